What follows belongs to an exercise in optimizing a design on an open flow for small area, a short achievable clock period and few clock cycles per item; a production flow would make more cautious choices.
At most, simulation tests tie the RTL to the original design; equivalence was not proved.
Order is by start time. A run may have started before the one above it ended, and the first run may already hold edits.
Some runs may be left out. An edit can pass the tests and still lose a function that they never use.
For runs 2 to 6, 10 to 13, 25, 29 and 32, only the layout was checked, not whether the RTL still works.
Power is estimated from default activity; no workload was simulated.

## flow/design.v

```verilog
module pwm_minp (
    input  wire        clk,
    input  wire        rst,
    input  wire        in_valid,
    output wire        in_ready,
    input  wire [18:0] in_per,           
    input  wire [13:0] in_dly_r,         
    input  wire [13:0] in_dly_f,         
    input  wire [10:0] in_duty_max,      
    input  wire        in_clamp,         
    input  wire        in_clear,         
    input  wire [7:0]  in_ls,            
    input  wire [75:0] in_h,             
    input  wire [3:0]  in_centre,        
    output reg         out_valid,
    output reg  [7:0]  out_ls,           
    output reg  [75:0] out_on,           
    output reg  [75:0] out_off,          
    output reg  [3:0]  out_drop,         
    output reg  [3:0]  out_raise         
);
    assign in_ready = 1'b1;
    localparam [13:0] T_MIN = 14'd2000;    
    reg        s0_valid;
    reg [18:0] s0_per;
    reg [13:0] s0_dly_r, s0_dly_f;
    reg [10:0] s0_duty_max;
    reg        s0_clamp, s0_clear;
    reg [7:0]  s0_ls;
    reg [75:0] s0_h;
    reg [3:0]  s0_centre;
    always @(posedge clk) begin
        if (rst)
            s0_valid <= 1'b0;
        else
            s0_valid <= in_valid;
        if (in_valid) begin
            s0_per      <= in_per;
            s0_dly_r    <= in_dly_r;
            s0_dly_f    <= in_dly_f;
            s0_duty_max <= in_duty_max;
            s0_clamp    <= in_clamp;
            s0_clear    <= in_clear;
            s0_ls       <= in_ls;
            s0_h        <= in_h;
            s0_centre   <= in_centre;
        end
    end
    wire [29:0] duty_prod = s0_duty_max * s0_per;
    wire [19:0] max_h     = duty_prod[29:10];
    wire [14:0] thr_h     = T_MIN + s0_dly_r;
    wire [14:0] thr_l     = T_MIN + s0_dly_f;
    reg  signed [15:0] carry [0:3];
    wire [1:0]         leg_ls    [0:3];
    wire [18:0]        leg_on    [0:3];
    wire [18:0]        leg_off   [0:3];
    wire               leg_drop  [0:3];
    wire               leg_raise [0:3];
    wire signed [15:0] leg_carry [0:3];
    genvar l;
    generate
        for (l = 0; l < 4; l = l + 1) begin : g_leg
            pwm_minp_leg leg (
                .per       (s0_per),
                .max_h     (max_h),
                .thr_h     (thr_h),
                .thr_l     (thr_l),
                .clamp     (s0_clamp),
                .ls_in     (s0_ls[2*l +: 2]),
                .h_in      (s0_h[19*l +: 19]),
                .centre    (s0_centre[l]),
                .carry_in  (s0_clear ? 16'sd0 : carry[l]),
                .ls_out    (leg_ls[l]),
                .on        (leg_on[l]),
                .off       (leg_off[l]),
                .drop      (leg_drop[l]),
                .raise     (leg_raise[l]),
                .carry_out (leg_carry[l])
            );
            always @(posedge clk) begin
                if (rst) begin
                    carry[l] <= 16'sd0;
                end else if (s0_valid) begin
                    carry[l] <= leg_carry[l];
                end
            end
            always @(posedge clk) begin
                if (rst) begin
                    out_ls[2*l +: 2]     <= 2'd0;
                    out_on[19*l +: 19]   <= 19'd0;
                    out_off[19*l +: 19]  <= 19'd0;
                    out_drop[l]          <= 1'b0;
                    out_raise[l]         <= 1'b0;
                end else if (s0_valid) begin
                    out_ls[2*l +: 2]     <= leg_ls[l];
                    out_on[19*l +: 19]   <= leg_on[l];
                    out_off[19*l +: 19]  <= leg_off[l];
                    out_drop[l]          <= leg_drop[l];
                    out_raise[l]         <= leg_raise[l];
                end
            end
        end
    endgenerate
    always @(posedge clk) begin
        if (rst)
            out_valid <= 1'b0;
        else
            out_valid <= s0_valid;
    end
endmodule
module pwm_minp_leg (
    input  wire [18:0]        per,
    input  wire [19:0]        max_h,
    input  wire [14:0]        thr_h,
    input  wire [14:0]        thr_l,
    input  wire               clamp,
    input  wire [1:0]         ls_in,
    input  wire [18:0]        h_in,
    input  wire               centre,
    input  wire signed [15:0] carry_in,
    output reg  [1:0]         ls_out,
    output reg  [18:0]        on,
    output reg  [18:0]        off,
    output reg                drop,
    output reg                raise,
    output reg  signed [15:0] carry_out
);
    localparam [1:0] LS_SWITCH = 2'd0, LS_LOW = 2'd1, LS_HIGH = 2'd2, LS_HIZ = 2'd3;
    reg signed [21:0] h;         
    reg signed [21:0] lo;        
    reg               clampform;
    reg        [19:0] hp;        
    always @(*) begin
        ls_out    = ls_in;
        on        = 19'd0;
        off       = 19'd0;
        drop      = 1'b0;
        raise     = 1'b0;
        carry_out = 16'sd0;
        clampform = clamp;
        h         = $signed({3'b000, h_in});
        lo        = 22'sd0;
        hp        = 20'd0;
        if (ls_in != LS_SWITCH) begin
            if (ls_in == LS_HIGH)
                off = per;
        end else begin
            if (h + carry_in > $signed({2'b00, max_h}))
                clampform = 1'b1;
            else
                h = h + carry_in;
            if (h < 0)
                h = 22'sd0;
            else if (h > $signed({3'b000, per}))
                h = $signed({3'b000, per});
            if (h > 0 && h < $signed({7'd0, thr_h})) begin
                if (!clampform) begin
                    carry_out = h[15:0];
                    h         = 22'sd0;
                    drop      = 1'b1;
                end else begin
                    h         = $signed({7'd0, thr_h});
                    raise     = 1'b1;
                end
            end
            lo = $signed({3'b000, per}) - h;
            if (lo > 0 && lo < $signed({7'd0, thr_l})) begin
                if (!clampform && ({1'b0, per} <= max_h)) begin
                    carry_out = -lo[15:0];
                    h         = $signed({3'b000, per});
                    drop      = 1'b1;
                end else begin
                    h         = $signed({3'b000, per}) - $signed({7'd0, thr_l});
                    raise     = 1'b1;
                end
            end
            hp = h[19:0];
            if (hp == 20'd0) begin
                ls_out = LS_LOW;
            end else if (hp == {1'b0, per}) begin
                ls_out = LS_HIGH;
                off    = per;
            end else if (centre) begin
                on  = ({1'b0, per} - hp + 20'd1) >> 1;
                off = on + hp[18:0];
            end else begin
                off = hp[19:1];
                on  = per - (hp[18:0] - hp[19:1]);
            end
        end
    end
endmodule
```

## flow/run.sh

```bash
#!/bin/bash
# synth_recipe.tcl (not shown) runs the flow's synth.tcl, then flattens the netlist and writes it again
# the make line also repeats each setting of config.mk as NAME=value (left out here)
make -C /OpenROAD-flow-scripts/flow DESIGN_CONFIG=/design/flow/config.mk WORK_HOME=/design/flow/orfs CLKGATE_MAP_FILE= SYNTH_SCRIPT=/design/flow/synth_recipe.tcl finish
```

## flow/config.mk

```make
export PLATFORM = sky130hd
export DESIGN_NAME = pwm_minp
export DESIGN_NICKNAME = pwm_minp
export VERILOG_FILES = /design/flow/design.v
export SDC_FILE = /design/flow/constraint.sdc
export NUM_CORES = 4
export LEC_CHECK = 0
export CAP_MARGIN = 20
export CORE_MARGIN = 2
export CORE_UTILIZATION = 40
export SLEW_MARGIN = 20
```

## flow/constraint.sdc

```tcl
create_clock -name core_clock -period 26.0 [get_ports {clk}]
set_input_delay 5.2000 -clock core_clock [delete_from_list [all_inputs] [get_ports {clk}]]
set_output_delay 5.2000 -clock core_clock [all_outputs]
set_load 0.01 [all_outputs]
```

==> flow_summary.toml, run 1 <==
[floorplan]
core_um2 = 143000
ios = 321
core.rowCount = 139
die_x_um = 384
die-area_um2 = 147000
start_util_pct = 40.2
die_h_um = 384

[sta]
finClkSkew_ns = 0.0483
fin_crit_ns = 24.52
drv_slew = 0
finalCritPeriodShare_pct = 94.3
worst_slew_pin_slew_ns = 1.20
fmax_mhz = 40.8
max-slew-margin-rel_pct = 20.0
finalHoldViolCount = 0
setup_slack_ns = 1.48
setup_viol = 0

[drt]
firstDrtPassIters = 8
ant_nets = 0
vias_per_cell = 6.11
routedWlPerCell_um = 27.4
drt-total-wl_um = 265000
drc = 0
drtIter0Drc = 5676
num_vias = 59200

[global_routing]
overflow = 0
grt_max_degree = 146
grt_use_met2_pct = 54.4
met3_usage_pct = 6.84
track_usage_pct = 34.7
gr-usage-met1_pct = 45.4
gr-max-usage-layer = "met2"
grt_pass1_vias = 56400
antenna_found_initial = 19
grt_pass1_wl_um = 378000

[worst_setup_path]
slowest_stage = "fa_1"
reg2reg_depth = 114
r2r_end = "out_off[37]"
required_ns = 26.57
critical_path.max_stage_delay_ns = 0.58
critPathLaunchType = "flop"
cp.arrival_ns = 25.09
endpoint_kind = "flop"
worst_path_most_repeated_cell = "a21oi_1"
reg2reg_from = "s0_per[8]"
criticalPathCategory = "reg -> reg"
rrSetupSlack_ns = 1.48
path_max_fanout = 18

[yosys]
async_flop_share_pct = 0
netlist_area_um2 = 57700
synth_commonest_cells = "ha_1 (801), nand2_1 (691), inv_1 (618)"
synth_area_per_cell_um2 = 7.82
ys_ff_latch = 382
netlist_top_cells_area = "ha_1 (17%), dfxtp_1 (8.1%), edfxtp_1 (7.7%), fa_1 (6.9%), xnor2_1 (5.9%)"
yosys_warnings = 4
synth_cell_type_count = 122
ys_seq_area_share_pct = 15.8
yosysTopAreaCell = "ha_1"
synthFlopType = "dfxtp_1"
synth_cells = 7373
synth-edff-count = 148
yosysTopAreaCellShare_pct = 17.4
post-synth-top-count-cell = "ha_1"
synth_fp_nets = 8525

[clock_network]
htree_levels = 2
worstSkewPairLatency_ns = 0.67
clkTransAtPathRegs_ns = 0.06
clk_root_buffer_cell = "clkbuf_16"
numCtsBuffers = 47
clock_sinks = 382
cts_tree = "built"
clk_path_buf_depth = 3

[final_layout]
finalNetCount = 8885
area_growth_syn_to_layout_pct = 15.2
drive_gt1_share_pct = 8.12
final_util_pct = 46.3

[run]
drv_cap = 0

[place]
place_hpwl_um = 210000
port_buffers = 319
gp_congestion = 1.06
place_ws_ns = 0.772

[worst_hold_path]
holdCritPathClass = "reg -> reg"
worstHoldStart = "out_on[31]"
min_path_cells = 2
holdPathEnd = "out_on[31]"

[run_status]
status = "timing/DRC/antenna clean"
## cell families after synthesis
family	count (synthesis)	share of synthesized area, %
AND/OR/NAND/NOR	2324	19.2
XOR/XNOR	496	7.72
multiplexers	178	3.27
other	1	0.00650
flip-flops	382	15.8
adder cells (fa/ha/maj)	1018	24.6
buffers and inverters	972	6.46
AO/OA/AOI/OAI	2002	22.9
## what timing repair did
action                                  in CTS  in global routing
endpoints found under the hold margin        0                  0
setup buffers                                0                 69
endpoints found under the setup margin       0                 45
hold buffers                                 0                  0
gates resized for setup                      0                 20
## critical path: cells and delay by family (launching register included)
kind	cells	cell delay, ns
AOI/OAI and AO/OA	54	9.90
adders and majority gates	17	6.37
and+or+nand+nor	23	3.79
buffers and inverters	12	1.65
muxes	4	1.43
xor gates and xnor gates	4	0.73
DFF	1	0.51
## how the worst max path moves through the flow
| stage | from | to | slack [ns] |
|---|---|---|---|
| 3_3_place_gp | s0_per[10] | out_off[18] | 1.20 |
| 4_1_cts | s0_per[10] | out_off[37] | 0.60 |
| 2_1_floorplan | s0_per[8] | out_off[18] | 1.04 |
| 3_5_place_dp | s0_per[10] | out_off[37] | 0.77 |
| 6_report | s0_per[8] | out_off[37] | 1.48 |
| 5_1_grt | s0_per[4] | out_off[37] | -0.01 |
## placed cells by master (no fill, tap or decap), types with 20 or more instances in the layout
cell and count:
ha_1 801, nand2_1 691, inv_1 617, nor2_1 611, a21oi_1 553, o21ai_0 393
xnor2_1 384, clkdlybuf4s50_1 317, buf_4 317, dfxtp_1 233, fa_1 200, nor3_1 184
nand3_1 180, o21bai_1 160, a21o_1 159, edfxtp_1 148, and2_1 124, nor2b_1 122
xor2_1 100, mux2i_1 93, mux2_2 79, nand4_1 74, a211oi_1 74, a22oi_1 74
o21a_1 60, nand2b_1 53, clkbuf_16 52, o211ai_1 50, or3_1 49, nor4_1 49
a221oi_1 47, a31oi_1 45, and3_1 43, o31ai_1 34, o21ai_1 28, or4_1 26
or2_2 22, o22ai_1 21, a21boi_0 20
## state kept, by name, summed over array words and instances (netlist names)
signal and cells:
out_off 76, out_on 76, s0_h 76, carry 64, s0_per 19, s0_dly_f 14, s0_dly_r 14, s0_duty_max 11
out_ls 8, s0_ls 8, out_drop 4, out_raise 4, s0_centre 4, out_valid 1, s0_clamp 1, s0_clear 1
s0_valid 1
## routing by layer
metal / part of all wire [%] / up-vias / routed length, um
met5: 0.029 / - / 76
met4: 5.8 / 10 / 15300
met3: 9.6 / 661 / 25500
met2: 44 / 2900 / 116000
met1: 41 / 28500 / 108000
li1: - / 27100 / -
## area by class of cell
cell class              instances  area (um2)
clock inverters                20         218
repair buffers                646        5770
fillers                     14300       76900
clock buffers                  68        1440
well taps                    1903        2380
flip-flops and latches        382        9130
inverters                     635        2390
multi-input cells            6021       45100
diodes                          5        12.5
## per-stage QoR
step	std cells	instance area [um2]	TNS [ns]	hold slack [ns]
floorplan	7373	57700	0	0.436
global placement	9516	64000	0	0.451
detailed placement	9516	64000	0	0.454
CTS	9604	65600	0	0.462
global route	9676	66400	-0.0131	0.484
finish	9680	66400	0	0.462
Testbench counts, summed over its fixed seeds: cycles 32,016, items 32,000.
Power of run 1 is left out: the tool's default activity adds up to more than one toggle a clock period on the data nets, which glitch-free logic cannot reach.
==> run 2: changes to the inputs <==
==> flow/design.v (replaced) <==
module pwm_minp (
    input  wire        clk,
    input  wire        rst,
    input  wire        in_valid,
    output wire        in_ready,
    input  wire [18:0] in_per,
    input  wire [13:0] in_dly_r,
    input  wire [13:0] in_dly_f,
    input  wire [10:0] in_duty_max,
    input  wire        in_clamp,
    input  wire        in_clear,
    input  wire [7:0]  in_ls,
    input  wire [75:0] in_h,
    input  wire [3:0]  in_centre,
    output reg         out_valid,
    output reg  [7:0]  out_ls,
    output reg  [75:0] out_on,
    output reg  [75:0] out_off,
    output reg  [3:0]  out_drop,
    output reg  [3:0]  out_raise
);
    assign in_ready = 1'b1;
    reg        s0_valid;
    reg [18:0] s0_per;
    reg [13:0] s0_dly_r, s0_dly_f;
    reg [10:0] s0_duty_max;
    reg        s0_clamp, s0_clear;
    reg [7:0]  s0_ls;
    reg [75:0] s0_h;
    reg [3:0]  s0_centre;
    always @(posedge clk) begin
        s0_valid    <= in_valid & ~rst;
        s0_per      <= in_per;
        s0_dly_r    <= in_dly_r;
        s0_dly_f    <= in_dly_f;
        s0_duty_max <= in_duty_max;
        s0_clamp    <= in_clamp;
        s0_clear    <= in_clear;
        s0_ls       <= in_ls;
        s0_h        <= in_h;
        s0_centre   <= in_centre;
    end
    wire [29:0] duty_prod = s0_duty_max * s0_per;
    wire [14:0] thr_h0    = 15'd2000 + s0_dly_r;
    wire [14:0] thr_l0    = 15'd2000 + s0_dly_f;
    wire [18:0] pmt0      = s0_per - thr_l0;
    reg        s1_valid;
    reg [18:0] s1_per, s1_max_h, s1_pmt;
    reg [14:0] s1_thr_h;
    reg        s1_full, s1_clamp, s1_clear;
    reg [7:0]  s1_ls;
    reg [75:0] s1_h;
    reg [3:0]  s1_centre;
    reg [3:0]  s1_nz, s1_sh, s1_sl, s1_isper;
    reg [63:0] s1_hmp;            
    integer k;
    always @(posedge clk) begin
        s1_valid  <= s0_valid & ~rst;
        s1_per    <= s0_per;
        s1_max_h  <= duty_prod[28:10];
        s1_pmt    <= pmt0;
        s1_thr_h  <= thr_h0;
        s1_full   <= s0_duty_max[10];
        s1_clamp  <= s0_clamp;
        s1_clear  <= s0_clear;
        s1_ls     <= s0_ls;
        s1_h      <= s0_h;
        s1_centre <= s0_centre;
        for (k = 0; k < 4; k = k + 1) begin
            s1_nz[k]           <= |s0_h[19*k +: 19];
            s1_sh[k]           <= (s0_h[19*k +: 19] < {4'd0, thr_h0});
            s1_sl[k]           <= (s0_h[19*k +: 19] > pmt0);
            s1_isper[k]        <= (s0_h[19*k +: 19] == s0_per);
            s1_hmp[16*k +: 16] <= s0_h[19*k +: 16] - s0_per[15:0];
        end
    end
    reg [15:0] carry [0:3];
    reg rst_q;
    always @(posedge clk) rst_q <= rst;
    reg        s2_valid;
    reg [18:0] s2_per;
    reg [7:0]  s2_ls;
    reg [75:0] s2_h;
    reg [3:0]  s2_centre, s2_drop, s2_raise;
    genvar l;
    generate
        for (l = 0; l < 4; l = l + 1) begin : g_leg
            wire [18:0] h   = s1_h[19*l +: 19];
            wire [15:0] c   = s1_clear ? 16'd0 : carry[l];
            wire        sw  = (s1_ls[2*l +: 2] == 2'd0);
            wire signed [19:0] hc   = $signed({1'b0, h}) + $signed(c);
            wire               over = hc > $signed({1'b0, s1_max_h});
            wire               neg  = hc[19];
            wire [15:0]        hcmp = s1_hmp[16*l +: 16] + c;
            wire nz_c    = ~neg & (|hc);
            wire sh_c    = nz_c & (hc[18:0] < {4'd0, s1_thr_h});
            wire isper_c = ~neg & (hc[18:0] == s1_per);
            wire sl_c    = ~neg & (hc[18:0] > s1_pmt) & ~isper_c;
            wire nz    = over ? s1_nz[l] : nz_c;
            wire sh    = over ? s1_sh[l] & s1_nz[l] : sh_c;
            wire isper = over ? s1_isper[l] : isper_c;
            wire sl    = over ? s1_sl[l] & ~s1_isper[l] : sl_c;
            wire cf    = s1_clamp | over;
            wire dropH  = sh & ~cf;
            wire raiseH = sh & cf;
            wire dropL  = sl & ~cf & s1_full;
            wire raiseL = sl & ~(~cf & s1_full);
            wire [15:0] c_h  = over ? h[15:0] : hc[15:0];
            wire [15:0] c_hm = over ? s1_hmp[16*l +: 16] : hcmp;
            wire [15:0] c_o  = ~sw ? 16'd0 : dropH ? c_h : dropL ? c_hm : 16'd0;
            wire [18:0] h1 = over ? h : (neg ? 19'd0 : hc[18:0]);
            wire [18:0] h3 = raiseH ? {4'd0, s1_thr_h} : raiseL ? s1_pmt : h1;
            wire isLow  = ~nz | dropH;
            wire isHigh = isper | dropL;
            always @(posedge clk) begin
                if (rst_q)
                    carry[l] <= 16'd0;
                else if (s1_valid)
                    carry[l] <= c_o;
            end
            always @(posedge clk) begin
                s2_h[19*l +: 19] <= h3;
                s2_ls[2*l +: 2]  <= ~sw ? s1_ls[2*l +: 2] : isLow ? 2'd1 : isHigh ? 2'd2 : 2'd0;
                s2_drop[l]       <= sw & (dropH | dropL);
                s2_raise[l]      <= sw & (raiseH | raiseL);
            end
        end
    endgenerate
    always @(posedge clk) begin
        s2_valid  <= s1_valid & ~rst;
        s2_per    <= s1_per;
        s2_centre <= s1_centre;
    end
    wire [19:0] per1 = {1'b0, s2_per} + 20'd1;
    generate
        for (l = 0; l < 4; l = l + 1) begin : g_place
            wire [18:0] h3  = s2_h[19*l +: 19];
            wire [1:0]  ls  = s2_ls[2*l +: 2];
            wire [19:0] a   = s2_centre[l] ? per1 : {s2_per, 1'b0};
            wire [19:0] b   = s2_centre[l] ? per1 : 20'd0;
            wire [19:0] son = a - {1'b0, h3};
            wire [19:0] sof = b + {1'b0, h3};
            always @(posedge clk) begin
                out_ls[2*l +: 2]    <= ls;
                out_on[19*l +: 19]  <= (ls == 2'd0) ? son[19:1] : 19'd0;
                out_off[19*l +: 19] <= (ls == 2'd0) ? sof[19:1] : (ls == 2'd2) ? s2_per : 19'd0;
            end
        end
    endgenerate
    always @(posedge clk) begin
        out_valid <= s2_valid & ~rst;
        out_drop  <= s2_drop;
        out_raise <= s2_raise;
    end
endmodule
--- a/flow/config.mk
+++ b/flow/config.mk
@@ -5,6 +5,7 @@
 export SDC_FILE = /design/flow/constraint.sdc
 export NUM_CORES = 4
 export LEC_CHECK = 0
+export ABC_AREA = 1
 export CAP_MARGIN = 20
 export CORE_MARGIN = 2
 export CORE_UTILIZATION = 40
==> flow_summary.toml, run 2 <==
[yosys]
yosys_warnings = 2
post-synth-top-count-cell = "nand2_1"
synth_cell_type_count = 67
async_flop_share_pct = 0
synth_cells = 8178
netlist_top_cells_area = "dfxtp_1 (26%), ha_1 (15%), nand2_1 (13%), inv_1 (7.5%), fa_1 (5.7%)"
synth_commonest_cells = "nand2_1 (1933), inv_1 (1147), dfxtp_1 (743)"
yosysTopAreaCellShare_pct = 25.8
netlist_area_um2 = 57600
ys_seq_area_share_pct = 25.8
synth-edff-count = 0
ys_ff_latch = 743
yosysTopAreaCell = "dfxtp_1"
synthFlopType = "dfxtp_1"
synth_area_per_cell_um2 = 7.04
synth_fp_nets = 9192

[clock_network]
clkTransAtPathRegs_ns = 0.06
clk_path_buf_depth = 3
clk_root_buffer_cell = "clkbuf_16"
cts_resized = 0
cts_tree = "built"
postCtsHoldBufs = 0
numCtsBuffers = 84
clock_sinks = 743
worstSkewPairLatency_ns = 0.74
cts_post_setup_buffers_inserted = 0
htree_levels = 3

[worst_setup_path]
cp.arrival_ns = 8.21
path_max_fanout = 52
required_ns = 26.61
critical_path.max_stage_delay_ns = 0.61
r2r_end = "s2_h[72]"
endpoint_kind = "flop"
slowest_stage = "buf_4"
cp_top_family = "simple AND/OR/NAND/NOR gates"
reg2reg_depth = 40
criticalPathCategory = "reg -> reg"
rrSetupSlack_ns = 18.40
critPathLaunchType = "flop"
reg2reg_from = "s1_clear"
path_buf_inv = 9
crit_start = "s1_clear"
worst_path_most_repeated_cell = "nand2_1"

[place]
port_buffers = 319
post_dp_cell_area_um2 = 62700
place_hpwl_um = 204000
gp_congestion = 1.04
place_ws_ns = 18.59
dp.cells = 10300

[sta]
max-slew-margin-rel_pct = 16.3
worst_slew_pin_slew_ns = 1.24
setup_slack_ns = 18.40
finalHoldViolCount = 0
finClkSkew_ns = 0.0467
holdWs_ns = 0.323
finalCritPeriodShare_pct = 29.2
drv_slew = 0
rsz0062_at_grt = "no"
setup_viol = 0
setup_tns_ns = 0
fin_crit_ns = 7.60
fmax_mhz = 132

[drt]
ant_nets = 0
drc = 0
firstDrtPassIters = 6
vias_per_cell = 5.52
drt-total-wl_um = 255000
routedWlPerCell_um = 24.4
drtIter0Drc = 6005
num_vias = 57600

[power]
ir_worst_vdd_mv = 0.0841
power.total_mw = 5.91
seq_power_share_pct = 27.1
power.density_nw_per_um2 = 90.1
internal_power_mw = 3.18
netSwitchingFraction_pct = 46.3
p_leak_nw = 33.3
clockPowerShare_pct = 21.4
power_switching_mw = 2.73
comb_power_share_pct = 51.5

[floorplan]
die_x_um = 383
die-area_um2 = 147000
core_um2 = 143000
die_h_um = 383
start_util_pct = 40.2
ios = 321
core.rowCount = 139

[global_routing]
antenna_found_initial = 17
track_usage_pct = 33.7
grt_pass1_wl_um = 363000
grt_max_degree = 53
grt_pass1_vias = 53800
overflow = 0

[final_layout]
area_growth_syn_to_layout_pct = 14.0
final_cell_mix = "nand2_1 (1933), inv_1 (1146), dfxtp_1 (742)"
final_common_cell = "nand2_1"
drive_gt1_share_pct = 4.31
fin_cells = 10400
final_util_pct = 45.8
fin_area_um2 = 65600
finalNetCount = 9469

[worst_hold_path]
holdPathEnd = "s1_ls[0]"
holdCritPathClass = "reg -> reg"
worstHoldStart = "s0_ls[0]"
min_path_cells = 0

[run_status]
status = "timing/DRC/antenna clean"

[run]
drv_cap = 0
==> run 2: kinds of logic (layout without fill, tap and decap cells) <==
family          after synthesis  count (layout)  share of synthesized area (%)
fa+ha+maj                   863             863                           20.9
simple gates               3534            3534                           26.2
mux                           1               1                         0.0174
xor+xnor                    226             226                           3.49
buf+inv                    1396            1740                           9.52
flops                       743             743                           25.8
other cells                   1               6                        0.00651
compound gates             1414            1414                           14.1
==> run 2: how the worst max path moves through the flow <==
stage | endpoint | slack [ns] | cells past startpoint
floorplan | out_drop[0] | 20.47 | 0
global placement | s2_h[72] | 18.65 | 40
detailed placement | s2_h[72] | 18.59 | 40
CTS | s2_h[72] | 18.54 | 40
global route | s2_h[72] | 17.78 | 40
finish | s2_h[72] | 18.40 | 40
==> run 2: power by group through the flow <==
stage               Sequential [mW]  Clock (mW)  Combinational (mW)
floorplan                      1.52           0                1.99
global placement               1.62           0                2.93
detailed placement             1.62           0                2.97
CTS                            1.59        1.29                2.98
global route                   1.61        1.33                3.38
finish                         1.60        1.26                3.05
==> run 2: worst register-to-register path, delay by kind of cell (launching register included) <==
| kind | cells | cell delay (ns) |
|---|---|---|
| buffers and inverters | 9 | 2.88 |
| and+or+nand+nor | 28 | 3.65 |
| AOI/OAI and AO/OA | 1 | 0.21 |
| adders and majority gates | 2 | 0.43 |
| DFF | 1 | 0.30 |
==> run 2: final cells by class <==
type                            instances  area (um2)
Antenna cell                            5        12.5
Tap cell                             1903        2380
Sequential cell                       743       14900
Inverter                             1208        4540
Fill cell                           14600       77700
Multi-Input combinational cell       6039       37200
Clock inverter                         47         626
Clock buffer                          106        2310
Timing Repair Buffer                  379        3640
==> run 2: layer usage <==
metal	vias up	part of all wire [%]	global-route usage, %
met3	541	8.8	5.42
li1	27400	-	-
met2	2672	43	52.0
met4	2	6.0	17.4
met5	-	0.0055	0
met1	27000	43	45.5
==> run 3: changes to the inputs <==
--- a/flow/design.v
+++ b/flow/design.v
@@ -52,7 +52,6 @@
     reg [75:0] s1_h;
     reg [3:0]  s1_centre;
     reg [3:0]  s1_nz, s1_sh, s1_sl, s1_isper;
-    reg [63:0] s1_hmp;            
     integer k;
     always @(posedge clk) begin
         s1_valid  <= s0_valid & ~rst;
@@ -67,16 +66,19 @@
         s1_h      <= s0_h;
         s1_centre <= s0_centre;
         for (k = 0; k < 4; k = k + 1) begin
-            s1_nz[k]           <= |s0_h[19*k +: 19];
-            s1_sh[k]           <= (s0_h[19*k +: 19] < {4'd0, thr_h0});
-            s1_sl[k]           <= (s0_h[19*k +: 19] > pmt0);
-            s1_isper[k]        <= (s0_h[19*k +: 19] == s0_per);
-            s1_hmp[16*k +: 16] <= s0_h[19*k +: 16] - s0_per[15:0];
+            s1_nz[k]    <= |s0_h[19*k +: 19];
+            s1_sh[k]    <= (s0_h[19*k+15 +: 4] == 4'd0) && (s0_h[19*k +: 15] < thr_h0);
+            s1_sl[k]    <= (s0_h[19*k +: 19] > pmt0) && (s0_h[19*k +: 19] != s0_per);
+            s1_isper[k] <= (s0_h[19*k +: 19] == s0_per);
         end
     end
-    reg [15:0] carry [0:3];
+    reg [18:0] cv [0:3];         
+    reg [3:0]  cf_low;           
+    reg [18:0] per_c;            
     reg rst_q;
     always @(posedge clk) rst_q <= rst;
+    always @(posedge clk)
+        if (s1_valid) per_c <= s1_per;
     reg        s2_valid;
     reg [18:0] s2_per;
     reg [7:0]  s2_ls;
@@ -86,37 +88,43 @@
     generate
         for (l = 0; l < 4; l = l + 1) begin : g_leg
             wire [18:0] h   = s1_h[19*l +: 19];
-            wire [15:0] c   = s1_clear ? 16'd0 : carry[l];
             wire        sw  = (s1_ls[2*l +: 2] == 2'd0);
-            wire signed [19:0] hc   = $signed({1'b0, h}) + $signed(c);
-            wire               over = hc > $signed({1'b0, s1_max_h});
-            wire               neg  = hc[19];
-            wire [15:0]        hcmp = s1_hmp[16*l +: 16] + c;
-            wire nz_c    = ~neg & (|hc);
-            wire sh_c    = nz_c & (hc[18:0] < {4'd0, s1_thr_h});
+            wire [18:0] v   = s1_clear ? 19'd0 : cv[l];
+            wire        f   = ~s1_clear & cf_low[l];
+            wire [19:0] x0 = {1'b0, h};
+            wire [19:0] x1 = {1'b0, v};
+            wire [19:0] x2 = f ? {1'b1, ~per_c} : 20'd0;
+            wire [19:0] cs_s = x0 ^ x1 ^ x2;
+            wire [19:0] cs_c = (x0 & x1) | (x0 & x2) | (x1 & x2);
+            wire [19:0] hc;
+            add_bk #(20) u_hc (.a(cs_s), .b({cs_c[18:0], f}), .ci(1'b0), .s(hc), .co());
+            wire neg  = hc[19];
+            wire over = ~neg & (hc[18:0] > s1_max_h);
+            wire nz_c    = ~neg & (|hc[18:0]);
+            wire sh_c    = nz_c & (hc[18:15] == 4'd0) & (hc[14:0] < s1_thr_h);
             wire isper_c = ~neg & (hc[18:0] == s1_per);
             wire sl_c    = ~neg & (hc[18:0] > s1_pmt) & ~isper_c;
-            wire nz    = over ? s1_nz[l] : nz_c;
+            wire nz    = over ? s1_nz[l]    : nz_c;
             wire sh    = over ? s1_sh[l] & s1_nz[l] : sh_c;
             wire isper = over ? s1_isper[l] : isper_c;
-            wire sl    = over ? s1_sl[l] & ~s1_isper[l] : sl_c;
+            wire sl    = over ? s1_sl[l]    : sl_c;
             wire cf    = s1_clamp | over;
             wire dropH  = sh & ~cf;
             wire raiseH = sh & cf;
             wire dropL  = sl & ~cf & s1_full;
             wire raiseL = sl & ~(~cf & s1_full);
-            wire [15:0] c_h  = over ? h[15:0] : hc[15:0];
-            wire [15:0] c_hm = over ? s1_hmp[16*l +: 16] : hcmp;
-            wire [15:0] c_o  = ~sw ? 16'd0 : dropH ? c_h : dropL ? c_hm : 16'd0;
             wire [18:0] h1 = over ? h : (neg ? 19'd0 : hc[18:0]);
             wire [18:0] h3 = raiseH ? {4'd0, s1_thr_h} : raiseL ? s1_pmt : h1;
             wire isLow  = ~nz | dropH;
             wire isHigh = isper | dropL;
             always @(posedge clk) begin
-                if (rst_q)
-                    carry[l] <= 16'd0;
-                else if (s1_valid)
-                    carry[l] <= c_o;
+                if (rst_q) begin
+                    cv[l]     <= 19'd0;
+                    cf_low[l] <= 1'b0;
+                end else if (s1_valid) begin
+                    cv[l]     <= (sw & (dropH | dropL)) ? hc[18:0] : 19'd0;
+                    cf_low[l] <= sw & dropL;
+                end
             end
             always @(posedge clk) begin
                 s2_h[19*l +: 19] <= h3;
@@ -138,8 +146,9 @@
             wire [1:0]  ls  = s2_ls[2*l +: 2];
             wire [19:0] a   = s2_centre[l] ? per1 : {s2_per, 1'b0};
             wire [19:0] b   = s2_centre[l] ? per1 : 20'd0;
-            wire [19:0] son = a - {1'b0, h3};
-            wire [19:0] sof = b + {1'b0, h3};
+            wire [19:0] son, sof;
+            add_bk #(20) u_on  (.a(a), .b({1'b1, ~h3}), .ci(1'b1), .s(son), .co());
+            add_bk #(20) u_off (.a(b), .b({1'b0, h3}),  .ci(1'b0), .s(sof), .co());
             always @(posedge clk) begin
                 out_ls[2*l +: 2]    <= ls;
                 out_on[19*l +: 19]  <= (ls == 2'd0) ? son[19:1] : 19'd0;
@@ -153,3 +162,35 @@
         out_raise <= s2_raise;
     end
 endmodule
+module add_bk #(parameter W = 20) (
+    input  wire [W-1:0] a,
+    input  wire [W-1:0] b,
+    input  wire         ci,
+    output wire [W-1:0] s,
+    output wire         co
+);
+    reg [W-1:0] g, p;
+    reg [W:0]   c;
+    integer i, d;
+    wire [W-1:0] p0 = a ^ b;
+    wire [W-1:0] g0 = a & b;
+    always @* begin
+        g = g0;
+        p = p0;
+        g[0] = g[0] | (p[0] & ci);
+        for (d = 1; d < (1 << $clog2(W)); d = d * 2)
+            for (i = 2*d - 1; i < W; i = i + 2*d) begin
+                g[i] = g[i] | (p[i] & g[i-d]);
+                p[i] = p[i] & p[i-d];
+            end
+        for (d = (1 << ($clog2(W) - 1)) / 2; d >= 1; d = d / 2)
+            for (i = 3*d - 1; i < W; i = i + 2*d) begin
+                g[i] = g[i] | (p[i] & g[i-d]);
+                p[i] = p[i] & p[i-d];
+            end
+        c[0] = ci;
+        for (i = 0; i < W; i = i + 1) c[i+1] = g[i];
+    end
+    assign s  = p0 ^ c[W-1:0];
+    assign co = c[W];
+endmodule
--- a/flow/config.mk
+++ b/flow/config.mk
@@ -6,7 +6,7 @@
 export NUM_CORES = 4
 export LEC_CHECK = 0
 export ABC_AREA = 1
-export CAP_MARGIN = 20
+export CAP_MARGIN = 50
 export CORE_MARGIN = 2
 export CORE_UTILIZATION = 40
-export SLEW_MARGIN = 20
+export SLEW_MARGIN = 70
==> flow_summary.toml, run 3 <==
[run_status]
status = "timing/DRC/antenna clean"

[place]
place_hpwl_um = 170000
dp.cells = 8322
port_buffers = 319
gp_congestion = 1.07

[worst_hold_path]
min_path_cells = 0
holdCritPathClass = "reg -> reg"
worstHoldStart = "s0_ls[5]"
holdPathEnd = "s1_ls[5]"

[worst_setup_path]
critPathLaunchType = "flop"
reg2reg_depth = 36
endpoint_kind = "flop"
r2r_end = "s2_h[33]"
worst_path_most_repeated_cell = "nor2_1"
slowest_stage = "fa_1"
path_max_fanout = 44
critical_path.max_stage_delay_ns = 0.64
cp.arrival_ns = 7.92
criticalPathCategory = "reg -> reg"
required_ns = 26.66
reg2reg_from = "s1_clear"
rrSetupSlack_ns = 18.75

[clock_network]
htree_levels = 3
cts_post_setup_buffers_inserted = 0
postCtsHoldBufs = 0
clk_root_buffer_cell = "clkbuf_16"
clk_path_buf_depth = 3
numCtsBuffers = 83
clkTransAtPathRegs_ns = 0.06
clock_sinks = 714
cts_resized = 0
cts_tree = "built"
worstSkewPairLatency_ns = 0.76

[final_layout]
seq_area_um2 = 14600
multi_input_area_um2 = 32600
drive_gt1_share_pct = 7.07
area_growth_syn_to_layout_pct = 17.3
fillers = 12500
final_cell_mix = "nand2_1 (1417), inv_1 (939), dfxtp_1 (656)"
fin_cells = 8479
final_common_cell = "nand2_1"
finalNetCount = 7872

[sta]
worst_slew_pin_slew_ns = 0.542
fin_crit_ns = 7.25
finClkSkew_ns = 0.0531
finalHoldViolCount = 0
setup_viol = 0
max-slew-margin-rel_pct = 63.6
drv_slew = 0
finalCritPeriodShare_pct = 27.9
fmax_mhz = 138
holdWs_ns = 0.324
rsz0062_at_grt = "no"
setup_tns_ns = 0

[power]
ir_worst_vdd_mv = 0.0962
comb_power_share_pct = 51.4
power.total_mw = 5.82
internal_power_mw = 3.20
p_leak_nw = 29.3
clockPowerShare_pct = 22.1
seq_power_share_pct = 26.6
netSwitchingFraction_pct = 45.1
power_switching_mw = 2.62
power.density_nw_per_um2 = 97.0

[drt]
drc = 0
drt-total-wl_um = 212000
ant_nets = 0
num_vias = 45700
firstDrtPassIters = 6
routedWlPerCell_um = 25.0
vias_per_cell = 5.38
drtIter0Drc = 4500

[yosys]
yosysTopAreaCellShare_pct = 27.2
synthFlopType = "dfxtp_1"
yosysTopAreaCell = "dfxtp_1"
netlist_top_cells_area = "dfxtp_1 (27%), ha_1 (15%), fa_1 (14%), nand2_1 (11%), inv_1 (7.4%)"
ys_seq_area_share_pct = 28.3
synth_cells = 6449
synth_area_per_cell_um2 = 7.93
post-synth-top-count-cell = "nand2_1"
synth_fp_nets = 7575
ys_ff_latch = 714
synth-edff-count = 19
netlist_area_um2 = 51100
synth_cell_type_count = 58
synth_commonest_cells = "nand2_1 (1432), inv_1 (1010), dfxtp_1 (695)"
async_flop_share_pct = 0
yosys_warnings = 3

[global_routing]
grt_pass1_wl_um = 302000
grt_max_degree = 45
overflow = 0
track_usage_pct = 31.9
antenna_found_initial = 14
grt_pass1_vias = 43900

[floorplan]
core_um2 = 127000
die_x_um = 362
die-area_um2 = 131000
start_util_pct = 40.2
die_h_um = 362
core.rowCount = 131
ios = 321

[run]
drv_cap = 0
run 3: cell count changes after synthesis, moves of 51 or more:
cell / change
inv_1: -137
nand4_1: -63
nor2_1: -97
o21ai_0: -154
nand3_1: -311
ha_1: -72
xnor2_1: +68
a21oi_1: -251
nand2_1: -501
fa_1: +184
xor2_1: -51
run 3: cells by family (layout without fill, tap and decap cells):
group           after synthesis  after routing  share of synthesized area [%]
buf+inv                    1219           1583                           9.18
other cells                   1              5                        0.00733
fa+ha+maj                   975            975                           29.0
xor+xnor                    241            241                           4.13
flops                       714            714                           28.3
compound gates              849            849                           9.63
simple gates               2450           2450                           19.8
run 3: layout make-up:
cell class	count	share of cell area [%]
Tap cell	1662	3.47
Antenna cell	4	0.0167
Timing Repair Buffer	399	6.41
Inverter	1032	6.50
Clock inverter	46	1.17
Clock buffer	106	3.89
Multi-Input combinational cell	4516	54.3
Sequential cell	714	24.3
run 3: worst max-delay path by stage:
stage	start	end	slack (ns)	depth (start not counted)
6_report	s1_clear	s2_h[33]	18.75	36
5_1_grt	s1_clear	s2_h[51]	17.97	37
4_1_cts	s1_clear	s2_h[70]	18.65	36
3_5_place_dp	s1_clear	s2_h[68]	18.72	36
3_3_place_gp	s1_clear	s2_h[51]	18.35	37
2_1_floorplan	s1_clear	cv[1][9]	20.42	37
run 3: metrics by stage:
stage / instance area [um2] / util, % / setup slack [ns]
floorplan: 51100 / - / 20.42
global placement: 56100 / 44.1 / 18.35
detailed placement: 56800 / 44.7 / 18.72
CTS: 59900 / 47.1 / 18.65
global route: 60000 / 47.2 / 17.97
finish: 60000 / 47.2 / 18.75
run 3: worst max-delay path: cells and delay by family (launching register included):
family | cells | cell delay, ns
buffers and inverters | 8 | 1.30
and+or+nand+nor | 18 | 2.30
adders and majority gates | 5 | 1.99
DFF | 1 | 0.44
AOI/OAI and AO/OA | 5 | 1.04
run 3: power by group through the flow:
stage	registers [mW]	logic [mW]	clock network (mW)
6_report	1.55	2.99	1.28
5_1_grt	1.56	3.32	1.35
4_1_cts	1.54	2.93	1.31
3_5_place_dp	1.57	2.91	0
3_3_place_gp	1.56	2.83	0
2_1_floorplan	1.48	1.89	0
run 3: per-layer routing:
metal,part of all wire (%),global-route usage [%]
met5,0.027,0
met4,6.0,16.5
met3,9.5,6.81
met2,43,49.5
met1,41,41.9
==> run 4: changes to the inputs <==
--- a/flow/config.mk
+++ b/flow/config.mk
@@ -6,7 +6,7 @@
 export NUM_CORES = 4
 export LEC_CHECK = 0
 export ABC_AREA = 1
-export CAP_MARGIN = 50
+export CAP_MARGIN = 20
 export CORE_MARGIN = 2
 export CORE_UTILIZATION = 40
-export SLEW_MARGIN = 70
+export SLEW_MARGIN = 20
==> flow_summary.toml, run 4 <==
[power]
clockPowerShare_pct = 22.2
netSwitchingFraction_pct = 44.8
internal_power_mw = 3.18
seq_power_share_pct = 26.7
power_switching_mw = 2.59
comb_power_share_pct = 51.1
p_leak_nw = 29.1
power.total_mw = 5.77
ir_worst_vdd_mv = 0.0935
power.density_nw_per_um2 = 97.7

[final_layout]
finalNetCount = 7855
area_growth_syn_to_layout_pct = 15.5
final_cell_mix = "nand2_1 (1432), inv_1 (1009), dfxtp_1 (693)"
multi_input_area_um2 = 32000
fillers = 12600
seq_area_um2 = 14500
drive_gt1_share_pct = 4.11
final_common_cell = "nand2_1"

[worst_setup_path]
cp.arrival_ns = 8.67
rrSetupSlack_ns = 17.93
critPathLaunchType = "flop"
required_ns = 26.60
cp_top_family = "simple AND/OR/NAND/NOR gates"
path_max_fanout = 44
endpoint_kind = "flop"
criticalPathCategory = "reg -> reg"
slowest_stage = "fa_1"
reg2reg_from = "s1_clear"
worst_path_most_repeated_cell = "nor2_1"
path_buf_inv = 7
r2r_end = "s2_h[51]"
critical_path.max_stage_delay_ns = 0.64
reg2reg_depth = 37

[sta]
finalHoldViolCount = 0
fmax_mhz = 124
setup_viol = 0
worst_slew_pin_slew_ns = 1.20
drv_slew = 0
setup_tns_ns = 0
finalCritPeriodShare_pct = 31.0
fin_crit_ns = 8.07
max-slew-margin-rel_pct = 19.9
rsz0062_at_grt = "no"
finClkSkew_ns = 0.0563

[yosys]
synth_area_per_cell_um2 = 7.93
netlist_top_cells_area = "dfxtp_1 (27%), ha_1 (15%), fa_1 (14%), nand2_1 (11%), inv_1 (7.4%)"
synth_cell_type_count = 58
synthFlopType = "dfxtp_1"
ys_seq_area_share_pct = 28.3
async_flop_share_pct = 0
synth_fp_nets = 7575
post-synth-top-count-cell = "nand2_1"
synth_commonest_cells = "nand2_1 (1432), inv_1 (1010), dfxtp_1 (695)"
synth_cells = 6449
yosysTopAreaCellShare_pct = 27.2
yosys_warnings = 3
netlist_area_um2 = 51100
ys_ff_latch = 714
yosysTopAreaCell = "dfxtp_1"
synth-edff-count = 19

[global_routing]
grt_max_degree = 57
grt_pass1_vias = 43800
track_usage_pct = 31.8
grt_pass1_wl_um = 301000
antenna_found_initial = 10
overflow = 0

[drt]
num_vias = 45700
drtIter0Drc = 4540
drt-total-wl_um = 212000
firstDrtPassIters = 8
routedWlPerCell_um = 25.0
drc = 0
vias_per_cell = 5.40
ant_nets = 0

[clock_network]
cts_resized = 0
worstSkewPairLatency_ns = 0.72
clkTransAtPathRegs_ns = 0.06
cts_post_setup_buffers_inserted = 0
postCtsHoldBufs = 0
clk_path_buf_depth = 3
numCtsBuffers = 84
clock_sinks = 714
cts_tree = "built"
htree_levels = 3
clk_root_buffer_cell = "clkbuf_16"

[floorplan]
die_x_um = 362
ios = 321
die-area_um2 = 131000
die_h_um = 362
start_util_pct = 40.2
core_um2 = 127000
core.rowCount = 131

[worst_hold_path]
holdPathEnd = "s1_ls[5]"
holdCritPathClass = "reg -> reg"
min_path_cells = 0
worstHoldStart = "s0_ls[5]"

[place]
port_buffers = 319
gp_congestion = 1.07
place_hpwl_um = 169000

[run]
drv_cap = 0

[run_status]
status = "timing/DRC/antenna clean"
## run 4: per-layer routing
layer / track usage [%] / vias to the layer above / share of wire (%)
met5: 0 / - / 0.029
met4: 17.1 / 10 / 6.3
met3: 6.73 / 561 / 9.3
met2: 49.0 / 2332 / 43
met1: 41.7 / 21700 / 41
li1: - / 21100 / -
## run 4: cells by family after synthesis
kind of cell | Yosys count | share of synthesized area (%)
other | 1 | 0.00733
DFF | 714 | 28.3
buffers and inverters | 1219 | 9.18
and+or+nand+nor | 2450 | 19.8
xor gates and xnor gates | 241 | 4.13
adders and majority gates | 975 | 29.0
AOI/OAI and AO/OA | 849 | 9.63
## run 4: power groups by stage
stage	registers [mW]	clock network (mW)	logic [mW]
6_report	1.54	1.28	2.95
5_1_grt	1.55	1.34	3.27
4_1_cts	1.54	1.30	2.89
3_5_place_dp	1.56	0	2.88
3_3_place_gp	1.56	0	2.83
2_1_floorplan	1.48	0	1.89
## run 4: worst reg2reg max path: cells and delay by family, from the launching register on
| kind | cells | cell delay, ns |
|---|---|---|
| and+or+nand+nor | 21 | 3.49 |
| adders and majority gates | 5 | 2.04 |
| AOI/OAI and AO/OA | 4 | 0.77 |
| buffers and inverters | 7 | 1.34 |
| DFF | 1 | 0.34 |
## run 4: area by class of cell
class | count | share of cell area [%]
repair buffers | 381 | 6.20
multi-input cells | 4516 | 54.1
clock inverters | 44 | 1.08
diodes | 2 | 0.00848
inverters | 1032 | 6.57
well taps | 1662 | 3.52
clock buffers | 107 | 3.95
flip-flops and latches | 714 | 24.5
## run 4: how the worst max path moves through the flow
stage / endpoint / cells past startpoint / from / slack (ns)
floorplan: cv[1][9] / 37 / s1_clear / 20.42
global placement: s2_h[51] / 37 / s1_clear / 18.35
detailed placement: s2_h[51] / 37 / s1_clear / 18.12
CTS: s2_h[51] / 37 / s1_clear / 18.09
global route: s2_h[51] / 37 / s1_clear / 17.04
finish: s2_h[51] / 37 / s1_clear / 17.93
## run 4: metrics by stage
| step | utilization (%) | setup WS (ns) | instance area [um2] | cells | hold slack [ns] |
|---|---|---|---|---|---|
| after floorplan | - | 20.42 | 51100 | 6449 | 0.310 |
| final | 46.4 | 17.93 | 59000 | 8458 | 0.323 |
| after detailed placement | 44.1 | 18.12 | 56100 | 8305 | 0.312 |
| after global placement | 44.1 | 18.35 | 56100 | 8305 | 0.310 |
| after global routing | 46.4 | 17.04 | 59000 | 8456 | 0.332 |
| after CTS | 46.4 | 18.09 | 59000 | 8456 | 0.325 |
==> run 5: changes to the inputs <==
--- a/flow/design.v
+++ b/flow/design.v
@@ -40,37 +40,28 @@
         s0_h        <= in_h;
         s0_centre   <= in_centre;
     end
-    wire [29:0] duty_prod = s0_duty_max * s0_per;
+    wire [28:0] duty_prod = s0_duty_max[9:0] * s0_per;
     wire [14:0] thr_h0    = 15'd2000 + s0_dly_r;
     wire [14:0] thr_l0    = 15'd2000 + s0_dly_f;
     wire [18:0] pmt0      = s0_per - thr_l0;
     reg        s1_valid;
     reg [18:0] s1_per, s1_max_h, s1_pmt;
     reg [14:0] s1_thr_h;
-    reg        s1_full, s1_clamp, s1_clear;
+    reg        s1_full, s1_clamp;
     reg [7:0]  s1_ls;
     reg [75:0] s1_h;
     reg [3:0]  s1_centre;
-    reg [3:0]  s1_nz, s1_sh, s1_sl, s1_isper;
-    integer k;
     always @(posedge clk) begin
         s1_valid  <= s0_valid & ~rst;
         s1_per    <= s0_per;
-        s1_max_h  <= duty_prod[28:10];
+        s1_max_h  <= duty_prod[28:10] | (s0_duty_max[10] ? s0_per : 19'd0);
         s1_pmt    <= pmt0;
         s1_thr_h  <= thr_h0;
         s1_full   <= s0_duty_max[10];
         s1_clamp  <= s0_clamp;
-        s1_clear  <= s0_clear;
         s1_ls     <= s0_ls;
         s1_h      <= s0_h;
         s1_centre <= s0_centre;
-        for (k = 0; k < 4; k = k + 1) begin
-            s1_nz[k]    <= |s0_h[19*k +: 19];
-            s1_sh[k]    <= (s0_h[19*k+15 +: 4] == 4'd0) && (s0_h[19*k +: 15] < thr_h0);
-            s1_sl[k]    <= (s0_h[19*k +: 19] > pmt0) && (s0_h[19*k +: 19] != s0_per);
-            s1_isper[k] <= (s0_h[19*k +: 19] == s0_per);
-        end
     end
     reg [18:0] cv [0:3];         
     reg [3:0]  cf_low;           
@@ -79,6 +70,7 @@
     always @(posedge clk) rst_q <= rst;
     always @(posedge clk)
         if (s1_valid) per_c <= s1_per;
+    wire c_zero = rst_q | (s0_valid & s0_clear);
     reg        s2_valid;
     reg [18:0] s2_per;
     reg [7:0]  s2_ls;
@@ -89,8 +81,12 @@
         for (l = 0; l < 4; l = l + 1) begin : g_leg
             wire [18:0] h   = s1_h[19*l +: 19];
             wire        sw  = (s1_ls[2*l +: 2] == 2'd0);
-            wire [18:0] v   = s1_clear ? 19'd0 : cv[l];
-            wire        f   = ~s1_clear & cf_low[l];
+            wire [18:0] v   = cv[l];
+            wire        f   = cf_low[l];
+            wire r_nz    = |h;
+            wire r_sh    = r_nz & (h[18:15] == 4'd0) & (h[14:0] < s1_thr_h);
+            wire r_isper = (h == s1_per);
+            wire r_sl    = (h > s1_pmt) & ~r_isper;
             wire [19:0] x0 = {1'b0, h};
             wire [19:0] x1 = {1'b0, v};
             wire [19:0] x2 = f ? {1'b1, ~per_c} : 20'd0;
@@ -104,10 +100,10 @@
             wire sh_c    = nz_c & (hc[18:15] == 4'd0) & (hc[14:0] < s1_thr_h);
             wire isper_c = ~neg & (hc[18:0] == s1_per);
             wire sl_c    = ~neg & (hc[18:0] > s1_pmt) & ~isper_c;
-            wire nz    = over ? s1_nz[l]    : nz_c;
-            wire sh    = over ? s1_sh[l] & s1_nz[l] : sh_c;
-            wire isper = over ? s1_isper[l] : isper_c;
-            wire sl    = over ? s1_sl[l]    : sl_c;
+            wire nz    = over ? r_nz    : nz_c;
+            wire sh    = over ? r_sh    : sh_c;
+            wire isper = over ? r_isper : isper_c;
+            wire sl    = over ? r_sl    : sl_c;
             wire cf    = s1_clamp | over;
             wire dropH  = sh & ~cf;
             wire raiseH = sh & cf;
@@ -118,7 +114,7 @@
             wire isLow  = ~nz | dropH;
             wire isHigh = isper | dropL;
             always @(posedge clk) begin
-                if (rst_q) begin
+                if (c_zero) begin
                     cv[l]     <= 19'd0;
                     cf_low[l] <= 1'b0;
                 end else if (s1_valid) begin
--- a/flow/config.mk
+++ b/flow/config.mk
@@ -6,7 +6,7 @@
 export NUM_CORES = 4
 export LEC_CHECK = 0
 export ABC_AREA = 1
-export CAP_MARGIN = 20
+export CAP_MARGIN = 50
 export CORE_MARGIN = 2
 export CORE_UTILIZATION = 40
-export SLEW_MARGIN = 20
+export SLEW_MARGIN = 70
==> flow_summary.toml, run 5 <==
[yosys]
synth_commonest_cells = "nand2_1 (1334), inv_1 (968), dfxtp_1 (678)"
netlist_top_cells_area = "dfxtp_1 (27%), ha_1 (16%), fa_1 (13%), nand2_1 (10%), inv_1 (7.2%)"
post-synth-top-count-cell = "nand2_1"
synth_compound_area_share_pct = 9.92
synth.area.mux_share_pct = 0
synth_fp_nets = 7427
synth-edff-count = 19
yosys_warnings = 3
synthXorXnorAreaFrac_pct = 3.94
netlist_area_um2 = 50200
synth_cell_type_count = 53
synth_cells = 6318
ys_ff_latch = 697
async_flop_share_pct = 0
synthFlopType = "dfxtp_1"
yosysTopAreaCell = "dfxtp_1"
synth_area_per_cell_um2 = 7.94
yosysTopAreaCellShare_pct = 27.0
synthAdderAreaFrac_pct = 28.8
synth-simple-area-share_pct = 20.0
synth_comb_area_leader = "adder cells"
ys_seq_area_share_pct = 28.2

[worst_setup_path]
criticalPathCategory = "reg -> out"
cp_top_family = "buffers and inverters"
reg2reg_depth = 32
slowest_stage = "clkdlybuf4s50_1"
path_buf_inv = 1
r2r_end = "cv[1][13]"
required_ns = 20.80
reg2reg_from = "per_c[0]"
critPathLaunchType = "flop"
crit_chain = "clkdlybuf4s50_1"
rrSetupSlack_ns = 19.16
path_max_fanout = 1
critical_path.max_stage_delay_ns = 0.59
endpoint_kind = "output pin"
cp.arrival_ns = 1.78

[clock_network]
clk_root_buffer_cell = "clkbuf_16"
clkTransAtPathRegs_ns = 0.06
cts_resized = 0
cts_post_setup_buffers_inserted = 0
worstSkewPairLatency_ns = 0.74
htree_levels = 3
clock_sinks = 697
postCtsHoldBufs = 0
clk_path_buf_depth = 3
numCtsBuffers = 81
cts_tree = "built"

[place]
post_dp_cell_area_um2 = 55900
dp.cells = 8175
gp_congestion = 1.07
place_hpwl_um = 162000
port_buffers = 319

[global_routing]
antenna_found_initial = 12
track_usage_pct = 32.5
grt_max_degree = 50
grt_use_met2_pct = 50.0
grt_pass1_vias = 43800
overflow = 0
met3_usage_pct = 6.19
grt_pass1_wl_um = 301000
gr-usage-met1_pct = 42.4
gr-max-usage-layer = "met2"

[final_layout]
area_growth_syn_to_layout_pct = 17.2
final_common_cell = "nand2_1"
finalNetCount = 7733
fin_cells = 8330
fin_area_um2 = 58800
drive_gt1_share_pct = 7.94
final_cell_mix = "nand2_1 (1315), inv_1 (905), ha_1 (628)"

[drt]
num_vias = 45800
firstDrtPassIters = 6
drc = 0
drt-total-wl_um = 210000
routedWlPerCell_um = 25.2
vias_per_cell = 5.49
drtIter0Drc = 4963
ant_nets = 0

[run]
drv_cap = 0

[sta]
fin_crit_ns = 6.98
worst_slew_pin_slew_ns = 0.494
rsz0062_at_grt = "no"
drv_slew = 0
finClkSkew_ns = 0.0475
setup_viol = 0
max-slew-margin-rel_pct = 66.8
finalCritPeriodShare_pct = 26.8
finalHoldViolCount = 0
setup_tns_ns = 0
fmax_mhz = 143

[power]
power.density_nw_per_um2 = 91.8
p_leak_nw = 28.8
ir_worst_vdd_mv = 0.0608

[floorplan]
die_x_um = 358
core_um2 = 124000
die-area_um2 = 128000
ios = 321
start_util_pct = 40.4
die_h_um = 358
core.rowCount = 129

[run_status]
status = "timing/DRC/antenna clean"

[worst_hold_path]
holdPathEnd = "s1_h[32]"
worstHoldStart = "s0_h[32]"
min_path_cells = 0
holdCritPathClass = "reg -> reg"
run 5: cell types whose count changed after synthesis, sizes merged, moves of 14 or more:
cell,previous run,this run
buf,65,79
inv,1023,981
nand4,65,104
fa,347,330
nor4,37,15
nand2,1450,1350
nor2,507,465
xnor2,127,142
xor2,114,82
clkbuf,122,108
nand3,325,389
dfxtp,695,678
run 5: where the power goes:
part | internal [mW] | switching, mW
Clock | 0.681 | 0.514
Combinational | 1.03 | 1.70
Sequential | 1.28 | 0.209
Total | 2.98 | 2.42
run 5: worst max path at each step:
| stage | slack, ns | start | cells past startpoint | end |
|---|---|---|---|---|
| after floorplan | 20.47 | out_drop[0] | 0 | out_drop[0] |
| after global placement | 18.85 | cf_low[3] | 34 | s2_h[72] |
| after detailed placement | 19.24 | per_c[0] | 35 | s2_h[64] |
| after CTS | 19.02 | out_drop[1] | 1 | out_drop[1] |
| after global routing | 18.80 | per_c[0] | 32 | cv[1][17] |
| final | 19.02 | out_drop[1] | 1 | out_drop[1] |
run 5: layout make-up:
class                      count  area (um2)
fill                       12100       65300
multi-input combinational   4442       32000
sequential                   697       14300
timing repair buffer         410        3910
inverter                     992        3770
clock buffer                  98        2170
tap                         1637        2050
clock inverter                52         624
antenna                        2        5.00
run 5: cells by family (layout without fill, tap and decap cells):
family / count (synthesis) / count (layout)
AND/OR/NAND/NOR: 2395 / 2395
buffers and inverters: 1179 / 1552
adder cells (fa/ha/maj): 958 / 958
AO/OA/AOI/OAI: 864 / 864
flip-flops: 697 / 697
XOR/XNOR: 224 / 224
other: 1 / 3
run 5: worst register-to-register path, delay by kind of cell (launching register included):
family          cells  cell delay (ns)
flops               1             0.35
fa+ha+maj           5             1.73
compound gates      9             1.72
buf+inv             7             1.33
simple gates       11             1.59
run 5: per-layer routing:
| layer | share of wire [%] | wire (um) |
|---|---|---|
| met5 | 0.036 | 76 |
| met4 | 6.9 | 14600 |
| met3 | 9.3 | 19500 |
| met2 | 43 | 90400 |
| met1 | 41 | 85600 |
run 5: through the flow:
step	power (mW)	hold WS, ns	utilization, %	setup WS [ns]
floorplan	3.14	0.310	-	20.47
global placement	4.09	0.311	44.3	18.85
detailed placement	4.16	0.312	45.1	19.24
CTS	5.38	0.325	47.3	19.02
global route	5.77	0.329	47.4	18.80
finish	5.40	0.319	47.4	19.02
==> run 6: changes to the inputs <==
--- a/flow/config.mk
+++ b/flow/config.mk
@@ -6,7 +6,7 @@
 export NUM_CORES = 4
 export LEC_CHECK = 0
 export ABC_AREA = 1
-export CAP_MARGIN = 50
+export CAP_MARGIN = 75
 export CORE_MARGIN = 2
 export CORE_UTILIZATION = 40
-export SLEW_MARGIN = 70
+export SLEW_MARGIN = 85
==> flow_summary.toml, run 6 <==
[clock_network]
clk_root_buffer_cell = "clkbuf_16"
cts_tree = "built"
htree_levels = 3
clock_sinks = 697
numCtsBuffers = 80
clkTransAtPathRegs_ns = 0.06
worstSkewPairLatency_ns = 0.74
clk_path_buf_depth = 3
cts_resized = 0
cts_post_setup_buffers_inserted = 0
postCtsHoldBufs = 0

[yosys]
synth-edff-count = 19
netlist_top_cells_area = "dfxtp_1 (27%), ha_1 (16%), fa_1 (13%), nand2_1 (10%), inv_1 (7.2%)"
yosysTopAreaCellShare_pct = 27.0
synth_fp_nets = 7427
yosysTopAreaCell = "dfxtp_1"
synth_commonest_cells = "nand2_1 (1334), inv_1 (968), dfxtp_1 (678)"
netlist_area_um2 = 50200
ys_ff_latch = 697
synthFlopType = "dfxtp_1"
yosys_warnings = 3
synth_cell_type_count = 53
post-synth-top-count-cell = "nand2_1"
synth_cells = 6318
synth_area_per_cell_um2 = 7.94
ys_seq_area_share_pct = 28.2
async_flop_share_pct = 0

[power]
ir_worst_vdd_mv = 0.0631
power.density_nw_per_um2 = 89.8
internal_power_mw = 3.24
comb_power_share_pct = 55.1
power.total_mw = 5.88
clockPowerShare_pct = 19.6
seq_power_share_pct = 25.3
p_leak_nw = 30.8
power_switching_mw = 2.65
netSwitchingFraction_pct = 45.0

[drt]
dr_wl_met3_um = 20000
drc = 0
num_vias = 46900
firstDrtPassIters = 9
ant_nets = 0
routed.top_layer = "met5"
routedWlPerCell_um = 24.8
vias_per_cell = 5.47
drt-total-wl_um = 213000
dr_wl_met2_um = 92700
drtIter0Drc = 4435
m1WireLength_um = 84800

[worst_setup_path]
critPathLaunchType = "flop"
required_ns = 20.80
cp_top_family = "buffers and inverters"
path_buf_inv = 1
crit_chain = "clkdlybuf4s50_1"
crit_start = "out_drop[1]"
path_max_fanout = 1
critical_path.max_stage_delay_ns = 0.59
cp.arrival_ns = 1.75
criticalPathCategory = "reg -> out"
endpoint_kind = "output pin"
slowest_stage = "clkdlybuf4s50_1"
reg2reg_from = "per_c[0]"

[final_layout]
finalNetCount = 7971
drive_gt1_share_pct = 20.1
area_growth_syn_to_layout_pct = 30.6
final_cell_mix = "nand2_1 (1286), inv_1 (832), ha_1 (597)"
final_common_cell = "nand2_1"

[global_routing]
grt_max_degree = 26
antenna_found_initial = 6
grt_pass1_wl_um = 307000
overflow = 0
grt_pass1_vias = 45600
track_usage_pct = 32.9

[floorplan]
core.rowCount = 129
ios = 321
die_x_um = 358
die-area_um2 = 128000
die_h_um = 358
core_um2 = 124000
start_util_pct = 40.4

[place]
place_ws_ns = 19.33
place_hpwl_um = 172000
port_buffers = 319
gp_congestion = 1.07

[worst_hold_path]
holdCritPathClass = "reg -> reg"
worstHoldStart = "s0_h[64]"

[sta]
fmax_mhz = 144
finalCritPeriodShare_pct = 26.7
drv_slew = 0
setup_viol = 0
fin_crit_ns = 6.95
setup_tns_ns = 0
rsz0062_at_grt = "no"
finalHoldViolCount = 0
setup_slack_ns = 19.05
finClkSkew_ns = 0.0442

[run]
drv_cap = 0

[run_status]
status = "timing/DRC/antenna clean"
==> run 6: power groups by stage <==
stage | combinational [mW] | clock, mW | sequential (mW)
finish | 3.24 | 1.15 | 1.49
global route | 3.55 | 1.22 | 1.50
CTS | 3.13 | 1.18 | 1.48
detailed placement | 3.11 | 0 | 1.51
global placement | 2.59 | 0 | 1.50
floorplan | 1.72 | 0 | 1.42
==> run 6: layout make-up <==
| class | count | area (um2) |
|---|---|---|
| Inverter | 992 | 4080 |
| Antenna cell | 3 | 7.51 |
| Clock buffer | 104 | 2220 |
| Timing Repair Buffer | 649 | 6400 |
| Sequential cell | 697 | 14700 |
| Fill cell | 11400 | 58600 |
| Multi-Input combinational cell | 4442 | 35600 |
| Clock inverter | 45 | 497 |
| Tap cell | 1637 | 2050 |
==> run 6: worst paths after layout <==
path                 end  cells after the start  slack, ns
max reg2reg     s2_ls[7]                     38      19.08
min             s1_h[64]                      0       0.32
max          out_drop[1]                      1      19.05
min reg2reg     s1_h[64]                      0       0.32
==> run 6: cell families after synthesis <==
family	after synthesis	synth area share [%]
xor gates and xnor gates	224	3.94
adders and majority gates	958	28.8
DFF	697	28.2
AOI/OAI and AO/OA	864	9.92
buffers and inverters	1179	9.13
other	1	0.00747
and+or+nand+nor	2395	20.0
==> run 6: stage by stage <==
step | cell area (um2) | hold WS, ns | util, % | instances
after floorplan | 50200 | 0.310 | - | 6318
after global placement | 55000 | 0.311 | 44.3 | 8148
after detailed placement | 62000 | 0.312 | 50.0 | 8400
after CTS | 64700 | 0.324 | 52.2 | 8549
after global routing | 65500 | 0.324 | 52.8 | 8566
final | 65500 | 0.316 | 52.8 | 8569
==> run 6: layer usage <==
metal	global-route usage, %	vias to the layer above
met5	0	-
met4	20.1	6
met3	6.92	645
met2	50.8	2387
met1	42.2	22300
li1	-	21500
==> run 7: changes to the inputs <==
--- a/flow/design.v
+++ b/flow/design.v
@@ -165,6 +165,7 @@
     output wire [W-1:0] s,
     output wire         co
 );
+    localparam LG = (W <= 2) ? 1 : (W <= 4) ? 2 : (W <= 8) ? 3 : (W <= 16) ? 4 : (W <= 32) ? 5 : 6;
     reg [W-1:0] g, p;
     reg [W:0]   c;
     integer i, d;
@@ -174,12 +175,12 @@
         g = g0;
         p = p0;
         g[0] = g[0] | (p[0] & ci);
-        for (d = 1; d < (1 << $clog2(W)); d = d * 2)
+        for (d = 1; d < (1 << LG); d = d * 2)
             for (i = 2*d - 1; i < W; i = i + 2*d) begin
                 g[i] = g[i] | (p[i] & g[i-d]);
                 p[i] = p[i] & p[i-d];
             end
-        for (d = (1 << ($clog2(W) - 1)) / 2; d >= 1; d = d / 2)
+        for (d = (1 << (LG - 1)) / 2; d >= 1; d = d / 2)
             for (i = 3*d - 1; i < W; i = i + 2*d) begin
                 g[i] = g[i] | (p[i] & g[i-d]);
                 p[i] = p[i] & p[i-d];
--- a/flow/config.mk
+++ b/flow/config.mk
@@ -6,7 +6,7 @@
 export NUM_CORES = 4
 export LEC_CHECK = 0
 export ABC_AREA = 1
-export CAP_MARGIN = 75
+export CAP_MARGIN = 50
 export CORE_MARGIN = 2
 export CORE_UTILIZATION = 40
-export SLEW_MARGIN = 85
+export SLEW_MARGIN = 70
==> flow_summary.toml, run 7 <==
[global_routing]
gr-usage-met1_pct = 42.4
overflow = 0
antenna_found_initial = 12
grt_max_degree = 50
grt_use_met2_pct = 50.0
met3_usage_pct = 6.19
gr-max-usage-layer = "met2"
track_usage_pct = 32.5
grt_pass1_wl_um = 301000
grt_pass1_vias = 43800

[final_layout]
final_util_pct = 47.4
final_common_cell = "nand2_1"
fin_cells = 8330
finalNetCount = 7733
final_cell_mix = "nand2_1 (1315), inv_1 (905), ha_1 (628)"
fin_area_um2 = 58800
drive_gt1_share_pct = 7.94
area_growth_syn_to_layout_pct = 17.2

[clock_network]
cts_tree = "built"
clk_path_buf_depth = 3
htree_levels = 3
clk_root_buffer_cell = "clkbuf_16"
cts_resized = 0
postCtsHoldBufs = 0
cts_post_setup_buffers_inserted = 0
worstSkewPairLatency_ns = 0.74
numCtsBuffers = 81
clock_sinks = 697
clkTransAtPathRegs_ns = 0.06

[place]
post_dp_cell_area_um2 = 55900
place_ws_ns = 19.24
place_hpwl_um = 162000
dp.cells = 8175
gp_congestion = 1.07
port_buffers = 319

[power]
power.total_mw = 5.40
p_leak_nw = 28.8
power.density_nw_per_um2 = 91.8
ir_worst_vdd_mv = 0.0608

[drt]
drt-total-wl_um = 210000
num_vias = 45800
vias_per_cell = 5.49
ant_nets = 0
drc = 0
routedWlPerCell_um = 25.2
firstDrtPassIters = 6
drtIter0Drc = 4963

[run_status]
status = "timing/DRC/antenna clean"

[yosys]
synth_commonest_cells = "nand2_1 (1334), inv_1 (968), dfxtp_1 (678)"
netlist_area_um2 = 50200
yosys_warnings = 3
ys_ff_latch = 697
yosysTopAreaCell = "dfxtp_1"
post-synth-top-count-cell = "nand2_1"
synth_area_per_cell_um2 = 7.94
synth-edff-count = 19
synth_cells = 6318
synth_cell_type_count = 53
synthFlopType = "dfxtp_1"
async_flop_share_pct = 0
netlist_top_cells_area = "dfxtp_1 (27%), ha_1 (16%), fa_1 (13%), nand2_1 (10%), inv_1 (7.2%)"
yosysTopAreaCellShare_pct = 27.0
ys_seq_area_share_pct = 28.2
synth_fp_nets = 7427

[floorplan]
die-area_um2 = 128000
die_x_um = 358
die_h_um = 358
ios = 321
core.rowCount = 129
start_util_pct = 40.4
core_um2 = 124000

[sta]
rsz0062_at_grt = "no"
setup_tns_ns = 0
drv_slew = 0
max-slew-margin-rel_pct = 66.8
worst_slew_pin_slew_ns = 0.494
fmax_mhz = 143
setup_viol = 0
finalHoldViolCount = 0
fin_crit_ns = 6.98
setup_slack_ns = 19.02
finClkSkew_ns = 0.0475
finalCritPeriodShare_pct = 26.8
holdWs_ns = 0.319

[worst_setup_path]
slowest_stage = "clkdlybuf4s50_1"
critical_path.max_stage_delay_ns = 0.59
endpoint_kind = "output pin"
critPathLaunchType = "flop"
criticalPathCategory = "reg -> out"
path_max_fanout = 1
cp_top_family = "buffers and inverters"
crit_chain = "clkdlybuf4s50_1"
path_buf_inv = 1
cp.arrival_ns = 1.78
required_ns = 20.80

[run]
drv_cap = 0

[worst_hold_path]
holdCritPathClass = "reg -> reg"
## run 7: cell counts after synthesis
No cell type changed its count.
## run 7: worst paths after layout
| kind | from | end | slack, ns | cells past startpoint |
|---|---|---|---|---|
| max | out_drop[1] | out_drop[1] | 19.02 | 1 |
| min reg2reg | s0_h[32] | s1_h[32] | 0.32 | 0 |
| min | s0_h[32] | s1_h[32] | 0.32 | 0 |
| max reg2reg | per_c[0] | cv[1][13] | 19.16 | 32 |
## run 7: layer usage
layer | up-vias | part of all wire (%)
met5 | - | 0.036
met4 | 10 | 6.9
met3 | 595 | 9.3
met2 | 2381 | 43
met1 | 21800 | 41
li1 | 21000 | -
## run 7: final cells by class
type | instances | area (um2)
clock inverter | 52 | 624
sequential | 697 | 14300
antenna | 2 | 5.00
clock buffer | 98 | 2170
inverter | 992 | 3770
fill | 12100 | 65300
timing repair buffer | 410 | 3910
multi-input combinational | 4442 | 32000
tap | 1637 | 2050
## run 7: kinds of logic after synthesis
logic type | share of synthesized area [%]
AO/OA/AOI/OAI | 9.92
XOR/XNOR | 3.94
AND/OR/NAND/NOR | 20.0
other | 0.00747
adder cells (fa/ha/maj) | 28.8
buffers and inverters | 9.13
flip-flops | 28.2
## run 7: power breakdown
part / switching, mW / internal, mW
sequential: 0.209 / 1.28
clock: 0.514 / 0.681
combinational: 1.70 / 1.03
total: 2.42 / 2.98
Testbench counts for the RTL of run 7, summed over its fixed seeds: cycles 32,032, items 32,000.
==> run 8: changes to the inputs <==
==> flow/flow/run.sh (new file) <==
#!/bin/bash
# The standard layout, with every port buffered by a buf_1 instead of the
# buffer_ports default.
set -euo pipefail
export BUFFER_PORTS_ARGS="-buffer_cell sky130_fd_sc_hd__buf_1"
bash standard.sh > standard.log 2>&1
==> flow/standard.sh (new file) <==
#!/bin/bash
# synth_recipe.tcl (not shown) runs the flow's synth.tcl, then flattens the netlist and writes it again
# the make line also repeats each setting of config.mk as NAME=value (left out here)
make -C /OpenROAD-flow-scripts/flow DESIGN_CONFIG=/design/flow/config.mk WORK_HOME=/design/flow/orfs CLKGATE_MAP_FILE= SYNTH_SCRIPT=/design/flow/synth_recipe.tcl "${@:-finish}"
removed: flow/run.sh
==> flow_summary.toml, run 8 <==
[floorplan]
core.rowCount = 129
start_util_pct = 40.4
die_x_um = 358
die_h_um = 358
core_um2 = 124000
die-area_um2 = 128000
ios = 321

[yosys]
ys_seq_area_share_pct = 28.2
netlist_top_cells_area = "dfxtp_1 (27%), ha_1 (16%), fa_1 (13%), nand2_1 (10%), inv_1 (7.2%)"
synth_area_per_cell_um2 = 7.94
synth-edff-count = 19
synth_commonest_cells = "nand2_1 (1334), inv_1 (968), dfxtp_1 (678)"
yosys_warnings = 3
post-synth-top-count-cell = "nand2_1"
synth_cells = 6318
yosysTopAreaCellShare_pct = 27.0
async_flop_share_pct = 0
ys_ff_latch = 697
synth_cell_type_count = 53
synth_fp_nets = 7427
synthFlopType = "dfxtp_1"
yosysTopAreaCell = "dfxtp_1"
netlist_area_um2 = 50200

[drt]
num_vias = 45600
routedWlPerCell_um = 25.1
ant_nets = 0
vias_per_cell = 5.46
drc = 0
drtIter0Drc = 5081
firstDrtPassIters = 6
drt-total-wl_um = 210000

[clock_network]
postCtsHoldBufs = 0
clkTransAtPathRegs_ns = 0.06
numCtsBuffers = 81
cts_post_setup_buffers_inserted = 0
worstSkewPairLatency_ns = 0.74
clk_root_buffer_cell = "clkbuf_16"
htree_levels = 3
clk_path_buf_depth = 3
cts_resized = 0
cts_tree = "built"
clock_sinks = 697

[final_layout]
fin_area_um2 = 56900
fin_cells = 8341
area_growth_syn_to_layout_pct = 13.4
final_util_pct = 45.9
fillers = 12400
drive_gt1_share_pct = 8.03
finalNetCount = 7739
final_common_cell = "nand2_1"
final_cell_mix = "nand2_1 (1316), inv_1 (903), ha_1 (628)"

[place]
place_ws_ns = 19.44
gp_congestion = 1.07
dp.cells = 8183
post_dp_cell_area_um2 = 54000
port_buffers = 319
place_hpwl_um = 163000

[run]
drv_cap = 0

[sta]
worst_slew_pin_slew_ns = 0.500
finalCritPeriodShare_pct = 26.0
finClkSkew_ns = 0.0550
setup_tns_ns = 0
holdWs_ns = 0.319
rsz0062_at_grt = "no"
setup_viol = 0
fmax_mhz = 148
finalHoldViolCount = 0
drv_slew = 0
fin_crit_ns = 6.75
setup_slack_ns = 19.25
max-slew-margin-rel_pct = 66.3

[worst_setup_path]
reg2reg_depth = 32
required_ns = 26.62
worst_path_most_repeated_cell = "inv_1"
critical_path.max_stage_delay_ns = 0.56
crit_start = "per_c[0]"
cp.arrival_ns = 7.37
endpoint_kind = "flop"
path_max_fanout = 49
criticalPathCategory = "reg -> reg"
reg2reg_from = "per_c[0]"
slowest_stage = "fa_1"
critPathLaunchType = "flop"

[power]
ir_worst_vdd_mv = 0.0521
p_leak_nw = 28.1
power.density_nw_per_um2 = 93.0
power.total_mw = 5.29

[global_routing]
grt_pass1_vias = 43200
antenna_found_initial = 13
grt_max_degree = 50
met3_usage_pct = 6.82
gr-usage-met1_pct = 41.7
track_usage_pct = 32.2
gr-max-usage-layer = "met2"
grt_pass1_wl_um = 298000
overflow = 0
grt_use_met2_pct = 48.9

[worst_hold_path]
holdCritPathClass = "reg -> reg"
worstHoldStart = "s0_h[46]"
min_path_cells = 0

[run_status]
status = "timing/DRC/antenna clean"
## run 8: critical path: cells and delay by family, from the launching register on
family | cells | cell delay [ns]
compound gates | 9 | 1.71
flops | 1 | 0.35
fa+ha+maj | 5 | 1.71
simple gates | 11 | 1.49
buf+inv | 7 | 1.29
## run 8: layer usage
| layer | wire (um) | share of wire (%) |
|---|---|---|
| met1 | 84500 | 40 |
| met5 | 77 | 0.037 |
| met2 | 89800 | 43 |
| met4 | 15300 | 7.3 |
| met3 | 19900 | 9.5 |
## run 8: kinds of logic (layout without fill, tap and decap cells)
kind of cell | Yosys count | in the layout | share of synthesized area [%]
fa+ha+maj | 958 | 958 | 28.8
other cells | 1 | 7 | 0.00747
buf+inv | 1179 | 1559 | 9.13
flops | 697 | 697 | 28.2
compound gates | 864 | 864 | 9.92
simple gates | 2395 | 2395 | 20.0
xor+xnor | 224 | 224 | 3.94
## run 8: layout make-up
class,count,area [um2],share of cell area [%]
Tap cell,1637,2050,3.60
Antenna cell,6,15.0,0.0264
Clock buffer,106,2320,4.08
Sequential cell,697,14300,25.1
Multi-Input combinational cell,4442,31900,56.1
Inverter,992,3770,6.63
Timing Repair Buffer,416,2000,3.52
Clock inverter,45,520,0.915
## run 8: where the power goes
group          switching [mW]  internal, mW
Sequential              0.209          1.28
Clock                   0.521         0.676
Combinational            1.69         0.918
Total                    2.42          2.87
## run 8: final timing paths
| path | slack, ns | endpoint |
|---|---|---|
| setup / recovery | 19.25 | cv[1][16] |
| hold / removal | 0.32 | s1_h[46] |
| hold reg to reg | 0.32 | s1_h[46] |
| setup reg to reg | 19.25 | cv[1][16] |
==> run 9: changes to the inputs <==
==> flow/flow/run.sh (replaced) <==
#!/bin/bash
# The standard layout, with every port buffered by a buf_2 instead of the
# buffer_ports default.
set -euo pipefail
export BUFFER_PORTS_ARGS="-buffer_cell sky130_fd_sc_hd__buf_2"
bash standard.sh > standard.log 2>&1
==> flow_summary.toml, run 9 <==
[run_status]
status = "timing/DRC/antenna clean"

[worst_setup_path]
slowest_stage = "fa_1"
reg2reg_from = "per_c[0]"
crit_start = "per_c[0]"
cp.arrival_ns = 7.32
worst_path_most_repeated_cell = "nor2_1"
path_max_fanout = 28
required_ns = 26.65
critPathLaunchType = "flop"
criticalPathCategory = "reg -> reg"
endpoint_kind = "flop"
critical_path.max_stage_delay_ns = 0.74

[power]
seq_power_share_pct = 27.7
internal_power_mw = 2.92
clockPowerShare_pct = 22.9
ir_worst_vdd_mv = 0.0618
netSwitchingFraction_pct = 45.4
p_leak_nw = 29.1
comb_power_share_pct = 49.4
power.density_nw_per_um2 = 93.4
power_switching_mw = 2.43

[sta]
setup_viol = 0
max-slew-margin-rel_pct = 66.5
worst_slew_pin_slew_ns = 0.502
drv_slew = 0
fin_crit_ns = 6.67
finalHoldViolCount = 0
rsz0062_at_grt = "no"
fmax_mhz = 150
setup_tns_ns = 0
setup_slack_ns = 19.33
finClkSkew_ns = 0.0560
finalCritPeriodShare_pct = 25.7

[yosys]
post-synth-top-count-cell = "nand2_1"
synth-edff-count = 19
synth_cells = 6318
netlist_area_um2 = 50200
yosysTopAreaCellShare_pct = 27.0
ys_seq_area_share_pct = 28.2
synthFlopType = "dfxtp_1"
synth_area_per_cell_um2 = 7.94
async_flop_share_pct = 0
netlist_top_cells_area = "dfxtp_1 (27%), ha_1 (16%), fa_1 (13%), nand2_1 (10%), inv_1 (7.2%)"
synth_cell_type_count = 53
ys_ff_latch = 697
synth_fp_nets = 7427
synth_commonest_cells = "nand2_1 (1334), inv_1 (968), dfxtp_1 (678)"
yosys_warnings = 3
yosysTopAreaCell = "dfxtp_1"

[final_layout]
drive_gt1_share_pct = 12.7
final_util_pct = 46.2
fin_cells = 8322
finalNetCount = 7729
area_growth_syn_to_layout_pct = 14.2
fillers = 12300
final_common_cell = "nand2_1"
fin_area_um2 = 57300
final_cell_mix = "nand2_1 (1317), inv_1 (900), ha_1 (628)"

[floorplan]
core.rowCount = 129
die-area_um2 = 128000
core_um2 = 124000
ios = 321
die_x_um = 358
start_util_pct = 40.4
die_h_um = 358

[global_routing]
grt_pass1_vias = 44200
grt_pass1_wl_um = 301000
grt_max_degree = 50
gr-max-usage-layer = "met2"
overflow = 0
track_usage_pct = 32.4
antenna_found_initial = 6
grt_use_met2_pct = 50.1
met3_usage_pct = 6.41
gr-usage-met1_pct = 42.0

[worst_hold_path]
holdCritPathClass = "reg -> reg"
worstHoldStart = "s0_h[43]"

[clock_network]
clkTransAtPathRegs_ns = 0.06
worstSkewPairLatency_ns = 0.76
numCtsBuffers = 80
clock_sinks = 697
cts_tree = "built"
postCtsHoldBufs = 0
clk_root_buffer_cell = "clkbuf_16"
htree_levels = 3
clk_path_buf_depth = 3
cts_post_setup_buffers_inserted = 0
cts_resized = 0

[drt]
drt-total-wl_um = 210000
num_vias = 45500
firstDrtPassIters = 6
drc = 0
drtIter0Drc = 4893
routedWlPerCell_um = 25.3
vias_per_cell = 5.47
ant_nets = 0

[place]
dp.cells = 8174
port_buffers = 319
place_hpwl_um = 163000
place_ws_ns = 19.51
post_dp_cell_area_um2 = 54300
gp_congestion = 1.06

[run]
drv_cap = 0
run 9: changes by cell type in the layout (fill, tap and decap cells not counted), sizes merged:
| cell | previous run | this run |
|---|---|---|
| buf | 414 | 406 |
| bufinv | 3 | 9 |
| clkbuf | 107 | 99 |
| clkdlybuf4s18 | 1 | 0 |
| clkinv | 32 | 28 |
| clkinvlp | 9 | 7 |
| diode | 6 | 2 |
| inv | 993 | 995 |
run 9: layer usage:
layer,vias up,wire length (um)
met4,2,15300
li1,21000,-
met2,2240,90500
met3,603,19300
met1,21700,85200
met5,-,14
run 9: critical path: cells and delay by family (launching register included):
| family | cells | cell delay [ns] |
|---|---|---|
| flip-flops | 1 | 0.35 |
| adder cells (fa/ha/maj) | 5 | 2.09 |
| buffers and inverters | 6 | 0.85 |
| AO/OA/AOI/OAI | 6 | 0.86 |
| AND/OR/NAND/NOR | 17 | 2.39 |
run 9: worst paths after layout:
| kind | slack, ns | to | depth (start not counted) |
|---|---|---|---|
| worst min-delay path | 0.32 | s1_h[43] | 0 |
| worst min register to register | 0.32 | s1_h[43] | 0 |
| worst max register to register | 19.33 | s2_h[66] | 34 |
| worst max-delay path | 19.33 | s2_h[66] | 34 |
run 9: through the flow:
| stage | hold WS [ns] | power, mW |
|---|---|---|
| 2_1_floorplan | 0.310 | 3.14 |
| 3_3_place_gp | 0.312 | 4.01 |
| 3_5_place_dp | 0.312 | 4.08 |
| 4_1_cts | 0.324 | 5.32 |
| 5_1_grt | 0.330 | 5.73 |
| 6_report | 0.322 | 5.35 |
run 9: cell families (layout without fill, tap and decap cells):
family                   after synthesis  in the layout  synth area share (%)
XOR/XNOR                             224            224                  3.94
adder cells (fa/ha/maj)              958            958                  28.8
other                                  1              3               0.00747
AO/OA/AOI/OAI                        864            864                  9.92
flip-flops                           697            697                  28.2
buffers and inverters               1179           1544                  9.13
AND/OR/NAND/NOR                     2395           2395                  20.0
run 9: area by class of cell:
class                           count  area [um2]  share of cell area [%]
Multi-Input combinational cell   4442       32000                    55.8
Sequential cell                   697       14300                    25.0
Inverter                          992        3780                    6.60
Timing Repair Buffer              407        2310                    4.04
Clock buffer                       98        2170                    3.79
Tap cell                         1637        2050                    3.57
Clock inverter                     47         696                    1.21
Antenna cell                        2        5.00                 0.00873
run 9: power groups by stage:
stage | Combinational (mW) | Clock, mW | Sequential [mW]
6_report | 2.64 | 1.23 | 1.48
5_1_grt | 2.94 | 1.29 | 1.49
4_1_cts | 2.59 | 1.25 | 1.48
3_5_place_dp | 2.57 | 0 | 1.50
3_3_place_gp | 2.51 | 0 | 1.50
2_1_floorplan | 1.72 | 0 | 1.42
==> run 10: changes to the inputs <==
--- a/flow/design.v
+++ b/flow/design.v
@@ -60,10 +60,11 @@
         s1_full   <= s0_duty_max[10];
         s1_clamp  <= s0_clamp;
         s1_ls     <= s0_ls;
-        s1_h      <= s0_h;
+        s1_h      <= s0_valid ? s0_h : 76'd0;
         s1_centre <= s0_centre;
     end
     reg [18:0] cv [0:3];         
+    reg [3:0]  cnz;              
     reg [3:0]  cf_low;           
     reg [18:0] per_c;            
     reg rst_q;
@@ -81,46 +82,44 @@
         for (l = 0; l < 4; l = l + 1) begin : g_leg
             wire [18:0] h   = s1_h[19*l +: 19];
             wire        sw  = (s1_ls[2*l +: 2] == 2'd0);
-            wire [18:0] v   = cv[l];
-            wire        f   = cf_low[l];
-            wire r_nz    = |h;
-            wire r_sh    = r_nz & (h[18:15] == 4'd0) & (h[14:0] < s1_thr_h);
-            wire r_isper = (h == s1_per);
-            wire r_sl    = (h > s1_pmt) & ~r_isper;
-            wire [19:0] x0 = {1'b0, h};
-            wire [19:0] x1 = {1'b0, v};
-            wire [19:0] x2 = f ? {1'b1, ~per_c} : 20'd0;
-            wire [19:0] cs_s = x0 ^ x1 ^ x2;
-            wire [19:0] cs_c = (x0 & x1) | (x0 & x2) | (x1 & x2);
+            wire [18:0] v   = cnz[l] ? cv[l] : 19'd0;
+            wire        f   = s1_valid & cf_low[l];
+            wire [20:0] x0 = {2'b00, h};
+            wire [20:0] x1 = {2'b00, v};
+            wire [20:0] x2 = f ? {2'b11, ~per_c} : 21'd0;
+            wire [20:0] s1 = x0 ^ x1 ^ x2;
+            wire [20:0] c1 = {(x0[19:0] & x1[19:0]) | (x0[19:0] & x2[19:0]) | (x1[19:0] & x2[19:0]), f};
             wire [19:0] hc;
-            add_bk #(20) u_hc (.a(cs_s), .b({cs_c[18:0], f}), .ci(1'b0), .s(hc), .co());
-            wire neg  = hc[19];
-            wire over = ~neg & (hc[18:0] > s1_max_h);
-            wire nz_c    = ~neg & (|hc[18:0]);
-            wire sh_c    = nz_c & (hc[18:15] == 4'd0) & (hc[14:0] < s1_thr_h);
-            wire isper_c = ~neg & (hc[18:0] == s1_per);
-            wire sl_c    = ~neg & (hc[18:0] > s1_pmt) & ~isper_c;
-            wire nz    = over ? r_nz    : nz_c;
-            wire sh    = over ? r_sh    : sh_c;
-            wire isper = over ? r_isper : isper_c;
-            wire sl    = over ? r_sl    : sl_c;
-            wire cf    = s1_clamp | over;
+            add_bk #(20) u_hc (.a(s1[19:0]), .b(c1[19:0]), .ci(1'b0), .s(hc), .co());
+            wire neg = hc[19];
+            wire [20:0] x3 = {2'b11, ~s1_max_h};
+            wire [20:0] s2 = s1 ^ c1 ^ x3;
+            wire [20:0] c2 = {(s1[19:0] & c1[19:0]) | (s1[19:0] & x3[19:0]) | (c1[19:0] & x3[19:0]), 1'b0};
+            wire [20:0] d2;
+            add_bk #(21) u_ov (.a(s2), .b(c2), .ci(1'b0), .s(d2), .co());
+            wire over = ~d2[20];
+            wire [18:0] h1    = over ? h : (neg ? 19'd0 : hc[18:0]);
+            wire        nz    = |h1;
+            wire        sh    = nz & (h1[18:15] == 4'd0) & (h1[14:0] < s1_thr_h);
+            wire        isper = (h1 == s1_per);
+            wire        sl    = (h1 > s1_pmt) & ~isper;
+            wire        cf    = s1_clamp | over;
             wire dropH  = sh & ~cf;
             wire raiseH = sh & cf;
             wire dropL  = sl & ~cf & s1_full;
             wire raiseL = sl & ~(~cf & s1_full);
-            wire [18:0] h1 = over ? h : (neg ? 19'd0 : hc[18:0]);
             wire [18:0] h3 = raiseH ? {4'd0, s1_thr_h} : raiseL ? s1_pmt : h1;
             wire isLow  = ~nz | dropH;
             wire isHigh = isper | dropL;
             always @(posedge clk) begin
                 if (c_zero) begin
-                    cv[l]     <= 19'd0;
+                    cnz[l]    <= 1'b0;
                     cf_low[l] <= 1'b0;
                 end else if (s1_valid) begin
-                    cv[l]     <= (sw & (dropH | dropL)) ? hc[18:0] : 19'd0;
+                    cnz[l]    <= sw & (dropH | dropL);
                     cf_low[l] <= sw & dropL;
                 end
+                cv[l] <= hc[18:0];
             end
             always @(posedge clk) begin
                 s2_h[19*l +: 19] <= h3;
==> flow_summary.toml, run 10 <==
[place]
port_buffers = 319
gp_congestion = 1.02
place_hpwl_um = 144000

[drt]
num_vias = 41200
routedWlPerCell_um = 23.2
firstDrtPassIters = 8
ant_nets = 0
vias_per_cell = 5.20
drtIter0Drc = 3929
drc = 0
drt-total-wl_um = 184000

[clock_network]
postCtsHoldBufs = 0
numCtsBuffers = 83
cts_post_setup_buffers_inserted = 0
cts_resized = 0
cts_tree = "built"
clock_sinks = 701
htree_levels = 3
worstSkewPairLatency_ns = 0.72
clk_root_buffer_cell = "clkbuf_16"
clkTransAtPathRegs_ns = 0.07
clk_path_buf_depth = 3

[worst_setup_path]
crit_start = "s1_valid"
worst_path_most_repeated_cell = "nand2_1"
path_max_fanout = 35
slowest_stage = "fa_1"
rrSetupSlack_ns = 17.25
endpoint_kind = "flop"
critPathLaunchType = "flop"
required_ns = 26.57
cp.arrival_ns = 9.32
critical_path.max_stage_delay_ns = 0.55
criticalPathCategory = "reg -> reg"
reg2reg_from = "s1_valid"

[final_layout]
final_util_pct = 46.0
final_cell_mix = "nand2_1 (1274), inv_1 (1068), dfxtp_1 (637)"
area_growth_syn_to_layout_pct = 14.5
finalNetCount = 7278
fillers = 12000
final_common_cell = "nand2_1"
multi_input_area_um2 = 29100
drive_gt1_share_pct = 12.6
seq_area_um2 = 14300

[sta]
finalCritPeriodShare_pct = 33.7
max-slew-margin-rel_pct = 64.3
rsz0062_at_grt = "no"
finalHoldViolCount = 0
worst_slew_pin_slew_ns = 0.535
finClkSkew_ns = 0.0301
fmax_mhz = 114
drv_slew = 0
fin_crit_ns = 8.75
setup_viol = 0
setup_tns_ns = 0

[yosys]
netlist_area_um2 = 47900
async_flop_share_pct = 0
synth_fp_nets = 6962
synth_cells = 5913
post-synth-top-count-cell = "nand2_1"
synth-edff-count = 19
ys_seq_area_share_pct = 29.7
ys_ff_latch = 701
yosys_warnings = 4
yosysTopAreaCell = "dfxtp_1"
synth_area_per_cell_um2 = 8.11
synth_commonest_cells = "nand2_1 (1287), inv_1 (1136), dfxtp_1 (682)"
netlist_top_cells_area = "dfxtp_1 (28%), fa_1 (17%), ha_1 (13%), nand2_1 (10%), inv_1 (8.9%)"
yosysTopAreaCellShare_pct = 28.5
synth_cell_type_count = 55
synthFlopType = "dfxtp_1"

[worst_hold_path]
worstHoldStart = "s0_ls[7]"
holdCritPathClass = "reg -> reg"

[global_routing]
gr-max-usage-layer = "met2"
grt_max_degree = 48
antenna_found_initial = 15
grt_use_met2_pct = 47.2
gr-usage-met1_pct = 39.8
overflow = 0
grt_pass1_vias = 40100
grt_pass1_wl_um = 265000
track_usage_pct = 29.9
met3_usage_pct = 5.27

[run]
drv_cap = 0

[power]
clockPowerShare_pct = 24.7
ir_worst_vdd_mv = 0.0591
netSwitchingFraction_pct = 43.1
power.total_mw = 5.00
seq_power_share_pct = 29.4
power.density_nw_per_um2 = 91.0
comb_power_share_pct = 45.8
internal_power_mw = 2.84
power_switching_mw = 2.15
p_leak_nw = 29.5

[floorplan]
ios = 321
die_x_um = 350
start_util_pct = 40.1
die_h_um = 350
core_um2 = 119000
core.rowCount = 127
die-area_um2 = 123000

[run_status]
status = "timing/DRC/antenna clean"
-- run 10: cell types whose count changed after synthesis, sizes merged, moves of 52 or more --
cell | previous run | this run
a21oi | 361 | 229
fa | 330 | 402
inv | 981 | 1143
xor2 | 82 | 30
nor2 | 465 | 388
ha | 628 | 496
-- run 10: area by class of cell --
type                    instances  area share, %
repair buffers                387           3.91
clock buffers                 110           4.40
multi-input cells            3894           53.0
diodes                          3         0.0137
well taps                    1612           3.67
clock inverters                41          0.891
inverters                    1162           8.07
flip-flops and latches        701           26.1
-- run 10: routing by layer --
metal / up-vias / wire length [um]
met5: - / 13
met4: 2 / 9080
met3: 405 / 15200
met2: 1779 / 82100
met1: 19800 / 77500
li1: 19200 / -
-- run 10: final timing paths --
path / cells after the start / endpoint
worst max-delay path: 44 / s2_h[65]
worst min-delay path: 0 / s1_ls[7]
worst max register to register: 44 / s2_h[65]
worst min register to register: 0 / s1_ls[7]
-- run 10: worst max-delay path, delay by kind of cell, from the launching register on --
kind / cells / cell delay (ns)
compound gates: 15 / 2.69
fa+ha+maj: 5 / 1.56
buf+inv: 11 / 1.73
flops: 1 / 0.32
simple gates: 13 / 2.23
-- run 10: cells by family after synthesis --
family | Yosys count | synth area share [%]
AOI/OAI and AO/OA | 666 | 8.12
buffers and inverters | 1318 | 10.7
xor gates and xnor gates | 135 | 2.47
other | 1 | 0.00782
adders and majority gates | 898 | 29.7
DFF | 701 | 29.7
and+or+nand+nor | 2194 | 19.3
-- run 10: power groups by stage --
| stage | Combinational (mW) | Clock [mW] | Sequential (mW) |
|---|---|---|---|
| final | 2.29 | 1.24 | 1.47 |
| after global routing | 2.58 | 1.30 | 1.48 |
| after CTS | 2.28 | 1.26 | 1.47 |
| after detailed placement | 2.26 | 0 | 1.49 |
| after global placement | 2.21 | 0 | 1.48 |
| after floorplan | 1.50 | 0 | 1.44 |
-- run 10: stage by stage --
step	area (um2)	worst slack, ns	cells	hold slack, ns
after floorplan	47900	18.14	5913	0.310
after global placement	51200	16.52	7742	0.312
after detailed placement	51900	17.40	7753	0.312
after CTS	54800	17.31	7904	0.312
after global routing	54900	16.52	7907	0.312
final	54900	17.25	7910	0.313
==> run 11: changes to the inputs <==
--- a/flow/design.v
+++ b/flow/design.v
@@ -84,30 +84,33 @@
             wire        sw  = (s1_ls[2*l +: 2] == 2'd0);
             wire [18:0] v   = cnz[l] ? cv[l] : 19'd0;
             wire        f   = s1_valid & cf_low[l];
-            wire [20:0] x0 = {2'b00, h};
-            wire [20:0] x1 = {2'b00, v};
-            wire [20:0] x2 = f ? {2'b11, ~per_c} : 21'd0;
-            wire [20:0] s1 = x0 ^ x1 ^ x2;
-            wire [20:0] c1 = {(x0[19:0] & x1[19:0]) | (x0[19:0] & x2[19:0]) | (x1[19:0] & x2[19:0]), f};
+            wire r_nz    = |h;
+            wire r_sh    = r_nz & (h[18:15] == 4'd0) & (h[14:0] < s1_thr_h);
+            wire r_isper = (h == s1_per);
+            wire r_sl    = (h > s1_pmt) & ~r_isper;
+            wire [19:0] x0 = {1'b0, h};
+            wire [19:0] x1 = {1'b0, v};
+            wire [19:0] x2 = f ? {1'b1, ~per_c} : 20'd0;
+            wire [19:0] cs_s = x0 ^ x1 ^ x2;
+            wire [19:0] cs_c = (x0 & x1) | (x0 & x2) | (x1 & x2);
             wire [19:0] hc;
-            add_bk #(20) u_hc (.a(s1[19:0]), .b(c1[19:0]), .ci(1'b0), .s(hc), .co());
-            wire neg = hc[19];
-            wire [20:0] x3 = {2'b11, ~s1_max_h};
-            wire [20:0] s2 = s1 ^ c1 ^ x3;
-            wire [20:0] c2 = {(s1[19:0] & c1[19:0]) | (s1[19:0] & x3[19:0]) | (c1[19:0] & x3[19:0]), 1'b0};
-            wire [20:0] d2;
-            add_bk #(21) u_ov (.a(s2), .b(c2), .ci(1'b0), .s(d2), .co());
-            wire over = ~d2[20];
-            wire [18:0] h1    = over ? h : (neg ? 19'd0 : hc[18:0]);
-            wire        nz    = |h1;
-            wire        sh    = nz & (h1[18:15] == 4'd0) & (h1[14:0] < s1_thr_h);
-            wire        isper = (h1 == s1_per);
-            wire        sl    = (h1 > s1_pmt) & ~isper;
-            wire        cf    = s1_clamp | over;
+            add_bk #(20) u_hc (.a(cs_s), .b({cs_c[18:0], f}), .ci(1'b0), .s(hc), .co());
+            wire neg  = hc[19];
+            wire over = ~neg & (hc[18:0] > s1_max_h);
+            wire nz_c    = ~neg & (|hc[18:0]);
+            wire sh_c    = nz_c & (hc[18:15] == 4'd0) & (hc[14:0] < s1_thr_h);
+            wire isper_c = ~neg & (hc[18:0] == s1_per);
+            wire sl_c    = ~neg & (hc[18:0] > s1_pmt) & ~isper_c;
+            wire nz    = over ? r_nz    : nz_c;
+            wire sh    = over ? r_sh    : sh_c;
+            wire isper = over ? r_isper : isper_c;
+            wire sl    = over ? r_sl    : sl_c;
+            wire cf    = s1_clamp | over;
             wire dropH  = sh & ~cf;
             wire raiseH = sh & cf;
             wire dropL  = sl & ~cf & s1_full;
             wire raiseL = sl & ~(~cf & s1_full);
+            wire [18:0] h1 = over ? h : (neg ? 19'd0 : hc[18:0]);
             wire [18:0] h3 = raiseH ? {4'd0, s1_thr_h} : raiseL ? s1_pmt : h1;
             wire isLow  = ~nz | dropH;
             wire isHigh = isper | dropL;
==> flow_summary.toml, run 11 <==
[run_status]
status = "timing/DRC/antenna clean"

[global_routing]
grt_pass1_vias = 44500
antenna_found_initial = 4
track_usage_pct = 31.9
overflow = 0
grt_max_degree = 46
grt_pass1_wl_um = 303000

[floorplan]
die-area_um2 = 131000
start_util_pct = 40.3
core.rowCount = 131
core_um2 = 128000
die_x_um = 362
ios = 321
die_h_um = 362

[sta]
setup_viol = 0
setup_tns_ns = 0
finalCritPeriodShare_pct = 28.5
finClkSkew_ns = 0.0431
fin_crit_ns = 7.41
fmax_mhz = 135
finalHoldViolCount = 0
rsz0062_at_grt = "no"
setup_slack_ns = 18.59
holdWs_ns = 0.322
drv_slew = 0
worst_slew_pin_slew_ns = 0.504
max-slew-margin-rel_pct = 66.4

[worst_setup_path]
endpoint_kind = "flop"
worst_path_most_repeated_cell = "nand2_1"
required_ns = 26.60
reg2reg_from = "s1_valid"
slowest_stage = "fa_1"
cp.arrival_ns = 8.01
critical_path.max_stage_delay_ns = 0.52
reg2reg_depth = 32
criticalPathCategory = "reg -> reg"
r2r_end = "s2_h[65]"
critPathLaunchType = "flop"
rrSetupSlack_ns = 18.59
path_max_fanout = 45

[place]
port_buffers = 319
place_hpwl_um = 162000
gp_congestion = 1.01
place_ws_ns = 18.90

[clock_network]
worstSkewPairLatency_ns = 0.74
postCtsHoldBufs = 0
clk_root_buffer_cell = "clkbuf_16"
cts_post_setup_buffers_inserted = 0
htree_levels = 3
clock_sinks = 701
clk_path_buf_depth = 3
clkTransAtPathRegs_ns = 0.06
cts_resized = 0
numCtsBuffers = 82
cts_tree = "built"

[final_layout]
finalNetCount = 8097
area_growth_syn_to_layout_pct = 13.8
final_util_pct = 45.8
final_cell_mix = "nand2_1 (1749), inv_1 (1003), ha_1 (628)"
final_common_cell = "nand2_1"
drive_gt1_share_pct = 11.8

[drt]
num_vias = 46200
firstDrtPassIters = 7
vias_per_cell = 5.29
drc = 0
drt-total-wl_um = 211000
routedWlPerCell_um = 24.2
drtIter0Drc = 4419
ant_nets = 0

[worst_hold_path]
holdPathEnd = "out_raise[3]"
worstHoldStart = "s2_raise[3]"
holdCritPathClass = "reg -> reg"
min_path_cells = 0

[yosys]
synth-edff-count = 19
async_flop_share_pct = 0
ys_ff_latch = 701
netlist_top_cells_area = "dfxtp_1 (27%), ha_1 (15%), fa_1 (13%), nand2_1 (13%), inv_1 (7.9%)"
post-synth-top-count-cell = "nand2_1"
synth_commonest_cells = "nand2_1 (1756), inv_1 (1077), dfxtp_1 (682)"
netlist_area_um2 = 51300
ys_seq_area_share_pct = 27.7
yosysTopAreaCellShare_pct = 26.6
yosys_warnings = 3
synth_cells = 6698
synth_area_per_cell_um2 = 7.67
yosysTopAreaCell = "dfxtp_1"
synth_fp_nets = 7807
synth_cell_type_count = 60
synthFlopType = "dfxtp_1"

[power]
ir_worst_vdd_mv = 0.0638
power.density_nw_per_um2 = 87.0
p_leak_nw = 31.9

[run]
drv_cap = 0
==> run 11: critical path: cells and delay by family, from the launching register on <==
kind	cells	cell delay (ns)
buffers and inverters	8	1.48
AOI/OAI and AO/OA	4	1.22
and+or+nand+nor	15	2.36
adders and majority gates	5	1.66
DFF	1	0.51
==> run 11: power breakdown <==
| group | switching [mW] | internal, mW |
|---|---|---|
| logic | 1.57 | 0.852 |
| registers | 0.152 | 1.27 |
| clock network | 0.524 | 0.713 |
==> run 11: worst max-delay path by stage <==
stage	start	to	slack, ns	cells after the start
final	s1_valid	s2_h[65]	18.59	32
after global routing	s1_valid	s2_h[63]	18.16	32
after CTS	s1_valid	s2_ls[7]	18.86	31
after detailed placement	s1_valid	s2_ls[7]	18.90	31
after global placement	s1_valid	s2_h[34]	17.96	30
after floorplan	s1_valid	s2_h[24]	20.38	32
==> run 11: area by class of cell <==
cell class / instances / area (um2)
antenna: 4 / 10.0
clock buffer: 106 / 2280
clock inverter: 46 / 613
fill: 12900 / 69100
inverter: 1103 / 4220
multi-input combinational: 4710 / 32600
sequential: 701 / 14400
tap: 1662 / 2080
timing repair buffer: 390 / 2200
==> run 11: cell families (layout without fill, tap and decap cells) <==
family                   count (synthesis)  in the layout  synth area share [%]
AND/OR/NAND/NOR                       2792           2792                  22.5
AO/OA/AOI/OAI                          776            776                  8.73
flip-flops                             701            701                  27.7
XOR/XNOR                               183            183                  3.14
other                                    1              5               0.00730
buffers and inverters                 1287           1645                  9.76
adder cells (fa/ha/maj)                958            958                  28.2
==> run 11: per-layer routing <==
metal / GRT usage (%) / part of all wire [%] / up-vias
li1: - / - / 21700
met1: 41.4 / 41 / 21600
met2: 48.5 / 42 / 2190
met3: 6.33 / 8.7 / 591
met4: 20.3 / 7.6 / 4
met5: 0 / 0.012 / -
==> run 11: stage by stage <==
stage | total power, mW | instance area, um2 | instances
finish | 5.08 | 58400 | 8722
detailed placement | 3.81 | 55500 | 8566
floorplan | 2.99 | 51300 | 6698
global route | 5.44 | 58400 | 8718
CTS | 5.07 | 58400 | 8718
global placement | 3.76 | 54600 | 8550
==> run 12: changes to the inputs <==
==> flow/flow/run.sh (replaced) <==
#!/bin/bash
# The standard layout, with every port buffered by a buf_2 instead of the
# buffer_ports default, and timing repair aiming at 19.5 ns of setup slack.
set -euo pipefail
export BUFFER_PORTS_ARGS="-buffer_cell sky130_fd_sc_hd__buf_2"
export SETUP_SLACK_MARGIN=19.5
bash standard.sh > standard.log 2>&1
==> flow_summary.toml, run 12 <==
[power]
power.total_mw = 5.13
power.density_nw_per_um2 = 86.9
ir_worst_vdd_mv = 0.0634
p_leak_nw = 32.1

[worst_setup_path]
cp.arrival_ns = 1.22
r2r_end = "s2_h[39]"
critical_path.max_stage_delay_ns = 0.36
rrSetupSlack_ns = 19.80
criticalPathCategory = "reg -> out"
crit_chain = "buf_2"
critPathLaunchType = "flop"
cp_top_family = "flip-flops"
crit_start = "out_drop[3]"
setup.worst_path.end = "out_drop[3]"
reg2reg_depth = 30
endpoint_kind = "output pin"
path_buf_inv = 1
path_depth = 1
path_max_fanout = 1
required_ns = 20.80
slowest_stage = "dfxtp_2"
reg2reg_from = "s1_valid"

[yosys]
synthFlopType = "dfxtp_1"
synth_cell_type_count = 60
netlist_top_cells_area = "dfxtp_1 (27%), ha_1 (15%), fa_1 (13%), nand2_1 (13%), inv_1 (7.9%)"
netlist_area_um2 = 51300
async_flop_share_pct = 0
synth_fp_nets = 7807
post-synth-top-count-cell = "nand2_1"
synth_area_per_cell_um2 = 7.67
ys_seq_area_share_pct = 27.7
synth_commonest_cells = "nand2_1 (1756), inv_1 (1077), dfxtp_1 (682)"
yosysTopAreaCell = "dfxtp_1"
ys_ff_latch = 701
yosysTopAreaCellShare_pct = 26.6
synth_cells = 6698
yosys_warnings = 3
synth-edff-count = 19

[final_layout]
area_growth_syn_to_layout_pct = 15.0
final_cell_mix = "nand2_1 (1742), inv_1 (999), ha_1 (628)"
final_util_pct = 46.3
finalNetCount = 8128
fin_cells = 8756
drive_gt1_share_pct = 12.8
final_common_cell = "nand2_1"
fin_area_um2 = 59000

[worst_hold_path]
holdCritPathClass = "reg -> reg"

[sta]
worst_slew_pin_slew_ns = 0.526
drv_slew = 0
setup_tns_ns = 0
max-slew-margin-rel_pct = 64.7
setup_viol = 0
finClkSkew_ns = 0.0465
finalHoldViolCount = 0
fmax_mhz = 156
setup_slack_ns = 19.58
rsz0062_at_grt = "no"
finalCritPeriodShare_pct = 24.7
fin_crit_ns = 6.42
holdWs_ns = 0.322

[global_routing]
grt_max_degree = 46
grt_pass1_wl_um = 304000
track_usage_pct = 32.0
overflow = 0
antenna_found_initial = 6
grt_pass1_vias = 44600

[clock_network]
cts_tree = "built"
clk_path_buf_depth = 3
worstSkewPairLatency_ns = 0.74
numCtsBuffers = 82
htree_levels = 3
clock_sinks = 701
postCtsHoldBufs = 0
clkTransAtPathRegs_ns = 0.06
clk_root_buffer_cell = "clkbuf_16"

[floorplan]
die_h_um = 362
die_x_um = 362
start_util_pct = 40.3
core_um2 = 128000
core.rowCount = 131
die-area_um2 = 131000
ios = 321

[place]
post_dp_cell_area_um2 = 55500
place_hpwl_um = 162000
port_buffers = 319
gp_congestion = 1.01
dp.cells = 8566
place_ws_ns = 18.90

[drt]
vias_per_cell = 5.32
drt-total-wl_um = 213000
drtIter0Drc = 4743
routedWlPerCell_um = 24.4
ant_nets = 0
num_vias = 46600
drc = 0
firstDrtPassIters = 7

[run_status]
status = "timing/DRC/antenna clean"

[run]
drv_cap = 0
==> run 12: cell counts after synthesis <==
Identical to the previous run, type by type.
==> run 12: kinds of logic after synthesis <==
| kind of cell | Yosys count | synth area share, % |
|---|---|---|
| fa+ha+maj | 958 | 28.2 |
| simple gates | 2792 | 22.5 |
| other cells | 1 | 0.00730 |
| flops | 701 | 27.7 |
| compound gates | 776 | 8.73 |
| xor+xnor | 183 | 3.14 |
| buf+inv | 1287 | 9.76 |
==> run 12: report_power, final <==
group / switching, mW / internal (mW)
sequential: 0.152 / 1.27
clock: 0.524 / 0.713
combinational: 1.60 / 0.870
==> run 12: timing repair <==
| action | CTS | global route |
|---|---|---|
| gates resized for setup | 26 | 54 |
| hold endpoints to repair | 0 | 0 |
| endpoints found under the setup margin | 91 | 97 |
| pin swaps | 6 | 12 |
| gates cloned | 4 | 9 |
| setup buffers | 4 | 14 |
==> run 12: worst min path at each step <==
stage,start,to,slack [ns],cells after the start
after floorplan,s2_drop[0],out_drop[0],0.31,0
after global placement,s2_drop[3],out_drop[3],0.31,0
after detailed placement,s0_ls[1],s1_ls[1],0.31,0
after CTS,s2_raise[3],out_raise[3],0.32,0
after global routing,s2_raise[3],out_raise[3],0.33,0
final,s2_raise[3],out_raise[3],0.32,0
==> run 12: final cells by class <==
class | count | area (um2)
fill | 12900 | 68500
multi-input combinational | 4723 | 33000
sequential | 701 | 14400
inverter | 1103 | 4250
timing repair buffer | 408 | 2360
clock buffer | 106 | 2280
tap | 1662 | 2080
clock inverter | 46 | 613
antenna | 7 | 17.5
==> run 12: metal layers <==
| layer | vias up | share of wire (%) | global-route usage (%) |
|---|---|---|---|
| li1 | 21800 | - | - |
| met2 | 2275 | 42 | 49.0 |
| met3 | 650 | 9.1 | 6.51 |
| met5 | - | 0.019 | 0 |
| met4 | 6 | 7.8 | 19.9 |
| met1 | 21800 | 41 | 41.4 |
==> run 13: changes to the inputs <==
--- a/flow/design.v
+++ b/flow/design.v
@@ -66,6 +66,7 @@
     reg [18:0] cv [0:3];         
     reg [3:0]  cnz;              
     reg [3:0]  cf_low;           
+    reg [3:0]  cf_use;           
     reg [18:0] per_c;            
     reg rst_q;
     always @(posedge clk) rst_q <= rst;
@@ -83,7 +84,7 @@
             wire [18:0] h   = s1_h[19*l +: 19];
             wire        sw  = (s1_ls[2*l +: 2] == 2'd0);
             wire [18:0] v   = cnz[l] ? cv[l] : 19'd0;
-            wire        f   = s1_valid & cf_low[l];
+            wire        f   = cf_use[l];
             wire r_nz    = |h;
             wire r_sh    = r_nz & (h[18:15] == 4'd0) & (h[14:0] < s1_thr_h);
             wire r_isper = (h == s1_per);
@@ -122,6 +123,7 @@
                     cnz[l]    <= sw & (dropH | dropL);
                     cf_low[l] <= sw & dropL;
                 end
+                cf_use[l] <= ~c_zero & s0_valid & ~rst & (s1_valid ? sw & dropL : cf_low[l]);
                 cv[l] <= hc[18:0];
             end
             always @(posedge clk) begin
==> flow/flow/run.sh (replaced) <==
#!/bin/bash
# The standard layout, with every port buffered by a buf_2 instead of the
# buffer_ports default, and timing repair aiming at 20.5 ns of setup slack.
set -euo pipefail
export BUFFER_PORTS_ARGS="-buffer_cell sky130_fd_sc_hd__buf_2"
export SETUP_SLACK_MARGIN=20.5
bash standard.sh > standard.log 2>&1
==> flow_summary.toml, run 13 <==
[worst_setup_path]
endpoint_kind = "output pin"
required_ns = 20.80
path_max_fanout = 1
cp_top_family = "flip-flops"
path_buf_inv = 1
critical_path.max_stage_delay_ns = 0.33
slowest_stage = "dfxtp_2"
criticalPathCategory = "reg -> out"
critPathLaunchType = "flop"
cp.arrival_ns = 1.17
crit_chain = "buf_6"

[sta]
setup_tns_ns = 0
fmax_mhz = 157
finalHoldViolCount = 0
max-slew-margin-rel_pct = 60.5
finalCritPeriodShare_pct = 24.5
fin_crit_ns = 6.37
rsz0062_at_grt = "yes"
drv_slew = 0
setup_slack_ns = 19.63
worst_slew_pin_slew_ns = 0.592
finClkSkew_ns = 0.0588
setup_viol = 0

[drt]
firstDrtPassIters = 6
vias_per_cell = 5.45
routedWlPerCell_um = 25.4
drtIter0Drc = 4843
drc = 0
drt-total-wl_um = 219000
num_vias = 46900
ant_nets = 0

[power]
internal_power_mw = 2.95
seq_power_share_pct = 28.2
p_leak_nw = 32.0
comb_power_share_pct = 48.6
power.density_nw_per_um2 = 86.2
netSwitchingFraction_pct = 44.2
power.total_mw = 5.28
power_switching_mw = 2.33
clockPowerShare_pct = 23.2
ir_worst_vdd_mv = 0.0708

[clock_network]
clk_root_buffer_cell = "clkbuf_16"
numCtsBuffers = 83
worstSkewPairLatency_ns = 0.73
clock_sinks = 705
cts_tree = "built"
clkTransAtPathRegs_ns = 0.06
clk_path_buf_depth = 3
postCtsHoldBufs = 0
htree_levels = 3

[yosys]
ys_ff_latch = 705
synth-edff-count = 19
synth_cells = 6449
yosys_warnings = 3
post-synth-top-count-cell = "nand2_1"
synth_cell_type_count = 55
yosysTopAreaCell = "dfxtp_1"
yosysTopAreaCellShare_pct = 27.1
netlist_top_cells_area = "dfxtp_1 (27%), ha_1 (16%), fa_1 (13%), nand2_1 (11%), inv_1 (7.4%)"
ys_seq_area_share_pct = 28.2
async_flop_share_pct = 0
synthFlopType = "dfxtp_1"
synth_area_per_cell_um2 = 7.85
synth_fp_nets = 7558
netlist_area_um2 = 50600
synth_commonest_cells = "nand2_1 (1521), inv_1 (1002), dfxtp_1 (686)"

[place]
place_hpwl_um = 164000
port_buffers = 319
place_ws_ns = 19.12
gp_congestion = 1.04
dp.cells = 8333

[final_layout]
seq_area_um2 = 14700
fillers = 12200
final_common_cell = "nand2_1"
fin_cells = 8607
multi_input_area_um2 = 33500
final_cell_mix = "nand2_1 (1479), inv_1 (901), ha_1 (619)"
drive_gt1_share_pct = 18.7
area_growth_syn_to_layout_pct = 21.0
finalNetCount = 7987

[run_status]
status = "timing/DRC/antenna clean"

[floorplan]
start_util_pct = 40.3
die_x_um = 360
die_h_um = 360
ios = 321
die-area_um2 = 129000
core_um2 = 126000
core.rowCount = 130

[global_routing]
grt_pass1_vias = 45200
grt_pass1_wl_um = 310000
grt_max_degree = 48
antenna_found_initial = 14
track_usage_pct = 33.0
overflow = 0

[worst_hold_path]
holdCritPathClass = "reg -> reg"

[run]
drv_cap = 0
## run 13: changes by cell type in the layout (fill, tap and decap cells not counted), moves of 32 or more
cell	delta
dfxtp_1	-174
dfxtp_2	+170
inv_2	+32
buf_4	+51
nor2_1	-38
inv_1	-98
nand2_1	-263
xor2_1	+36
buf_6	+190
o21ai_0	-40
buf_2	-170
## run 13: area by class of cell
| cell class | count | area share, % |
|---|---|---|
| repair inverters | 1 | 0.0143 |
| clock inverters | 44 | 0.837 |
| diodes | 9 | 0.0367 |
| flip-flops and latches | 705 | 24.0 |
| inverters | 1034 | 6.52 |
| well taps | 1650 | 3.37 |
| clock buffers | 111 | 3.81 |
| repair buffers | 487 | 6.80 |
| multi-input cells | 4566 | 54.6 |
## run 13: metal layers
layer	vias to the layer above	part of all wire [%]	track usage (%)
li1	21500	-	-
met1	22300	39	41.7
met2	2504	44	51.3
met3	643	10	7.82
met4	12	7.2	19.7
met5	-	0.035	0
## run 13: repair_timing
item | CTS | global route
cloned | 15 | 15
setup buffers | 37 | 42
pin swaps | 36 | 68
gates resized for setup | 348 | 176
setup endpoints to repair | 273 | 273
hold endpoints to repair | 0 | 0
## run 13: power by group through the flow
| stage | Combinational (mW) | Clock, mW | Sequential (mW) |
|---|---|---|---|
| 6_report | 2.57 | 1.22 | 1.49 |
| 5_1_grt | 2.84 | 1.29 | 1.50 |
| 4_1_cts | 2.46 | 1.25 | 1.48 |
| 3_5_place_dp | 2.32 | 0 | 1.49 |
| 3_3_place_gp | 2.26 | 0 | 1.49 |
| 2_1_floorplan | 1.54 | 0 | 1.41 |
## run 13: cell families after synthesis
group	synth area share, %
other	0.00741
DFF	28.2
and+or+nand+nor	20.9
xor gates and xnor gates	4.04
AOI/OAI and AO/OA	9.12
adders and majority gates	28.6
buffers and inverters	9.17
## run 13: metrics by stage
| stage | hold WS, ns | instance area [um2] | utilization [%] |
|---|---|---|---|
| global placement | 0.311 | 54300 | 43.2 |
| CTS | 0.324 | 60200 | 47.9 |
| finish | 0.320 | 61300 | 48.8 |
| floorplan | 0.310 | 50900 | - |
| detailed placement | 0.312 | 55100 | 43.9 |
| global route | 0.328 | 61300 | 48.8 |
## run 13: worst paths after layout
kind | start | end | slack (ns) | depth (start not counted)
worst max-delay path | out_on[2] | out_on[2] | 19.63 | 1
worst min-delay path | s0_ls[1] | s1_ls[1] | 0.32 | 0
worst max register to register | per_c[6] | s2_h[66] | 20.60 | 28
worst min register to register | s0_ls[1] | s1_ls[1] | 0.32 | 0
==> run 14: changes to the inputs <==
--- a/flow/design.v
+++ b/flow/design.v
@@ -40,7 +40,8 @@
         s0_h        <= in_h;
         s0_centre   <= in_centre;
     end
-    wire [28:0] duty_prod = s0_duty_max[9:0] * s0_per;
+    wire [18:0] duty_hi;
+    pwm_minp_mul u_mul (.d(s0_duty_max[9:0]), .p(s0_per), .y(duty_hi));
     wire [14:0] thr_h0    = 15'd2000 + s0_dly_r;
     wire [14:0] thr_l0    = 15'd2000 + s0_dly_f;
     wire [18:0] pmt0      = s0_per - thr_l0;
@@ -54,19 +55,17 @@
     always @(posedge clk) begin
         s1_valid  <= s0_valid & ~rst;
         s1_per    <= s0_per;
-        s1_max_h  <= duty_prod[28:10] | (s0_duty_max[10] ? s0_per : 19'd0);
+        s1_max_h  <= duty_hi | (s0_duty_max[10] ? s0_per : 19'd0);
         s1_pmt    <= pmt0;
         s1_thr_h  <= thr_h0;
         s1_full   <= s0_duty_max[10];
         s1_clamp  <= s0_clamp;
         s1_ls     <= s0_ls;
-        s1_h      <= s0_valid ? s0_h : 76'd0;
+        s1_h      <= s0_h;
         s1_centre <= s0_centre;
     end
     reg [18:0] cv [0:3];         
-    reg [3:0]  cnz;              
     reg [3:0]  cf_low;           
-    reg [3:0]  cf_use;           
     reg [18:0] per_c;            
     reg rst_q;
     always @(posedge clk) rst_q <= rst;
@@ -83,8 +82,8 @@
         for (l = 0; l < 4; l = l + 1) begin : g_leg
             wire [18:0] h   = s1_h[19*l +: 19];
             wire        sw  = (s1_ls[2*l +: 2] == 2'd0);
-            wire [18:0] v   = cnz[l] ? cv[l] : 19'd0;
-            wire        f   = cf_use[l];
+            wire [18:0] v   = cv[l];
+            wire        f   = cf_low[l];
             wire r_nz    = |h;
             wire r_sh    = r_nz & (h[18:15] == 4'd0) & (h[14:0] < s1_thr_h);
             wire r_isper = (h == s1_per);
@@ -117,14 +116,12 @@
             wire isHigh = isper | dropL;
             always @(posedge clk) begin
                 if (c_zero) begin
-                    cnz[l]    <= 1'b0;
+                    cv[l]     <= 19'd0;
                     cf_low[l] <= 1'b0;
                 end else if (s1_valid) begin
-                    cnz[l]    <= sw & (dropH | dropL);
+                    cv[l]     <= (sw & (dropH | dropL)) ? hc[18:0] : 19'd0;
                     cf_low[l] <= sw & dropL;
                 end
-                cf_use[l] <= ~c_zero & s0_valid & ~rst & (s1_valid ? sw & dropL : cf_low[l]);
-                cv[l] <= hc[18:0];
             end
             always @(posedge clk) begin
                 s2_h[19*l +: 19] <= h3;
@@ -161,6 +158,33 @@
         out_drop  <= s2_drop;
         out_raise <= s2_raise;
     end
+endmodule
+module pwm_minp_mul (input [9:0] d, input [18:0] p, output [18:0] y);
+    wire [28:0] r [0:9];
+    genvar i;
+    generate for (i = 0; i < 10; i = i + 1) begin : g_pp
+        assign r[i] = d[i] ? ({10'd0, p} << i) : 29'd0;
+    end endgenerate
+    wire [28:0] a1, b1, a2, b2, a3, b3;      
+    pwm_minp_csa29 l1a (r[0], r[1], r[2], a1, b1);
+    pwm_minp_csa29 l1b (r[3], r[4], r[5], a2, b2);
+    pwm_minp_csa29 l1c (r[6], r[7], r[8], a3, b3);
+    wire [28:0] a4, b4, a5, b5;              
+    pwm_minp_csa29 l2a (a1, b1, a2, a4, b4);
+    pwm_minp_csa29 l2b (b2, a3, b3, a5, b5);
+    wire [28:0] a6, b6;                      
+    pwm_minp_csa29 l3a (a4, b4, a5, a6, b6);
+    wire [28:0] a7, b7;                      
+    pwm_minp_csa29 l4a (a6, b6, b5, a7, b7);
+    wire [28:0] a8, b8;                      
+    pwm_minp_csa29 l5a (a7, b7, r[9], a8, b8);
+    wire [28:0] sum;
+    add_bk #(29) fin (.a(a8), .b(b8), .ci(1'b0), .s(sum), .co());
+    assign y = sum[28:10];
+endmodule
+module pwm_minp_csa29 (input [28:0] x, y, z, output [28:0] s, output [28:0] c);
+    assign s = x ^ y ^ z;
+    assign c = {(x[27:0] & y[27:0]) | (x[27:0] & z[27:0]) | (y[27:0] & z[27:0]), 1'b0};
 endmodule
 module add_bk #(parameter W = 20) (
     input  wire [W-1:0] a,
==> flow/flow/run.sh (replaced) <==
#!/bin/bash
# The standard layout, with every port buffered by a buf_2 instead of the
# buffer_ports default, and timing repair aiming at 19.5 ns of setup slack.
set -euo pipefail
export BUFFER_PORTS_ARGS="-buffer_cell sky130_fd_sc_hd__buf_2"
export SETUP_SLACK_MARGIN=19.5
bash standard.sh > standard.log 2>&1
--- a/flow/config.mk
+++ b/flow/config.mk
@@ -9,4 +9,5 @@
 export CAP_MARGIN = 50
 export CORE_MARGIN = 2
 export CORE_UTILIZATION = 40
+export CTS_BUF_LIST = sky130_fd_sc_hd__clkbuf_8
 export SLEW_MARGIN = 70
==> flow_summary.toml, run 14 <==
[yosys]
netlist_top_cells_area = "dfxtp_1 (27%), ha_1 (15%), fa_1 (14%), nand2_1 (9.5%), inv_1 (7.3%)"
ys_ff_latch = 697
synth_commonest_cells = "nand2_1 (1264), inv_1 (972), dfxtp_1 (678)"
synth_cell_type_count = 63
synth_fp_nets = 7303
yosys_warnings = 5
yosysTopAreaCell = "dfxtp_1"
post-synth-top-count-cell = "nand2_1"
async_flop_share_pct = 0
ys_seq_area_share_pct = 28.3
synthFlopType = "dfxtp_1"
synth-edff-count = 19
synth_area_per_cell_um2 = 8.06
yosysTopAreaCellShare_pct = 27.2
synth_cells = 6199
netlist_area_um2 = 50000

[worst_hold_path]
worstHoldStart = "s0_h[8]"
holdCritPathClass = "reg -> reg"

[run_status]
status = "timing/DRC/antenna clean"

[worst_setup_path]
path_buf_inv = 1
endpoint_kind = "output pin"
crit_start = "out_on[18]"
required_ns = 20.80
criticalPathCategory = "reg -> out"
reg2reg_from = "cf_low[3]"
slowest_stage = "dfxtp_2"
cp.arrival_ns = 1.39
critical_path.max_stage_delay_ns = 0.35
cp_top_family = "flip-flops"
critPathLaunchType = "flop"
path_max_fanout = 1
crit_chain = "buf_6"

[sta]
finalHoldViolCount = 0
max-slew-margin-rel_pct = 65.4
fin_crit_ns = 6.59
finClkSkew_ns = 0.0679
holdWs_ns = 0.282
worst_slew_pin_slew_ns = 0.520
fmax_mhz = 152
rsz0062_at_grt = "yes"
drv_slew = 0
finalCritPeriodShare_pct = 25.3
setup_viol = 0
setup_tns_ns = 0

[clock_network]
cts_tree = "built"
htree_levels = 3
postCtsHoldBufs = 0
numCtsBuffers = 121
clock_sinks = 697
clkTransAtPathRegs_ns = 0.07
worstSkewPairLatency_ns = 0.94
clk_path_buf_depth = 3
clk_root_buffer_cell = "clkbuf_8"

[final_layout]
final_util_pct = 47.0
fin_cells = 8310
final_common_cell = "nand2_1"
area_growth_syn_to_layout_pct = 16.6
final_cell_mix = "nand2_1 (1246), inv_1 (946), ha_1 (607)"
drive_gt1_share_pct = 15.8
finalNetCount = 7668

[drt]
num_vias = 45000
drc = 0
vias_per_cell = 5.41
firstDrtPassIters = 9
drtIter0Drc = 4548
drt-total-wl_um = 204000
routedWlPerCell_um = 24.5
ant_nets = 0

[floorplan]
ios = 321
die_h_um = 357
die-area_um2 = 128000
core.rowCount = 129
start_util_pct = 40.4
die_x_um = 357
core_um2 = 124000

[global_routing]
overflow = 0
grt_pass1_vias = 43300
track_usage_pct = 31.5
grt_max_degree = 47
grt_pass1_wl_um = 291000
antenna_found_initial = 16

[power]
power.total_mw = 5.11
p_leak_nw = 29.5
power.density_nw_per_um2 = 87.8
ir_worst_vdd_mv = 0.0493

[run]
drv_cap = 0

[place]
port_buffers = 319
place_hpwl_um = 153000
dp.cells = 8060
gp_congestion = 1.02
[run 14: metal layers]
| metal | up-vias | GRT usage (%) | share of wire [%] |
|---|---|---|---|
| met1 | 21100 | 39.8 | 39 |
| met2 | 2437 | 47.0 | 42 |
| met3 | 690 | 8.19 | 10 |
| li1 | 20700 | - | - |
| met4 | 8 | 21.6 | 7.9 |
| met5 | - | 0.704 | 0.084 |
[run 14: cells by family after synthesis]
| family | share of synthesized area [%] |
|---|---|
| AO/OA/AOI/OAI | 9.77 |
| XOR/XNOR | 4.24 |
| adder cells (fa/ha/maj) | 29.1 |
| buffers and inverters | 9.21 |
| flip-flops | 28.3 |
| other | 0.00751 |
| AND/OR/NAND/NOR | 19.4 |
[run 14: cell type report]
class	count	area (um2)
fill	12200	65600
antenna	9	22.5
clock inverter	73	764
clock buffer	150	2060
timing repair buffer	423	3110
sequential	697	14400
tap	1637	2050
inverter	1003	3820
multi-input combinational	4318	32000
[run 14: per-stage QoR]
step	setup slack (ns)	area, um2
2_1_floorplan	20.45	50000
3_3_place_gp	18.96	53300
3_5_place_dp	19.41	54200
4_1_cts	19.35	57500
5_1_grt	19.36	58200
6_report	19.41	58200
[run 14: final timing paths]
check	endpoint	cells after the start	slack, ns
max	out_on[18]	1	19.41
min	s1_h[8]	0	0.28
max reg2reg	cv[3][15]	33	19.71
min reg2reg	s1_h[8]	0	0.28
[run 14: power breakdown]
group | internal, mW | switching (mW) | total [mW]
combinational | 0.956 | 1.51 | 2.47
sequential | 1.28 | 0.189 | 1.47
clock | 0.650 | 0.520 | 1.17
total | 2.89 | 2.22 | 5.11
[run 14: repair_timing]
item | CTS | global route
pin swaps | 0 | 8
resized for setup | 127 | 122
cloned | 0 | 5
setup buffers | 0 | 12
setup endpoints to repair | 192 | 333
Testbench counts for the RTL of run 14, summed over its fixed seeds: cycles 32,032, items 32,000.
==> run 15: changes to the inputs <==
--- a/flow/config.mk
+++ b/flow/config.mk
@@ -9,5 +9,6 @@
 export CAP_MARGIN = 50
 export CORE_MARGIN = 2
 export CORE_UTILIZATION = 40
-export CTS_BUF_LIST = sky130_fd_sc_hd__clkbuf_8
+export CTS_CLUSTER_DIAMETER = 100
+export CTS_CLUSTER_SIZE = 20
 export SLEW_MARGIN = 70
==> flow_summary.toml, run 15 <==
[worst_setup_path]
critical_path.max_stage_delay_ns = 0.41
slowest_stage = "dfxtp_1"
criticalPathCategory = "reg -> out"
reg2reg_depth = 33
path_buf_inv = 1
cp_top_family = "flip-flops"
path_max_fanout = 1
critPathLaunchType = "flop"
cp.arrival_ns = 1.25
path_depth = 1
endpoint_kind = "output pin"
required_ns = 20.80
crit_chain = "buf_2"

[place]
gp_congestion = 1.02
port_buffers = 319
place_ws_ns = 19.41
place_hpwl_um = 153000

[clock_network]
numCtsBuffers = 51
clock_sinks = 697
clk_path_buf_depth = 3
worstSkewPairLatency_ns = 0.68
clk_root_buffer_cell = "clkbuf_16"
postCtsHoldBufs = 0
cts_tree = "built"
htree_levels = 2
clkTransAtPathRegs_ns = 0.08

[final_layout]
final_cell_mix = "nand2_1 (1247), inv_1 (919), ha_1 (607)"
area_growth_syn_to_layout_pct = 12.6
finalNetCount = 7598
multi_input_area_um2 = 32000
drive_gt1_share_pct = 12.8
seq_area_um2 = 14300
final_common_cell = "nand2_1"
fillers = 12400
final_util_pct = 45.4

[drt]
firstDrtPassIters = 9
ant_nets = 0
drt-total-wl_um = 202000
routedWlPerCell_um = 24.7
num_vias = 44300
drc = 0
drtIter0Drc = 4618
vias_per_cell = 5.43

[sta]
rsz0062_at_grt = "no"
drv_slew = 0
finalHoldViolCount = 0
max-slew-margin-rel_pct = 66.4
finClkSkew_ns = 0.0274
setup_slack_ns = 19.55
setup_viol = 0
finalCritPeriodShare_pct = 24.8
worst_slew_pin_slew_ns = 0.504
fmax_mhz = 155
fin_crit_ns = 6.45
setup_tns_ns = 0

[yosys]
async_flop_share_pct = 0
synth_fp_nets = 7303
synth_cell_type_count = 63
synth-edff-count = 19
synth_commonest_cells = "nand2_1 (1264), inv_1 (972), dfxtp_1 (678)"
yosysTopAreaCell = "dfxtp_1"
yosysTopAreaCellShare_pct = 27.2
ys_seq_area_share_pct = 28.3
post-synth-top-count-cell = "nand2_1"
synthFlopType = "dfxtp_1"
synth_area_per_cell_um2 = 8.06
ys_ff_latch = 697
netlist_area_um2 = 50000
synth_cells = 6199
yosys_warnings = 5
netlist_top_cells_area = "dfxtp_1 (27%), ha_1 (15%), fa_1 (14%), nand2_1 (9.5%), inv_1 (7.3%)"

[floorplan]
die-area_um2 = 128000
start_util_pct = 40.4
ios = 321
core.rowCount = 129
die_x_um = 357
core_um2 = 124000
die_h_um = 357

[global_routing]
grt_max_degree = 47
grt_pass1_wl_um = 289000
track_usage_pct = 31.2
grt_pass1_vias = 42500
antenna_found_initial = 13
overflow = 0

[power]
p_leak_nw = 28.6
ir_worst_vdd_mv = 0.0594
power.density_nw_per_um2 = 83.7

[run_status]
status = "timing/DRC/antenna clean"

[worst_hold_path]
min_path_cells = 0
holdCritPathClass = "reg -> reg"

[run]
drv_cap = 0
-- run 15: cell counts after synthesis --
No cell type changed its count.
-- run 15: power breakdown --
group / switching, mW / internal (mW)
clock network: 0.447 / 0.395
registers: 0.177 / 1.27
logic: 1.51 / 0.904
total: 2.14 / 2.57
-- run 15: cells by family (layout without fill, tap and decap cells) --
logic type	count (synthesis)	after routing	synth area share, %
simple gates	2283	2286	19.4
buf+inv	1189	1508	9.21
fa+ha+maj	953	953	29.1
compound gates	840	840	9.77
flops	697	697	28.3
xor+xnor	236	236	4.24
other cells	1	11	0.00751
-- run 15: path summary, 6_finish.rpt --
kind	start	slack, ns	to
max	out_drop[2]	19.55	out_drop[2]
min	s0_ls[7]	0.33	s1_ls[7]
max reg2reg	cf_low[3]	19.72	cv[3][15]
min reg2reg	s0_ls[7]	0.33	s1_ls[7]
-- run 15: layer usage --
metal  up-vias  track usage [%]  wire [um]
li1      20500                -          -
met1     20800             39.8      80300
met2      2388             46.9      85300
met3       617             7.46      21000
met5         -                0         54
met4         8             20.4      15100
-- run 15: layout make-up --
| type | count | area share, % |
|---|---|---|
| Antenna cell | 10 | 0.0445 |
| Clock buffer | 56 | 2.36 |
| Clock inverter | 24 | 0.565 |
| Inverter | 1003 | 6.78 |
| Multi-Input combinational cell | 4316 | 56.8 |
| Sequential cell | 697 | 25.4 |
| Tap cell | 1637 | 3.64 |
| Timing Repair Buffer | 425 | 4.41 |
-- run 15: per-stage QoR --
stage                     power, mW  hold WS, ns  cell area (um2)  instances
after global placement         3.75        0.311            53300       8034
after global routing           5.10        0.333            56200       8158
final                          4.71        0.325            56300       8168
after floorplan                3.00        0.310            50000       6199
after CTS                      4.67        0.323            55900       8140
after detailed placement       3.82        0.312            54200       8060
-- run 15: timing repair --
item                       in CTS  in global routing
setup buffers                   0                 14
pin swaps                       0                  6
setup endpoints to repair      20                165
resized for setup               5                 32
gates cloned                    0                  3
==> run 16: changes to the inputs <==
--- a/flow/design.v
+++ b/flow/design.v
@@ -40,8 +40,7 @@
         s0_h        <= in_h;
         s0_centre   <= in_centre;
     end
-    wire [18:0] duty_hi;
-    pwm_minp_mul u_mul (.d(s0_duty_max[9:0]), .p(s0_per), .y(duty_hi));
+    wire [28:0] duty_prod = s0_duty_max[9:0] * s0_per;
     wire [14:0] thr_h0    = 15'd2000 + s0_dly_r;
     wire [14:0] thr_l0    = 15'd2000 + s0_dly_f;
     wire [18:0] pmt0      = s0_per - thr_l0;
@@ -55,7 +54,7 @@
     always @(posedge clk) begin
         s1_valid  <= s0_valid & ~rst;
         s1_per    <= s0_per;
-        s1_max_h  <= duty_hi | (s0_duty_max[10] ? s0_per : 19'd0);
+        s1_max_h  <= duty_prod[28:10] | (s0_duty_max[10] ? s0_per : 19'd0);
         s1_pmt    <= pmt0;
         s1_thr_h  <= thr_h0;
         s1_full   <= s0_duty_max[10];
@@ -159,33 +158,6 @@
         out_raise <= s2_raise;
     end
 endmodule
-module pwm_minp_mul (input [9:0] d, input [18:0] p, output [18:0] y);
-    wire [28:0] r [0:9];
-    genvar i;
-    generate for (i = 0; i < 10; i = i + 1) begin : g_pp
-        assign r[i] = d[i] ? ({10'd0, p} << i) : 29'd0;
-    end endgenerate
-    wire [28:0] a1, b1, a2, b2, a3, b3;      
-    pwm_minp_csa29 l1a (r[0], r[1], r[2], a1, b1);
-    pwm_minp_csa29 l1b (r[3], r[4], r[5], a2, b2);
-    pwm_minp_csa29 l1c (r[6], r[7], r[8], a3, b3);
-    wire [28:0] a4, b4, a5, b5;              
-    pwm_minp_csa29 l2a (a1, b1, a2, a4, b4);
-    pwm_minp_csa29 l2b (b2, a3, b3, a5, b5);
-    wire [28:0] a6, b6;                      
-    pwm_minp_csa29 l3a (a4, b4, a5, a6, b6);
-    wire [28:0] a7, b7;                      
-    pwm_minp_csa29 l4a (a6, b6, b5, a7, b7);
-    wire [28:0] a8, b8;                      
-    pwm_minp_csa29 l5a (a7, b7, r[9], a8, b8);
-    wire [28:0] sum;
-    add_bk #(29) fin (.a(a8), .b(b8), .ci(1'b0), .s(sum), .co());
-    assign y = sum[28:10];
-endmodule
-module pwm_minp_csa29 (input [28:0] x, y, z, output [28:0] s, output [28:0] c);
-    assign s = x ^ y ^ z;
-    assign c = {(x[27:0] & y[27:0]) | (x[27:0] & z[27:0]) | (y[27:0] & z[27:0]), 1'b0};
-endmodule
 module add_bk #(parameter W = 20) (
     input  wire [W-1:0] a,
     input  wire [W-1:0] b,
--- a/flow/config.mk
+++ b/flow/config.mk
@@ -9,6 +9,4 @@
 export CAP_MARGIN = 50
 export CORE_MARGIN = 2
 export CORE_UTILIZATION = 40
-export CTS_CLUSTER_DIAMETER = 100
-export CTS_CLUSTER_SIZE = 20
 export SLEW_MARGIN = 70
==> flow_summary.toml, run 16 <==
[sta]
fmax_mhz = 154
finalHoldViolCount = 0
finalCritPeriodShare_pct = 24.9
setup_viol = 0
finClkSkew_ns = 0.0586
worst_slew_pin_slew_ns = 0.513
rsz0062_at_grt = "yes"
setup_tns_ns = 0
drv_slew = 0
max-slew-margin-rel_pct = 65.8
fin_crit_ns = 6.48

[yosys]
yosysTopAreaCell = "dfxtp_1"
synth_fp_nets = 7427
async_flop_share_pct = 0
yosys_warnings = 3
netlist_top_cells_area = "dfxtp_1 (27%), ha_1 (16%), fa_1 (13%), nand2_1 (10%), inv_1 (7.2%)"
synth_cells = 6318
yosysTopAreaCellShare_pct = 27.0
synthFlopType = "dfxtp_1"
ys_seq_area_share_pct = 28.2
netlist_area_um2 = 50200
synth_cell_type_count = 53
synth_area_per_cell_um2 = 7.94
post-synth-top-count-cell = "nand2_1"
ys_ff_latch = 697
synth-edff-count = 19
synth_commonest_cells = "nand2_1 (1334), inv_1 (968), dfxtp_1 (678)"

[worst_setup_path]
reg2reg_from = "per_c[0]"
critical_path.max_stage_delay_ns = 0.41
cp.arrival_ns = 1.28
path_max_fanout = 1
required_ns = 20.80
cp_top_family = "flip-flops"
crit_start = "out_raise[1]"
path_buf_inv = 1
critPathLaunchType = "flop"
crit_chain = "buf_2"
slowest_stage = "dfxtp_1"
criticalPathCategory = "reg -> out"
endpoint_kind = "output pin"

[power]
p_leak_nw = 29.2
power.density_nw_per_um2 = 93.4
ir_worst_vdd_mv = 0.0617

[floorplan]
die_x_um = 358
die-area_um2 = 128000
start_util_pct = 40.4
core_um2 = 124000
ios = 321
die_h_um = 358
core.rowCount = 129

[global_routing]
grt_pass1_vias = 44200
grt_pass1_wl_um = 301000
track_usage_pct = 32.4
antenna_found_initial = 6
grt_max_degree = 50
overflow = 0

[worst_hold_path]
worstHoldStart = "s0_h[43]"
holdCritPathClass = "reg -> reg"

[drt]
vias_per_cell = 5.50
drt-total-wl_um = 211000
ant_nets = 0
firstDrtPassIters = 9
routedWlPerCell_um = 25.4
num_vias = 45800
drtIter0Drc = 4788
drc = 0

[final_layout]
finalNetCount = 7743
area_growth_syn_to_layout_pct = 14.8
fin_cells = 8335
drive_gt1_share_pct = 13.1
final_cell_mix = "nand2_1 (1316), inv_1 (895), ha_1 (628)"
final_common_cell = "nand2_1"
fillers = 12300

[place]
port_buffers = 319
dp.cells = 8174
gp_congestion = 1.06
place_hpwl_um = 163000

[clock_network]
clk_root_buffer_cell = "clkbuf_16"
clk_path_buf_depth = 3
worstSkewPairLatency_ns = 0.76
postCtsHoldBufs = 0
clock_sinks = 697
cts_tree = "built"
htree_levels = 3
clkTransAtPathRegs_ns = 0.06
numCtsBuffers = 80

[run_status]
status = "timing/DRC/antenna clean"

[run]
drv_cap = 0
## run 16: cell count changes after synthesis, moves of 13 or more
cell / previous run / this run
a21oi_1: 297 / 359
o21ai_0: 249 / 218
fa_1: 346 / 330
buf_2: 32 / 45
xor2_1: 65 / 80
nand2_1: 1264 / 1334
ha_1: 607 / 628
nand3_1: 325 / 388
nand3_2: 17 / 1
clkbuf_1: 121 / 108
xnor2_1: 164 / 142
o22ai_1: 38 / 57
nand4_1: 135 / 104
o21ai_1: 27 / 10
## run 16: final timing paths
check	endpoint	slack, ns	cells past startpoint
max	out_raise[1]	19.52	1
min	s1_h[43]	0.32	0
max reg2reg	cv[2][17]	19.89	33
min reg2reg	s1_h[43]	0.32	0
## run 16: layer usage
metal  share of wire, %  GRT usage, %  up-vias
met5             0.0066             0        -
met4                7.4          19.6        2
met3                9.2          6.41      644
met2                 43          50.1     2365
met1                 41          42.0    21800
li1                   -             -    21000
## run 16: layout make-up
cell class	instances	area (um2)	share of cell area [%]
multi-input combinational	4446	32100	55.8
sequential	697	14300	24.9
clock inverter	47	696	1.21
clock buffer	98	2170	3.77
tap	1637	2050	3.56
antenna	1	2.50	0.00434
timing repair buffer	417	2400	4.17
inverter	992	3800	6.61
## run 16: cells by family after synthesis
family | after synthesis | share of synthesized area [%]
flip-flops | 697 | 28.2
other | 1 | 0.00747
adder cells (fa/ha/maj) | 958 | 28.8
buffers and inverters | 1179 | 9.13
AND/OR/NAND/NOR | 2395 | 20.0
AO/OA/AOI/OAI | 864 | 9.92
XOR/XNOR | 224 | 3.94
## run 16: timing repair
| item | in CTS | in global routing |
|---|---|---|
| gates resized for setup | 2 | 50 |
| gates cloned | 0 | 4 |
| setup buffers | 0 | 10 |
| setup endpoints to repair | 2 | 166 |
| pin swaps | 0 | 7 |
## run 16: power breakdown
group / internal (mW) / switching, mW / total (mW)
Combinational: 0.960 / 1.71 / 2.67
Clock: 0.703 / 0.523 / 1.23
Sequential: 1.27 / 0.207 / 1.48
Total: 2.94 / 2.44 / 5.38
## run 16: per-stage QoR
step	instance area [um2]	power (mW)	utilization (%)	worst slack, ns	hold WS [ns]
after floorplan	50200	3.14	-	20.47	0.310
after global placement	53400	4.01	43.0	18.78	0.312
after detailed placement	54300	4.08	43.8	19.51	0.312
after CTS	57200	5.32	46.1	19.51	0.324
after global routing	57600	5.76	46.4	19.49	0.330
final	57600	5.38	46.4	19.52	0.322
Testbench counts for the RTL of run 16, summed over its fixed seeds: cycles 32,032, items 32,000.
==> run 17: changes to the inputs <==
--- a/flow/design.v
+++ b/flow/design.v
@@ -40,7 +40,8 @@
         s0_h        <= in_h;
         s0_centre   <= in_centre;
     end
-    wire [28:0] duty_prod = s0_duty_max[9:0] * s0_per;
+    wire [18:0] duty_hi;
+    pwm_minp_mul u_mul (.d(s0_duty_max[9:0]), .p(s0_per), .y(duty_hi));
     wire [14:0] thr_h0    = 15'd2000 + s0_dly_r;
     wire [14:0] thr_l0    = 15'd2000 + s0_dly_f;
     wire [18:0] pmt0      = s0_per - thr_l0;
@@ -54,7 +55,7 @@
     always @(posedge clk) begin
         s1_valid  <= s0_valid & ~rst;
         s1_per    <= s0_per;
-        s1_max_h  <= duty_prod[28:10] | (s0_duty_max[10] ? s0_per : 19'd0);
+        s1_max_h  <= duty_hi | (s0_duty_max[10] ? s0_per : 19'd0);
         s1_pmt    <= pmt0;
         s1_thr_h  <= thr_h0;
         s1_full   <= s0_duty_max[10];
@@ -158,6 +159,33 @@
         out_raise <= s2_raise;
     end
 endmodule
+module pwm_minp_mul (input [9:0] d, input [18:0] p, output [18:0] y);
+    wire [28:0] r [0:9];
+    genvar i;
+    generate for (i = 0; i < 10; i = i + 1) begin : g_pp
+        assign r[i] = d[i] ? ({10'd0, p} << i) : 29'd0;
+    end endgenerate
+    wire [28:0] a1, b1, a2, b2, a3, b3;      
+    pwm_minp_csa29 l1a (r[0], r[1], r[2], a1, b1);
+    pwm_minp_csa29 l1b (r[3], r[4], r[5], a2, b2);
+    pwm_minp_csa29 l1c (r[6], r[7], r[8], a3, b3);
+    wire [28:0] a4, b4, a5, b5;              
+    pwm_minp_csa29 l2a (a1, b1, a2, a4, b4);
+    pwm_minp_csa29 l2b (b2, a3, b3, a5, b5);
+    wire [28:0] a6, b6;                      
+    pwm_minp_csa29 l3a (a4, b4, a5, a6, b6);
+    wire [28:0] a7, b7;                      
+    pwm_minp_csa29 l4a (a6, b6, b5, a7, b7);
+    wire [28:0] a8, b8;                      
+    pwm_minp_csa29 l5a (a7, b7, r[9], a8, b8);
+    wire [28:0] sum;
+    add_bk #(29) fin (.a(a8), .b(b8), .ci(1'b0), .s(sum), .co());
+    assign y = sum[28:10];
+endmodule
+module pwm_minp_csa29 (input [28:0] x, y, z, output [28:0] s, output [28:0] c);
+    assign s = x ^ y ^ z;
+    assign c = {(x[27:0] & y[27:0]) | (x[27:0] & z[27:0]) | (y[27:0] & z[27:0]), 1'b0};
+endmodule
 module add_bk #(parameter W = 20) (
     input  wire [W-1:0] a,
     input  wire [W-1:0] b,
--- a/flow/config.mk
+++ b/flow/config.mk
@@ -9,4 +9,6 @@
 export CAP_MARGIN = 50
 export CORE_MARGIN = 2
 export CORE_UTILIZATION = 40
+export CTS_CLUSTER_DIAMETER = 120
+export CTS_CLUSTER_SIZE = 25
 export SLEW_MARGIN = 70
==> flow_summary.toml, run 17 <==
[sta]
rsz0062_at_grt = "no"
setup_tns_ns = 0
drv_slew = 0
finClkSkew_ns = 0.0289
finalCritPeriodShare_pct = 24.7
setup_viol = 0
fin_crit_ns = 6.41
fmax_mhz = 156
finalHoldViolCount = 0

[worst_setup_path]
critical_path.max_stage_delay_ns = 0.41
crit_chain = "buf_2"
required_ns = 20.80
slowest_stage = "dfxtp_1"
cp.arrival_ns = 1.21
criticalPathCategory = "reg -> out"
critPathLaunchType = "flop"
path_buf_inv = 1
endpoint_kind = "output pin"
cp_top_family = "flip-flops"
path_max_fanout = 1

[yosys]
synth_area_per_cell_um2 = 8.06
synth_commonest_cells = "nand2_1 (1264), inv_1 (972), dfxtp_1 (678)"
synth-edff-count = 19
synth_fp_nets = 7303
synthFlopType = "dfxtp_1"
netlist_top_cells_area = "dfxtp_1 (27%), ha_1 (15%), fa_1 (14%), nand2_1 (9.5%), inv_1 (7.3%)"
yosys_warnings = 5
netlist_area_um2 = 50000
yosysTopAreaCell = "dfxtp_1"
ys_ff_latch = 697
yosysTopAreaCellShare_pct = 27.2
ys_seq_area_share_pct = 28.3
synth_cell_type_count = 63
async_flop_share_pct = 0
post-synth-top-count-cell = "nand2_1"
synth_cells = 6199

[clock_network]
numCtsBuffers = 38
clkTransAtPathRegs_ns = 0.10
cts_tree = "built"
clk_root_buffer_cell = "clkbuf_16"
clock_sinks = 697
htree_levels = 2
worstSkewPairLatency_ns = 0.66
clk_path_buf_depth = 3

[global_routing]
overflow = 0
track_usage_pct = 31.1
grt_pass1_vias = 42300
grt_pass1_wl_um = 288000
grt_max_degree = 47
antenna_found_initial = 11

[drt]
drc = 0
routedWlPerCell_um = 24.7
vias_per_cell = 5.43
drtIter0Drc = 4821
drt-total-wl_um = 202000
firstDrtPassIters = 8
num_vias = 44200
ant_nets = 0

[place]
gp_congestion = 1.02
port_buffers = 319
place_hpwl_um = 153000

[final_layout]
area_growth_syn_to_layout_pct = 11.8
fillers = 12400
final_cell_mix = "nand2_1 (1247), inv_1 (919), ha_1 (607)"
drive_gt1_share_pct = 12.5
finalNetCount = 7586
final_common_cell = "nand2_1"

[floorplan]
die-area_um2 = 128000
core.rowCount = 129
die_h_um = 357
start_util_pct = 40.4
core_um2 = 124000
ios = 321
die_x_um = 357

[power]
power_switching_mw = 2.10
power.total_mw = 4.59
comb_power_share_pct = 52.6
p_leak_nw = 28.5
netSwitchingFraction_pct = 45.7
ir_worst_vdd_mv = 0.0536
seq_power_share_pct = 31.6
power.density_nw_per_um2 = 82.2
clockPowerShare_pct = 15.8
internal_power_mw = 2.49

[run]
drv_cap = 0

[run_status]
status = "timing/DRC/antenna clean"

[worst_hold_path]
holdCritPathClass = "reg -> reg"
==> run 17: changes by cell type after synthesis, sizes merged, moves of 11 or more <==
cell    delta
a21oi     -54
xnor2     +28
o21bai    -11
o22ai     -19
xor2      -16
ha        -21
clkbuf    +13
fa        +16
buf       -14
nand4     +31
nand2     -75
nor2      -13
nand3     -46
o21ai     +51
==> run 17: final cells by class <==
class	count	area [um2]	area share [%]
tap	1637	2050	3.67
sequential	697	14300	25.6
antenna	6	15.0	0.0269
inverter	1003	3820	6.83
timing repair buffer	425	2480	4.44
clock buffer	45	1040	1.86
clock inverter	14	226	0.405
multi-input combinational	4317	32000	57.2
==> run 17: cell families (layout without fill, tap and decap cells) <==
logic type      after synthesis  after routing  share of synthesized area [%]
compound gates              840            840                           9.77
buf+inv                    1189           1487                           9.21
other cells                   1              7                        0.00751
fa+ha+maj                   953            953                           29.1
flops                       697            697                           28.3
xor+xnor                    236            236                           4.24
simple gates               2283           2287                           19.4
==> run 17: through the flow <==
step                      instance area (um2)  hold slack (ns)  util [%]  worst slack, ns  cells
after floorplan                         50000            0.310         -            20.45   6199
after global placement                  53300            0.311      43.0            18.96   8034
after detailed placement                54200            0.312      43.8            19.41   8060
after CTS                               55500            0.320      44.8            19.52   8119
after global routing                    55900            0.321      45.1            19.46   8138
final                                   55900            0.317      45.1            19.59   8144
==> run 17: path summary, 6_finish.rpt <==
check	startpoint	to	slack [ns]	depth (start not counted)
min reg2reg	s0_h[12]	s1_h[12]	0.32	0
min	s0_h[12]	s1_h[12]	0.32	0
max	out_drop[2]	out_drop[2]	19.59	1
max reg2reg	cf_low[3]	cv[3][15]	19.66	34
==> run 17: power groups by stage <==
stage / Clock, mW / Sequential (mW) / Combinational [mW]
after floorplan: 0 / 1.42 / 1.58
after detailed placement: 0 / 1.47 / 2.35
after CTS: 0.750 / 1.45 / 2.36
final: 0.726 / 1.45 / 2.42
after global routing: 0.781 / 1.46 / 2.73
after global placement: 0 / 1.47 / 2.28
==> run 17: metal layers <==
layer / track usage, % / share of wire, % / vias to the layer above / wire length (um)
met5: 0 / 0.039 / - / 78
met4: 19.4 / 7.2 / 10 / 14600
met3: 6.78 / 10 / 605 / 20300
met2: 47.3 / 43 / 2341 / 85800
met1: 40.1 / 40 / 20800 / 80900
li1: - / - / 20400 / -
==> run 17: timing repair <==
| action | CTS | global route |
|---|---|---|
| pin swaps | 0 | 7 |
| hold buffers | 0 | 0 |
| endpoints found under the setup margin | 19 | 165 |
| cloned | 0 | 4 |
| setup buffers | 0 | 14 |
| gates resized for setup | 5 | 34 |
Testbench counts for the RTL of run 17, summed over its fixed seeds: cycles 32,032, items 32,000.
==> run 18: changes to the inputs <==
==> flow/config.mk (replaced) <==
export PLATFORM = sky130hd
export DESIGN_NAME = pwm_minp
export DESIGN_NICKNAME = pwm_minp
export VERILOG_FILES = /design/flow/design.v
export SDC_FILE = /design/flow/constraint.sdc
export NUM_CORES = 4
export LEC_CHECK = 0
export ABC_AREA = 0
export CAP_MARGIN = 50
export CORE_MARGIN = 2
export CORE_UTILIZATION = 40
export CTS_CLUSTER_DIAMETER = 100
export CTS_CLUSTER_SIZE = 20
export SLEW_MARGIN = 70
==> flow_summary.toml, run 18 <==
[place]
port_buffers = 319
post_dp_cell_area_um2 = 53500
dp.cells = 7029
gp_congestion = 1.02
place_hpwl_um = 145000

[clock_network]
htree_levels = 2
postCtsHoldBufs = 0
worstSkewPairLatency_ns = 0.68
clk_path_buf_depth = 3
clkTransAtPathRegs_ns = 0.09
numCtsBuffers = 47
clock_sinks = 697
cts_tree = "built"
clk_root_buffer_cell = "clkbuf_16"

[floorplan]
die-area_um2 = 124000
core_um2 = 120000
die_x_um = 352
core.rowCount = 127
die_h_um = 352
start_util_pct = 40.4
ios = 321

[final_layout]
area_growth_syn_to_layout_pct = 16.5
fin_area_um2 = 56500
final_util_pct = 47.0
drive_gt1_share_pct = 17.5
final_common_cell = "ha_1"
fin_cells = 7190
final_cell_mix = "ha_1 (604), dfxtp_1 (601), inv_1 (540)"
finalNetCount = 6651

[global_routing]
antenna_found_initial = 23
grt_pass1_vias = 39300
grt_max_degree = 37
track_usage_pct = 29.8
grt_pass1_wl_um = 271000
overflow = 0

[worst_setup_path]
slowest_stage = "fa_2"
reg2reg_from = "per_c[1]"
r2r_end = "cv[2][10]"
cp.arrival_ns = 7.01
path_max_fanout = 6
required_ns = 26.60
crit_chain = "nand2b_1 > fa_1 > fa_2 > nor2b_1 > o21ai_1 > nand2b_1 > a21o_1 > a31o_2 > a21o_1 > a21o_1 > a21oi_1 > fa_2 > inv_1 > ha_1 > nand4_1 > nor2_1 > a31oi_4 > and2_4 > a22oi_4 > buf_12 > nand4b_1 > a21boi_4 > or4_4 > o21ai_2"
critPathLaunchType = "flop"
critical_path.max_stage_delay_ns = 0.71
endpoint_kind = "flop"
rrSetupSlack_ns = 19.59
criticalPathCategory = "reg -> reg"
reg2reg_depth = 24
worst_path_most_repeated_cell = "a21o_1"

[worst_hold_path]
holdCritPathClass = "reg -> reg"
min_path_cells = 0
holdPathEnd = "s1_h[3]"
worstHoldStart = "s0_h[3]"

[drt]
num_vias = 40300
drt-total-wl_um = 190000
routedWlPerCell_um = 26.5
drtIter0Drc = 3782
drc = 0
firstDrtPassIters = 8
ant_nets = 0
vias_per_cell = 5.61

[sta]
finalHoldViolCount = 0
fmax_mhz = 156
worst_slew_pin_slew_ns = 0.523
finalCritPeriodShare_pct = 24.7
holdWs_ns = 0.318
fin_crit_ns = 6.41
setup_viol = 0
finClkSkew_ns = 0.0401
rsz0062_at_grt = "yes"
max-slew-margin-rel_pct = 65.1
drv_slew = 0
setup_tns_ns = 0

[yosys]
synth_cell_type_count = 84
netlist_area_um2 = 48500
synth-edff-count = 19
synth_commonest_cells = "dfxtp_1 (678), ha_1 (607), inv_1 (584)"
ys_seq_area_share_pct = 29.2
netlist_top_cells_area = "dfxtp_1 (28%), ha_1 (16%), fa_1 (14%), inv_1 (4.5%), a21o_1 (3.5%)"
async_flop_share_pct = 0
yosysTopAreaCellShare_pct = 28.0
synth_cells = 5134
synth_fp_nets = 6238
yosys_warnings = 5
yosysTopAreaCell = "dfxtp_1"
ys_ff_latch = 697
synthFlopType = "dfxtp_1"
post-synth-top-count-cell = "dfxtp_1"
synth_area_per_cell_um2 = 9.45

[power]
power.density_nw_per_um2 = 83.4
ir_worst_vdd_mv = 0.0592
p_leak_nw = 27.2

[run]
drv_cap = 0

[run_status]
status = "timing/DRC/antenna clean"
run 18: cell types whose count changed after synthesis, moves of 47 or more:
cell      delta
inv_1      -388
nand2_1    -966
a21o_1     +179
mux2i_1    +112
o21bai_1    -47
nand3_1    -246
nor2b_1     +78
xor2_1      +74
o21ai_0     -50
nor2_1      -93
and2_1     +193
a21oi_1     -94
nand2b_1    +69
run 18: per-stage QoR:
step | setup slack [ns] | power, mW
detailed placement | 18.67 | 3.80
global route | 19.41 | 5.03
CTS | 19.50 | 4.65
finish | 19.59 | 4.71
floorplan | 19.68 | 2.96
global placement | 18.38 | 3.72
run 18: power breakdown:
part	internal (mW)	total, mW	leakage, nW	switching [mW]
Sequential	1.27	1.49	5.84	0.216
Combinational	1.04	2.44	20.6	1.41
Clock	0.354	0.778	0.700	0.423
Total	2.67	4.71	27.2	2.04
run 18: worst max-delay path, delay by kind of cell (launching register included):
family / cells / cell delay (ns)
flops: 1 / 0.64
simple gates: 8 / 1.94
compound gates: 10 / 1.51
fa+ha+maj: 4 / 1.92
buf+inv: 2 / 0.32
run 18: area by class of cell:
type                            count  area [um2]
Multi-Input combinational cell   3677       33000
Tap cell                         1612        2020
Timing Repair Buffer              535        3550
Sequential cell                   697       14300
Clock buffer                       54        1250
Inverter                          589        2230
Fill cell                       11500       63600
Clock inverter                     15         169
Antenna cell                       11        27.5
run 18: timing repair:
item | in CTS | in global routing
gates cloned | 9 | 4
endpoints found under the setup margin | 168 | 169
setup buffers | 30 | 32
pin swaps | 18 | 45
gates resized for setup | 48 | 87
run 18: how the worst max path moves through the flow:
| stage | endpoint | startpoint |
|---|---|---|
| 2_1_floorplan | s2_h[51] | cf_low[2] |
| 3_3_place_gp | cv[0][15] | cf_low[0] |
| 3_5_place_dp | cv[2][10] | per_c[0] |
| 4_1_cts | s2_h[59] | per_c[0] |
| 5_1_grt | s2_h[10] | per_c[0] |
| 6_report | cv[2][10] | per_c[1] |
run 18: kinds of logic (layout without fill, tap and decap cells):
group           count (synthesis)  count (layout)  synth area share [%]
simple gates                 1396            1397                  14.5
fa+ha+maj                     953             953                  29.9
xor+xnor                      306             306                  5.60
buf+inv                       765            1193                  6.01
other cells                     1              12               0.00773
flops                         697             697                  29.2
compound gates                877             881                  11.9
mux                           139             139                  2.94
run 18: routing by layer:
layer / GRT usage (%) / routed length (um) / up-vias / part of all wire (%)
met1: 38.8 / 77500 / 19500 / 41
met3: 6.30 / 17900 / 618 / 9.4
met2: 45.5 / 81700 / 2132 / 43
li1: - / - / 18100 / -
met5: 0 / 111 / - / 0.058
met4: 17.2 / 13100 / 18 / 6.9
==> run 19: changes to the inputs <==
==> flow/flow/run.sh (replaced) <==
#!/bin/bash
# The standard layout, with every port buffered by a buf_1 instead of the
# buffer_ports default, and timing repair aiming at 19.5 ns of setup slack.
set -euo pipefail
export BUFFER_PORTS_ARGS="-buffer_cell sky130_fd_sc_hd__buf_1"
export SETUP_SLACK_MARGIN=19.5
bash standard.sh > standard.log 2>&1
==> flow/config.mk (replaced) <==
export PLATFORM = sky130hd
export DESIGN_NAME = pwm_minp
export DESIGN_NICKNAME = pwm_minp
export VERILOG_FILES = /design/flow/design.v
export SDC_FILE = /design/flow/constraint.sdc
export NUM_CORES = 4
export LEC_CHECK = 0
export ABC_AREA = 1
export CAP_MARGIN = 30
export CORE_MARGIN = 2
export CORE_UTILIZATION = 40
export CTS_CLUSTER_DIAMETER = 120
export CTS_CLUSTER_SIZE = 25
export SLEW_MARGIN = 50
==> flow_summary.toml, run 19 <==
[run_status]
status = "timing/DRC/antenna clean"

[worst_setup_path]
setup.worst_path.end = "out_drop[2]"
critical_path.max_stage_delay_ns = 0.41
required_ns = 20.80
r2r_end = "s2_h[65]"
endpoint_kind = "output pin"
crit_chain = "buf_1"
reg2reg_from = "per_c[2]"
rrSetupSlack_ns = 19.78
crit_start = "out_drop[2]"
reg2reg_depth = 30
critPathLaunchType = "flop"
path_depth = 1
cp.arrival_ns = 1.23
criticalPathCategory = "reg -> out"
path_max_fanout = 1
cp_top_family = "flip-flops"
path_buf_inv = 1
slowest_stage = "dfxtp_1"

[worst_hold_path]
min_path_cells = 0
holdCritPathClass = "reg -> reg"

[drt]
num_vias = 44300
drt-total-wl_um = 202000
firstDrtPassIters = 7
drtIter0Drc = 5031
ant_nets = 0
drc = 0
routedWlPerCell_um = 24.9
vias_per_cell = 5.44

[sta]
worst_slew_pin_slew_ns = 0.834
setup_tns_ns = 0
finalCritPeriodShare_pct = 24.7
fin_crit_ns = 6.43
drv_slew = 0
fmax_mhz = 156
setup_viol = 0
rsz0062_at_grt = "yes"
finalHoldViolCount = 0
max-slew-margin-rel_pct = 44.4
finClkSkew_ns = 0.0437

[clock_network]
clock_sinks = 697
cts_tree = "built"
numCtsBuffers = 39
clkTransAtPathRegs_ns = 0.10
worstSkewPairLatency_ns = 0.67
clk_root_buffer_cell = "clkbuf_16"
htree_levels = 2
clk_path_buf_depth = 3
postCtsHoldBufs = 0

[yosys]
synth_commonest_cells = "nand2_1 (1264), inv_1 (972), dfxtp_1 (678)"
ys_ff_latch = 697
netlist_area_um2 = 50000
yosysTopAreaCell = "dfxtp_1"
async_flop_share_pct = 0
yosys_warnings = 5
post-synth-top-count-cell = "nand2_1"
synth_fp_nets = 7303
synth_cell_type_count = 63
synth-edff-count = 19
yosysTopAreaCellShare_pct = 27.2
ys_seq_area_share_pct = 28.3
synth_cells = 6199
synthFlopType = "dfxtp_1"
netlist_top_cells_area = "dfxtp_1 (27%), ha_1 (15%), fa_1 (14%), nand2_1 (9.5%), inv_1 (7.3%)"
synth_area_per_cell_um2 = 8.06

[run]
drv_cap = 0

[final_layout]
fin_cells = 8132
final_common_cell = "nand2_1"
multi_input_area_um2 = 31700
seq_area_um2 = 14200
finalNetCount = 7571
final_cell_mix = "nand2_1 (1248), inv_1 (962), dfxtp_1 (650)"
fillers = 12600
final_util_pct = 44.4
area_growth_syn_to_layout_pct = 9.94
drive_gt1_share_pct = 5.29

[global_routing]
track_usage_pct = 31.0
grt_pass1_vias = 42000
overflow = 0
grt_max_degree = 53
grt_pass1_wl_um = 286000
antenna_found_initial = 10

[power]
p_leak_nw = 27.3
power.density_nw_per_um2 = 82.6
ir_worst_vdd_mv = 0.0555

[place]
port_buffers = 319
gp_congestion = 1.02
dp.cells = 8037
place_hpwl_um = 151000

[floorplan]
ios = 321
start_util_pct = 40.4
die_x_um = 357
die_h_um = 357
core_um2 = 124000
core.rowCount = 129
die-area_um2 = 128000
==> run 19: cell count changes after synthesis, moves of 74 or more <==
cell / before / now
xor2_1: 139 / 65
nand3_1: 79 / 325
a21oi_1: 203 / 297
inv_1: 584 / 972
nor2_1: 355 / 448
nor2b_1: 78 / 0
mux2i_1: 112 / 0
nand2_1: 298 / 1264
and2_1: 197 / 4
a21o_1: 226 / 47
==> run 19: worst min-delay path by stage <==
stage | from | endpoint | slack, ns
floorplan | s2_drop[0] | out_drop[0] | 0.31
global placement | s0_h[75] | s1_h[75] | 0.31
detailed placement | s0_h[43] | s1_h[43] | 0.31
CTS | s0_ls[1] | s1_ls[1] | 0.33
global route | s0_h[67] | s1_h[67] | 0.34
finish | s0_ls[1] | s1_ls[1] | 0.32
==> run 19: where the power goes <==
part / switching [mW] / total (mW) / internal (mW) / leakage (nW)
Clock: 0.415 / 0.720 / 0.306 / 0.619
Sequential: 0.176 / 1.45 / 1.27 / 5.83
Combinational: 1.50 / 2.37 / 0.875 / 20.8
==> run 19: repair_timing <==
action,in CTS,in global routing
endpoints found under the setup margin,129,169
resized for setup,22,64
setup buffers,1,16
gates cloned,0,8
pin swaps,1,8
==> run 19: layout make-up <==
class	instances	share of cell area (%)
multi-input cells	4321	57.7
flip-flops and latches	697	25.8
inverters	1003	6.92
well taps	1637	3.73
repair buffers	405	3.45
clock buffers	42	1.84
clock inverters	19	0.462
diodes	8	0.0364
==> run 19: metrics by stage <==
stage	worst slack (ns)	cell area, um2	power, mW	hold slack [ns]
after floorplan	20.45	50000	3.00	0.310
after global placement	19.03	52900	3.71	0.311
after detailed placement	18.82	53100	3.76	0.312
after CTS	19.49	54400	4.49	0.326
after global routing	19.41	54900	4.91	0.339
final	19.57	54900	4.54	0.321
==> run 19: logic make-up (layout without fill, tap and decap cells) <==
kind of cell,count (synthesis),after routing,synth area share [%]
AOI/OAI and AO/OA,840,840,9.77
xor gates and xnor gates,236,236,4.24
adders and majority gates,953,953,29.1
buffers and inverters,1189,1469,9.21
DFF,697,697,28.3
other,1,9,0.00751
and+or+nand+nor,2283,2291,19.4
==> run 19: layer usage <==
layer | track usage, % | vias to the layer above | wire length (um)
li1 | - | 20400 | -
met1 | 40.1 | 20900 | 81700
met2 | 47.5 | 2369 | 85900
met3 | 6.06 | 590 | 19900
met4 | 19.0 | 12 | 14500
met5 | 0 | - | 83
==> run 20: changes to the inputs <==
==> flow/flow/run.sh (replaced) <==
#!/bin/bash
# The standard layout, with every port buffered by a buf_2 instead of the
# buffer_ports default, and timing repair aiming at 19.5 ns of setup slack.
set -euo pipefail
export BUFFER_PORTS_ARGS="-buffer_cell sky130_fd_sc_hd__buf_2"
export SETUP_SLACK_MARGIN=19.5
bash standard.sh > standard.log 2>&1
--- a/flow/config.mk
+++ b/flow/config.mk
@@ -6,9 +6,9 @@
 export NUM_CORES = 4
 export LEC_CHECK = 0
 export ABC_AREA = 1
-export CAP_MARGIN = 30
+export CAP_MARGIN = 50
 export CORE_MARGIN = 2
-export CORE_UTILIZATION = 40
+export CORE_UTILIZATION = 55
 export CTS_CLUSTER_DIAMETER = 120
 export CTS_CLUSTER_SIZE = 25
-export SLEW_MARGIN = 50
+export SLEW_MARGIN = 70
==> flow_summary.toml, run 20 <==
[worst_setup_path]
critPathLaunchType = "flop"
required_ns = 20.80
cp_top_family = "flip-flops"
crit_chain = "buf_2"
criticalPathCategory = "reg -> out"
endpoint_kind = "output pin"
rrSetupSlack_ns = 19.83
critical_path.max_stage_delay_ns = 0.39
path_buf_inv = 1
r2r_end = "cv[1][11]"
path_max_fanout = 1
reg2reg_from = "per_c[0]"
crit_start = "out_drop[2]"
reg2reg_depth = 35
cp.arrival_ns = 1.20
slowest_stage = "dfxtp_1"

[power]
power.total_mw = 4.56
clockPowerShare_pct = 15.2
seq_power_share_pct = 31.5
comb_power_share_pct = 53.4
p_leak_nw = 28.4
internal_power_mw = 2.48
ir_worst_vdd_mv = 0.0672
netSwitchingFraction_pct = 45.6
power_switching_mw = 2.08
power.density_nw_per_um2 = 82.5

[drt]
m1WireLength_um = 72800
num_vias = 44600
dr_wl_met3_um = 20200
routedWlPerCell_um = 24.5
ant_nets = 0
dr_wl_met2_um = 80600
drtIter0Drc = 4842
routed.top_layer = "met5"
drc = 0
vias_per_cell = 5.79
drt-total-wl_um = 189000
firstDrtPassIters = 8

[yosys]
post-synth-top-count-cell = "nand2_1"
synth_commonest_cells = "nand2_1 (1264), inv_1 (972), dfxtp_1 (678)"
async_flop_share_pct = 0
synth_cell_type_count = 63
yosysTopAreaCellShare_pct = 27.2
synth_area_per_cell_um2 = 8.06
synth-edff-count = 19
synth_cells = 6199
ys_ff_latch = 697
netlist_area_um2 = 50000
yosysTopAreaCell = "dfxtp_1"
yosys_warnings = 5
netlist_top_cells_area = "dfxtp_1 (27%), ha_1 (15%), fa_1 (14%), nand2_1 (9.5%), inv_1 (7.3%)"
synth_fp_nets = 7303
synthFlopType = "dfxtp_1"
ys_seq_area_share_pct = 28.3

[sta]
setup_tns_ns = 0
finClkSkew_ns = 0.0448
fmax_mhz = 156
finalCritPeriodShare_pct = 24.6
fin_crit_ns = 6.40
finalHoldViolCount = 0
rsz0062_at_grt = "no"
setup_viol = 0
setup_slack_ns = 19.60
max-slew-margin-rel_pct = 64.9
drv_slew = 0
worst_slew_pin_slew_ns = 0.525

[clock_network]
clkTransAtPathRegs_ns = 0.11
htree_levels = 2
numCtsBuffers = 38
clock_sinks = 697
clk_path_buf_depth = 3
worstSkewPairLatency_ns = 0.68
clk_root_buffer_cell = "clkbuf_16"
postCtsHoldBufs = 0
cts_tree = "built"

[worst_hold_path]
min_path_cells = 0
holdPathEnd = "s1_h[66]"
holdCritPathClass = "reg -> reg"
worstHoldStart = "s0_h[66]"

[global_routing]
grt_max_degree = 43
track_usage_pct = 39.6
grt_pass1_vias = 41400
overflow = 0
grt_pass1_wl_um = 271000
antenna_found_initial = 10

[place]
place_ws_ns = 19.11
gp_congestion = 1.04
port_buffers = 319
place_hpwl_um = 145000
dp.cells = 7598

[floorplan]
ios = 321
core_um2 = 90000
die_h_um = 305
die-area_um2 = 93300
die_x_um = 305
start_util_pct = 55.5
core.rowCount = 110

[run_status]
status = "timing/DRC/antenna clean"

[final_layout]
final_cell_mix = "nand2_1 (1249), inv_1 (919), ha_1 (607), dfxtp_1 (607), nor2_1 (442)"
final_util_pct = 61.4
area_growth_syn_to_layout_pct = 10.6
finalNetCount = 7592
fillers = 8313
fin_cells = 7696
final_common_cell = "nand2_1"
drive_gt1_share_pct = 12.3

[run]
drv_cap = 0
[run 20: cell counts after synthesis]
No cell type changed its count.
[run 20: worst max-delay path by stage]
stage	endpoint	cells after the start	slack, ns
2_1_floorplan	s1_max_h[17]	24	20.45
3_3_place_gp	s2_h[18]	30	19.17
3_5_place_dp	cv[0][16]	33	19.11
4_1_cts	cv[0][1]	33	19.56
5_1_grt	s2_h[64]	33	19.48
6_report	out_drop[2]	1	19.60
[run 20: layout make-up]
cell class	count	area [um2]	share of cell area, %
Clock buffer	44	1000	1.82
Sequential cell	697	14300	25.8
Timing Repair Buffer	430	2460	4.45
Clock inverter	13	186	0.338
Tap cell	1176	1470	2.66
Antenna cell	15	37.5	0.0680
Inverter	1003	3810	6.90
Multi-Input combinational cell	4318	32000	57.9
[run 20: per-layer routing]
layer	GRT usage, %	vias up
met3	9.46	679
met5	0	-
met2	60.4	2500
met1	49.9	20900
li1	-	20500
met4	26.6	8
[run 20: repair_timing]
item                       in CTS  in global routing
setup buffers                   0                 20
pin swaps                       0                  7
resized for setup               6                 31
gates cloned                    0                  5
setup endpoints to repair      62                161
[run 20: stage by stage]
step / hold WS, ns / instance area, um2
floorplan: 0.310 / 50000
global placement: 0.310 / 52700
detailed placement: 0.312 / 53500
CTS: 0.321 / 54800
global route: 0.327 / 55200
finish: 0.313 / 55200
[run 20: logic make-up after synthesis]
family / Yosys count / synth area share [%]
and+or+nand+nor: 2283 / 19.4
other: 1 / 0.00751
adders and majority gates: 953 / 29.1
xor gates and xnor gates: 236 / 4.24
buffers and inverters: 1189 / 9.21
AOI/OAI and AO/OA: 840 / 9.77
DFF: 697 / 28.3
[run 20: power by group through the flow]
| stage | registers [mW] | logic, mW | clock network (mW) |
|---|---|---|---|
| 2_1_floorplan | 1.42 | 1.58 | 0 |
| 3_3_place_gp | 1.45 | 2.27 | 0 |
| 3_5_place_dp | 1.46 | 2.35 | 0 |
| 4_1_cts | 1.43 | 2.36 | 0.702 |
| 5_1_grt | 1.45 | 2.71 | 0.734 |
| 6_report | 1.43 | 2.43 | 0.691 |
==> run 21: changes to the inputs <==
==> flow/flow/run.sh (replaced) <==
#!/bin/bash
# The standard layout, with every port buffered by a buf_1 instead of the
# buffer_ports default, and timing repair aiming at 19.5 ns of setup slack.
set -euo pipefail
export BUFFER_PORTS_ARGS="-buffer_cell sky130_fd_sc_hd__buf_1"
export SETUP_SLACK_MARGIN=19.5
bash standard.sh > standard.log 2>&1
--- a/flow/config.mk
+++ b/flow/config.mk
@@ -6,9 +6,9 @@
 export NUM_CORES = 4
 export LEC_CHECK = 0
 export ABC_AREA = 1
-export CAP_MARGIN = 50
+export CAP_MARGIN = 30
 export CORE_MARGIN = 2
 export CORE_UTILIZATION = 55
-export CTS_CLUSTER_DIAMETER = 120
-export CTS_CLUSTER_SIZE = 25
-export SLEW_MARGIN = 70
+export CTS_CLUSTER_DIAMETER = 100
+export CTS_CLUSTER_SIZE = 20
+export SLEW_MARGIN = 50
==> flow_summary.toml, run 21 <==
[yosys]
synth-simple-area-share_pct = 19.4
netlist_top_cells_area = "dfxtp_1 (27%), ha_1 (15%), fa_1 (14%), nand2_1 (9.5%), inv_1 (7.3%)"
synth_area_per_cell_um2 = 8.06
synth-edff-count = 19
synth_commonest_cells = "nand2_1 (1264), inv_1 (972), dfxtp_1 (678)"
synthFlopType = "dfxtp_1"
ys_ff_latch = 697
synthXorXnorAreaFrac_pct = 4.24
synth_cells = 6199
async_flop_share_pct = 0
synth_compound_area_share_pct = 9.77
synthAdderAreaFrac_pct = 29.1
netlist_area_um2 = 50000
synth_comb_area_leader = "adder cells"
synth_cell_type_count = 63
post-synth-top-count-cell = "nand2_1"
ys_seq_area_share_pct = 28.3
yosysTopAreaCell = "dfxtp_1"
synth.area.mux_share_pct = 0
yosysTopAreaCellShare_pct = 27.2
synth_fp_nets = 7303
yosys_warnings = 5

[sta]
setup_tns_ns = 0
worst_slew_pin_slew_ns = 0.865
finalHoldViolCount = 0
fin_crit_ns = 6.46
drv_slew = 0
finClkSkew_ns = 0.0365
finalCritPeriodShare_pct = 24.8
setup_viol = 0
fmax_mhz = 155
max-slew-margin-rel_pct = 41.7
rsz0062_at_grt = "no"

[clock_network]
clkTransAtPathRegs_ns = 0.09
numCtsBuffers = 47
worstSkewPairLatency_ns = 0.70
cts_tree = "built"
clk_path_buf_depth = 3
clk_root_buffer_cell = "clkbuf_16"
clock_sinks = 697
htree_levels = 2

[final_layout]
finalNetCount = 7565
final_common_cell = "nand2_1"
drive_gt1_share_pct = 4.86
fin_cells = 7657
fin_area_um2 = 54200
final_cell_mix = "nand2_1 (1252), inv_1 (963), dfxtp_1 (656)"
area_growth_syn_to_layout_pct = 8.56

[worst_hold_path]
min_path_cells = 0
holdPathEnd = "s1_h[63]"
worstHoldStart = "s0_h[63]"
holdCritPathClass = "reg -> reg"

[power]
ir_worst_vdd_mv = 0.0667
internal_power_mw = 2.48
power.density_nw_per_um2 = 84.0
netSwitchingFraction_pct = 45.5
p_leak_nw = 27.2
power.total_mw = 4.56
comb_power_share_pct = 51.9
clockPowerShare_pct = 16.6
power_switching_mw = 2.07
seq_power_share_pct = 31.4

[place]
port_buffers = 319
place_hpwl_um = 142000
dp.cells = 7569
gp_congestion = 1.03
post_dp_cell_area_um2 = 52400

[global_routing]
overflow = 0
grt_pass1_wl_um = 270000
grt_max_degree = 60
grt_pass1_vias = 42400
antenna_found_initial = 9
track_usage_pct = 39.4

[drt]
num_vias = 44300
drtIter0Drc = 4921
vias_per_cell = 5.79
drt-total-wl_um = 188000
firstDrtPassIters = 8
drc = 0
routedWlPerCell_um = 24.5
ant_nets = 0

[worst_setup_path]
reg2reg_from = "per_c[0]"
cp.arrival_ns = 1.26
r2r_end = "s2_h[57]"
rrSetupSlack_ns = 19.77
critPathLaunchType = "flop"
endpoint_kind = "output pin"
slowest_stage = "dfxtp_1"
critical_path.max_stage_delay_ns = 0.39
cp_top_family = "flip-flops"
criticalPathCategory = "reg -> out"
path_max_fanout = 1
path_buf_inv = 1
reg2reg_depth = 34
required_ns = 20.80
crit_chain = "clkbuf_2"

[run_status]
status = "timing/DRC/antenna clean"

[floorplan]
die_x_um = 305
core_um2 = 90000
die-area_um2 = 93300
die_h_um = 305
start_util_pct = 55.5
core.rowCount = 110
ios = 321

[run]
drv_cap = 0
-- run 21: cell counts after synthesis --
Identical to the previous run, type by type.
-- run 21: worst max path at each step --
| stage | to | from | cells past startpoint |
|---|---|---|---|
| after floorplan | s1_max_h[17] | s0_duty_max[3] | 24 |
| after global placement | s2_h[35] | cf_low[1] | 31 |
| after detailed placement | s2_h[34] | cf_low[1] | 31 |
| after CTS | out_drop[2] | out_drop[2] | 1 |
| after global routing | cv[2][1] | s1_h[38] | 36 |
| final | out_drop[2] | out_drop[2] | 1 |
-- run 21: worst reg2reg max path, delay by kind of cell, from the launching register on --
family	cells	cell delay, ns
and+or+nand+nor	19	2.10
adders and majority gates	5	2.08
AOI/OAI and AO/OA	4	0.87
buffers and inverters	6	0.64
DFF	1	0.38
-- run 21: per-stage QoR --
stage / utilization, % / hold slack (ns) / worst slack [ns]
6_report: 60.3 / 0.325 / 19.54
5_1_grt: 60.2 / 0.325 / 19.49
4_1_cts: 59.8 / 0.328 / 19.51
3_5_place_dp: 58.2 / 0.312 / 18.91
3_3_place_gp: 58.1 / 0.310 / 19.02
2_1_floorplan: - / 0.310 / 20.45
-- run 21: repair_timing --
action	in CTS	in global routing
resized for setup	16	38
gates cloned	0	7
pin swaps	0	9
hold buffers	0	0
setup buffers	0	12
setup endpoints to repair	99	167
-- run 21: logic make-up (layout without fill, tap and decap cells) --
logic type	Yosys count	count (layout)
flops	697	697
xor+xnor	236	236
buf+inv	1189	1461
compound gates	840	840
fa+ha+maj	953	953
other cells	1	4
simple gates	2283	2290
-- run 21: cell type report --
cell class	count	area (um2)
clock inverter	17	228
multi-input combinational	4320	31600
fill	8407	35800
inverter	1003	3780
sequential	697	14200
antenna	3	7.51
clock buffer	49	1180
timing repair buffer	392	1780
tap	1176	1470
-- run 21: layer usage --
| layer | up-vias | GRT usage, % | part of all wire, % |
|---|---|---|---|
| li1 | 20400 | - | - |
| met4 | 6 | 27.5 | 8.7 |
| met1 | 20900 | 49.1 | 38 |
| met3 | 696 | 9.50 | 11 |
| met2 | 2377 | 60.4 | 42 |
| met5 | - | 0 | 0.025 |
-- run 21: power groups by stage --
| stage | Clock, mW | Combinational (mW) | Sequential [mW] |
|---|---|---|---|
| 2_1_floorplan | 0 | 1.58 | 1.42 |
| 3_3_place_gp | 0 | 2.23 | 1.46 |
| 3_5_place_dp | 0 | 2.28 | 1.45 |
| 4_1_cts | 0.769 | 2.29 | 1.43 |
| 5_1_grt | 0.800 | 2.64 | 1.45 |
| 6_report | 0.757 | 2.37 | 1.43 |
==> run 22: changes to the inputs <==
==> flow/config.mk (replaced) <==
export PLATFORM = sky130hd
export DESIGN_NAME = pwm_minp
export DESIGN_NICKNAME = pwm_minp
export VERILOG_FILES = /design/flow/design.v
export SDC_FILE = /design/flow/constraint.sdc
export NUM_CORES = 4
export LEC_CHECK = 0
export ABC_AREA = 1
export CAP_MARGIN = 20
export CORE_MARGIN = 2
export CORE_UTILIZATION = 40
export CTS_CLUSTER_DIAMETER = 120
export CTS_CLUSTER_SIZE = 25
export SLEW_MARGIN = 30
==> flow_summary.toml, run 22 <==
[yosys]
ys_seq_area_share_pct = 28.3
synth-edff-count = 19
yosys_warnings = 5
synth_commonest_cells = "nand2_1 (1264), inv_1 (972), dfxtp_1 (678)"
synthFlopType = "dfxtp_1"
synth_fp_nets = 7303
yosysTopAreaCellShare_pct = 27.2
netlist_top_cells_area = "dfxtp_1 (27%), ha_1 (15%), fa_1 (14%), nand2_1 (9.5%), inv_1 (7.3%)"
netlist_area_um2 = 50000
async_flop_share_pct = 0
yosysTopAreaCell = "dfxtp_1"
synth_area_per_cell_um2 = 8.06
post-synth-top-count-cell = "nand2_1"
ys_ff_latch = 697
synth_cell_type_count = 63
synth_cells = 6199

[worst_setup_path]
criticalPathCategory = "reg -> out"
setup.worst_path.end = "out_off[15]"
endpoint_kind = "output pin"
slowest_stage = "dfxtp_1"
r2r_end = "s2_h[12]"
reg2reg_from = "per_c[0]"
crit_start = "out_off[15]"
cp_top_family = "flip-flops"
required_ns = 20.80
cp.arrival_ns = 1.24
path_buf_inv = 1
path_depth = 1
rrSetupSlack_ns = 19.81
crit_chain = "buf_1"
critPathLaunchType = "flop"
critical_path.max_stage_delay_ns = 0.39
reg2reg_depth = 32
path_max_fanout = 1

[sta]
rsz0062_at_grt = "yes"
max-slew-margin-rel_pct = 28.1
fmax_mhz = 155
finClkSkew_ns = 0.0519
drv_slew = 0
fin_crit_ns = 6.44
worst_slew_pin_slew_ns = 1.08
finalHoldViolCount = 0
setup_tns_ns = 0
setup_viol = 0
finalCritPeriodShare_pct = 24.8
holdWs_ns = 0.326

[clock_network]
worstSkewPairLatency_ns = 0.69
numCtsBuffers = 39
htree_levels = 2
clk_root_buffer_cell = "clkbuf_16"
clkTransAtPathRegs_ns = 0.10
clock_sinks = 697
clk_path_buf_depth = 3
cts_tree = "built"

[drt]
num_vias = 44000
drtIter0Drc = 4602
drc = 0
ant_nets = 0
drt-total-wl_um = 202000
firstDrtPassIters = 7
routedWlPerCell_um = 24.9
vias_per_cell = 5.41

[global_routing]
grt_pass1_vias = 41800
overflow = 0
antenna_found_initial = 7
track_usage_pct = 30.9
grt_max_degree = 53
grt_pass1_wl_um = 286000

[power]
ir_worst_vdd_mv = 0.0541
power.density_nw_per_um2 = 82.8
p_leak_nw = 27.2
power.total_mw = 4.54

[run_status]
status = "timing/DRC/antenna clean"

[place]
place_hpwl_um = 151000
gp_congestion = 1.02
port_buffers = 319

[floorplan]
core_um2 = 124000
start_util_pct = 40.4
die-area_um2 = 128000
die_h_um = 357
ios = 321
core.rowCount = 129
die_x_um = 357

[worst_hold_path]
holdCritPathClass = "reg -> reg"

[final_layout]
final_common_cell = "nand2_1"
area_growth_syn_to_layout_pct = 9.67
drive_gt1_share_pct = 4.73
finalNetCount = 7571
final_cell_mix = "nand2_1 (1245), inv_1 (964), dfxtp_1 (673)"

[run]
drv_cap = 0
run 22: cell counts after synthesis:
Identical to the previous run, type by type.
run 22: timing repair:
item                                   4_1_cts  5_1_grt
setup endpoints to repair                  123      169
endpoints found under the hold margin        0        0
hold buffers                                 0        0
cloned                                       0       10
setup buffers                                1       16
pin swaps                                    1       11
resized for setup                           24       74
run 22: worst min-delay path by stage:
stage	from	end	cells past startpoint
after floorplan	s2_drop[0]	out_drop[0]	0
after global placement	s0_h[75]	s1_h[75]	0
after detailed placement	s0_h[13]	s1_h[13]	0
after CTS	s0_h[29]	s1_h[29]	0
after global routing	s0_h[28]	s1_h[28]	0
final	s0_h[29]	s1_h[29]	0
run 22: logic make-up after synthesis:
kind of cell | count (synthesis) | synth area share, %
AOI/OAI and AO/OA | 840 | 9.77
adders and majority gates | 953 | 29.1
xor gates and xnor gates | 236 | 4.24
other | 1 | 0.00751
DFF | 697 | 28.3
buffers and inverters | 1189 | 9.21
and+or+nand+nor | 2283 | 19.4
run 22: metrics by stage:
step | area (um2) | util [%] | worst slack, ns | cells
finish | 54800 | 44.3 | 19.56 | 8129
CTS | 54300 | 43.8 | 19.51 | 8098
floorplan | 50000 | - | 20.45 | 6199
global route | 54800 | 44.2 | 19.45 | 8124
global placement | 52900 | 42.7 | 19.03 | 8036
detailed placement | 52900 | 42.7 | 18.86 | 8036
run 22: per-layer routing:
metal | track usage (%) | wire length [um] | vias up
met1 | 39.7 | 81200 | 20700
li1 | - | - | 20400
met3 | 6.92 | 20000 | 606
met4 | 20.3 | 15600 | 10
met5 | 0 | 67 | -
met2 | 46.8 | 85400 | 2285
run 22: area by class of cell:
cell class	instances	area, um2
antenna	5	12.5
sequential	697	14100
tap	1637	2050
multi-input combinational	4322	31600
fill	12500	69000
clock inverter	16	234
timing repair buffer	404	1900
clock buffer	45	1010
inverter	1003	3800
run 22: where the power goes:
part | switching, mW | internal (mW)
Sequential | 0.174 | 1.27
Clock | 0.422 | 0.297
Combinational | 1.50 | 0.876
==> run 23: changes to the inputs <==
==> flow/flow/run.sh (replaced) <==
#!/bin/bash
# The standard layout, with every port buffered by a buf_1 instead of the
# buffer_ports default, and timing repair aiming at 19.7 ns of setup slack.
set -euo pipefail
export BUFFER_PORTS_ARGS="-buffer_cell sky130_fd_sc_hd__buf_1"
export SETUP_SLACK_MARGIN=19.7
bash standard.sh > standard.log 2>&1
==> flow_summary.toml, run 23 <==
[power]
power.density_nw_per_um2 = 83.0
p_leak_nw = 28.1
ir_worst_vdd_mv = 0.0545
power.total_mw = 4.64

[worst_hold_path]
holdCritPathClass = "reg -> reg"

[final_layout]
final_common_cell = "nand2_1"
final_cell_mix = "nand2_1 (1244), inv_1 (957), ha_1 (607)"
area_growth_syn_to_layout_pct = 11.9
finalNetCount = 7577
fillers = 12400
drive_gt1_share_pct = 9.16
fin_cells = 8133
fin_area_um2 = 55900

[yosys]
synth-simple-area-share_pct = 19.4
synth_comb_area_leader = "adder cells"
yosysTopAreaCellShare_pct = 27.2
yosysTopAreaCell = "dfxtp_1"
synth-edff-count = 19
ys_ff_latch = 697
synthFlopType = "dfxtp_1"
synthXorXnorAreaFrac_pct = 4.24
synth_fp_nets = 7303
synthAdderAreaFrac_pct = 29.1
synth_compound_area_share_pct = 9.77
synth_cell_type_count = 63
synth_area_per_cell_um2 = 8.06
netlist_top_cells_area = "dfxtp_1 (27%), ha_1 (15%), fa_1 (14%), nand2_1 (9.5%), inv_1 (7.3%)"
post-synth-top-count-cell = "nand2_1"
async_flop_share_pct = 0
yosys_warnings = 5
ys_seq_area_share_pct = 28.3
synth.area.mux_share_pct = 0
netlist_area_um2 = 50000
synth_commonest_cells = "nand2_1 (1264), inv_1 (972), dfxtp_1 (678)"
synth_cells = 6199

[clock_network]
htree_levels = 2
numCtsBuffers = 39
worstSkewPairLatency_ns = 0.69
cts_tree = "built"
clk_root_buffer_cell = "clkbuf_16"
clk_path_buf_depth = 3
clkTransAtPathRegs_ns = 0.10
postCtsHoldBufs = 0
clock_sinks = 697

[drt]
dr_wl_met2_um = 85900
routed.top_layer = "met5"
m1WireLength_um = 81600
ant_nets = 0
vias_per_cell = 5.43
num_vias = 44200
drtIter0Drc = 4529
drt-total-wl_um = 203000
firstDrtPassIters = 8
dr_wl_met3_um = 20000
drc = 0
routedWlPerCell_um = 25.0

[floorplan]
die_h_um = 357
die_x_um = 357
die-area_um2 = 128000
ios = 321
start_util_pct = 40.4
core_um2 = 124000
core.rowCount = 129

[worst_setup_path]
path_max_fanout = 1
cp.arrival_ns = 1.17
path_buf_inv = 1
cp_top_family = "flip-flops"
critical_path.max_stage_delay_ns = 0.38
endpoint_kind = "output pin"
required_ns = 20.80
crit_chain = "buf_6"
criticalPathCategory = "reg -> out"
slowest_stage = "dfxtp_2"
critPathLaunchType = "flop"

[run_status]
status = "timing/DRC/antenna clean"

[place]
place_ws_ns = 18.86
post_dp_cell_area_um2 = 52900
gp_congestion = 1.02
place_hpwl_um = 151000
port_buffers = 319
dp.cells = 8036

[global_routing]
antenna_found_initial = 9
grt_pass1_wl_um = 287000
overflow = 0
grt_max_degree = 53
grt_pass1_vias = 41900
track_usage_pct = 31.0

[sta]
fmax_mhz = 157
setup_viol = 0
worst_slew_pin_slew_ns = 1.06
finalHoldViolCount = 0
finalCritPeriodShare_pct = 24.5
setup_tns_ns = 0
drv_slew = 0
fin_crit_ns = 6.37
finClkSkew_ns = 0.0550
rsz0062_at_grt = "yes"
setup_slack_ns = 19.63
max-slew-margin-rel_pct = 29.6

[run]
drv_cap = 0
[run 23: changes by cell type in the layout (fill, tap and decap cells not counted), sizes merged]
cell      previous run  this run
buf                403       407
diode                5         3
nand2             1280      1282
clkinv              24        23
clkinvlp             2         3
[run 23: logic make-up (layout without fill, tap and decap cells)]
| group | after synthesis | in the layout |
|---|---|---|
| simple gates | 2283 | 2294 |
| buf+inv | 1189 | 1472 |
| fa+ha+maj | 953 | 953 |
| compound gates | 840 | 840 |
| flops | 697 | 697 |
| xor+xnor | 236 | 236 |
| other cells | 1 | 4 |
[run 23: stage by stage]
step,hold slack (ns),utilization (%)
finish,0.325,45.1
global route,0.336,45.1
CTS,0.329,44.4
detailed placement,0.312,42.7
global placement,0.311,42.7
floorplan,0.310,-
[run 23: what timing repair did]
item | 4_1_cts | 5_1_grt
setup endpoints to repair | 331 | 339
gates cloned | 0 | 12
hold endpoints to repair | 0 | 0
pin swaps | 2 | 19
resized for setup | 317 | 180
setup buffers | 3 | 18
[run 23: cell type report]
| class | instances | area [um2] | area share (%) |
|---|---|---|---|
| diodes | 3 | 7.51 | 0.0134 |
| clock buffers | 45 | 1010 | 1.80 |
| clock inverters | 16 | 234 | 0.419 |
| inverters | 1003 | 3810 | 6.82 |
| multi-input cells | 4324 | 31700 | 56.8 |
| flip-flops and latches | 697 | 14300 | 25.6 |
| well taps | 1637 | 2050 | 3.67 |
| repair buffers | 408 | 2770 | 4.95 |
[run 23: final timing paths]
| path | startpoint | endpoint | slack (ns) | cells after the start |
|---|---|---|---|---|
| worst max register to register | per_c[0] | s2_h[3] | 19.94 | 32 |
| worst max-delay path | out_off[15] | out_off[15] | 19.63 | 1 |
| worst min-delay path | s0_h[29] | s1_h[29] | 0.33 | 0 |
| worst min register to register | s0_h[29] | s1_h[29] | 0.33 | 0 |
[run 23: metal layers]
| layer | track usage (%) | vias up |
|---|---|---|
| li1 | - | 20500 |
| met1 | 39.5 | 20800 |
| met2 | 47.3 | 2348 |
| met3 | 7.18 | 625 |
| met4 | 19.9 | 10 |
| met5 | 0 | - |
[run 23: power by group]
group | leakage [nW] | switching, mW | total, mW | internal, mW
Combinational | 21.6 | 1.51 | 2.46 | 0.948
Sequential | 5.86 | 0.182 | 1.46 | 1.28
Clock | 0.602 | 0.421 | 0.718 | 0.296
Total | 28.1 | 2.11 | 4.64 | 2.52
==> run 24: changes to the inputs <==
==> flow/flow/run.sh (replaced) <==
#!/bin/bash
# The standard layout, with every port buffered by a buf_1 instead of the
# buffer_ports default, and timing repair aiming at 19.9 ns of setup slack.
set -euo pipefail
export BUFFER_PORTS_ARGS="-buffer_cell sky130_fd_sc_hd__buf_1"
export SETUP_SLACK_MARGIN=19.9
bash standard.sh > standard.log 2>&1
==> flow_summary.toml, run 24 <==
[worst_setup_path]
path_buf_inv = 1
reg2reg_from = "per_c[5]"
r2r_end = "s2_h[63]"
cp.arrival_ns = 1.18
critical_path.max_stage_delay_ns = 0.38
criticalPathCategory = "reg -> out"
reg2reg_depth = 26
crit_chain = "buf_6"
required_ns = 20.80
path_max_fanout = 1
slowest_stage = "dfxtp_2"
rrSetupSlack_ns = 20.10
endpoint_kind = "output pin"
cp_top_family = "flip-flops"
critPathLaunchType = "flop"

[clock_network]
clkTransAtPathRegs_ns = 0.10
clk_root_buffer_cell = "clkbuf_16"
clock_sinks = 697
cts_tree = "built"
clk_path_buf_depth = 3
worstSkewPairLatency_ns = 0.69
numCtsBuffers = 39
htree_levels = 2

[place]
place_hpwl_um = 151000
post_dp_cell_area_um2 = 52900
dp.cells = 8036
gp_congestion = 1.02
place_ws_ns = 18.86
port_buffers = 319

[yosys]
netlist_top_cells_area = "dfxtp_1 (27%), ha_1 (15%), fa_1 (14%), nand2_1 (9.5%), inv_1 (7.3%)"
ys_seq_area_share_pct = 28.3
post-synth-top-count-cell = "nand2_1"
synth_cells = 6199
synth_area_per_cell_um2 = 8.06
async_flop_share_pct = 0
yosysTopAreaCellShare_pct = 27.2
ys_ff_latch = 697
synth_cell_type_count = 63
synthFlopType = "dfxtp_1"
yosysTopAreaCell = "dfxtp_1"
synth_fp_nets = 7303
netlist_area_um2 = 50000
synth-edff-count = 19
synth_commonest_cells = "nand2_1 (1264), inv_1 (972), dfxtp_1 (678)"
yosys_warnings = 5

[final_layout]
fin_area_um2 = 56700
fin_cells = 8177
final_cell_mix = "nand2_1 (1238), inv_1 (947), ha_1 (605)"
drive_gt1_share_pct = 10.8
final_util_pct = 45.8
final_common_cell = "nand2_1"
area_growth_syn_to_layout_pct = 13.4
finalNetCount = 7621

[floorplan]
core.rowCount = 129
die_x_um = 357
start_util_pct = 40.4
core_um2 = 124000
die_h_um = 357
ios = 321
die-area_um2 = 128000

[worst_hold_path]
holdCritPathClass = "reg -> reg"
min_path_cells = 0
holdPathEnd = "s1_h[29]"
worstHoldStart = "s0_h[29]"

[drt]
ant_nets = 0
routedWlPerCell_um = 25.0
drtIter0Drc = 4721
vias_per_cell = 5.43
drt-total-wl_um = 205000
drc = 0
num_vias = 44400
firstDrtPassIters = 5

[power]
ir_worst_vdd_mv = 0.0548
power.density_nw_per_um2 = 82.9
power.total_mw = 4.70
p_leak_nw = 28.3

[sta]
fmax_mhz = 157
rsz0062_at_grt = "yes"
finClkSkew_ns = 0.0536
worst_slew_pin_slew_ns = 1.06
finalHoldViolCount = 0
setup_viol = 0
drv_slew = 0
max-slew-margin-rel_pct = 29.1
setup_slack_ns = 19.62
setup_tns_ns = 0
holdWs_ns = 0.323
finalCritPeriodShare_pct = 24.5
fin_crit_ns = 6.38

[global_routing]
grt_pass1_wl_um = 288000
overflow = 0
track_usage_pct = 31.1
grt_pass1_vias = 41900
antenna_found_initial = 9
grt_max_degree = 53

[run_status]
status = "timing/DRC/antenna clean"

[run]
drv_cap = 0
[run 24: cell type report]
class,instances,area [um2]
antenna,3,7.51
inverter,1003,3820
timing repair buffer,451,3210
clock buffer,45,1010
clock inverter,16,234
sequential,697,14300
tap,1637,2050
fill,12300,67100
timing repair inverter,1,8.76
multi-input combinational,4324,32000
[run 24: power breakdown]
| part | switching, mW | internal (mW) | total (mW) |
|---|---|---|---|
| registers | 0.183 | 1.28 | 1.46 |
| clock network | 0.422 | 0.297 | 0.719 |
| logic | 1.53 | 0.982 | 2.52 |
| total | 2.14 | 2.56 | 4.70 |
[run 24: kinds of logic after synthesis]
family | share of synthesized area (%)
and+or+nand+nor | 19.4
buffers and inverters | 9.21
adders and majority gates | 29.1
AOI/OAI and AO/OA | 9.77
DFF | 28.3
xor gates and xnor gates | 4.24
other | 0.00751
[run 24: layer usage]
metal | GRT usage, % | routed length (um) | up-vias
met4 | 19.5 | 15500 | 8
met1 | 39.6 | 81500 | 20800
li1 | - | - | 20600
met3 | 7.41 | 21000 | 614
met2 | 47.5 | 86700 | 2373
met5 | 0 | 44 | -
[run 24: how the worst max path moves through the flow]
stage	from	endpoint	slack [ns]	cells after the start
6_report	out_off[15]	out_off[15]	19.62	1
2_1_floorplan	s0_duty_max[3]	s1_max_h[17]	20.45	24
4_1_cts	out_on[7]	out_on[7]	19.60	1
3_5_place_dp	cf_low[0]	s2_h[17]	18.86	32
5_1_grt	out_off[15]	out_off[15]	19.61	1
3_3_place_gp	cf_low[1]	s2_h[34]	19.03	33
[run 24: what timing repair did]
action | CTS | global route
endpoints found under the setup margin | 339 | 347
hold buffers | 0 | 0
setup buffers | 12 | 50
gates cloned | 3 | 12
resized for setup | 332 | 265
pin swaps | 5 | 37
==> run 25: changes to the inputs <==
--- a/flow/design.v
+++ b/flow/design.v
@@ -99,7 +99,7 @@
             wire over = ~neg & (hc[18:0] > s1_max_h);
             wire nz_c    = ~neg & (|hc[18:0]);
             wire sh_c    = nz_c & (hc[18:15] == 4'd0) & (hc[14:0] < s1_thr_h);
-            wire isper_c = ~neg & (hc[18:0] == s1_per);
+            wire isper_c = (hc[18:0] == s1_per);      
             wire sl_c    = ~neg & (hc[18:0] > s1_pmt) & ~isper_c;
             wire nz    = over ? r_nz    : nz_c;
             wire sh    = over ? r_sh    : sh_c;
@@ -110,7 +110,7 @@
             wire raiseH = sh & cf;
             wire dropL  = sl & ~cf & s1_full;
             wire raiseL = sl & ~(~cf & s1_full);
-            wire [18:0] h1 = over ? h : (neg ? 19'd0 : hc[18:0]);
+            wire [18:0] h1 = over ? h : hc[18:0];
             wire [18:0] h3 = raiseH ? {4'd0, s1_thr_h} : raiseL ? s1_pmt : h1;
             wire isLow  = ~nz | dropH;
             wire isHigh = isper | dropL;
==> flow/flow/run.sh (replaced) <==
#!/bin/bash
# The standard layout, with every port buffered by a buf_1 instead of the
# buffer_ports default, and timing repair aiming at 19.5 ns of setup slack.
set -euo pipefail
export BUFFER_PORTS_ARGS="-buffer_cell sky130_fd_sc_hd__buf_1"
export SETUP_SLACK_MARGIN=19.5
bash standard.sh > standard.log 2>&1
==> flow_summary.toml, run 25 <==
[floorplan]
ios = 321
start_util_pct = 40.3
die-area_um2 = 129000
die_h_um = 359
core_um2 = 125000
die_x_um = 359
core.rowCount = 130

[power]
internal_power_mw = 2.47
power.density_nw_per_um2 = 84.0
comb_power_share_pct = 52.0
seq_power_share_pct = 31.9
ir_worst_vdd_mv = 0.0484
p_leak_nw = 28.1
clockPowerShare_pct = 16.1
netSwitchingFraction_pct = 46.7
power_switching_mw = 2.16

[worst_setup_path]
crit_start = "out_on[13]"
crit_chain = "buf_1"
endpoint_kind = "output pin"
critical_path.max_stage_delay_ns = 0.35
path_buf_inv = 1
slowest_stage = "dfxtp_1"
cp_top_family = "flip-flops"
path_max_fanout = 1
required_ns = 20.80
cp.arrival_ns = 1.23
critPathLaunchType = "flop"
criticalPathCategory = "reg -> out"
reg2reg_from = "per_c[0]"

[sta]
drv_slew = 0
setup_viol = 0
finalCritPeriodShare_pct = 24.7
fmax_mhz = 156
max-slew-margin-rel_pct = 23.3
finClkSkew_ns = 0.0323
finalHoldViolCount = 0
rsz0062_at_grt = "yes"
setup_tns_ns = 0
worst_slew_pin_slew_ns = 1.14
fin_crit_ns = 6.43

[yosys]
yosysTopAreaCellShare_pct = 26.9
netlist_top_cells_area = "dfxtp_1 (27%), ha_1 (15%), fa_1 (14%), nand2_1 (11%), inv_1 (7.7%)"
netlist_area_um2 = 50500
async_flop_share_pct = 0
synth_area_per_cell_um2 = 7.83
synth-edff-count = 19
yosys_warnings = 5
ys_ff_latch = 697
post-synth-top-count-cell = "nand2_1"
synth_fp_nets = 7553
synthFlopType = "dfxtp_1"
ys_seq_area_share_pct = 28.0
synth_cells = 6449
synth_cell_type_count = 55
yosysTopAreaCell = "dfxtp_1"
synth_commonest_cells = "nand2_1 (1542), inv_1 (1039), dfxtp_1 (678)"

[clock_network]
clk_path_buf_depth = 3
clk_root_buffer_cell = "clkbuf_16"
worstSkewPairLatency_ns = 0.69
numCtsBuffers = 40
clock_sinks = 697
cts_tree = "built"
htree_levels = 2
clkTransAtPathRegs_ns = 0.10

[final_layout]
drive_gt1_share_pct = 3.96
multi_input_area_um2 = 32000
fin_area_um2 = 55200
area_growth_syn_to_layout_pct = 9.28
finalNetCount = 7806
seq_area_um2 = 14200
fillers = 12600
final_cell_mix = "nand2_1 (1531), inv_1 (1035), dfxtp_1 (672)"
final_common_cell = "nand2_1"

[place]
gp_congestion = 1.05
post_dp_cell_area_um2 = 53400
port_buffers = 319
place_hpwl_um = 160000

[run_status]
status = "timing/DRC/antenna clean"

[drt]
drc = 0
ant_nets = 0
routedWlPerCell_um = 25.0
firstDrtPassIters = 9
drt-total-wl_um = 210000
num_vias = 45400
drtIter0Drc = 4804
vias_per_cell = 5.42

[global_routing]
grt_max_degree = 67
grt_pass1_vias = 43400
antenna_found_initial = 14
overflow = 0
grt_pass1_wl_um = 299000
track_usage_pct = 31.7

[worst_hold_path]
holdCritPathClass = "reg -> reg"
worstHoldStart = "s0_ls[6]"

[run]
drv_cap = 0
run 25: cell types whose count changed in the layout (fill, tap and decap cells not counted), moves of 26 or more:
cell     previous run  this run
dfxtp_2           119         2
buf_2              75         0
nand2_1          1238      1531
buf_1             150       319
buf_4             112        66
dfxtp_1           554       672
inv_1             947      1035
buf_6              99         0
xnor2_1           160       117
nor2_1            431       457
o21ai_0           234       191
run 25: kinds of logic after synthesis:
kind of cell | after synthesis | share of synthesized area [%]
AND/OR/NAND/NOR | 2593 | 21.6
flip-flops | 697 | 28.0
buffers and inverters | 1241 | 9.50
AO/OA/AOI/OAI | 778 | 8.89
XOR/XNOR | 186 | 3.22
adder cells (fa/ha/maj) | 953 | 28.7
other | 1 | 0.00742
run 25: power by group through the flow:
| stage | combinational, mW | sequential [mW] | clock (mW) |
|---|---|---|---|
| 6_report | 2.41 | 1.48 | 0.747 |
| 5_1_grt | 2.71 | 1.49 | 0.800 |
| 4_1_cts | 2.35 | 1.48 | 0.767 |
| 3_5_place_dp | 2.33 | 1.50 | 0 |
| 3_3_place_gp | 2.29 | 1.50 | 0 |
| 2_1_floorplan | 1.61 | 1.43 | 0 |
run 25: stage by stage:
step                std cells  util (%)  hold WS, ns  setup WS [ns]  power [mW]
floorplan                6449         -        0.310          20.45        3.04
global placement         8295      42.6        0.311          18.51        3.79
detailed placement       8295      42.6        0.312          18.39        3.84
CTS                      8360      43.8        0.333          19.51        4.59
global route             8372      44.0        0.338          19.44        5.00
finish                   8379      44.0        0.329          19.57        4.64
run 25: cell type report:
class | instances | share of cell area (%)
inverters | 1061 | 7.25
clock inverters | 19 | 0.442
well taps | 1650 | 3.74
clock buffers | 43 | 1.89
flip-flops and latches | 697 | 25.6
diodes | 7 | 0.0317
multi-input cells | 4516 | 57.9
repair buffers | 386 | 3.10
run 25: path summary, 6_finish.rpt:
| path | end | cells past startpoint | slack, ns |
|---|---|---|---|
| worst max register to register | s2_h[31] | 30 | 19.68 |
| worst min-delay path | s1_ls[6] | 0 | 0.33 |
| worst min register to register | s1_ls[6] | 0 | 0.33 |
| worst max-delay path | out_on[13] | 1 | 19.57 |
run 25: per-layer routing:
metal,wire length (um),share of wire (%),vias to the layer above,track usage [%]
met4,16900,8.1,12,21.3
met2,88900,42,2231,48.6
met3,20300,9.7,632,8.04
li1,-,-,21000,-
met1,83500,40,21500,39.4
met5,76,0.036,-,0
run 25: repair_timing:
| item | in CTS | in global routing |
|---|---|---|
| setup buffers | 3 | 7 |
| setup endpoints to repair | 171 | 168 |
| hold buffers | 0 | 0 |
| pin swaps | 1 | 6 |
| cloned | 0 | 5 |
| resized for setup | 40 | 53 |
==> run 26: changes to the inputs <==
--- a/flow/design.v
+++ b/flow/design.v
@@ -99,7 +99,7 @@
             wire over = ~neg & (hc[18:0] > s1_max_h);
             wire nz_c    = ~neg & (|hc[18:0]);
             wire sh_c    = nz_c & (hc[18:15] == 4'd0) & (hc[14:0] < s1_thr_h);
-            wire isper_c = (hc[18:0] == s1_per);      
+            wire isper_c = ~neg & (hc[18:0] == s1_per);
             wire sl_c    = ~neg & (hc[18:0] > s1_pmt) & ~isper_c;
             wire nz    = over ? r_nz    : nz_c;
             wire sh    = over ? r_sh    : sh_c;
@@ -110,7 +110,7 @@
             wire raiseH = sh & cf;
             wire dropL  = sl & ~cf & s1_full;
             wire raiseL = sl & ~(~cf & s1_full);
-            wire [18:0] h1 = over ? h : hc[18:0];
+            wire [18:0] h1 = over ? h : (neg ? 19'd0 : hc[18:0]);
             wire [18:0] h3 = raiseH ? {4'd0, s1_thr_h} : raiseL ? s1_pmt : h1;
             wire isLow  = ~nz | dropH;
             wire isHigh = isper | dropL;
--- a/flow/config.mk
+++ b/flow/config.mk
@@ -6,9 +6,9 @@
 export NUM_CORES = 4
 export LEC_CHECK = 0
 export ABC_AREA = 1
-export CAP_MARGIN = 20
+export CAP_MARGIN = 10
 export CORE_MARGIN = 2
 export CORE_UTILIZATION = 40
 export CTS_CLUSTER_DIAMETER = 120
 export CTS_CLUSTER_SIZE = 25
-export SLEW_MARGIN = 30
+export SLEW_MARGIN = 10
==> flow_summary.toml, run 26 <==
[worst_setup_path]
critical_path.max_stage_delay_ns = 0.39
criticalPathCategory = "reg -> out"
slowest_stage = "dfxtp_1"
path_buf_inv = 1
rrSetupSlack_ns = 19.87
crit_start = "out_drop[2]"
cp_top_family = "flip-flops"
cp.arrival_ns = 1.25
path_max_fanout = 1
reg2reg_depth = 32
endpoint_kind = "output pin"
required_ns = 20.80
reg2reg_from = "cf_low[3]"
critPathLaunchType = "flop"
r2r_end = "cv[3][0]"
crit_chain = "buf_1"

[yosys]
yosys_warnings = 5
synth_commonest_cells = "nand2_1 (1264), inv_1 (972), dfxtp_1 (678)"
post-synth-top-count-cell = "nand2_1"
synthFlopType = "dfxtp_1"
yosysTopAreaCellShare_pct = 27.2
synth-edff-count = 19
ys_seq_area_share_pct = 28.3
netlist_area_um2 = 50000
ys_ff_latch = 697
yosysTopAreaCell = "dfxtp_1"
synth_area_per_cell_um2 = 8.06
async_flop_share_pct = 0
synth_cells = 6199
synth_fp_nets = 7303
netlist_top_cells_area = "dfxtp_1 (27%), ha_1 (15%), fa_1 (14%), nand2_1 (9.5%), inv_1 (7.3%)"
synth_cell_type_count = 63

[global_routing]
grt_pass1_vias = 41800
antenna_found_initial = 13
grt_max_degree = 53
overflow = 0
track_usage_pct = 31.0
grt_pass1_wl_um = 286000

[floorplan]
die_h_um = 357
ios = 321
core_um2 = 124000
die_x_um = 357
core.rowCount = 129
die-area_um2 = 128000
start_util_pct = 40.4

[run_status]
status = "timing/DRC/antenna clean"

[sta]
fmax_mhz = 155
finalHoldViolCount = 0
finalCritPeriodShare_pct = 24.8
finClkSkew_ns = 0.0442
setup_viol = 0
fin_crit_ns = 6.45
worst_slew_pin_slew_ns = 1.23
max-slew-margin-rel_pct = 17.1
drv_slew = 0
setup_tns_ns = 0
rsz0062_at_grt = "yes"

[drt]
drtIter0Drc = 5091
num_vias = 44100
ant_nets = 0
firstDrtPassIters = 6
drc = 0
drt-total-wl_um = 201000
vias_per_cell = 5.42
routedWlPerCell_um = 24.7

[clock_network]
clk_path_buf_depth = 3
clock_sinks = 697
clkTransAtPathRegs_ns = 0.10
worstSkewPairLatency_ns = 0.68
htree_levels = 2
cts_tree = "built"
postCtsHoldBufs = 0
clk_root_buffer_cell = "clkbuf_16"
numCtsBuffers = 39

[power]
ir_worst_vdd_mv = 0.0601
p_leak_nw = 27.2
power.total_mw = 4.54
power.density_nw_per_um2 = 83.0

[final_layout]
fin_area_um2 = 54800
multi_input_area_um2 = 31500
final_cell_mix = "nand2_1 (1253), inv_1 (962), dfxtp_1 (673)"
finalNetCount = 7568
area_growth_syn_to_layout_pct = 9.59
seq_area_um2 = 14200
final_common_cell = "nand2_1"
drive_gt1_share_pct = 4.49
fillers = 12500

[place]
port_buffers = 319
gp_congestion = 1.02
place_hpwl_um = 151000
post_dp_cell_area_um2 = 52900

[worst_hold_path]
min_path_cells = 0
worstHoldStart = "s0_h[28]"
holdPathEnd = "s1_h[28]"
holdCritPathClass = "reg -> reg"

[run]
drv_cap = 0
[run 26: worst reg2reg max path, delay by kind of cell, from the launching register on]
family          cells  cell delay, ns
fa+ha+maj           5            2.09
simple gates       13            1.70
compound gates      8            1.14
buf+inv             6            0.80
flops               1            0.32
[run 26: power by group]
| group | internal (mW) | switching, mW |
|---|---|---|
| logic | 0.872 | 1.49 |
| registers | 1.27 | 0.175 |
| clock network | 0.317 | 0.420 |
[run 26: worst max-delay path by stage]
stage | endpoint | slack, ns | cells after the start
6_report | out_drop[2] | 19.55 | 1
4_1_cts | out_on[7] | 19.53 | 1
3_3_place_gp | s2_h[34] | 19.03 | 33
2_1_floorplan | s1_max_h[17] | 20.45 | 24
5_1_grt | s2_ls[5] | 19.50 | 36
3_5_place_dp | s2_h[18] | 18.83 | 31
[run 26: kinds of logic (layout without fill, tap and decap cells)]
kind of cell    after synthesis  in the layout  share of synthesized area, %
other cells                   1             13                       0.00751
buf+inv                    1189           1467                          9.21
flops                       697            697                          28.3
simple gates               2283           2289                          19.4
compound gates              840            840                          9.77
xor+xnor                    236            236                          4.24
fa+ha+maj                   953            953                          29.1
[run 26: metrics by stage]
stage / utilization, % / setup slack [ns] / std cells / hold slack [ns]
after global routing: 44.2 / 19.50 / 8120 / 0.338
after global placement: 42.7 / 19.03 / 8036 / 0.311
after detailed placement: 42.7 / 18.83 / 8036 / 0.312
after floorplan: - / 20.45 / 6199 / 0.310
final: 44.2 / 19.55 / 8132 / 0.327
after CTS: 43.9 / 19.53 / 8099 / 0.333
[run 26: layout make-up]
cell class	instances	area share, %
repair buffers	404	3.48
well taps	1637	3.74
inverters	1003	6.93
clock inverters	18	0.528
multi-input cells	4319	57.6
diodes	12	0.0548
flip-flops and latches	697	25.9
clock buffers	42	1.84
[run 26: what timing repair did]
action	in CTS	in global routing
endpoints found under the setup margin	127	168
gates cloned	0	6
setup buffers	3	15
gates resized for setup	28	59
hold endpoints to repair	0	0
pin swaps	1	11
[run 26: per-layer routing]
metal | vias up | global-route usage, % | wire length (um)
met5 | - | 0 | 12
met4 | 2 | 19.4 | 14800
met3 | 567 | 6.31 | 19400
met2 | 2351 | 47.1 | 85600
met1 | 20700 | 40.1 | 81300
li1 | 20400 | - | -
Testbench counts for the RTL of run 26, summed over its fixed seeds: cycles 32,032, items 32,000.
==> run 27: changes to the inputs <==
--- a/flow/config.mk
+++ b/flow/config.mk
@@ -6,9 +6,10 @@
 export NUM_CORES = 4
 export LEC_CHECK = 0
 export ABC_AREA = 1
-export CAP_MARGIN = 10
+export CAP_MARGIN = 20
 export CORE_MARGIN = 2
 export CORE_UTILIZATION = 40
+export CTS_BUF_LIST = sky130_fd_sc_hd__clkbuf_8 sky130_fd_sc_hd__clkbuf_16
 export CTS_CLUSTER_DIAMETER = 120
 export CTS_CLUSTER_SIZE = 25
-export SLEW_MARGIN = 10
+export SLEW_MARGIN = 30
==> flow_summary.toml, run 27 <==
[worst_setup_path]
slowest_stage = "dfxtp_1"
path_max_fanout = 1
endpoint_kind = "output pin"
critical_path.max_stage_delay_ns = 0.39
path_buf_inv = 1
cp_top_family = "flip-flops"
criticalPathCategory = "reg -> out"
required_ns = 20.80
crit_chain = "buf_1"
critPathLaunchType = "flop"
cp.arrival_ns = 1.25

[drt]
drc = 0
firstDrtPassIters = 6
vias_per_cell = 5.41
routedWlPerCell_um = 24.9
drtIter0Drc = 4540
drt-total-wl_um = 202000
ant_nets = 0
num_vias = 44000

[clock_network]
clk_path_buf_depth = 3
clkTransAtPathRegs_ns = 0.10
clk_root_buffer_cell = "clkbuf_16"
worstSkewPairLatency_ns = 0.69
numCtsBuffers = 39
postCtsHoldBufs = 0
htree_levels = 2
cts_tree = "built"
clock_sinks = 697

[yosys]
synth-edff-count = 19
async_flop_share_pct = 0
yosysTopAreaCellShare_pct = 27.2
synth_fp_nets = 7303
yosysTopAreaCell = "dfxtp_1"
synth-simple-area-share_pct = 19.4
synth_area_per_cell_um2 = 8.06
synth_compound_area_share_pct = 9.77
synth_commonest_cells = "nand2_1 (1264), inv_1 (972), dfxtp_1 (678)"
synth_cells = 6199
yosys_warnings = 5
synth_comb_area_leader = "adder cells"
ys_ff_latch = 697
post-synth-top-count-cell = "nand2_1"
synth_cell_type_count = 63
netlist_area_um2 = 50000
synthXorXnorAreaFrac_pct = 4.24
netlist_top_cells_area = "dfxtp_1 (27%), ha_1 (15%), fa_1 (14%), nand2_1 (9.5%), inv_1 (7.3%)"
ys_seq_area_share_pct = 28.3
synthFlopType = "dfxtp_1"
synthAdderAreaFrac_pct = 29.1
synth.area.mux_share_pct = 0

[final_layout]
multi_input_area_um2 = 31600
fillers = 12500
area_growth_syn_to_layout_pct = 9.67
final_common_cell = "nand2_1"
final_cell_mix = "nand2_1 (1245), inv_1 (969), dfxtp_1 (673)"
drive_gt1_share_pct = 4.73
finalNetCount = 7571
seq_area_um2 = 14100

[sta]
drv_slew = 0
finClkSkew_ns = 0.0518
worst_slew_pin_slew_ns = 1.09
finalHoldViolCount = 0
fin_crit_ns = 6.45
fmax_mhz = 155
setup_tns_ns = 0
rsz0062_at_grt = "yes"
setup_viol = 0
finalCritPeriodShare_pct = 24.8
setup_slack_ns = 19.55
max-slew-margin-rel_pct = 27.1

[run_status]
status = "timing/DRC/antenna clean"

[power]
netSwitchingFraction_pct = 46.2
clockPowerShare_pct = 15.8
internal_power_mw = 2.44
power.density_nw_per_um2 = 82.8
p_leak_nw = 27.2
seq_power_share_pct = 31.8
power_switching_mw = 2.10
ir_worst_vdd_mv = 0.0538
comb_power_share_pct = 52.4

[floorplan]
die_h_um = 357
start_util_pct = 40.4
core_um2 = 124000
ios = 321
die-area_um2 = 128000
die_x_um = 357
core.rowCount = 129

[global_routing]
grt_pass1_vias = 41800
track_usage_pct = 30.9
antenna_found_initial = 7
overflow = 0
grt_max_degree = 53
grt_pass1_wl_um = 286000

[run]
drv_cap = 0

[place]
port_buffers = 319
place_ws_ns = 18.86
gp_congestion = 1.02
place_hpwl_um = 151000

[worst_hold_path]
holdCritPathClass = "reg -> reg"
run 27: cell counts after synthesis:
Identical to the previous run, type by type.
run 27: repair_timing:
item,CTS,global route
setup buffers,1,16
gates cloned,0,10
pin swaps,1,11
hold endpoints to repair,0,0
setup endpoints to repair,123,169
resized for setup,24,74
run 27: per-layer routing:
layer	GRT usage [%]	share of wire [%]
met3	6.92	9.8
met2	46.8	42
met5	0	0.032
met4	20.3	7.7
met1	39.7	40
run 27: path summary, 6_finish.rpt:
path	start	to	slack (ns)	cells past startpoint
min reg2reg	s0_h[29]	s1_h[29]	0.33	0
max reg2reg	per_c[0]	cv[3][2]	19.83	33
min	s0_h[29]	s1_h[29]	0.33	0
max	out_off[15]	out_off[15]	19.55	1
run 27: worst register-to-register path, delay by kind of cell (launching register included):
kind	cells	cell delay (ns)
flops	1	0.38
xor+xnor	1	0.34
simple gates	15	1.98
compound gates	5	0.72
fa+ha+maj	5	1.82
buf+inv	7	0.86
run 27: area by class of cell:
cell class                 instances  area share (%)
timing repair buffer             404            3.47
antenna                            6          0.0274
clock buffer                      40            1.81
inverter                        1003            6.94
multi-input combinational       4322            57.7
sequential                       697            25.8
tap                             1637            3.74
clock inverter                    21           0.461
run 27: stage by stage:
step	utilization, %	power, mW	area (um2)	hold WS, ns	std cells
finish	44.3	4.54	54800	0.326	8130
global route	44.2	4.90	54800	0.337	8124
global placement	42.7	3.71	52900	0.311	8036
detailed placement	42.7	3.76	52900	0.312	8036
CTS	43.8	4.49	54300	0.329	8098
floorplan	-	3.00	50000	0.310	6199
run 27: power by group through the flow:
stage          sequential, mW  combinational [mW]  clock (mW)
2_1_floorplan            1.42                1.58           0
3_3_place_gp             1.47                2.25           0
3_5_place_dp             1.47                2.29           0
4_1_cts                  1.44                2.31       0.739
5_1_grt                  1.46                2.67       0.770
6_report                 1.44                2.38       0.717
run 27: cell families after synthesis:
| family | Yosys count |
|---|---|
| buffers and inverters | 1189 |
| and+or+nand+nor | 2283 |
| adders and majority gates | 953 |
| AOI/OAI and AO/OA | 840 |
| DFF | 697 |
| other | 1 |
| xor gates and xnor gates | 236 |
==> run 28: changes to the inputs <==
--- a/flow/config.mk
+++ b/flow/config.mk
@@ -9,7 +9,6 @@
 export CAP_MARGIN = 20
 export CORE_MARGIN = 2
 export CORE_UTILIZATION = 40
-export CTS_BUF_LIST = sky130_fd_sc_hd__clkbuf_8 sky130_fd_sc_hd__clkbuf_16
-export CTS_CLUSTER_DIAMETER = 120
-export CTS_CLUSTER_SIZE = 25
+export CTS_CLUSTER_DIAMETER = 100
+export CTS_CLUSTER_SIZE = 30
 export SLEW_MARGIN = 30
==> flow_summary.toml, run 28 <==
[drt]
firstDrtPassIters = 6
drt-total-wl_um = 203000
vias_per_cell = 5.41
routedWlPerCell_um = 24.9
drc = 0
num_vias = 44100
drtIter0Drc = 4834
ant_nets = 0

[power]
seq_power_share_pct = 31.3
p_leak_nw = 27.3
internal_power_mw = 2.48
ir_worst_vdd_mv = 0.0668
power.total_mw = 4.61
clockPowerShare_pct = 17.2
power.density_nw_per_um2 = 83.7
power_switching_mw = 2.13
netSwitchingFraction_pct = 46.2
comb_power_share_pct = 51.5

[yosys]
netlist_top_cells_area = "dfxtp_1 (27%), ha_1 (15%), fa_1 (14%), nand2_1 (9.5%), inv_1 (7.3%)"
netlist_area_um2 = 50000
ys_ff_latch = 697
synth_fp_nets = 7303
yosys_warnings = 5
synthFlopType = "dfxtp_1"
ys_seq_area_share_pct = 28.3
post-synth-top-count-cell = "nand2_1"
yosysTopAreaCell = "dfxtp_1"
async_flop_share_pct = 0
synth_area_per_cell_um2 = 8.06
synth_commonest_cells = "nand2_1 (1264), inv_1 (972), dfxtp_1 (678)"
synth-edff-count = 19
yosysTopAreaCellShare_pct = 27.2
synth_cell_type_count = 63
synth_cells = 6199

[floorplan]
ios = 321
core.rowCount = 129
start_util_pct = 40.4
die_x_um = 357
die-area_um2 = 128000
die_h_um = 357
core_um2 = 124000

[place]
gp_congestion = 1.02
post_dp_cell_area_um2 = 52900
dp.cells = 8036
port_buffers = 319
place_hpwl_um = 151000
place_ws_ns = 18.86

[sta]
setup_viol = 0
setup_tns_ns = 0
finalCritPeriodShare_pct = 24.8
fin_crit_ns = 6.44
rsz0062_at_grt = "yes"
finClkSkew_ns = 0.0522
finalHoldViolCount = 0
drv_slew = 0
max-slew-margin-rel_pct = 26.9
worst_slew_pin_slew_ns = 1.10
fmax_mhz = 155
setup_slack_ns = 19.56

[clock_network]
worstSkewPairLatency_ns = 0.68
clock_sinks = 697
cts_tree = "built"
clk_root_buffer_cell = "clkbuf_16"
htree_levels = 2
postCtsHoldBufs = 0
clk_path_buf_depth = 3
clkTransAtPathRegs_ns = 0.10
numCtsBuffers = 42

[final_layout]
final_cell_mix = "nand2_1 (1244), inv_1 (964), dfxtp_1 (673)"
finalNetCount = 7573
drive_gt1_share_pct = 4.91
fin_cells = 8143
area_growth_syn_to_layout_pct = 10.3
fin_area_um2 = 55100
final_common_cell = "nand2_1"

[worst_setup_path]
slowest_stage = "dfxtp_1"
path_buf_inv = 1
crit_chain = "buf_1"
cp_top_family = "flip-flops"
rrSetupSlack_ns = 19.85
required_ns = 20.80
path_max_fanout = 1
critical_path.max_stage_delay_ns = 0.42
cp.arrival_ns = 1.24
criticalPathCategory = "reg -> out"
endpoint_kind = "output pin"
critPathLaunchType = "flop"

[global_routing]
grt_max_degree = 53
overflow = 0
track_usage_pct = 30.9
grt_pass1_wl_um = 286000
antenna_found_initial = 11
grt_pass1_vias = 41900

[run]
drv_cap = 0

[run_status]
status = "timing/DRC/antenna clean"

[worst_hold_path]
holdCritPathClass = "reg -> reg"
-- run 28: cell type report --
cell class	count	area, um2
flip-flops and latches	697	14100
clock buffers	43	1080
diodes	12	30.0
well taps	1637	2050
fillers	12500	68700
inverters	1003	3800
repair buffers	402	1900
clock inverters	26	434
multi-input cells	4323	31700
-- run 28: layer usage --
layer | vias to the layer above | GRT usage, % | routed length (um)
met3 | 615 | 7.31 | 20700
li1 | 20500 | - | -
met1 | 20700 | 39.4 | 80700
met4 | 14 | 20.4 | 15300
met5 | - | 0 | 103
met2 | 2327 | 46.8 | 85800
-- run 28: stage by stage --
stage | hold slack (ns) | utilization [%]
floorplan | 0.310 | -
global placement | 0.311 | 42.7
detailed placement | 0.312 | 42.7
CTS | 0.333 | 44.1
global route | 0.339 | 44.5
finish | 0.331 | 44.5
-- run 28: logic make-up after synthesis --
logic type / count (synthesis) / share of synthesized area [%]
AO/OA/AOI/OAI: 840 / 9.77
XOR/XNOR: 236 / 4.24
adder cells (fa/ha/maj): 953 / 29.1
buffers and inverters: 1189 / 9.21
flip-flops: 697 / 28.3
other: 1 / 0.00751
AND/OR/NAND/NOR: 2283 / 19.4
-- run 28: final timing paths --
| check | startpoint | end | depth (start not counted) |
|---|---|---|---|
| worst min register to register | s0_h[13] | s1_h[13] | 0 |
| worst max register to register | per_c[2] | cv[3][1] | 28 |
| worst min-delay path | s0_h[13] | s1_h[13] | 0 |
| worst max-delay path | out_drop[2] | out_drop[2] | 1 |
-- run 28: what timing repair did --
item / 4_1_cts / 5_1_grt
gates resized for setup: 22 / 79
setup endpoints to repair: 125 / 169
cloned: 0 / 11
pin swaps: 1 / 11
endpoints found under the hold margin: 0 / 0
setup buffers: 1 / 14
-- run 28: power by group through the flow --
stage / clock [mW] / sequential, mW / combinational, mW
4_1_cts: 0.817 / 1.44 / 2.31
5_1_grt: 0.847 / 1.46 / 2.67
6_report: 0.794 / 1.44 / 2.38
3_3_place_gp: 0 / 1.47 / 2.25
2_1_floorplan: 0 / 1.42 / 1.58
3_5_place_dp: 0 / 1.47 / 2.29
==> run 29: changes to the inputs <==
--- a/flow/design.v
+++ b/flow/design.v
@@ -55,7 +55,7 @@
     always @(posedge clk) begin
         s1_valid  <= s0_valid & ~rst;
         s1_per    <= s0_per;
-        s1_max_h  <= duty_hi | (s0_duty_max[10] ? s0_per : 19'd0);
+        s1_max_h  <= s0_duty_max[10] ? s0_per : duty_hi;
         s1_pmt    <= pmt0;
         s1_thr_h  <= thr_h0;
         s1_full   <= s0_duty_max[10];
@@ -136,20 +136,25 @@
         s2_per    <= s1_per;
         s2_centre <= s1_centre;
     end
-    wire [19:0] per1 = {1'b0, s2_per} + 20'd1;
+    wire [17:0] phalf = s2_per[18:1] + {17'd0, s2_per[0]};
     generate
         for (l = 0; l < 4; l = l + 1) begin : g_place
             wire [18:0] h3  = s2_h[19*l +: 19];
+            wire [17:0] q   = h3[18:1];
+            wire        r   = h3[0];
             wire [1:0]  ls  = s2_ls[2*l +: 2];
-            wire [19:0] a   = s2_centre[l] ? per1 : {s2_per, 1'b0};
-            wire [19:0] b   = s2_centre[l] ? per1 : 20'd0;
-            wire [19:0] son, sof;
-            add_bk #(20) u_on  (.a(a), .b({1'b1, ~h3}), .ci(1'b1), .s(son), .co());
-            add_bk #(20) u_off (.a(b), .b({1'b0, h3}),  .ci(1'b0), .s(sof), .co());
+            wire        c   = s2_centre[l];
+            wire [18:0] t   = c ? {1'b0, phalf} : s2_per;
+            wire        bo  = r & (~c | s2_per[0]);
+            wire [17:0] u   = c ? phalf : 18'd0;
+            wire        ci  = c & r & ~s2_per[0];
+            wire [18:0] son, sof;
+            add_bk #(19) u_on  (.a(t), .b({1'b1, ~q}), .ci(~bo), .s(son), .co());
+            add_bk #(19) u_off (.a({1'b0, u}), .b({1'b0, q}), .ci(ci), .s(sof), .co());
             always @(posedge clk) begin
                 out_ls[2*l +: 2]    <= ls;
-                out_on[19*l +: 19]  <= (ls == 2'd0) ? son[19:1] : 19'd0;
-                out_off[19*l +: 19] <= (ls == 2'd0) ? sof[19:1] : (ls == 2'd2) ? s2_per : 19'd0;
+                out_on[19*l +: 19]  <= (ls == 2'd0) ? son : 19'd0;
+                out_off[19*l +: 19] <= (ls == 2'd0) ? sof : (ls == 2'd2) ? s2_per : 19'd0;
             end
         end
     endgenerate
@@ -163,7 +168,7 @@
     wire [28:0] r [0:9];
     genvar i;
     generate for (i = 0; i < 10; i = i + 1) begin : g_pp
-        assign r[i] = d[i] ? ({10'd0, p} << i) : 29'd0;
+        assign r[i] = (d[i] | (i == 9)) ? ({10'd0, p} << i) : 29'd0;
     end endgenerate
     wire [28:0] a1, b1, a2, b2, a3, b3;      
     pwm_minp_csa29 l1a (r[0], r[1], r[2], a1, b1);
--- a/flow/config.mk
+++ b/flow/config.mk
@@ -9,6 +9,6 @@
 export CAP_MARGIN = 20
 export CORE_MARGIN = 2
 export CORE_UTILIZATION = 40
-export CTS_CLUSTER_DIAMETER = 100
-export CTS_CLUSTER_SIZE = 30
+export CTS_CLUSTER_DIAMETER = 120
+export CTS_CLUSTER_SIZE = 25
 export SLEW_MARGIN = 30
==> flow_summary.toml, run 29 <==
[run_status]
status = "timing/DRC/antenna clean"

[drt]
routedWlPerCell_um = 23.6
ant_nets = 0
drc = 0
firstDrtPassIters = 6
num_vias = 44200
drt-total-wl_um = 194000
vias_per_cell = 5.37
drtIter0Drc = 4854

[run]
drv_cap = 0

[power]
power.density_nw_per_um2 = 84.4
internal_power_mw = 2.47
comb_power_share_pct = 53.3
clockPowerShare_pct = 15.5
p_leak_nw = 27.4
power.total_mw = 4.63
seq_power_share_pct = 31.3
netSwitchingFraction_pct = 46.6
ir_worst_vdd_mv = 0.0595
power_switching_mw = 2.16

[global_routing]
grt_pass1_vias = 41500
track_usage_pct = 29.4
antenna_found_initial = 8
grt_pass1_wl_um = 275000
grt_max_degree = 50
overflow = 0

[worst_setup_path]
path_buf_inv = 1
path_max_fanout = 1
critical_path.max_stage_delay_ns = 0.43
cp.arrival_ns = 1.27
criticalPathCategory = "reg -> out"
crit_chain = "buf_1"
endpoint_kind = "output pin"
rrSetupSlack_ns = 19.75
slowest_stage = "dfxtp_1"
required_ns = 20.80
cp_top_family = "flip-flops"
critPathLaunchType = "flop"

[floorplan]
die_h_um = 358
core_um2 = 124000
die_x_um = 358
start_util_pct = 40.4
die-area_um2 = 128000
core.rowCount = 129
ios = 321

[place]
port_buffers = 318
gp_congestion = 1.02
post_dp_cell_area_um2 = 52900
dp.cells = 8138
place_ws_ns = 18.71
place_hpwl_um = 144000

[clock_network]
clock_sinks = 696
worstSkewPairLatency_ns = 0.66
clk_root_buffer_cell = "clkbuf_16"
clkTransAtPathRegs_ns = 0.10
cts_tree = "built"
htree_levels = 2
numCtsBuffers = 39
clk_path_buf_depth = 3

[yosys]
yosysTopAreaCellShare_pct = 27.1
ys_seq_area_share_pct = 28.2
synth_fp_nets = 7423
netlist_area_um2 = 50100
synth_area_per_cell_um2 = 7.93
ys_ff_latch = 696
async_flop_share_pct = 0
synth_commonest_cells = "nand2_1 (1362), inv_1 (1019), dfxtp_1 (677)"
yosys_warnings = 6
synthFlopType = "dfxtp_1"
yosysTopAreaCell = "dfxtp_1"
post-synth-top-count-cell = "nand2_1"
netlist_top_cells_area = "dfxtp_1 (27%), ha_1 (15%), fa_1 (14%), nand2_1 (10%), inv_1 (7.6%)"
synth_cell_type_count = 59
synth-edff-count = 19
synth_cells = 6318

[final_layout]
final_common_cell = "nand2_1"
final_util_pct = 44.3
area_growth_syn_to_layout_pct = 9.54
finalNetCount = 7674
final_cell_mix = "nand2_1 (1349), inv_1 (1007), dfxtp_1 (672)"
fin_area_um2 = 54900
fillers = 12600
drive_gt1_share_pct = 4.10
fin_cells = 8234

[worst_hold_path]
holdCritPathClass = "reg -> reg"

[sta]
rsz0062_at_grt = "yes"
drv_slew = 0
finClkSkew_ns = 0.0371
holdWs_ns = 0.317
max-slew-margin-rel_pct = 25.2
fin_crit_ns = 6.47
finalCritPeriodShare_pct = 24.9
setup_tns_ns = 0
finalHoldViolCount = 0
worst_slew_pin_slew_ns = 1.12
fmax_mhz = 155
setup_viol = 0
setup_slack_ns = 19.53
[run 29: changes by cell type after synthesis, sizes merged, moves of 9 or more]
cell    delta
a21o      -22
a21oi     +36
a221oi     -9
buf       +11
clkbuf    -12
inv       +44
nand2    +108
nand4     -18
nor2      +25
o21ai     -28
xnor2     -18
xor2      +14
[run 29: power groups by stage]
| stage | sequential [mW] | clock, mW | combinational [mW] |
|---|---|---|---|
| CTS | 1.45 | 0.741 | 2.39 |
| global placement | 1.47 | 0 | 2.31 |
| floorplan | 1.43 | 0 | 1.65 |
| detailed placement | 1.47 | 0 | 2.37 |
| finish | 1.45 | 0.717 | 2.47 |
| global route | 1.47 | 0.772 | 2.78 |
[run 29: timing repair]
action / CTS / global route
hold endpoints to repair: 0 / 0
setup buffers: 3 / 11
pin swaps: 1 / 17
hold buffers: 0 / 0
gates resized for setup: 28 / 79
gates cloned: 1 / 12
endpoints found under the setup margin: 165 / 167
[run 29: final cells by class]
cell class / count / area [um2] / share of cell area [%]
timing repair inverter: 2 / 15.0 / 0.0274
antenna: 10 / 25.0 / 0.0456
sequential: 696 / 14100 / 25.8
tap: 1637 / 2050 / 3.73
inverter: 1043 / 3950 / 7.19
timing repair buffer: 382 / 1710 / 3.12
clock inverter: 13 / 206 / 0.376
multi-input combinational: 4405 / 31700 / 57.8
clock buffer: 46 / 1050 / 1.92
[run 29: path summary, 6_finish.rpt]
check                                   from            to  cells past startpoint
worst max-delay path            out_raise[0]  out_raise[0]                      1
worst min-delay path                s0_h[16]      s1_h[16]                      0
worst min register to register      s0_h[16]      s1_h[16]                      0
worst max register to register      per_c[0]    s2_drop[0]                     32
[run 29: cell families after synthesis]
kind of cell / count (synthesis) / share of synthesized area, %
DFF: 696 / 28.2
buffers and inverters: 1228 / 9.54
and+or+nand+nor: 2404 / 20.1
other: 1 / 0.00748
adders and majority gates: 954 / 29.0
AOI/OAI and AO/OA: 803 / 9.05
xor gates and xnor gates: 232 / 4.07
[run 29: per-layer routing]
metal  track usage [%]  share of wire [%]
met3              5.67                9.8
met1              37.6                 40
met2              45.9                 43
met4              18.0                7.2
met5                 0              0.032
==> run 30: changes to the inputs <==
--- a/flow/design.v
+++ b/flow/design.v
@@ -55,7 +55,7 @@
     always @(posedge clk) begin
         s1_valid  <= s0_valid & ~rst;
         s1_per    <= s0_per;
-        s1_max_h  <= s0_duty_max[10] ? s0_per : duty_hi;
+        s1_max_h  <= duty_hi | (s0_duty_max[10] ? s0_per : 19'd0);
         s1_pmt    <= pmt0;
         s1_thr_h  <= thr_h0;
         s1_full   <= s0_duty_max[10];
@@ -136,25 +136,20 @@
         s2_per    <= s1_per;
         s2_centre <= s1_centre;
     end
-    wire [17:0] phalf = s2_per[18:1] + {17'd0, s2_per[0]};
+    wire [19:0] per1 = {1'b0, s2_per} + 20'd1;
     generate
         for (l = 0; l < 4; l = l + 1) begin : g_place
             wire [18:0] h3  = s2_h[19*l +: 19];
-            wire [17:0] q   = h3[18:1];
-            wire        r   = h3[0];
             wire [1:0]  ls  = s2_ls[2*l +: 2];
-            wire        c   = s2_centre[l];
-            wire [18:0] t   = c ? {1'b0, phalf} : s2_per;
-            wire        bo  = r & (~c | s2_per[0]);
-            wire [17:0] u   = c ? phalf : 18'd0;
-            wire        ci  = c & r & ~s2_per[0];
-            wire [18:0] son, sof;
-            add_bk #(19) u_on  (.a(t), .b({1'b1, ~q}), .ci(~bo), .s(son), .co());
-            add_bk #(19) u_off (.a({1'b0, u}), .b({1'b0, q}), .ci(ci), .s(sof), .co());
+            wire [19:0] a   = s2_centre[l] ? per1 : {s2_per, 1'b0};
+            wire [19:0] b   = s2_centre[l] ? per1 : 20'd0;
+            wire [19:0] son, sof;
+            add_bk #(20) u_on  (.a(a), .b({1'b1, ~h3}), .ci(1'b1), .s(son), .co());
+            add_bk #(20) u_off (.a(b), .b({1'b0, h3}),  .ci(1'b0), .s(sof), .co());
             always @(posedge clk) begin
                 out_ls[2*l +: 2]    <= ls;
-                out_on[19*l +: 19]  <= (ls == 2'd0) ? son : 19'd0;
-                out_off[19*l +: 19] <= (ls == 2'd0) ? sof : (ls == 2'd2) ? s2_per : 19'd0;
+                out_on[19*l +: 19]  <= (ls == 2'd0) ? son[19:1] : 19'd0;
+                out_off[19*l +: 19] <= (ls == 2'd0) ? sof[19:1] : (ls == 2'd2) ? s2_per : 19'd0;
             end
         end
     endgenerate
@@ -168,7 +163,7 @@
     wire [28:0] r [0:9];
     genvar i;
     generate for (i = 0; i < 10; i = i + 1) begin : g_pp
-        assign r[i] = (d[i] | (i == 9)) ? ({10'd0, p} << i) : 29'd0;
+        assign r[i] = d[i] ? ({10'd0, p} << i) : 29'd0;
     end endgenerate
     wire [28:0] a1, b1, a2, b2, a3, b3;      
     pwm_minp_csa29 l1a (r[0], r[1], r[2], a1, b1);
--- a/flow/config.mk
+++ b/flow/config.mk
@@ -11,4 +11,5 @@
 export CORE_UTILIZATION = 40
 export CTS_CLUSTER_DIAMETER = 120
 export CTS_CLUSTER_SIZE = 25
+export GPL_ROUTABILITY_DRIVEN = 0
 export SLEW_MARGIN = 30
==> flow_summary.toml, run 30 <==
[run_status]
status = "timing/DRC/antenna clean"

[yosys]
ys_ff_latch = 697
async_flop_share_pct = 0
post-synth-top-count-cell = "nand2_1"
yosysTopAreaCell = "dfxtp_1"
synth_fp_nets = 7303
synthFlopType = "dfxtp_1"
synth_area_per_cell_um2 = 8.06
netlist_top_cells_area = "dfxtp_1 (27%), ha_1 (15%), fa_1 (14%), nand2_1 (9.5%), inv_1 (7.3%)"
synth_commonest_cells = "nand2_1 (1264), inv_1 (972), dfxtp_1 (678)"
synth_cell_type_count = 63
yosys_warnings = 5
synth_cells = 6199
yosysTopAreaCellShare_pct = 27.2
synth-edff-count = 19
ys_seq_area_share_pct = 28.3
netlist_area_um2 = 50000

[global_routing]
grt_pass1_vias = 42300
grt_max_degree = 62
track_usage_pct = 29.9
antenna_found_initial = 11
grt_pass1_wl_um = 280000
overflow = 0

[power]
netSwitchingFraction_pct = 45.9
internal_power_mw = 2.46
power.total_mw = 4.55
seq_power_share_pct = 31.8
power.density_nw_per_um2 = 83.0
ir_worst_vdd_mv = 0.0525
comb_power_share_pct = 52.3
power_switching_mw = 2.09
clockPowerShare_pct = 16.0
p_leak_nw = 27.2

[final_layout]
fin_cells = 8123
fin_area_um2 = 54800
fillers = 12400
finalNetCount = 7565
area_growth_syn_to_layout_pct = 9.71
drive_gt1_share_pct = 4.66
final_common_cell = "nand2_1"
final_cell_mix = "nand2_1 (1242), inv_1 (963), dfxtp_1 (673)"
final_util_pct = 44.3
multi_input_area_um2 = 31700
seq_area_um2 = 14100

[drt]
vias_per_cell = 5.49
firstDrtPassIters = 6
routedWlPerCell_um = 24.2
drt-total-wl_um = 196000
drtIter0Drc = 5461
ant_nets = 0
num_vias = 44600
drc = 0

[worst_setup_path]
required_ns = 20.80
crit_start = "out_drop[2]"
critical_path.max_stage_delay_ns = 0.39
slowest_stage = "dfxtp_1"
cp.arrival_ns = 1.23
path_depth = 1
path_max_fanout = 1
endpoint_kind = "output pin"
criticalPathCategory = "reg -> out"
reg2reg_depth = 33
reg2reg_from = "per_c[0]"
crit_chain = "buf_1"
cp_top_family = "flip-flops"
path_buf_inv = 1
critPathLaunchType = "flop"

[sta]
finClkSkew_ns = 0.0700
worst_slew_pin_slew_ns = 1.18
setup_viol = 0
finalHoldViolCount = 0
setup_slack_ns = 19.57
finalCritPeriodShare_pct = 24.7
fmax_mhz = 156
setup_tns_ns = 0
drv_slew = 0
fin_crit_ns = 6.43
holdWs_ns = 0.328
max-slew-margin-rel_pct = 21.2
rsz0062_at_grt = "no"

[clock_network]
clk_root_buffer_cell = "clkbuf_16"
clock_sinks = 697
clk_path_buf_depth = 3
numCtsBuffers = 39
cts_tree = "built"
worstSkewPairLatency_ns = 0.68
htree_levels = 2
clkTransAtPathRegs_ns = 0.10
postCtsHoldBufs = 0

[place]
place_ws_ns = 18.80
dp.cells = 8028
place_hpwl_um = 145000
port_buffers = 319
post_dp_cell_area_um2 = 52800

[floorplan]
ios = 321
die_x_um = 357
die_h_um = 357
core_um2 = 124000
die-area_um2 = 128000
start_util_pct = 40.4
core.rowCount = 129

[worst_hold_path]
min_path_cells = 0
holdCritPathClass = "reg -> reg"
worstHoldStart = "s2_drop[2]"

[run]
drv_cap = 0
## run 30: cell types whose count changed after synthesis, sizes merged, moves of 22 or more
| cell | delta |
|---|---|
| o21ai | +28 |
| nor2 | -25 |
| inv | -44 |
| a21oi | -36 |
| nand2 | -108 |
| a21o | +22 |
## run 30: metal layers
layer / GRT usage (%) / share of wire, % / vias to the layer above
li1: - / - / 20400
met1: 37.8 / 38 / 20700
met3: 8.64 / 13 / 750
met5: 0 / 0.093 / -
met2: 44.3 / 41 / 2762
met4: 19.8 / 8.1 / 20
## run 30: layout make-up
cell class / instances / area share [%]
Antenna cell: 7 / 0.0320
Clock buffer: 41 / 1.81
Tap cell: 1637 / 3.74
Timing Repair Buffer: 395 / 3.31
Clock inverter: 18 / 0.514
Inverter: 1003 / 6.94
Multi-Input combinational cell: 4325 / 57.8
Sequential cell: 697 / 25.8
## run 30: what timing repair did
action	4_1_cts	5_1_grt
endpoints found under the setup margin	100	168
gates cloned	0	12
gates resized for setup	21	82
pin swaps	1	16
setup buffers	2	15
## run 30: final timing paths
path / end / slack (ns)
worst max-delay path: out_drop[2] / 19.57
worst min-delay path: out_drop[2] / 0.33
worst max register to register: s2_h[17] / 19.75
worst min register to register: out_drop[2] / 0.33
## run 30: cell families after synthesis
logic type	synth area share, %
and+or+nand+nor	19.4
buffers and inverters	9.21
adders and majority gates	29.1
AOI/OAI and AO/OA	9.77
DFF	28.3
xor gates and xnor gates	4.24
other	0.00751
## run 30: power by group through the flow
stage / clock [mW] / combinational (mW) / sequential [mW]
CTS: 0.750 / 2.29 / 1.44
global placement: 0 / 2.22 / 1.47
global route: 0.783 / 2.65 / 1.46
finish: 0.726 / 2.38 / 1.45
detailed placement: 0 / 2.28 / 1.47
floorplan: 0 / 1.58 / 1.42
Testbench counts for the RTL of run 30, summed over its fixed seeds: cycles 32,032, items 32,000.
==> run 31: changes to the inputs <==
--- a/flow/config.mk
+++ b/flow/config.mk
@@ -11,5 +11,5 @@
 export CORE_UTILIZATION = 40
 export CTS_CLUSTER_DIAMETER = 120
 export CTS_CLUSTER_SIZE = 25
-export GPL_ROUTABILITY_DRIVEN = 0
+export GPL_TIMING_DRIVEN = 0
 export SLEW_MARGIN = 30
==> flow_summary.toml, run 31 <==
[worst_setup_path]
slowest_stage = "dfxtp_1"
critical_path.max_stage_delay_ns = 0.41
path_buf_inv = 1
crit_chain = "buf_1"
reg2reg_depth = 30
endpoint_kind = "output pin"
required_ns = 20.80
cp_top_family = "flip-flops"
path_depth = 1
cp.arrival_ns = 1.24
criticalPathCategory = "reg -> out"
path_max_fanout = 1
critPathLaunchType = "flop"

[clock_network]
cts_tree = "built"
clkTransAtPathRegs_ns = 0.10
clk_root_buffer_cell = "clkbuf_16"
clk_path_buf_depth = 3
htree_levels = 2
clock_sinks = 697
worstSkewPairLatency_ns = 0.66
numCtsBuffers = 39

[global_routing]
grt_pass1_vias = 42000
grt_max_degree = 27
track_usage_pct = 31.2
overflow = 0
grt_pass1_wl_um = 287000
antenna_found_initial = 7

[floorplan]
die-area_um2 = 128000
die_h_um = 357
die_x_um = 357
start_util_pct = 40.4
ios = 321
core_um2 = 124000
core.rowCount = 129

[power]
power.density_nw_per_um2 = 81.8
comb_power_share_pct = 52.8
p_leak_nw = 27.4
clockPowerShare_pct = 15.4
netSwitchingFraction_pct = 45.8
power_switching_mw = 2.07
ir_worst_vdd_mv = 0.0603
seq_power_share_pct = 31.8
internal_power_mw = 2.45

[drt]
ant_nets = 0
drc = 0
num_vias = 44300
drtIter0Drc = 4520
routedWlPerCell_um = 24.6
vias_per_cell = 5.37
firstDrtPassIters = 6
drt-total-wl_um = 203000

[final_layout]
final_cell_mix = "nand2_1 (1254), inv_1 (936), dfxtp_1 (673)"
fin_area_um2 = 55200
drive_gt1_share_pct = 5.65
final_common_cell = "nand2_1"
area_growth_syn_to_layout_pct = 10.5
finalNetCount = 7702

[sta]
finalCritPeriodShare_pct = 24.8
finClkSkew_ns = 0.0336
worst_slew_pin_slew_ns = 1.14
fmax_mhz = 155
fin_crit_ns = 6.44
setup_viol = 0
rsz0062_at_grt = "yes"
finalHoldViolCount = 0
max-slew-margin-rel_pct = 23.9
drv_slew = 0
setup_tns_ns = 0

[place]
post_dp_cell_area_um2 = 53300
gp_congestion = 1.04
place_hpwl_um = 159000
port_buffers = 319

[yosys]
synth_cells = 6199
synth-edff-count = 19
synth_fp_nets = 7303
post-synth-top-count-cell = "nand2_1"
yosysTopAreaCell = "dfxtp_1"
yosysTopAreaCellShare_pct = 27.2
netlist_area_um2 = 50000
synth_area_per_cell_um2 = 8.06
yosys_warnings = 5
netlist_top_cells_area = "dfxtp_1 (27%), ha_1 (15%), fa_1 (14%), nand2_1 (9.5%), inv_1 (7.3%)"
async_flop_share_pct = 0
ys_ff_latch = 697
synthFlopType = "dfxtp_1"
ys_seq_area_share_pct = 28.3
synth_commonest_cells = "nand2_1 (1264), inv_1 (972), dfxtp_1 (678)"
synth_cell_type_count = 63

[run_status]
status = "timing/DRC/antenna clean"

[run]
drv_cap = 0

[worst_hold_path]
min_path_cells = 0
holdCritPathClass = "reg -> reg"
[run 31: cell counts after synthesis]
Identical to the previous run, type by type.
[run 31: final timing paths]
path	start	end	slack, ns
worst max-delay path	out_drop[2]	out_drop[2]	19.56
worst min-delay path	s0_h[38]	s1_h[38]	0.32
worst max register to register	per_c[1]	s2_h[10]	19.68
worst min register to register	s0_h[38]	s1_h[38]	0.32
[run 31: per-layer routing]
layer | part of all wire (%) | routed length [um] | global-route usage (%)
met5 | 0 | 0 | 0
met4 | 7.2 | 14500 | 18.5
met3 | 9.1 | 18400 | 5.57
met2 | 43 | 88300 | 49.3
met1 | 40 | 81800 | 40.0
[run 31: worst register-to-register path, delay by kind of cell (launching register included)]
kind | cells | cell delay [ns]
and+or+nand+nor | 16 | 1.83
DFF | 1 | 0.37
AOI/OAI and AO/OA | 4 | 0.78
adders and majority gates | 4 | 1.94
buffers and inverters | 6 | 1.32
[run 31: metrics by stage]
| stage | worst slack, ns | cells | util [%] | hold slack, ns | power (mW) |
|---|---|---|---|---|---|
| after floorplan | 20.45 | 6199 | - | 0.310 | 3.00 |
| after global placement | 19.06 | 8155 | 43.0 | 0.311 | 3.71 |
| after detailed placement | 19.00 | 8155 | 43.0 | 0.312 | 3.77 |
| after CTS | 19.51 | 8214 | 44.0 | 0.326 | 4.47 |
| after global routing | 19.42 | 8251 | 44.6 | 0.331 | 4.88 |
| final | 19.56 | 8255 | 44.6 | 0.319 | 4.52 |
[run 31: repair_timing]
action,in CTS,in global routing
pin swaps,0,16
resized for setup,18,150
setup endpoints to repair,144,179
setup buffers,2,36
gates cloned,0,1
hold buffers,0,0
[run 31: cell type report]
| class | count | area (um2) |
|---|---|---|
| antenna | 4 | 10.0 |
| tap | 1637 | 2050 |
| clock inverter | 13 | 216 |
| buffer | 186 | 890 |
| inverter | 1003 | 3810 |
| fill | 12600 | 68600 |
| timing repair buffer | 357 | 1520 |
| multi-input combinational | 4314 | 31600 |
| sequential | 697 | 14100 |
| clock buffer | 44 | 1000 |
[run 31: cell families after synthesis]
logic type	share of synthesized area [%]
AND/OR/NAND/NOR	19.4
XOR/XNOR	4.24
other	0.00751
buffers and inverters	9.21
flip-flops	28.3
adder cells (fa/ha/maj)	29.1
AO/OA/AOI/OAI	9.77
[run 31: power groups by stage]
| stage | Clock (mW) | Combinational [mW] | Sequential (mW) |
|---|---|---|---|
| 2_1_floorplan | 0 | 1.58 | 1.42 |
| 3_5_place_dp | 0 | 2.31 | 1.46 |
| 5_1_grt | 0.752 | 2.67 | 1.45 |
| 6_report | 0.694 | 2.39 | 1.44 |
| 3_3_place_gp | 0 | 2.25 | 1.46 |
| 4_1_cts | 0.717 | 2.32 | 1.43 |
==> run 32: changes to the inputs <==
--- a/flow/design.v
+++ b/flow/design.v
@@ -84,33 +84,29 @@
             wire        sw  = (s1_ls[2*l +: 2] == 2'd0);
             wire [18:0] v   = cv[l];
             wire        f   = cf_low[l];
-            wire r_nz    = |h;
-            wire r_sh    = r_nz & (h[18:15] == 4'd0) & (h[14:0] < s1_thr_h);
-            wire r_isper = (h == s1_per);
-            wire r_sl    = (h > s1_pmt) & ~r_isper;
-            wire [19:0] x0 = {1'b0, h};
-            wire [19:0] x1 = {1'b0, v};
-            wire [19:0] x2 = f ? {1'b1, ~per_c} : 20'd0;
-            wire [19:0] cs_s = x0 ^ x1 ^ x2;
-            wire [19:0] cs_c = (x0 & x1) | (x0 & x2) | (x1 & x2);
+            wire [20:0] x0 = {2'b00, h};
+            wire [20:0] x1 = {2'b00, v};
+            wire [20:0] x2 = f ? {2'b11, ~per_c} : 21'd0;
+            wire [20:0] s1 = x0 ^ x1 ^ x2;
+            wire [20:0] c1 = {(x0[19:0] & x1[19:0]) | (x0[19:0] & x2[19:0]) | (x1[19:0] & x2[19:0]), f};
             wire [19:0] hc;
-            add_bk #(20) u_hc (.a(cs_s), .b({cs_c[18:0], f}), .ci(1'b0), .s(hc), .co());
-            wire neg  = hc[19];
-            wire over = ~neg & (hc[18:0] > s1_max_h);
-            wire nz_c    = ~neg & (|hc[18:0]);
-            wire sh_c    = nz_c & (hc[18:15] == 4'd0) & (hc[14:0] < s1_thr_h);
-            wire isper_c = ~neg & (hc[18:0] == s1_per);
-            wire sl_c    = ~neg & (hc[18:0] > s1_pmt) & ~isper_c;
-            wire nz    = over ? r_nz    : nz_c;
-            wire sh    = over ? r_sh    : sh_c;
-            wire isper = over ? r_isper : isper_c;
-            wire sl    = over ? r_sl    : sl_c;
-            wire cf    = s1_clamp | over;
+            add_bk #(20) u_hc (.a(s1[19:0]), .b(c1[19:0]), .ci(1'b0), .s(hc), .co());
+            wire neg = hc[19];
+            wire [20:0] x3 = {2'b11, ~s1_max_h};
+            wire [20:0] s2 = s1 ^ c1 ^ x3;
+            wire [20:0] c2 = {(s1[19:0] & c1[19:0]) | (s1[19:0] & x3[19:0]) | (c1[19:0] & x3[19:0]), 1'b0};
+            wire [20:0] d2 = s2 + c2;
+            wire over = ~d2[20];
+            wire [18:0] h1    = over ? h : (neg ? 19'd0 : hc[18:0]);
+            wire        nz    = |h1;
+            wire        sh    = nz & (h1[18:15] == 4'd0) & (h1[14:0] < s1_thr_h);
+            wire        isper = (h1 == s1_per);
+            wire        sl    = (h1 > s1_pmt) & ~isper;
+            wire        cf    = s1_clamp | over;
             wire dropH  = sh & ~cf;
             wire raiseH = sh & cf;
             wire dropL  = sl & ~cf & s1_full;
             wire raiseL = sl & ~(~cf & s1_full);
-            wire [18:0] h1 = over ? h : (neg ? 19'd0 : hc[18:0]);
             wire [18:0] h3 = raiseH ? {4'd0, s1_thr_h} : raiseL ? s1_pmt : h1;
             wire isLow  = ~nz | dropH;
             wire isHigh = isper | dropL;
--- a/flow/config.mk
+++ b/flow/config.mk
@@ -11,5 +11,4 @@
 export CORE_UTILIZATION = 40
 export CTS_CLUSTER_DIAMETER = 120
 export CTS_CLUSTER_SIZE = 25
-export GPL_TIMING_DRIVEN = 0
 export SLEW_MARGIN = 30
==> flow_summary.toml, run 32 <==
[place]
gp_congestion = 1.00
port_buffers = 319
place_hpwl_um = 142000
place_ws_ns = 18.10

[yosys]
post-synth-top-count-cell = "nand2_1"
yosysTopAreaCell = "dfxtp_1"
synth_cells = 5866
yosys_warnings = 5
netlist_top_cells_area = "dfxtp_1 (28%), fa_1 (17%), ha_1 (12%), nand2_1 (10%), inv_1 (8.8%)"
ys_seq_area_share_pct = 29.2
synth_area_per_cell_um2 = 8.25
synth_commonest_cells = "nand2_1 (1290), inv_1 (1133), dfxtp_1 (678)"
synth_cell_type_count = 64
ys_ff_latch = 697
async_flop_share_pct = 0
yosysTopAreaCellShare_pct = 28.0
synth-edff-count = 19
synth_fp_nets = 6910
netlist_area_um2 = 48400
synthFlopType = "dfxtp_1"

[drt]
vias_per_cell = 5.18
firstDrtPassIters = 7
ant_nets = 0
drc = 0
routedWlPerCell_um = 23.2
drtIter0Drc = 3818
drt-total-wl_um = 182000
num_vias = 40700

[power]
netSwitchingFraction_pct = 46.9
clockPowerShare_pct = 14.4
power_switching_mw = 2.30
p_leak_nw = 27.5
seq_power_share_pct = 31.6
comb_power_share_pct = 54.0
power.density_nw_per_um2 = 89.5
ir_worst_vdd_mv = 0.0747
internal_power_mw = 2.60
power.total_mw = 4.90

[global_routing]
grt_max_degree = 61
overflow = 0
track_usage_pct = 29.0
grt_pass1_vias = 38800
grt_pass1_wl_um = 261000
antenna_found_initial = 6

[floorplan]
core_um2 = 120000
die_h_um = 352
ios = 321
die-area_um2 = 124000
core.rowCount = 127
start_util_pct = 40.3
die_x_um = 352

[worst_setup_path]
slowest_stage = "dfxtp_1"
cp.arrival_ns = 1.20
critical_path.max_stage_delay_ns = 0.36
path_max_fanout = 1
rrSetupSlack_ns = 19.60
criticalPathCategory = "reg -> out"
path_buf_inv = 1
endpoint_kind = "output pin"
crit_chain = "buf_1"
required_ns = 20.80
critPathLaunchType = "flop"
cp_top_family = "flip-flops"

[sta]
finalHoldViolCount = 0
setup_tns_ns = 0
setup_slack_ns = 19.60
fin_crit_ns = 6.40
max-slew-margin-rel_pct = 30.3
finClkSkew_ns = 0.0444
fmax_mhz = 156
worst_slew_pin_slew_ns = 1.04
rsz0062_at_grt = "yes"
drv_slew = 0
finalCritPeriodShare_pct = 24.6
setup_viol = 0

[clock_network]
cts_tree = "built"
clock_sinks = 697
postCtsHoldBufs = 0
clk_path_buf_depth = 3
worstSkewPairLatency_ns = 0.68
htree_levels = 2
numCtsBuffers = 39
clk_root_buffer_cell = "clkbuf_16"
clkTransAtPathRegs_ns = 0.10

[final_layout]
fillers = 11900
finalNetCount = 7265
final_cell_mix = "nand2_1 (1224), inv_1 (1107), dfxtp_1 (664)"
final_util_pct = 45.6
drive_gt1_share_pct = 9.89
area_growth_syn_to_layout_pct = 13.0
final_common_cell = "nand2_1"

[run_status]
status = "timing/DRC/antenna clean"

[run]
drv_cap = 0

[worst_hold_path]
holdCritPathClass = "reg -> reg"
-- run 32: worst paths after layout --
check                    from  cells after the start          end
hold reg to reg      s0_h[72]                      0     s1_h[72]
setup reg to reg     per_c[0]                     42     cv[0][7]
hold / removal       s0_h[72]                      0     s1_h[72]
setup / recovery  out_off[37]                      1  out_off[37]
-- run 32: cell families after synthesis --
logic type / share of synthesized area (%)
compound gates: 9.08
xor+xnor: 2.48
fa+ha+maj: 29.6
buf+inv: 11.0
flops: 29.2
other cells: 0.00775
simple gates: 18.7
-- run 32: power groups by stage --
stage	logic (mW)	clock network [mW]	registers, mW
6_report	2.65	0.703	1.55
5_1_grt	2.98	0.757	1.56
4_1_cts	2.52	0.722	1.55
3_5_place_dp	2.43	0	1.57
3_3_place_gp	2.37	0	1.57
2_1_floorplan	1.74	0	1.46
-- run 32: metal layers --
| layer | track usage [%] | routed length [um] | part of all wire, % | up-vias |
|---|---|---|---|---|
| met4 | 14.5 | 10900 | 6.0 | 6 |
| li1 | - | - | - | 19000 |
| met3 | 3.41 | 14500 | 8.0 | 401 |
| met2 | 45.4 | 79900 | 44 | 1796 |
| met1 | 39.5 | 77000 | 42 | 19400 |
| met5 | 0 | 40 | 0.022 | - |
-- run 32: through the flow --
stage	area, um2	instances	hold WS [ns]
after global placement	50900	7667	0.311
after CTS	53200	7785	0.326
final	54700	7850	0.312
after global routing	54700	7848	0.331
after detailed placement	50900	7667	0.312
after floorplan	48400	5866	0.310
-- run 32: layout make-up --
cell class / count / area, um2 / area share (%)
Multi-Input combinational cell: 3863 / 30500 / 55.7
Sequential cell: 697 / 14200 / 25.9
Inverter: 1172 / 4480 / 8.20
Timing Repair Buffer: 447 / 2340 / 4.28
Tap cell: 1612 / 2020 / 3.69
Clock buffer: 44 / 1000 / 1.84
Clock inverter: 12 / 186 / 0.341
Timing Repair inverter: 1 / 8.76 / 0.0160
Antenna cell: 2 / 5.00 / 0.00915
-- run 32: what timing repair did --
action,4_1_cts,5_1_grt
resized for setup,112,218
pin swaps,31,97
cloned,16,12
setup endpoints to repair,172,177
setup buffers,46,51
==> run 33: changes to the inputs <==
==> flow/design.v: back to that of run 14 <==
==> flow/run.sh (new file) <==
#!/bin/bash
# synth_recipe.tcl (not shown) runs the flow's synth.tcl, then flattens the netlist and writes it again
# the make line also repeats each setting of config.mk as NAME=value (left out here)
make -C /OpenROAD-flow-scripts/flow DESIGN_CONFIG=/design/flow/config.mk WORK_HOME=/design/flow/orfs CLKGATE_MAP_FILE= SYNTH_SCRIPT=/design/flow/synth_recipe.tcl finish
--- a/flow/config.mk
+++ b/flow/config.mk
@@ -6,9 +6,10 @@
 export NUM_CORES = 4
 export LEC_CHECK = 0
 export ABC_AREA = 1
-export CAP_MARGIN = 20
+export CAP_MARGIN = 50
 export CORE_MARGIN = 2
 export CORE_UTILIZATION = 40
 export CTS_CLUSTER_DIAMETER = 120
 export CTS_CLUSTER_SIZE = 25
-export SLEW_MARGIN = 30
+export SETUP_SLACK_MARGIN = 5
+export SLEW_MARGIN = 70
removed: flow/flow/run.sh
removed: flow/standard.sh
==> flow_summary.toml, run 33 <==
[run_status]
status = "timing/DRC/antenna clean"

[clock_network]
worstSkewPairLatency_ns = 0.68
cts_resized = 0
htree_levels = 2
clock_sinks = 697
postCtsHoldBufs = 0
numCtsBuffers = 39
clk_path_buf_depth = 3
cts_post_setup_buffers_inserted = 0
clkTransAtPathRegs_ns = 0.11
cts_tree = "built"
clk_root_buffer_cell = "clkbuf_16"

[worst_setup_path]
cp.arrival_ns = 7.47
critPathLaunchType = "flop"
path_max_fanout = 42
criticalPathCategory = "reg -> reg"
required_ns = 26.59
endpoint_kind = "flop"
critical_path.max_stage_delay_ns = 0.47
slowest_stage = "fa_1"

[yosys]
yosysTopAreaCellShare_pct = 27.2
yosys_warnings = 5
synth-edff-count = 19
netlist_top_cells_area = "dfxtp_1 (27%), ha_1 (15%), fa_1 (14%), nand2_1 (9.5%), inv_1 (7.3%)"
synthFlopType = "dfxtp_1"
synth_commonest_cells = "nand2_1 (1264), inv_1 (972), dfxtp_1 (678)"
yosysTopAreaCell = "dfxtp_1"
synth_fp_nets = 7303
ys_seq_area_share_pct = 28.3
ys_ff_latch = 697
post-synth-top-count-cell = "nand2_1"
netlist_area_um2 = 50000
synth_area_per_cell_um2 = 8.06
synth_cell_type_count = 63
async_flop_share_pct = 0
synth_cells = 6199

[place]
post_dp_cell_area_um2 = 55800
gp_congestion = 1.03
place_hpwl_um = 154000
dp.cells = 8053
port_buffers = 319
place_ws_ns = 19.30

[floorplan]
ios = 321
core_um2 = 124000
die_x_um = 357
die_h_um = 357
die-area_um2 = 128000
core.rowCount = 129
start_util_pct = 40.4

[drt]
drc = 0
drt-total-wl_um = 201000
ant_nets = 0
firstDrtPassIters = 8
drtIter0Drc = 4547
vias_per_cell = 5.45
num_vias = 44200
routedWlPerCell_um = 24.7

[final_layout]
final_common_cell = "nand2_1"
fin_area_um2 = 57200
final_cell_mix = "nand2_1 (1249), inv_1 (924), ha_1 (607)"
fillers = 12400
area_growth_syn_to_layout_pct = 14.4
fin_cells = 8123
finalNetCount = 7563
drive_gt1_share_pct = 6.93

[global_routing]
grt_pass1_wl_um = 287000
grt_max_degree = 66
overflow = 0
track_usage_pct = 31.0
grt_pass1_vias = 42500
antenna_found_initial = 13

[sta]
setup_slack_ns = 19.12
setup_viol = 0
finClkSkew_ns = 0.0432
setup_tns_ns = 0
worst_slew_pin_slew_ns = 0.546
drv_slew = 0
max-slew-margin-rel_pct = 63.3
finalCritPeriodShare_pct = 26.5
rsz0062_at_grt = "no"
fin_crit_ns = 6.88
finalHoldViolCount = 0
fmax_mhz = 145

[power]
p_leak_nw = 28.1
power.density_nw_per_um2 = 81.8
ir_worst_vdd_mv = 0.0557

[worst_hold_path]
holdCritPathClass = "reg -> reg"

[run]
drv_cap = 0
[run 33: cell types whose count changed after synthesis, sizes merged, moves of 67 or more]
cell	change
inv	-163
ha	+132
o21ai	+126
nor2	+124
fa	-72
xnor2	+72
nand4	+67
[run 33: final timing paths]
kind,start,to,slack [ns],cells past startpoint
worst max-delay path,per_c[0],s2_h[74],19.12,34
worst min register to register,s0_h[52],s1_h[52],0.32,0
worst min-delay path,s0_h[52],s1_h[52],0.32,0
worst max register to register,per_c[0],s2_h[74],19.12,34
[run 33: layer usage]
layer | global-route usage, % | vias up | wire (um)
li1 | - | 20400 | -
met2 | 47.3 | 2329 | 85200
met5 | 0.519 | - | 176
met1 | 39.1 | 20900 | 79100
met4 | 19.9 | 14 | 15700
met3 | 7.61 | 637 | 20800
[run 33: kinds of logic (layout without fill, tap and decap cells)]
group / after synthesis / in the layout / share of synthesized area (%)
DFF: 697 / 697 / 28.3
and+or+nand+nor: 2283 / 2283 / 19.4
AOI/OAI and AO/OA: 840 / 840 / 9.77
other: 1 / 11 / 0.00751
adders and majority gates: 953 / 953 / 29.1
xor gates and xnor gates: 236 / 236 / 4.24
buffers and inverters: 1189 / 1466 / 9.21
[run 33: where the power goes]
group	leakage (nW)	internal (mW)	total, mW	switching (mW)
Combinational	21.6	0.983	2.49	1.51
Clock	0.620	0.315	0.730	0.415
Sequential	5.84	1.27	1.45	0.181
Total	28.1	2.57	4.67	2.10
[run 33: cell type report]
type / count / area (um2) / area share [%]
antenna: 10 / 25.0 / 0.0438
clock buffer: 41 / 1000 / 1.76
clock inverter: 17 / 263 / 0.460
inverter: 1003 / 3800 / 6.66
multi-input combinational: 4313 / 31800 / 55.7
sequential: 697 / 14300 / 25.0
tap: 1637 / 2050 / 3.58
timing repair buffer: 405 / 3940 / 6.88
[run 33: critical path: cells and delay by family (launching register included)]
family,cells,cell delay [ns]
flip-flops,1,0.38
AO/OA/AOI/OAI,3,0.36
AND/OR/NAND/NOR,17,2.56
adder cells (fa/ha/maj),5,1.85
XOR/XNOR,1,0.40
buffers and inverters,8,1.22
[run 33: through the flow]
stage	power (mW)	util (%)	hold WS (ns)
finish	4.67	46.2	0.322
global route	5.03	46.2	0.333
CTS	4.65	46.1	0.332
detailed placement	3.92	45.1	0.312
global placement	3.83	44.3	0.310
floorplan	3.00	-	0.310
Testbench counts for the RTL of run 33, summed over its fixed seeds: cycles 32,032, items 32,000.

-- what the ideal ports hide --
The flow's constraints put no driver on any port. The routed layouts listed below were extracted and timed again, unchanged, in two steps. Step 1 sets driving cells, clkbuf_16 on the clock port and buf_2 on the other inputs (assumed; they add their load-dependent delay and slew). Step 2 moves the port delays by t, midway between the first and last clock arrival at a register: inputs arrive t later, outputs are due t later. That takes back most of the time a late clock gives input paths. a / b / c = ideal ports / drivers / drivers and shift; a / b = the first two.
| run | t, ns | setup WS [ns] | worst setup path at the end | latest minus earliest clock arrival (ns) | worst data-port slew with drivers (ns) |
|---|---|---|---|---|---|
| run 1 | 0.728 | 1.484 / 1.484 / 1.484 | register to register | 0.049 / 0.049 | 0.37 |
| run 2 | 0.800 | 18.396 / 18.396 / 18.396 | register to register | 0.051 / 0.050 | 0.05 |
| run 3 | 0.802 | 18.745 / 18.745 / 18.745 | register to register | 0.071 / 0.070 | 0.07 |
| run 4 | 0.776 | 17.931 / 17.931 / 17.931 | register to register | 0.056 / 0.057 | 0.07 |
| run 5 | 0.795 | 19.022 / 18.945 / 19.161 | register to register | 0.047 / 0.047 | 0.06 |
| run 6 | 0.792 | 19.055 / 18.979 / 19.085 | register to register | 0.046 / 0.047 | 0.06 |
| run 7 | 0.795 | 19.022 / 18.945 / 19.161 | register to register | 0.047 / 0.047 | 0.06 |
| run 8 | 0.788 | 19.247 / 19.247 / 19.247 | register to register | 0.056 / 0.056 | 0.06 |
| run 9 | 0.810 | 19.327 / 19.327 / 19.327 | register to register | 0.056 / 0.056 | 0.05 |
| run 10 | 0.784 | 17.248 / 17.248 / 17.248 | register to register | 0.032 / 0.032 | 0.07 |
| run 11 | 0.797 | 18.590 / 18.590 / 18.590 | register to register | 0.045 / 0.046 | 0.10 |
| run 12 | 0.794 | 19.578 / 19.501 / 19.796 | register to register | 0.049 / 0.049 | 0.10 |
| run 13 | 0.781 | 19.626 / 19.551 / 19.830 | input to register | 0.060 / 0.060 | 0.06 |
| run 14 | 0.978 | 19.412 / 19.341 / 19.712 | register to register | 0.068 / 0.067 | 0.05 |
| run 15 | 0.742 | 19.550 / 19.477 / 19.720 | register to register | 0.030 / 0.030 | 0.05 |
| run 16 | 0.809 | 19.518 / 19.438 / 19.895 | register to register | 0.058 / 0.059 | 0.05 |
| run 17 | 0.724 | 19.590 / 19.516 / 19.657 | register to register | 0.031 / 0.031 | 0.05 |
| run 18 | 0.738 | 19.588 / 19.543 / 19.588 | register to register | 0.045 / 0.045 | 0.05 |
| run 19 | 0.722 | 19.570 / 19.495 / 19.782 | register to register | 0.044 / 0.044 | 0.06 |
| run 20 | 0.728 | 19.605 / 19.531 / 19.825 | register to register | 0.045 / 0.045 | 0.04 |
| run 21 | 0.756 | 19.543 / 19.468 / 19.772 | register to register | 0.047 / 0.047 | 0.08 |
| run 22 | 0.740 | 19.556 / 19.480 / 19.810 | register to register | 0.054 / 0.055 | 0.06 |
| run 23 | 0.738 | 19.630 / 19.553 / 19.939 | register to register | 0.056 / 0.056 | 0.06 |
| run 24 | 0.738 | 19.618 / 19.543 / 20.099 | register to register | 0.054 / 0.055 | 0.06 |
| run 25 | 0.748 | 19.570 / 19.491 / 19.679 | register to register | 0.038 / 0.038 | 0.07 |
| run 26 | 0.738 | 19.553 / 19.477 / 19.872 | register to register | 0.044 / 0.044 | 0.06 |
| run 27 | 0.740 | 19.555 / 19.479 / 19.831 | register to register | 0.055 / 0.055 | 0.06 |
| run 28 | 0.724 | 19.561 / 19.487 / 19.846 | register to register | 0.053 / 0.053 | 0.06 |
| run 29 | 0.726 | 19.531 / 19.456 / 19.753 | register to register | 0.048 / 0.048 | 0.05 |
| run 30 | 0.725 | 19.570 / 19.495 / 19.751 | register to register | 0.071 / 0.070 | 0.05 |
| run 31 | 0.722 | 19.562 / 19.485 / 19.684 | register to register | 0.033 / 0.033 | 0.05 |
| run 32 | 0.732 | 19.601 / 19.525 / 19.602 | register to register | 0.045 / 0.045 | 0.05 |
| run 33 | 0.732 | 19.117 / 19.094 / 19.117 | register to register | 0.044 / 0.044 | 0.06 |
After both steps setup and hold are still met in every run listed.
